What follows belongs to an exercise in optimizing a design on an open flow for small area; a production flow would make more cautious choices. At most, simulation tests tie the RTL to the original design; equivalence was not proved. Order is by start time. A run may have started before the one above it ended, and the first run may already hold edits. Not every run is shown, and edits may drop behaviour that the tests do not exercise. The RTL of runs 4, 5 and 16 was laid out without a check of its function. No activity file was given, so power comes from the tool's default toggle rates.

$ cat design/flow/run.sh
#!/bin/bash
# synth_recipe.tcl (not shown) runs the flow's synth.tcl, then flattens the netlist and writes it again
# the make line also repeats each setting of config.mk as NAME=value (left out here)
make -C /OpenROAD-flow-scripts/flow DESIGN_CONFIG=/design/flow/config.mk WORK_HOME=/design/flow/orfs CLKGATE_MAP_FILE= SYNTH_SCRIPT=/design/flow/synth_recipe.tcl finish
$ cat design/flow/config.mk
export PLATFORM = sky130hd
export DESIGN_NAME = qe_unit
export DESIGN_NICKNAME = qe_unit
export VERILOG_FILES = /design/flow/design.v
export SDC_FILE = /design/flow/constraint.sdc
export NUM_CORES = 4
export LEC_CHECK = 0
export CAP_MARGIN = 40
export CORE_MARGIN = 2
export CORE_UTILIZATION = 40
export SLEW_MARGIN = 30
$ cat design/flow/constraint.sdc
create_clock -name core_clock -period 10.0 [get_ports {clk}]
set_input_delay 2.0000 -clock core_clock [delete_from_list [all_inputs] [get_ports {clk}]]
set_output_delay 2.0000 -clock core_clock [all_outputs]
set_load 0.01 [all_outputs]
$ cat design/flow/design.v
module qe_filter (
    input  wire       clk,
    input  wire       rst,
    input  wire [3:0] flt,
    input  wire       din,
    output wire       q_next,    
    output reg        q          
);
    reg [3:0] cnt;
    assign q_next = (din != q && cnt >= flt) ? din : q;
    always @(posedge clk) begin
        if (rst) begin
            q   <= 1'b0;
            cnt <= 4'd0;
        end else begin
            q <= q_next;
            if (din == q || cnt >= flt)
                cnt <= 4'd0;
            else
                cnt <= cnt + 4'd1;
        end
    end
endmodule
module qe_window (
    input  wire              clk,
    input  wire              rst,
    input  wire signed [31:0] pos,
    input  wire              referenced,
    input  wire              still,
    input  wire              fresh,       
    input  wire signed [31:0] start,
    input  wire [23:0]       width,
    input  wire [6:0]        hys,
    input  wire              still_req,
    output reg               win
);
    wire signed [33:0] p     = {{2{pos[31]}}, pos};
    wire signed [33:0] lo    = {{2{start[31]}}, start};
    wire signed [33:0] hi    = lo + $signed({10'd0, width});
    wire signed [33:0] lo_h  = lo - $signed({27'd0, hys});
    wire signed [33:0] hi_h  = hi + $signed({27'd0, hys});
    wire in_core = (p >= lo) && (p <= hi);
    wire in_hys  = (p >= lo_h) && (p <= hi_h);
    always @(posedge clk) begin
        if (rst)
            win <= 1'b0;
        else
            win <= referenced && (still || !still_req) &&
                   (in_core || (win && !fresh && in_hys));
    end
endmodule
module qe_unit (
    input  wire        clk,
    input  wire        rst_n,         
    input  wire        qa,
    input  wire        qb,
    input  wire        qz,
    input  wire        tick_ms,
    input  wire        confirm,
    input  wire [4:0]  confirm_pair,
    input  wire        wr_en,
    input  wire [4:0]  wr_addr,
    input  wire [31:0] wr_data,
    input  wire [4:0]  rd_addr,
    output reg  [31:0] rd_data,
    output wire [7:0]  win_h,
    output reg         ev_uncertain,
    output reg         ev_referenced,
    output reg         ev_refused
);
    localparam [2:0] C_NONE = 3'd0, C_NOREF = 3'd1, C_ILLEGAL = 3'd2,
                     C_OVERSPEED = 3'd3, C_MISMATCH = 3'd4, C_RANGE = 3'd5,
                     C_DISABLED = 3'd6;
    localparam [6:0] OVERSPEED_SAMPLES = 7'd80;       
    localparam [13:0] ARM_MS = 14'd10000;             
    localparam signed [31:0] POS_MAX = 32'sh7FFF_FFFF;
    localparam signed [31:0] POS_MIN = -32'sh7FFF_FFFF;
    wire rst = !rst_n;
    reg               cfg_dir;
    reg  [1:0]        cfg_ref_mode;
    reg               cfg_zgate;
    reg  [3:0]        cfg_flt;
    reg  [4:0]        cfg_ref_pair;
    reg  [7:0]        cfg_still_t;
    reg               cfg_en;
    reg  signed [31:0] ref_pos;
    reg  [7:0]        still_band;
    reg  [7:0]        ztol;
    reg  signed [31:0] win_start [0:7];
    reg  [23:0]       win_width [0:7];
    reg  [6:0]        win_hys   [0:7];
    reg               win_sreq  [0:7];
    reg  signed [31:0] pos;
    reg  signed [31:0] zpos;
    reg  signed [31:0] anchor;
    reg               referenced;
    reg               illegal_flag;
    reg               still;
    reg  [7:0]        still_cnt;
    reg               ref_armed;
    reg  [13:0]       arm_cnt;
    reg  [2:0]        cause;
    reg  [7:0]        last_refusal;
    reg               wr_ign;
    reg  [15:0]       illegal_cnt;
    reg  [15:0]       refs;
    reg  [6:0]        age_a, age_b;
    reg               fresh;
    wire fa, fb, fz, fa_n, fb_n, fz_n;
    qe_filter u_flt_a (.clk(clk), .rst(rst), .flt(cfg_flt), .din(qa), .q_next(fa_n), .q(fa));
    qe_filter u_flt_b (.clk(clk), .rst(rst), .flt(cfg_flt), .din(qb), .q_next(fb_n), .q(fb));
    qe_filter u_flt_z (.clk(clk), .rst(rst), .flt(cfg_flt), .din(qz), .q_next(fz_n), .q(fz));
    /*verilator lint_off UNUSEDSIGNAL*/
    wire [4:0] wr_off = wr_addr - 5'h08;
    /*verilator lint_on UNUSEDSIGNAL*/
    wire [2:0] wr_idx = wr_off[3:1];                 
    wire wr_win    = wr_en && wr_addr >= 5'h08 && wr_addr <= 5'h17;
    wire wr_cfg    = wr_en && wr_addr == 5'h00;
    wire wr_guard  = wr_en && (wr_addr == 5'h01 || wr_addr == 5'h02) || wr_win;
    wire en_next   = wr_cfg ? wr_data[31] : cfg_en;
    wire enabling  = !cfg_en && en_next;
    wire disabling = cfg_en && !en_next;
    integer i;
    always @(posedge clk) begin
        if (rst) begin
            cfg_dir      <= 1'b0;
            cfg_ref_mode <= 2'd0;
            cfg_zgate    <= 1'b0;
            cfg_flt      <= 4'd0;
            cfg_ref_pair <= 5'd0;
            cfg_still_t  <= 8'd0;
            cfg_en       <= 1'b0;
            ref_pos      <= 32'sd0;
            still_band   <= 8'd0;
            ztol         <= 8'd0;
            wr_ign       <= 1'b0;
            for (i = 0; i < 8; i = i + 1) begin
                win_start[i] <= 32'sd0;
                win_width[i] <= 24'd0;
                win_hys[i]   <= 7'd0;
                win_sreq[i]  <= 1'b0;
            end
        end else begin
            cfg_en <= en_next;
            if (!cfg_en) begin
                if (wr_cfg) begin
                    cfg_dir      <= wr_data[0];
                    cfg_ref_mode <= wr_data[2:1];
                    cfg_zgate    <= wr_data[3];
                    cfg_flt      <= wr_data[7:4];
                    cfg_ref_pair <= wr_data[12:8];
                    cfg_still_t  <= wr_data[23:16];
                end
                if (wr_en && wr_addr == 5'h01)
                    ref_pos <= wr_data;
                if (wr_en && wr_addr == 5'h02) begin
                    still_band <= wr_data[7:0];
                    ztol       <= wr_data[15:8];
                end
                for (i = 0; i < 8; i = i + 1) begin
                    if (wr_win && wr_idx == i[2:0] && !wr_addr[0])
                        win_start[i] <= wr_data;
                    if (wr_win && wr_idx == i[2:0] && wr_addr[0]) begin
                        win_width[i] <= wr_data[23:0];
                        win_hys[i]   <= wr_data[30:24];
                        win_sreq[i]  <= wr_data[31];
                    end
                end
            end else begin
                if (wr_guard)
                    wr_ign <= 1'b1;
                if (disabling)
                    wr_ign <= 1'b0;
            end
        end
    end
    wire d_a     = fa_n ^ fa;
    wire d_b     = fb_n ^ fb;
    wire illegal = d_a && d_b;
    wire stepped = d_a ^ d_b;
    wire up_raw  = d_a ? (fa_n ^ fb) : !(fb_n ^ fa);
    wire up      = up_raw ^ cfg_dir;
    wire range_err = stepped && (up ? (pos >= POS_MAX) : (pos <= POS_MIN));
    wire do_step   = stepped && !range_err;
    wire overspeed = stepped && ((d_a && age_a < OVERSPEED_SAMPLES) ||
                                 (d_b && age_b < OVERSPEED_SAMPLES));
    reg  signed [31:0] s_pos, s_zpos, s_anchor;
    reg               s_ref, s_ill, s_still, s_armed, s_fresh;
    reg  [2:0]        s_cause;
    reg               s_unc_ev, s_ref_ev, s_refuse_ev;
    reg  [7:0]        s_refusal;
    reg  [15:0]       s_refs;
    reg               anchor_reset;
    wire index_ev = fz_n && !fz && (!cfg_zgate || (fa_n && fb_n));
    wire confirm_ev = confirm && confirm_pair == cfg_ref_pair;
    function [32:0] absdiff;
        input signed [31:0] a;
        input signed [31:0] b;
        reg   signed [32:0] d;
        begin
            d = {a[31], a} - {b[31], b};
            absdiff = d[32] ? -d : d;
        end
    endfunction
    always @* begin
        s_pos       = pos;
        s_zpos      = zpos;
        s_anchor    = anchor;
        s_ref       = referenced;
        s_ill       = illegal_flag;
        s_still     = still;
        s_armed     = ref_armed;
        s_cause     = cause;
        s_unc_ev    = 1'b0;
        s_ref_ev    = 1'b0;
        s_refuse_ev = 1'b0;
        s_refusal   = last_refusal;
        s_refs      = refs;
        s_fresh     = 1'b0;
        anchor_reset = 1'b0;
        if (cfg_en) begin
            if (illegal) begin
                s_ill    = 1'b1;
                s_ref    = 1'b0;
                s_cause  = C_ILLEGAL;
                s_unc_ev = 1'b1;
            end else if (stepped) begin
                if (do_step)
                    s_pos = up ? pos + 32'sd1 : pos - 32'sd1;
                if (range_err) begin
                    s_ref    = 1'b0;
                    s_cause  = C_RANGE;
                    s_unc_ev = 1'b1;
                end else if (overspeed) begin
                    s_ref    = 1'b0;
                    s_cause  = C_OVERSPEED;
                    s_unc_ev = 1'b1;
                end
                if (do_step && absdiff(s_pos, anchor) > {25'd0, still_band}) begin
                    anchor_reset = 1'b1;
                    s_anchor     = s_pos;
                    s_still      = 1'b0;
                end
            end
            if (index_ev && !illegal &&
                (cfg_ref_mode == 2'd1 || cfg_ref_mode == 2'd3)) begin
                if ((cfg_ref_mode == 2'd1 && !s_ref) ||
                    (cfg_ref_mode == 2'd3 && s_armed)) begin
                    s_pos    = ref_pos;
                    s_anchor = ref_pos;
                    s_ref    = 1'b1;
                    s_ill    = 1'b0;
                    s_cause  = C_NONE;
                    s_armed  = 1'b0;
                    s_ref_ev = 1'b1;
                    s_fresh  = 1'b1;
                    if (s_refs != 16'hFFFF)
                        s_refs = s_refs + 16'd1;
                end else if (s_ref) begin
                    s_zpos = s_pos;
                    if (absdiff(s_pos, ref_pos) <= {25'd0, ztol}) begin
                        s_pos    = ref_pos;
                        s_anchor = ref_pos;
                    end else begin
                        s_ref    = 1'b0;
                        s_cause  = C_MISMATCH;
                        s_unc_ev = 1'b1;
                    end
                end
            end
            if (confirm_ev) begin
                if (cfg_ref_mode == 2'd2) begin
                    if (s_still) begin
                        s_pos    = ref_pos;
                        s_anchor = ref_pos;
                        s_ref    = 1'b1;
                        s_ill    = 1'b0;
                        s_cause  = C_NONE;
                        s_ref_ev = 1'b1;
                        s_fresh  = 1'b1;
                        if (s_refs != 16'hFFFF)
                            s_refs = s_refs + 16'd1;
                    end else begin
                        s_refusal   = 8'h64;
                        s_refuse_ev = 1'b1;
                    end
                end else if (cfg_ref_mode == 2'd3) begin
                    s_armed = 1'b1;
                end
            end
        end else begin
            if (confirm_ev && cfg_ref_mode[1]) begin
                s_refusal   = 8'h65;
                s_refuse_ev = 1'b1;
            end
        end
    end
    always @(posedge clk) begin
        if (rst) begin
            pos           <= 32'sd0;
            zpos          <= 32'sd0;
            anchor        <= 32'sd0;
            referenced    <= 1'b0;
            illegal_flag  <= 1'b0;
            still         <= 1'b0;
            still_cnt     <= 8'd0;
            ref_armed     <= 1'b0;
            arm_cnt       <= 14'd0;
            cause         <= C_DISABLED;
            last_refusal  <= 8'h00;
            illegal_cnt   <= 16'd0;
            refs          <= 16'd0;
            age_a         <= OVERSPEED_SAMPLES;
            age_b         <= OVERSPEED_SAMPLES;
            fresh         <= 1'b0;
            ev_uncertain  <= 1'b0;
            ev_referenced <= 1'b0;
            ev_refused    <= 1'b0;
        end else begin
            age_a <= d_a ? 7'd1 : (age_a < OVERSPEED_SAMPLES ? age_a + 7'd1 : age_a);
            age_b <= d_b ? 7'd1 : (age_b < OVERSPEED_SAMPLES ? age_b + 7'd1 : age_b);
            last_refusal  <= s_refusal;
            ev_refused    <= s_refuse_ev;
            if (enabling) begin
                pos           <= 32'sd0;
                anchor        <= 32'sd0;
                referenced    <= 1'b0;
                still         <= 1'b0;
                still_cnt     <= 8'd0;
                ref_armed     <= 1'b0;
                arm_cnt       <= 14'd0;
                cause         <= C_NOREF;
                fresh         <= 1'b0;
                ev_uncertain  <= 1'b1;
                ev_referenced <= 1'b0;
            end else if (cfg_en) begin
                pos           <= s_pos;
                zpos          <= s_zpos;
                anchor        <= s_anchor;
                illegal_flag  <= s_ill;
                refs          <= s_refs;
                ev_referenced <= s_ref_ev;
                if (illegal && illegal_cnt != 16'hFFFF)
                    illegal_cnt <= illegal_cnt + 16'd1;
                if (disabling) begin
                    referenced   <= 1'b0;
                    still        <= 1'b0;
                    still_cnt    <= 8'd0;
                    ref_armed    <= 1'b0;
                    arm_cnt      <= 14'd0;
                    cause        <= C_DISABLED;
                    fresh        <= 1'b0;
                    ev_uncertain <= 1'b1;
                end else begin
                    referenced   <= s_ref;
                    cause        <= s_cause;
                    fresh        <= s_fresh;
                    ev_uncertain <= s_unc_ev;
                    if (anchor_reset) begin
                        still_cnt <= 8'd0;
                        still     <= 1'b0;
                    end else begin
                        if (tick_ms && still_cnt != 8'hFF)
                            still_cnt <= still_cnt + 8'd1;
                        still <= ((tick_ms && still_cnt != 8'hFF) ? still_cnt + 8'd1 : still_cnt)
                                 >= cfg_still_t;
                    end
                    if (confirm_ev && cfg_ref_mode == 2'd3) begin
                        ref_armed <= 1'b1;
                        arm_cnt   <= 14'd0;
                    end else if (s_armed && tick_ms) begin
                        if (arm_cnt == ARM_MS - 14'd1) begin
                            ref_armed <= 1'b0;
                            arm_cnt   <= 14'd0;
                        end else begin
                            arm_cnt <= arm_cnt + 14'd1;
                        end
                    end else begin
                        ref_armed <= s_armed;
                        if (!s_armed)
                            arm_cnt <= 14'd0;
                    end
                end
            end else begin
                fresh         <= 1'b0;
                ev_uncertain  <= 1'b0;
                ev_referenced <= 1'b0;
            end
        end
    end
    genvar w;
    generate
        for (w = 0; w < 8; w = w + 1) begin : g_win
            qe_window u_win (
                .clk(clk), .rst(rst),
                .pos(pos), .referenced(referenced), .still(still), .fresh(fresh),
                .start(win_start[w]), .width(win_width[w]), .hys(win_hys[w]),
                .still_req(win_sreq[w]),
                .win(win_h[w])
            );
        end
    endgenerate
    wire [4:0] rd_off = rd_addr - 5'h08;
    wire [2:0] rd_idx = rd_off[3:1];
    reg [31:0] rd_mux;
    always @* begin
        rd_mux = 32'd0;
        case (rd_addr)
            5'h00: rd_mux = {cfg_en, 7'd0, cfg_still_t, 3'd0, cfg_ref_pair,
                             cfg_flt, cfg_zgate, cfg_ref_mode, cfg_dir};
            5'h01: rd_mux = ref_pos;
            5'h02: rd_mux = {16'd0, ztol, still_band};
            5'h03: rd_mux = {8'd0, last_refusal, 5'd0, cause, 2'd0, ref_armed, wr_ign,
                             still, illegal_flag, !referenced, referenced};
            5'h04: rd_mux = pos;
            5'h05: rd_mux = zpos;
            5'h06: rd_mux = {refs, illegal_cnt};
            5'h07: rd_mux = {13'd0, fa, fb, fz, win_h, 8'd0};
            default: begin
                if (rd_addr >= 5'h08 && rd_addr <= 5'h17) begin
                    if (rd_addr[0] == 1'b0)
                        rd_mux = win_start[rd_idx];
                    else
                        rd_mux = {win_sreq[rd_idx],
                                  win_hys[rd_idx],
                                  win_width[rd_idx]};
                end
            end
        endcase
    end
    always @(posedge clk) begin
        if (rst)
            rd_data <= 32'd0;
        else
            rd_data <= rd_mux;
    end
endmodule
==> results by group, run 1 <==
Power
  • Internal Dissipation: 9103 uW
  • Static leakage: 0.04360 uW
  • Reg power frac: 22.6%
  • Maximum VDD drop: 0.1377 mV
  • Ratio of total power to cell area: 142.7 mW/mm^2
  • Comb power frac: 50.4%
  • Clk network pwr share: 27.0%
  • NetSw: 5908 uW
  • Switching share of power: 39.36%

Logic synthesis
  • Synthesis warning total: 11
  • Predominant post-synthesis flop cell: sky130_fd_sc_hd__dfxtp_1
  • Synthesized area divided by synthesized cell count: 7.424 um^2
  • Synthesized net count: 13,830
  • Number of flip-flops and latches in the synthesized netlist: 815
  • Count of flip-flops with a built-in enable after synthesis: 0
  • Async S/R FF share, synth: 0%
  • Instance count of the mapped netlist: 12,280
  • Distinct cell type count after synthesis: 101
  • Share of the yosys chip area belonging to registers: 17.90%
  • Netlist area before placement: 0.09116 mm^2

Floorplanning
  • Core box area: 0.2271 mm^2
  • Die boundary width: 481.4 um
  • Vert. Die Dim: 481.4 um
  • I/O pin count: 98
  • Die Area: 0.2317 mm^2
  • Initial Utilization: 40.15%
  • Cell Rows: 175

Timing
  • Maximum clock frequency: 103.1 MHz
  • Slew @ Worst Pin: 1.039 ns
  • Final worst path period need: 9.699 ns
  • Hold violation count in the final report: 0
  • Worst setup margin: 0.3006 ns
  • Final-layout worst hold slack: 0.4597 ns
  • Max Slew Vio Count: 0
  • Fin Clk Skew: 0.05301 ns
  • Worst slew margin relative to its limit: 30.76%
  • Fin crit share: 96.99%
  • Number of setup violations in the final report: 0

Setup path
  • Most frequent CP cell: sky130_fd_sc_hd__buf_4
  • Depth of the critical timing path with buffers and inverters included: 45
  • Critical path required time: 10.75 ns
  • Stage delay of the slowest cell on the critical path: 0.69 ns
  • Startpoint kind of the worst setup timing path: primary input
  • Crit path max-delay family: compound AO/OA/AOI/OAI gates
  • Worst setup slack for register-to-register paths: 0.61 ns
  • Origin of the critical flop-to-flop path: cfg_flt[2]
  • Worst-path maximum fanout: 5
  • Cell count of the worst reg-to-reg path: 46
  • Reg2Reg Capture Point: anchor[19]
  • CP Class: primary input to register
  • WP data arrival: 10.45 ns
  • Highest-delay cell along the critical path: sky130_fd_sc_hd__or4_4
  • Endpoint of the worst setup timing path: anchor[19]
  • CP bufs+invs: 7
  • Launch point of the critical path: qa
  • Setup crit end kind: register

Global routing
  • Total global routing overflow: 0
  • Global routing usage summed across all routing layers: 39.47%
  • Antenna violations before repair: 63
  • Global-route wire length before repair: 666,800 um
  • Maximum number of pins on one net before global-route repair: 207
  • Vias in the first global route: 93,760

Route
  • Total length of routed wires: 475,300 um
  • Count of unresolved DRC violations after routing: 0
  • Vias after detailed routing: 100,600
  • Pre-Repair DR Iteration Count: 9
  • Average wire per cell in the routed design: 29.89 um
  • First-iteration detailed-routing DRC count: 13,230
  • Via count normalized by instance count: 6.324
  • Antenna Violating Nets Remaining: 0

Finish
  • Highest-count cells in the layout ignoring fill and taps: sky130_fd_sc_hd__nand2_1, sky130_fd_sc_hd__ha_1, sky130_fd_sc_hd__a21oi_1
  • Most common cell after layout, fill and taps aside: sky130_fd_sc_hd__nand2_1
  • Fraction of layout cells with a size suffix above 1: 10.55%
  • Layout overhead on the synthesized area: 15.36%
  • Number of nets in the layout: 14,340
  • Design area: 0.1052 mm^2
  • FILL cells: 22,490
  • Final design utilization: 46.31%

Flow run
  • Max-capacitance violation count: 0

Placed design
  • Post-Place Cell Area: 0.1006 mm^2
  • DPL Wire Length: 364,500 um
  • Post-Place Worst Slack: -1.423 ns
  • Total of buffers placed on input and output ports: 97
  • Final weighted congestion of routability-driven global placement: 1.081

Clock network
  • Clock edge transition at the registers on the reported setup and hold paths: 0.07 ns
  • Count of hold buffers inserted by post-cts repair: 0
  • Maximum root-to-sink buffer count: 3
  • Clock root cell: sky130_fd_sc_hd__clkbuf_16
  • Worst-skew pair later-pin latency: 0.82 ns
  • CTS tree: built
  • # H-tree levels: 3
  • Number of buffers created by CTS: 97
  • Number of clock sinks seen by CTS: 815

Status
  • Run status: finished clean

Worst hold path
  • Class of the worst hold path: register to register
==> cells by family (layout without fill, tap and decap cells) <==
family	after synthesis	count (layout)	synth area share [%]
other cells	0	31	0
simple gates	4352	4352	22.92
fa+ha+maj	1500	1500	20.80
flops	815	815	17.90
compound gates	3249	3249	22.21
mux	181	181	2.325
buf+inv	1313	1897	5.492
xor+xnor	869	869	8.349
==> tightest hold or removal path, cell delays in order, from the launching register on <==
cell and delay, ns:
sky130_fd_sc_hd__dfxtp_1 0.31, sky130_fd_sc_hd__nand2_1 0.05, sky130_fd_sc_hd__a21oi_1 0.05
==> state kept, by name, indices dropped and copies added (netlist names), 8 cells and up <==
signal,count
refs,16
pos,32
arm_cnt,14
still_band,8
zpos,32
ref_pos,32
illegal_cnt,16
win_hys,56
win_sreq,8
ztol,8
win_width,192
win_start,256
cfg_still_t,8
rd_data,32
still_cnt,8
g_win.u_win.win,8
anchor,32
==> power groups by stage <==
stage | Clock [uW] | Combinational (uW) | Sequential, uW
CTS | 4030 | 7310 | 3380
global placement | 0 | 7190 | 3450
detailed placement | 0 | 7240 | 3450
global route | 4160 | 8200 | 3380
finish | 4060 | 7560 | 3390
floorplan | 0 | 4030 | 3400
==> cells in the mapped netlist (all sizes together), types with 143 or more instances <==
cell	n	area share, %
nor2b	230	1.6
nand3	253	1.4
dfxtp	815	18
nand2	1758	7.2
a21o	316	2.6
o21ai	544	3.0
nor3	301	1.7
nand4	331	2.3
nor2	655	2.7
nand2b	222	1.5
xnor2	604	5.8
xor2	265	2.5
ha	1474	20
clkbuf	518	2.1
inv	731	3.0
o21a	143	1.2
a21oi	1347	7.4
==> final cells by class <==
| type | instances | area [um^2] | area share (%) |
|---|---|---|---|
| sequential | 815 | 16430 | 15.62 |
| antenna | 31 | 77.57 | 0.07377 |
| inverter | 735 | 2766 | 2.631 |
| multi-input combinational | 10150 | 70570 | 67.11 |
| clock inverter | 51 | 775.7 | 0.7377 |
| timing repair buffer | 984 | 7993 | 7.601 |
| tap | 3009 | 3765 | 3.580 |
| clock buffer | 127 | 2784 | 2.647 |
==> per-stage QoR <==
stage | total power (uW) | setup TNS (ns) | instances
after global placement | 10640 | -110.41 | 15640
after detailed placement | 10690 | -116.66 | 15650
final | 15010 | 0 | 15900
after floorplan | 7430 | -0.01702 | 12280
after global routing | 15730 | -0.6707 | 15880
after CTS | 14720 | 0 | 15840
==> routing by layer <==
layer  global-route usage [%]  part of all wire (%)  vias to the layer above
li1                         -                     -                    45120
met2                    58.94                    41                     5892
met4                    29.73                   9.2                       34
met5                   0.2486                 0.064                        -
met1                    49.68                    39                    47990
met3                    8.364                    10                     1542
==> worst min-delay path by stage <==
stage / start / end / slack (ns) / cells past startpoint
global placement: still_band[1] / still_band[1] / 0.44 / 2
detailed placement: still_band[1] / still_band[1] / 0.45 / 2
CTS: still_band[1] / still_band[1] / 0.45 / 2
finish: still_band[1] / still_band[1] / 0.46 / 2
floorplan: last_refusal[5] / last_refusal[5] / 0.43 / 1
global route: still_band[1] / still_band[1] / 0.47 / 2
==> what timing repair did <==
action / in CTS / in global routing
endpoints found under the setup margin: 100 / 100
cloned: 0 / 2
setup buffers: 6 / 20
gates resized for setup: 26 / 90
pin swaps: 7 / 36
==> run 2, diff against run 1 <==
==> design/flow/design.v (replaced) <==
module qe_filter (
    input  wire       clk,
    input  wire       rst,
    input  wire [3:0] flt,
    input  wire       din,
    output wire       q_next,    
    output reg        q          
);
    reg  [3:0] cnt;
    wire       diff = din ^ q;
    wire       c_ge = (cnt[3] & ~flt[3]) | (~(cnt[3] ^ flt[3]) &
                      ((cnt[2] & ~flt[2]) | (~(cnt[2] ^ flt[2]) &
                      ((cnt[1] & ~flt[1]) | (~(cnt[1] ^ flt[1]) &
                      (cnt[0] | ~flt[0]))))));
    wire       flip = diff & c_ge;
    assign q_next = q ^ flip;
    wire [3:0] cnt_inc = {cnt[3] ^ (cnt[2] & cnt[1] & cnt[0]),
                          cnt[2] ^ (cnt[1] & cnt[0]),
                          cnt[1] ^ cnt[0],
                          ~cnt[0]};
    always @(posedge clk) begin
        if (rst) begin
            q   <= 1'b0;
            cnt <= 4'd0;
        end else begin
            q   <= q_next;
            cnt <= (diff & ~c_ge) ? cnt_inc : 4'd0;
        end
    end
endmodule
module qe_rel (
    input  wire [31:0] x,
    input  wire [31:0] npos,
    output wire [24:0] e,
    output wire        neg,
    output wire        hi0,
    output wire        hi1
);
    wire [12:0] c;
    assign c[0] = 1'b1;
    genvar i;
    generate
        for (i = 0; i < 12; i = i + 1) begin : g_lo
            assign e[i] = x[i] ^ npos[i] ^ c[i];
            assign c[i+1] = (x[i] & npos[i]) | (c[i] & (x[i] | npos[i]));
        end
    endgenerate
    wire [11:0] g = x[11:0] & npos[11:0];
    wire [11:0] p = x[11:0] | npos[11:0];
    wire gg0 = g[3] | (p[3] & (g[2] | (p[2] & (g[1] | (p[1] & g[0])))));
    wire pp0 = p[3] & p[2] & p[1] & p[0];
    wire gg1 = g[7] | (p[7] & (g[6] | (p[6] & (g[5] | (p[5] & g[4])))));
    wire pp1 = p[7] & p[6] & p[5] & p[4];
    wire gg2 = g[11] | (p[11] & (g[10] | (p[10] & (g[9] | (p[9] & g[8])))));
    wire pp2 = p[11] & p[10] & p[9] & p[8];
    wire c12f = gg2 | (pp2 & (gg1 | (pp1 & (gg0 | pp0))));
    wire [25:12] ch;
    assign ch[12] = c12f;
    generate
        for (i = 12; i < 25; i = i + 1) begin : g_hi
            assign e[i] = x[i] ^ npos[i] ^ ch[i];
            assign ch[i+1] = (x[i] & npos[i]) | (ch[i] & (x[i] | npos[i]));
        end
    endgenerate
    wire c25 = ch[25];
    wire [7:0] xa = {x[31], x[31:25]};
    wire [7:0] na = {npos[31], npos[31:25]};
    wire [7:0] d;
    wire [8:0] cd;
    assign cd[0] = 1'b0;
    generate
        for (i = 0; i < 8; i = i + 1) begin : g_d
            assign d[i] = xa[i] ^ na[i] ^ cd[i];
            assign cd[i+1] = (xa[i] & na[i]) | (cd[i] & (xa[i] | na[i]));
        end
    endgenerate
    wire d_ones7 = &d[6:0];
    wire d_zero  = ~|d;
    wire d_ones  = d_ones7 & d[7];
    wire d_fe    = (&d[7:1]) & ~d[0];
    assign neg = d[7] ^ (c25 & d_ones7);
    assign hi0 = c25 ? d_ones : d_zero;
    assign hi1 = c25 ? d_fe : d_ones;
endmodule
module qe_window (
    input  wire        clk,
    input  wire        rst,
    input  wire [31:0] npos,
    input  wire        referenced,
    input  wire        still,
    input  wire        fresh,
    input  wire [31:0] start,
    input  wire [23:0] width,
    input  wire [6:0]  hys,
    input  wire        still_req,
    output reg         win
);
    wire [24:0] e;           
    wire        neg, hi0, hi1;
    qe_rel u_rel (.x(start), .npos(npos), .e(e), .neg(neg), .hi0(hi0), .hi1(hi1));
    wire [6:0] h = (win & ~fresh) ? hys : 7'd0;
    wire [7:0] cl;
    assign cl[0] = 1'b1;
    genvar i;
    generate
        for (i = 0; i < 7; i = i + 1) begin : g_cl
            assign cl[i+1] = (h[i] & ~e[i]) | (cl[i] & (h[i] | ~e[i]));
        end
    endgenerate
    wire cond_lo = neg | (hi0 & ~|e[24:7] & cl[7]);
    wire [24:0] f;
    wire [25:0] cf;
    assign cf[0] = 1'b0;
    generate
        for (i = 0; i < 24; i = i + 1) begin : g_f
            assign f[i] = e[i] ^ width[i] ^ cf[i];
            assign cf[i+1] = (e[i] & width[i]) | (cf[i] & (e[i] | width[i]));
        end
    endgenerate
    assign f[24]  = e[24] ^ cf[24];
    assign cf[25] = e[24] & cf[24];
    wire [7:0] ch;
    assign ch[0] = 1'b0;
    generate
        for (i = 0; i < 7; i = i + 1) begin : g_ch
            assign ch[i+1] = (f[i] & h[i]) | (ch[i] & (f[i] | h[i]));
        end
    endgenerate
    wire cond_hi = ~neg | (hi1 & (cf[25] | (&f[24:7] & ch[7])));
    always @(posedge clk) begin
        if (rst)
            win <= 1'b0;
        else
            win <= referenced & (still | ~still_req) & cond_lo & cond_hi;
    end
endmodule
module qe_unit (
    input  wire        clk,
    input  wire        rst_n,         
    input  wire        qa,
    input  wire        qb,
    input  wire        qz,
    input  wire        tick_ms,
    input  wire        confirm,
    input  wire [4:0]  confirm_pair,
    input  wire        wr_en,
    input  wire [4:0]  wr_addr,
    input  wire [31:0] wr_data,
    input  wire [4:0]  rd_addr,
    output reg  [31:0] rd_data,
    output wire [7:0]  win_h,
    output reg         ev_uncertain,
    output reg         ev_referenced,
    output reg         ev_refused
);
    localparam [2:0] C_NONE = 3'd0, C_NOREF = 3'd1, C_ILLEGAL = 3'd2,
                     C_OVERSPEED = 3'd3, C_MISMATCH = 3'd4, C_RANGE = 3'd5,
                     C_DISABLED = 3'd6;
    wire rst = !rst_n;
    genvar i;
    reg               cfg_dir;
    reg  [1:0]        cfg_ref_mode;
    reg               cfg_zgate;
    reg  [3:0]        cfg_flt;
    reg  [4:0]        cfg_ref_pair;
    reg  [7:0]        cfg_still_t;
    reg               cfg_en;
    reg  [31:0]       ref_pos;
    reg  [7:0]        still_band;
    reg  [7:0]        ztol;
    reg  [31:0]       win_start [0:7];
    reg  [31:0]       win_ctl   [0:7];
    reg  [31:0]       pos;
    reg  [31:0]       zpos;
    reg  [8:0]        delta;         
    reg               illegal_flag;
    reg               still;
    reg  [7:0]        still_cnt;
    reg               ref_armed;
    reg  [13:0]       arm_cnt;
    reg  [2:0]        cause;
    reg               rf_set;        
    reg               rf_lsb;        
    reg               wr_ign;
    reg  [15:0]       illegal_cnt;
    reg  [15:0]       refs;
    reg  [6:0]        age_a, age_b;
    reg               fresh;
    wire referenced = (cause == C_NONE);
    wire fa, fb, fz, fa_n, fb_n, fz_n;
    qe_filter u_flt_a (.clk(clk), .rst(rst), .flt(cfg_flt), .din(qa), .q_next(fa_n), .q(fa));
    qe_filter u_flt_b (.clk(clk), .rst(rst), .flt(cfg_flt), .din(qb), .q_next(fb_n), .q(fb));
    qe_filter u_flt_z (.clk(clk), .rst(rst), .flt(cfg_flt), .din(qz), .q_next(fz_n), .q(fz));
    wire [31:0] wd      = wr_data & {32{rst_n}};
    wire        wr_cfg  = wr_en && wr_addr == 5'h00;
    wire        wr_open = wr_en && !cfg_en;
    wire        ld_cfg  = rst | (wr_open && wr_addr == 5'h00);
    wire        ld_ref  = rst | (wr_open && wr_addr == 5'h01);
    wire        ld_tol  = rst | (wr_open && wr_addr == 5'h02);
    wire        wr_win  = wr_en && (wr_addr[4] ^ wr_addr[3]);    
    wire        wr_guard = wr_en && (wr_addr == 5'h01 || wr_addr == 5'h02) || wr_win;
    wire        en_next = wr_cfg ? wr_data[31] : cfg_en;
    wire        enabling  = !cfg_en && en_next;
    wire        disabling = cfg_en && !en_next;
    always @(posedge clk) begin
        if (ld_cfg) begin
            cfg_dir      <= wd[0];
            cfg_ref_mode <= wd[2:1];
            cfg_zgate    <= wd[3];
            cfg_flt      <= wd[7:4];
            cfg_ref_pair <= wd[12:8];
            cfg_still_t  <= wd[23:16];
        end
        if (rst | wr_cfg)
            cfg_en <= wd[31];
        if (ld_ref)
            ref_pos <= wd;
        if (ld_tol) begin
            still_band <= wd[7:0];
            ztol       <= wd[15:8];
        end
        if (rst)
            wr_ign <= 1'b0;
        else if (cfg_en) begin
            if (disabling)
                wr_ign <= 1'b0;
            else if (wr_guard)
                wr_ign <= 1'b1;
        end
    end
    generate
        for (i = 0; i < 8; i = i + 1) begin : g_wcfg
            wire ld_s = rst | (wr_open && wr_addr == 5'h08 + 2 * i);
            wire ld_c = rst | (wr_open && wr_addr == 5'h09 + 2 * i);
            always @(posedge clk) begin
                if (ld_s)
                    win_start[i] <= wd;
                if (ld_c)
                    win_ctl[i] <= wd;
            end
        end
    endgenerate
    wire d_a     = fa_n ^ fa;
    wire d_b     = fb_n ^ fb;
    wire illegal = d_a & d_b;
    wire stepped = d_a ^ d_b;
    wire up_raw  = d_a ? (fa_n ^ fb) : !(fb_n ^ fa);
    wire up      = up_raw ^ cfg_dir;
    wire [32:0] pf1, pf0;
    assign pf1[0] = 1'b1;
    assign pf0[0] = 1'b1;
    generate
        for (i = 0; i < 32; i = i + 1) begin : g_pf
            assign pf1[i+1] = pf1[i] & pos[i];
            assign pf0[i+1] = pf0[i] & ~pos[i];
        end
    endgenerate
    wire at_max = pf1[31] & ~pos[31];                        
    wire at_min = pos[31] & (&(~pos[30:1]));                  
    wire range_err = stepped & (up ? at_max : at_min);
    wire do_step   = stepped & !range_err;
    wire age_a_lt  = !(age_a[6] & (age_a[5] | age_a[4]));    
    wire age_b_lt  = !(age_b[6] & (age_b[5] | age_b[4]));
    wire overspeed = (d_a & age_a_lt) | (d_b & age_b_lt);
    wire [31:0] tgl  = up ? pf1[31:0] : pf0[31:0];
    wire [31:0] pos1 = pos ^ (tgl & {32{do_step}});
    wire [9:0] dlt  = {delta[8], delta};
    wire [9:0] dn;                                            
    wire [10:0] dc;
    assign dc[0] = 1'b1;
    generate
        for (i = 0; i < 10; i = i + 1) begin : g_dn
            wire b = (i == 0) ? 1'b0 : ~up;
            assign dn[i]   = dlt[i] ^ b ^ dc[i];
            assign dc[i+1] = (dlt[i] & b) | (dc[i] & (dlt[i] | b));
        end
    endgenerate
    wire [9:0] dm = dn ^ {10{dn[9]}};
    wire [9:0] nb = ~{2'b00, still_band};
    wire [10:0] bc;
    assign bc[0] = dn[9];
    generate
        for (i = 0; i < 10; i = i + 1) begin : g_bc
            assign bc[i+1] = (dm[i] & nb[i]) | (bc[i] & (dm[i] | nb[i]));
        end
    endgenerate
    wire anchor_reset = do_step & bc[10];
    wire still1 = still & !anchor_reset;
    wire unc1   = illegal | (stepped & (range_err | overspeed));
    wire [2:0] cause1 = illegal ? C_ILLEGAL : range_err ? C_RANGE : C_OVERSPEED;
    wire ref1   = referenced & !unc1;
    wire mode1 = cfg_ref_mode == 2'd1;
    wire mode2 = cfg_ref_mode == 2'd2;
    wire mode3 = cfg_ref_mode == 2'd3;
    wire index_ev = fz_n && !fz && (!cfg_zgate || (fa_n && fb_n)) && !illegal && cfg_ref_mode[0];
    wire ref_idx  = index_ev & ((mode1 & !ref1) | (mode3 & ref_armed));
    wire chk      = index_ev & !ref_idx & ref1;
    wire [31:0] npos = ~pos;
    wire [24:0] y;
    wire        y_neg, y_hi0, y_hi1;
    qe_rel u_yrel (.x(ref_pos), .npos(npos), .e(y), .neg(y_neg), .hi0(y_hi0), .hi1(y_hi1));
    wire near = (y_hi0 & ~|y[24:9]) | (y_hi1 & &y[24:9]);     
    wire [10:0] y11 = {y[9], y[9:0]};
    wire [10:0] zn  = ~{3'b000, ztol};
    wire [10:0] zp  = {3'b000, ztol};
    wire [10:0] ymz, ypz;
    wire [11:0] cm, cp;
    assign cm[0] = 1'b1;
    assign cp[0] = 1'b0;
    generate
        for (i = 0; i < 11; i = i + 1) begin : g_z
            assign ymz[i]  = y11[i] ^ zn[i] ^ cm[i];
            assign cm[i+1] = (y11[i] & zn[i]) | (cm[i] & (y11[i] | zn[i]));
            assign ypz[i]  = y11[i] ^ zp[i] ^ cp[i];
            assign cp[i+1] = (y11[i] & zp[i]) | (cp[i] & (y11[i] | zp[i]));
        end
    endgenerate
    wire ymz_z1 = ~|ymz[10:1];
    wire ypz_1s = &ypz;
    wire ypz_nz = |ypz;
    wire tol_m = !do_step ? (ymz[10] | (ymz_z1 & ~ymz[0])) :
                 up       ? (ymz[10] | ymz_z1) : ymz[10];
    wire tol_p = !do_step ? ~ypz[10] :
                 up       ? (~ypz[10] & ypz_nz) : (~ypz[10] | ypz_1s);
    wire in_tol = near & tol_m & tol_p;
    wire chk_ok  = chk & in_tol;
    wire chk_bad = chk & !in_tol;
    wire confirm_ev = confirm && confirm_pair == cfg_ref_pair;
    wire ref_cfm    = mode2 & confirm_ev & still1;
    wire ref_any    = ref_idx | ref_cfm;
    wire arm_cfm    = mode3 & confirm_ev;
    wire s_armed    = arm_cfm | (ref_armed & !ref_idx);
    wire to_ref     = ref_any | chk_ok;
    wire refuse_en  = cfg_en & mode2 & confirm_ev & !still1;
    wire refuse_dis = !cfg_en & cfg_ref_mode[1] & confirm_ev;
    wire [16:0] ic, rc;
    assign ic[0] = 1'b1;
    assign rc[0] = 1'b1;
    generate
        for (i = 0; i < 16; i = i + 1) begin : g_cnt
            assign ic[i+1] = ic[i] & illegal_cnt[i];
            assign rc[i+1] = rc[i] & refs[i];
        end
    endgenerate
    wire [15:0] ill_inc  = illegal_cnt ^ (ic[15:0] & {16{illegal & !ic[16]}});
    wire [15:0] refs_inc = refs ^ (rc[15:0] & {16{ref_any & !rc[16]}});
    wire        st_inc = tick_ms & !(&still_cnt);
    wire [8:0]  sc;
    assign sc[0] = st_inc;
    wire [7:0]  st_next;
    generate
        for (i = 0; i < 8; i = i + 1) begin : g_st
            assign st_next[i] = still_cnt[i] ^ sc[i];
            assign sc[i+1]    = still_cnt[i] & sc[i];
        end
    endgenerate
    wire [8:0] sg;
    assign sg[0] = 1'b1;
    generate
        for (i = 0; i < 8; i = i + 1) begin : g_sg
            assign sg[i+1] = (st_next[i] & ~cfg_still_t[i]) | (sg[i] & (st_next[i] | ~cfg_still_t[i]));
        end
    endgenerate
    wire st_ge = sg[8];
    wire        arm_end = arm_cnt == 14'd9999;
    wire [14:0] ac;
    assign ac[0] = 1'b1;
    wire [13:0] arm_inc;
    generate
        for (i = 0; i < 14; i = i + 1) begin : g_ac
            assign arm_inc[i] = arm_cnt[i] ^ ac[i];
            assign ac[i+1]    = arm_cnt[i] & ac[i];
        end
    endgenerate
    wire [8:0] delta_next = (to_ref | anchor_reset) ? 9'd0 : do_step ? dn[8:0] : delta;
    wire [2:0] s_cause = ref_any ? C_NONE : chk_bad ? C_MISMATCH : unc1 ? cause1 : cause;
    always @(posedge clk) begin
        if (rst) begin
            pos           <= 32'd0;
            zpos          <= 32'd0;
            delta         <= 9'd0;
            illegal_flag  <= 1'b0;
            still         <= 1'b0;
            still_cnt     <= 8'd0;
            ref_armed     <= 1'b0;
            arm_cnt       <= 14'd0;
            cause         <= C_DISABLED;
            rf_set        <= 1'b0;
            rf_lsb        <= 1'b0;
            illegal_cnt   <= 16'd0;
            refs          <= 16'd0;
            age_a         <= 7'd80;
            age_b         <= 7'd80;
            fresh         <= 1'b0;
            ev_uncertain  <= 1'b0;
            ev_referenced <= 1'b0;
            ev_refused    <= 1'b0;
        end else begin
            age_a <= d_a ? 7'd1 : (age_a_lt ? age_a + 7'd1 : age_a);
            age_b <= d_b ? 7'd1 : (age_b_lt ? age_b + 7'd1 : age_b);
            ev_refused <= refuse_en | refuse_dis;
            if (refuse_en | refuse_dis) begin
                rf_set <= 1'b1;
                rf_lsb <= refuse_dis;
            end
            if (enabling) begin
                pos           <= 32'd0;
                delta         <= 9'd0;
                still         <= 1'b0;
                still_cnt     <= 8'd0;
                ref_armed     <= 1'b0;
                arm_cnt       <= 14'd0;
                cause         <= C_NOREF;
                fresh         <= 1'b0;
                ev_uncertain  <= 1'b1;
                ev_referenced <= 1'b0;
            end else if (cfg_en) begin
                pos           <= to_ref ? ref_pos : pos1;
                if (chk)
                    zpos <= pos1;
                delta         <= delta_next;
                illegal_flag  <= !ref_any & (illegal | illegal_flag);
                refs          <= refs_inc;
                ev_referenced <= ref_any;
                illegal_cnt   <= ill_inc;
                if (disabling) begin
                    still        <= 1'b0;
                    still_cnt    <= 8'd0;
                    ref_armed    <= 1'b0;
                    arm_cnt      <= 14'd0;
                    cause        <= C_DISABLED;
                    fresh        <= 1'b0;
                    ev_uncertain <= 1'b1;
                end else begin
                    cause        <= s_cause;
                    fresh        <= ref_any;
                    ev_uncertain <= unc1 | chk_bad;
                    if (anchor_reset) begin
                        still_cnt <= 8'd0;
                        still     <= 1'b0;
                    end else begin
                        still_cnt <= st_next;
                        still     <= st_ge;
                    end
                    ref_armed <= arm_cfm | (s_armed & !(tick_ms & arm_end));
                    if (arm_cfm)
                        arm_cnt <= 14'd0;
                    else if (s_armed & tick_ms)
                        arm_cnt <= arm_end ? 14'd0 : arm_inc;
                    else if (!s_armed)
                        arm_cnt <= 14'd0;
                end
            end else begin
                fresh         <= 1'b0;
                ev_uncertain  <= 1'b0;
                ev_referenced <= 1'b0;
            end
        end
    end
    generate
        for (i = 0; i < 8; i = i + 1) begin : g_win
            qe_window u_win (
                .clk(clk), .rst(rst),
                .npos(npos), .referenced(referenced), .still(still), .fresh(fresh),
                .start(win_start[i]), .width(win_ctl[i][23:0]), .hys(win_ctl[i][30:24]),
                .still_req(win_ctl[i][31]),
                .win(win_h[i])
            );
        end
    endgenerate
    wire [7:0] last_refusal = {1'b0, rf_set, rf_set, 2'b00, rf_set, 1'b0, rf_lsb};
    reg [31:0] rd_mux;
    always @* begin
        rd_mux = 32'd0;
        case (rd_addr)
            5'h00: rd_mux = {cfg_en, 7'd0, cfg_still_t, 3'd0, cfg_ref_pair,
                             cfg_flt, cfg_zgate, cfg_ref_mode, cfg_dir};
            5'h01: rd_mux = ref_pos;
            5'h02: rd_mux = {16'd0, ztol, still_band};
            5'h03: rd_mux = {8'd0, last_refusal, 5'd0, cause, 2'd0, ref_armed, wr_ign,
                             still, illegal_flag, !referenced, referenced};
            5'h04: rd_mux = pos;
            5'h05: rd_mux = zpos;
            5'h06: rd_mux = {refs, illegal_cnt};
            5'h07: rd_mux = {13'd0, fa, fb, fz, win_h, 8'd0};
            5'h08: rd_mux = win_start[0];
            5'h09: rd_mux = win_ctl[0];
            5'h0A: rd_mux = win_start[1];
            5'h0B: rd_mux = win_ctl[1];
            5'h0C: rd_mux = win_start[2];
            5'h0D: rd_mux = win_ctl[2];
            5'h0E: rd_mux = win_start[3];
            5'h0F: rd_mux = win_ctl[3];
            5'h10: rd_mux = win_start[4];
            5'h11: rd_mux = win_ctl[4];
            5'h12: rd_mux = win_start[5];
            5'h13: rd_mux = win_ctl[5];
            5'h14: rd_mux = win_start[6];
            5'h15: rd_mux = win_ctl[6];
            5'h16: rd_mux = win_start[7];
            5'h17: rd_mux = win_ctl[7];
            default: rd_mux = 32'd0;
        endcase
    end
    always @(posedge clk) begin
        if (rst)
            rd_data <= 32'd0;
        else
            rd_data <= rd_mux;
    end
endmodule
==> run 2 against run 1 <==
Against the previous run:
- the layout now fails its checks (setup timing)
- critical endpoint is now g_win[6].u_win.win
- largest cell class unchanged
- routed wire length decreased by 50%
- non-clock buffer count decreased by 526
- worst hold slack improved by 0.011 ns
- via count decreased by 60%
- area after synthesis decreased by 45%
- clock skew decreased by 0.0071 ns
- clock-buffer cell count decreased by 10
- first-iteration DRC count decreased by 53%
- sequential share of layout area increased by 21 points
- cell area decreased by 43%
- setup slack got worse by 1.4 ns
==> results by group, run 2 <==
Clock network
  • Worst-skew pair later-pin latency: 0.72 ns (-0.10 ns)
  • Clock edge transition at the registers on the reported setup and hold paths: 0.06 ns (about the same)
  • Count of hold buffers inserted by post-cts repair: 0 (unchanged)
  • Maximum root-to-sink buffer count: 3 (unchanged)
  • Number of clock sinks seen by CTS: 791 (-2.9%)
  • Clock root cell: sky130_fd_sc_hd__clkbuf_16
  • CTS tree: built
  • # H-tree levels: 3 (unchanged)
  • Number of buffers created by CTS: 91 (-6.2%)

Finish
  • Final design utilization: 48.26% (+1.9 points)
  • Fraction of layout cells with a size suffix above 1: 19.40% (+8.9 points)
  • Top flop regs: win_ctl x256, win_start x256
  • Layout overhead on the synthesized area: 19.37%
  • Number of nets in the layout: 5,364 (-63%)
  • Highest-count cells in the layout ignoring fill and taps: sky130_fd_sc_hd__edfxtp_1, sky130_fd_sc_hd__inv_1, sky130_fd_sc_hd__buf_4
  • Most common cell after layout, fill and taps aside: sky130_fd_sc_hd__edfxtp_1
  • FILL cells: 11,090 (-51%)

Logic synthesis
  • Cell type contributing the most total cell area after synthesis: sky130_fd_sc_hd__edfxtp_1
  • Instance count of the mapped netlist: 4,161 (-66%)
  • Distinct cell type count after synthesis: 90 (-11%)
  • Number of flip-flops and latches in the synthesized netlist: 791 (-2.9%)
  • Most frequent cell after synthesis: sky130_fd_sc_hd__edfxtp_1
  • Synthesized area divided by synthesized cell count: 12.04 um^2 (+62%)
  • Synthesized net count: 4,969 (-64%)
  • Synthesis warning total: 7 (-4)
  • Fraction of post-synthesis cell area in the top cell type by area: 34.87% (+15 points)
  • Post-synth top cells: sky130_fd_sc_hd__edfxtp_1, sky130_fd_sc_hd__fa_1, sky130_fd_sc_hd__inv_1
  • Leading post-synthesis cells by cell area: sky130_fd_sc_hd__edfxtp_1, sky130_fd_sc_hd__fa_1, sky130_fd_sc_hd__dfxtp_1
  • Predominant post-synthesis flop cell: sky130_fd_sc_hd__edfxtp_1
  • Count of flip-flops with a built-in enable after synthesis: 582 (+582)
  • Netlist area before placement: 0.05011 mm^2 (-45%)
  • Share of the yosys chip area belonging to registers: 43.22% (+25 points)
  • Async S/R FF share, synth: 0% (unchanged)

Status
  • SO Viols: setup timing
  • Run status: complete, but fails checks

Worst hold path
  • Worst min-delay path startpoint: u_flt_b.cnt[0]
  • Depth of the worst hold-timing path: 1 (-1)
  • End point of the most critical hold path: u_flt_b.cnt[0]
  • Class of the worst hold path: register to register

Route
  • Pre-Repair DR Iteration Count: 7 (-2)
  • Average wire per cell in the routed design: 37.77 um (+26%)
  • Antenna Violating Nets Remaining: 0 (unchanged)
  • Count of unresolved DRC violations after routing: 0 (unchanged)
  • First-iteration detailed-routing DRC count: 6,162 (-53%)
  • Via count normalized by instance count: 6.400 (+1.2%)
  • Total length of routed wires: 237,400 um (-50%)
  • Vias after detailed routing: 40,230 (-60%)

Setup path
  • Startpoint kind of the worst setup timing path: register
  • CP Class: register to register
  • Setup crit end kind: register
  • Worst-path maximum fanout: 8 (+3)
  • Cell count of the worst reg-to-reg path: 39 (-15%)
  • Reg2Reg Capture Point: g_win[6].u_win.win
  • Worst setup slack for register-to-register paths: -1.12 ns (-1.73 ns)
  • WP data arrival: 11.74 ns (+1.29 ns)
  • Most frequent CP cell: sky130_fd_sc_hd__fa_2
  • Critical path required time: 10.62 ns (-0.13 ns)
  • Origin of the critical flop-to-flop path: pos[0]
  • Highest-delay cell along the critical path: sky130_fd_sc_hd__fa_2
  • Stage delay of the slowest cell on the critical path: 0.45 ns (-0.24 ns)

Floorplanning
  • Die Area: 0.1281 mm^2 (-45%)
  • Initial Utilization: 40.43% (+0.28 points)
  • Core box area: 0.1240 mm^2 (-45%)
  • Vert. Die Dim: 358.0 um (-26%)
  • I/O pin count: 98 (unchanged)
  • Die boundary width: 358.0 um (-26%)
  • Cell Rows: 129 (-26%)

Global routing
  • Global routing usage summed across all routing layers: 36.83% (-2.6 points)
  • Maximum number of pins on one net before global-route repair: 42 (-80%)
  • Antenna violations before repair: 18 (-71%)
  • Total global routing overflow: 0 (unchanged)
  • Vias in the first global route: 38,910 (-59%)
  • Global-route wire length before repair: 320,600 um (-52%)

Flow run
  • Max-capacitance violation count: 0 (unchanged)

Timing
  • Worst slew margin relative to its limit: 28.42% (-2.3 points)
  • Max Slew Vio Count: 0 (unchanged)
  • Number of setup violations in the final report: 49 (+49)
  • Setup repair after global routing missed its margin: true
  • Fin crit share: 111.2% (+14 points)
  • Hold violation count in the final report: 0 (unchanged)
  • Slew @ Worst Pin: 1.064 ns (+0.02520 ns)
  • Fin Clk Skew: 0.04592 ns (-0.007093 ns)
  • Aggregate negative setup slack: -19.29 ns (-19.29 ns)
  • Maximum clock frequency: 89.93 MHz (-13%)
  • Final worst path period need: 11.12 ns (+1.420 ns)
  • Worst setup margin: -1.120 ns (-1.420 ns)

Power
  • Static leakage: 0.02187 uW (-50%)
  • Maximum VDD drop: 0.1226 mV (-11%)
  • Pwr Total: 9593 uW (-36%)
  • Ratio of total power to cell area: 160.4 mW/mm^2 (+12%)

Placed design
  • DPL Wire Length: 173,400 um (-52%)
  • Final weighted congestion of routability-driven global placement: 1.053 (-2.5%)
  • Total of buffers placed on input and output ports: 97 (unchanged)
## run 2: through the flow
stage / hold WS [ns] / cell area [um^2] / instances / setup WS, ns
global route: 0.4892 / 59790 / 6275 / -1.397
detailed placement: 0.4525 / 56160 / 6071 / -1.388
floorplan: 0.4252 / 50670 / 4161 / -0.8716
CTS: 0.4683 / 59530 / 6254 / -1.135
finish: 0.4711 / 59820 / 6286 / -1.120
global placement: 0.4459 / 55860 / 6055 / -1.292
## run 2: where the power goes
group          leakage, uW  total (uW)  switching, uW  internal, uW
sequential         0.00770        3940            227          3710
clock              0.00147        3460           1500          1970
combinational       0.0127        2190           1340           854
## run 2: worst max-delay path by stage
stage | startpoint | endpoint | slack, ns | cells past startpoint
finish | pos[0] | g_win[6].u_win.win | -1.12 | 39
global route | pos[0] | g_win[6].u_win.win | -1.40 | 37
CTS | pos[0] | g_win[7].u_win.win | -1.13 | 36
detailed placement | pos[0] | pos[2] | -1.39 | 39
global placement | pos[0] | pos[2] | -1.29 | 39
floorplan | pos[1] | g_win[5].u_win.win | -0.87 | 33
## run 2: cell type report
class	count	area, um^2	share of cell area [%]
Timing Repair Buffer	458	4060	6.787
Inverter	425	1600	2.675
Multi-Input combinational cell	2789	27400	45.81
Clock buffer	117	2476	4.139
Sequential cell	791	21670	36.22
Clock inverter	54	528.0	0.8827
Antenna cell	15	37.54	0.06275
Tap cell	1637	2048	3.424
## run 2: timing repair
item | in CTS | in global routing
cloned | 0 | 0
gates resized for setup | 76 | 25
setup buffers | 13 | 9
pin swaps | 66 | 65
endpoints found under the setup margin | 53 | 53
## run 2: logic make-up (layout without fill, tap and decap cells)
group | Yosys count | after routing | synth area share (%)
mux | 53 | 53 | 1.081
buf+inv | 581 | 1054 | 4.554
simple gates | 910 | 910 | 9.645
flops | 791 | 791 | 43.22
compound gates | 955 | 955 | 13.72
xor+xnor | 97 | 97 | 1.695
fa+ha+maj | 774 | 774 | 26.08
other cells | 0 | 15 | 0
## run 2: per-layer routing
metal	vias up	global-route usage, %	wire length (um)
met5	-	0	56
met1	20070	46.96	86770
met3	883	9.766	29180
met4	8	27.51	21290
li1	16040	-	-
met2	3225	53.76	100100
## run 2: worst max-delay path: cells and delay by family, from the launching register on
family                   cells  cell delay [ns]
AO/OA/AOI/OAI                3             0.53
adder cells (fa/ha/maj)     26             9.09
buffers and inverters        8             0.71
flip-flops                   1             0.42
AND/OR/NAND/NOR              2             0.28
==> run 3, diff against run 2 <==
--- a/design/flow/design.v
+++ b/design/flow/design.v
@@ -32,36 +32,34 @@
     input  wire [31:0] x,
     input  wire [31:0] npos,
-    output wire [24:0] e,
+    output wire [11:0] e_lo,
+    output wire        c12,
+    output wire [12:0] eh,
+    output wire        eh_z,      
+    output wire        eh_o,      
     output wire        neg,
     output wire        hi0,
     output wire        hi1
 );
+    genvar i;
     wire [12:0] c;
     assign c[0] = 1'b1;
-    genvar i;
     generate
         for (i = 0; i < 12; i = i + 1) begin : g_lo
-            assign e[i] = x[i] ^ npos[i] ^ c[i];
-            assign c[i+1] = (x[i] & npos[i]) | (c[i] & (x[i] | npos[i]));
+            assign e_lo[i] = x[i] ^ npos[i] ^ c[i];
+            assign c[i+1]  = (x[i] & npos[i]) | (c[i] & (x[i] | npos[i]));
         end
     endgenerate
-    wire [11:0] g = x[11:0] & npos[11:0];
-    wire [11:0] p = x[11:0] | npos[11:0];
-    wire gg0 = g[3] | (p[3] & (g[2] | (p[2] & (g[1] | (p[1] & g[0])))));
-    wire pp0 = p[3] & p[2] & p[1] & p[0];
-    wire gg1 = g[7] | (p[7] & (g[6] | (p[6] & (g[5] | (p[5] & g[4])))));
-    wire pp1 = p[7] & p[6] & p[5] & p[4];
-    wire gg2 = g[11] | (p[11] & (g[10] | (p[10] & (g[9] | (p[9] & g[8])))));
-    wire pp2 = p[11] & p[10] & p[9] & p[8];
-    wire c12f = gg2 | (pp2 & (gg1 | (pp1 & (gg0 | pp0))));
-    wire [25:12] ch;
-    assign ch[12] = c12f;
-    generate
-        for (i = 12; i < 25; i = i + 1) begin : g_hi
-            assign e[i] = x[i] ^ npos[i] ^ ch[i];
-            assign ch[i+1] = (x[i] & npos[i]) | (ch[i] & (x[i] | npos[i]));
+    assign c12 = c[12];
+    wire [13:0] ch;
+    assign ch[0] = 1'b0;
+    generate
+        for (i = 0; i < 13; i = i + 1) begin : g_hi
+            assign eh[i]   = x[12+i] ^ npos[12+i] ^ ch[i];
+            assign ch[i+1] = (x[12+i] & npos[12+i]) | (ch[i] & (x[12+i] | npos[12+i]));
         end
     endgenerate
-    wire c25 = ch[25];
+    assign eh_z = ~|eh;
+    assign eh_o = &eh;
+    wire c25 = ch[13] | (c12 & eh_o);
     wire [7:0] xa = {x[31], x[31:25]};
     wire [7:0] na = {npos[31], npos[31:25]};
@@ -83,56 +81,128 @@
     assign hi1 = c25 ? d_fe : d_ones;
 endmodule
-module qe_window (
-    input  wire        clk,
-    input  wire        rst,
+module qe_wincmp (
     input  wire [31:0] npos,
-    input  wire        referenced,
-    input  wire        still,
-    input  wire        fresh,
     input  wire [31:0] start,
     input  wire [23:0] width,
-    input  wire [6:0]  hys,
-    input  wire        still_req,
-    output reg         win
+    input  wire [6:0]  h,
+    output wire        in_range
 );
-    wire [24:0] e;           
-    wire        neg, hi0, hi1;
-    qe_rel u_rel (.x(start), .npos(npos), .e(e), .neg(neg), .hi0(hi0), .hi1(hi1));
-    wire [6:0] h = (win & ~fresh) ? hys : 7'd0;
+    genvar i;
+    wire [11:0] e_lo;
+    wire [12:0] eh;
+    wire        c12, eh_z, eh_o, neg, hi0, hi1;
+    qe_rel u_rel (.x(start), .npos(npos), .e_lo(e_lo), .c12(c12), .eh(eh),
+                  .eh_z(eh_z), .eh_o(eh_o), .neg(neg), .hi0(hi0), .hi1(hi1));
     wire [7:0] cl;
     assign cl[0] = 1'b1;
-    genvar i;
     generate
         for (i = 0; i < 7; i = i + 1) begin : g_cl
-            assign cl[i+1] = (h[i] & ~e[i]) | (cl[i] & (h[i] | ~e[i]));
+            assign cl[i+1] = (h[i] & ~e_lo[i]) | (cl[i] & (h[i] | ~e_lo[i]));
         end
     endgenerate
-    wire cond_lo = neg | (hi0 & ~|e[24:7] & cl[7]);
-    wire [24:0] f;
-    wire [25:0] cf;
+    wire e_z7 = ~|e_lo[11:7] & (c12 ? eh_o : eh_z);      
+    wire cond_lo = neg | (hi0 & e_z7 & cl[7]);
+    wire [11:0] f_lo;
+    wire [12:0] cf;
     assign cf[0] = 1'b0;
     generate
-        for (i = 0; i < 24; i = i + 1) begin : g_f
-            assign f[i] = e[i] ^ width[i] ^ cf[i];
-            assign cf[i+1] = (e[i] & width[i]) | (cf[i] & (e[i] | width[i]));
-        end
-    endgenerate
-    assign f[24]  = e[24] ^ cf[24];
-    assign cf[25] = e[24] & cf[24];
-    wire [7:0] ch;
-    assign ch[0] = 1'b0;
+        for (i = 0; i < 12; i = i + 1) begin : g_f
+            assign f_lo[i]  = e_lo[i] ^ width[i] ^ cf[i];
+            assign cf[i+1]  = (e_lo[i] & width[i]) | (cf[i] & (e_lo[i] | width[i]));
+        end
+    endgenerate
+    wire [12:0] wh = {1'b0, width[23:12]};
+    wire [12:0] fh;
+    wire [13:0] cg;
+    assign cg[0] = 1'b0;
+    generate
+        for (i = 0; i < 13; i = i + 1) begin : g_fh
+            assign fh[i]    = eh[i] ^ wh[i] ^ cg[i];
+            assign cg[i+1]  = (eh[i] & wh[i]) | (cg[i] & (eh[i] | wh[i]));
+        end
+    endgenerate
+    wire k1 = c12 ^ cf[12];
+    wire k2 = c12 & cf[12];
+    wire fh_o  = &fh;
+    wire fh_fe = (&fh[12:1]) & ~fh[0];
+    wire fh_fd = (&fh[12:2]) & ~fh[1] & fh[0];
+    wire wrap  = c12 & eh_o;
+    wire f_ovf = ~wrap & (cg[13] | (k1 & fh_o) | (k2 & (fh_o | fh_fe)));
+    wire f_o12 = ~wrap & ((~k1 & ~k2 & fh_o) | (k1 & fh_fe) | (k2 & fh_fd));
+    wire [7:0] cu;
+    assign cu[0] = 1'b0;
     generate
-        for (i = 0; i < 7; i = i + 1) begin : g_ch
-            assign ch[i+1] = (f[i] & h[i]) | (ch[i] & (f[i] | h[i]));
+        for (i = 0; i < 7; i = i + 1) begin : g_cu
+            assign cu[i+1] = (f_lo[i] & h[i]) | (cu[i] & (f_lo[i] | h[i]));
         end
     endgenerate
-    wire cond_hi = ~neg | (hi1 & (cf[25] | (&f[24:7] & ch[7])));
+    wire cond_hi = ~neg | (hi1 & (f_ovf | (f_o12 & &f_lo[11:7] & cu[7])));
+    assign in_range = cond_lo & cond_hi;
+endmodule
+module qe_window (
+    input  wire        clk,
+    input  wire        rst,
+    input  wire [31:0] npos,
+    input  wire        referenced,
+    input  wire        still,
+    input  wire        fresh,
+    input  wire [31:0] start,
+    input  wire [23:0] width,
+    input  wire [6:0]  hys,
+    input  wire        still_req,
+    output reg         win
+);
+    wire [6:0] h = (win & ~fresh) ? hys : 7'd0;
+    wire       in_range;
+    qe_wincmp u_cmp (.npos(npos), .start(start), .width(width), .h(h), .in_range(in_range));
     always @(posedge clk) begin
         if (rst)
             win <= 1'b0;
         else
-            win <= referenced & (still | ~still_req) & cond_lo & cond_hi;
+            win <= referenced & (still | ~still_req) & in_range;
     end
 endmodule
+module qe_tol (
+    input  wire [31:0] npos,
+    input  wire [31:0] ref_pos,
+    input  wire [7:0]  ztol,
+    input  wire        do_step,
+    input  wire        up,
+    output wire        in_tol
+);
+    genvar i;
+    wire [11:0] y_lo;
+    wire [12:0] yh;
+    wire        y_c12, yh_z, yh_o, y_neg, y_hi0, y_hi1;
+    qe_rel u_yrel (.x(ref_pos), .npos(npos), .e_lo(y_lo), .c12(y_c12), .eh(yh),
+                   .eh_z(yh_z), .eh_o(yh_o), .neg(y_neg), .hi0(y_hi0), .hi1(y_hi1));
+    wire y_z12 = y_c12 ? yh_o : yh_z;
+    wire y_o12 = y_c12 ? ((&yh[12:1]) & ~yh[0]) : yh_o;
+    wire near = (y_hi0 & y_z12 & ~|y_lo[11:9]) | (y_hi1 & y_o12 & &y_lo[11:9]);    
+    wire [9:0] y = y_lo[9:0];
+    wire [10:0] y11 = {y[9], y[9:0]};
+    wire [10:0] zn  = ~{3'b000, ztol};
+    wire [10:0] zp  = {3'b000, ztol};
+    wire [10:0] ymz, ypz;
+    wire [11:0] cm, cp;
+    assign cm[0] = 1'b1;
+    assign cp[0] = 1'b0;
+    generate
+        for (i = 0; i < 11; i = i + 1) begin : g_z
+            assign ymz[i]  = y11[i] ^ zn[i] ^ cm[i];
+            assign cm[i+1] = (y11[i] & zn[i]) | (cm[i] & (y11[i] | zn[i]));
+            assign ypz[i]  = y11[i] ^ zp[i] ^ cp[i];
+            assign cp[i+1] = (y11[i] & zp[i]) | (cp[i] & (y11[i] | zp[i]));
+        end
+    endgenerate
+    wire ymz_z1 = ~|ymz[10:1];
+    wire ypz_1s = &ypz;
+    wire ypz_nz = |ypz;
+    wire tol_m = !do_step ? (ymz[10] | (ymz_z1 & ~ymz[0])) :
+                 up       ? (ymz[10] | ymz_z1) : ymz[10];
+    wire tol_p = !do_step ? ~ypz[10] :
+                 up       ? (~ypz[10] & ypz_nz) : (~ypz[10] | ypz_1s);
+    assign in_tol = near & tol_m & tol_p;
+endmodule
 module qe_unit (
     input  wire        clk,
@@ -297,31 +367,7 @@
     wire chk      = index_ev & !ref_idx & ref1;
     wire [31:0] npos = ~pos;
-    wire [24:0] y;
-    wire        y_neg, y_hi0, y_hi1;
-    qe_rel u_yrel (.x(ref_pos), .npos(npos), .e(y), .neg(y_neg), .hi0(y_hi0), .hi1(y_hi1));
-    wire near = (y_hi0 & ~|y[24:9]) | (y_hi1 & &y[24:9]);     
-    wire [10:0] y11 = {y[9], y[9:0]};
-    wire [10:0] zn  = ~{3'b000, ztol};
-    wire [10:0] zp  = {3'b000, ztol};
-    wire [10:0] ymz, ypz;
-    wire [11:0] cm, cp;
-    assign cm[0] = 1'b1;
-    assign cp[0] = 1'b0;
-    generate
-        for (i = 0; i < 11; i = i + 1) begin : g_z
-            assign ymz[i]  = y11[i] ^ zn[i] ^ cm[i];
-            assign cm[i+1] = (y11[i] & zn[i]) | (cm[i] & (y11[i] | zn[i]));
-            assign ypz[i]  = y11[i] ^ zp[i] ^ cp[i];
-            assign cp[i+1] = (y11[i] & zp[i]) | (cp[i] & (y11[i] | zp[i]));
-        end
-    endgenerate
-    wire ymz_z1 = ~|ymz[10:1];
-    wire ypz_1s = &ypz;
-    wire ypz_nz = |ypz;
-    wire tol_m = !do_step ? (ymz[10] | (ymz_z1 & ~ymz[0])) :
-                 up       ? (ymz[10] | ymz_z1) : ymz[10];
-    wire tol_p = !do_step ? ~ypz[10] :
-                 up       ? (~ypz[10] & ypz_nz) : (~ypz[10] | ypz_1s);
-    wire in_tol = near & tol_m & tol_p;
+    wire in_tol;
+    qe_tol u_tol (.npos(npos), .ref_pos(ref_pos), .ztol(ztol), .do_step(do_step), .up(up),
+                  .in_tol(in_tol));
     wire chk_ok  = chk & in_tol;
     wire chk_bad = chk & !in_tol;
==> run 3 against run 2 <==
Against the previous run:
- maximum frequency increased by 23%
- area after synthesis fell by 6.0%
- combinational power shrank 12%
- clock-buffer cell count rose by 17
- routed wire length fell by 9.3%
- clock power up 1%
- synthesized cell count down 6.7%
- core utilization is 1.9 points lower
- clock skew decreased by 0.011 ns
- final cell count shrank 10%
- the run now finishes clean
==> results by group, run 3 <==
Finish
  • Most common cell after layout, fill and taps aside: sky130_fd_sc_hd__edfxtp_1
  • Design area: 0.05403 mm^2 (-9.7%)
  • FILL cells: 10,470 (-5.6%)
  • Layout overhead on the synthesized area: 14.65%
  • Top flop regs: win_ctl x256, win_start x256
  • Area used by multi-input combinational logic: 0.02415 mm^2 (-12%)
  • Number of nets in the layout: 4,670 (-13%)
  • Final cell count without fillers: 5,650 (-10%)
  • Sequential standard cell area: 0.02166 mm^2 (about the same)
  • Highest-count cells in the layout ignoring fill and taps: sky130_fd_sc_hd__edfxtp_1, sky130_fd_sc_hd__fa_1, sky130_fd_sc_hd__inv_1
  • Fraction of layout cells with a size suffix above 1: 8.829% (-11 points)

Timing
  • Worst slew margin relative to its limit: 21.71% (-6.7 points)
  • Fin crit share: 90.52% (-21 points)
  • Aggregate negative setup slack: 0 ns (+19.29 ns)
  • Setup repair after global routing missed its margin: false
  • Fin Clk Skew: 0.03510 ns (-0.01082 ns)
  • Number of setup violations in the final report: 0 (-100%)
  • Final worst path period need: 9.052 ns (-2.067 ns)
  • Maximum clock frequency: 110.5 MHz (+23%)
  • Worst setup margin: 0.9476 ns (+2.067 ns)
  • Final-layout worst hold slack: 0.4574 ns (-0.01367 ns)
  • Max Slew Vio Count: 0 (unchanged)
  • Slew @ Worst Pin: 1.174 ns (+0.1104 ns)
  • Hold violation count in the final report: 0 (unchanged)

Floorplanning
  • Die boundary width: 347.2 um (-3.0%)
  • I/O pin count: 98 (unchanged)
  • Core box area: 0.1165 mm^2 (-6.0%)
  • Vert. Die Dim: 347.2 um (-3.0%)
  • Die Area: 0.1206 mm^2 (-5.9%)
  • Cell Rows: 125 (-3.1%)
  • Initial Utilization: 40.44% (about the same)

Placed design
  • Final weighted congestion of routability-driven global placement: 1.068 (+1.4%)
  • Post-Place Worst Slack: 0.9923 ns (+2.380 ns)
  • Number of placed instances with taps included: 5,465 (-10%)
  • Total of buffers placed on input and output ports: 97 (unchanged)
  • Post-Place Cell Area: 0.05084 mm^2 (-9.5%)
  • DPL Wire Length: 160,300 um (-7.5%)

Setup path
  • Critical path required time: 10.65 ns (+0.03 ns)
  • Highest-delay cell along the critical path: sky130_fd_sc_hd__or3b_2
  • Startpoint kind of the worst setup timing path: register
  • Stage delay of the slowest cell on the critical path: 0.48 ns (+0.03 ns)
  • CP bufs+invs: 4 (-4)
  • Crit path max-delay family: adder cells
  • Most frequent CP cell: sky130_fd_sc_hd__fa_1
  • WP data arrival: 9.70 ns (-2.04 ns)
  • Worst-path maximum fanout: 24 (+16)
  • Setup crit end kind: register
  • CP Class: register to register

Global routing
  • Global routing usage summed across all routing layers: 35.39% (-1.4 points)
  • Global-route wire length before repair: 293,700 um (-8.4%)
  • Antenna violations before repair: 6 (-12)
  • Vias in the first global route: 36,060 (-7.3%)
  • Maximum number of pins on one net before global-route repair: 71 (+69%)
  • Total global routing overflow: 0 (unchanged)

Logic synthesis
  • Synthesized area divided by synthesized cell count: 12.14 um^2 (+0.79%)
  • Synthesis warning total: 7 (unchanged)
  • Most frequent cell after synthesis: sky130_fd_sc_hd__edfxtp_1
  • Instance count of the mapped netlist: 3,882 (-6.7%)
  • Fraction of post-synthesis cell area in the top cell type by area: 37.09% (+2.2 points)
  • Portion of netlist area occupied by mux cells: 0.5178% (-0.56 points)
  • Netlist area before placement: 0.04712 mm^2 (-6.0%)
  • Share of the yosys chip area belonging to registers: 45.97% (+2.7 points)
  • Simple logic cell fraction of the synthesized area: 11.61% (+2.0 points)
  • Cell type contributing the most total cell area after synthesis: sky130_fd_sc_hd__edfxtp_1
  • Post-synthesis share of cell area spent on full adders, half adders and majority gates: 23.04% (-3.0 points)
  • Async S/R FF share, synth: 0% (unchanged)
  • Share of the synthesized area in compound gates (AO/OA/AOI/OAI): 13.69% (-0.032 points)
  • Xor/xnor share of the synthesized area: 1.519% (-0.18 points)
  • Number of flip-flops and latches in the synthesized netlist: 791 (unchanged)
  • Distinct cell type count after synthesis: 92 (+2.2%)
  • Predominant post-synthesis flop cell: sky130_fd_sc_hd__edfxtp_1
  • Leading post-synthesis cells by cell area: sky130_fd_sc_hd__edfxtp_1, sky130_fd_sc_hd__fa_1, sky130_fd_sc_hd__dfxtp_1
  • Post-synth top cells: sky130_fd_sc_hd__edfxtp_1, sky130_fd_sc_hd__fa_1, sky130_fd_sc_hd__inv_1
  • Synthesized net count: 4,507 (-9.3%)
  • Count of flip-flops with a built-in enable after synthesis: 582 (unchanged)
  • Main combinational cell family by area after synthesis: adder cells

Route
  • Vias after detailed routing: 37,590 (-6.6%)
  • Antenna Violating Nets Remaining: 0 (unchanged)
  • Total length of routed wires: 215,400 um (-9.3%)
  • Count of unresolved DRC violations after routing: 0 (unchanged)
  • Average wire per cell in the routed design: 38.12 um (+0.94%)
  • First-iteration detailed-routing DRC count: 5,771 (-6.3%)
  • Pre-Repair DR Iteration Count: 8 (+1)
  • Via count normalized by instance count: 6.652 (+3.9%)

Flow run
  • Max-capacitance violation count: 0 (unchanged)

Status
  • Run status: finished clean

Clock network
  • Clock edge transition at the registers on the reported setup and hold paths: 0.06 ns (about the same)
  • # H-tree levels: 3 (unchanged)
  • Count of hold buffers inserted by post-cts repair: 0 (unchanged)
  • Number of clock sinks seen by CTS: 791 (unchanged)
  • CTS resizes: 0 (-100%)
  • CTS tree: built
  • Worst-skew pair later-pin latency: 0.71 ns (about the same)
  • Post-CTS setup buffer count: 0 (-13)
  • Number of buffers created by CTS: 93 (+2.2%)
  • Clock root cell: sky130_fd_sc_hd__clkbuf_16
  • Maximum root-to-sink buffer count: 3 (unchanged)

Worst hold path
  • Class of the worst hold path: register to register

Power
  • Static leakage: 0.01909 uW (-13%)
  • Ratio of total power to cell area: 173.2 mW/mm^2 (+8.0%)
  • Maximum VDD drop: 0.1322 mV (+7.9%)
-- run 3: cell types whose count changed in the layout (fill, tap and decap cells not counted), moves of 55 or more --
cell and change:
sky130_fd_sc_hd__fa_2 -243, sky130_fd_sc_hd__fa_1 +236, sky130_fd_sc_hd__buf_4 -210, sky130_fd_sc_hd__ha_1 -170, sky130_fd_sc_hd__inv_1 -128, sky130_fd_sc_hd__nand2_1 +55
-- run 3: cell families (layout without fill, tap and decap cells) --
family                   count (synthesis)  in the layout
buffers and inverters                  447            688
AND/OR/NAND/NOR                       1058           1058
multiplexers                            24             24
flip-flops                             791            791
other                                    0              3
AO/OA/AOI/OAI                          878            878
adder cells (fa/ha/maj)                604            604
XOR/XNOR                                80             80
-- run 3: through the flow --
stage	utilization [%]	power, uW
after global placement	43.34	5797
after global routing	46.36	9648
after floorplan	-	5018
after CTS	46.27	9291
final	46.37	9359
after detailed placement	43.63	5825
-- run 3: area by class of cell --
cell class | instances | area share (%)
Clock buffer | 134 | 4.979
Clock inverter | 39 | 0.7226
Multi-Input combinational cell | 2644 | 44.70
Tap cell | 1524 | 3.529
Timing Repair Buffer | 236 | 4.027
Inverter | 279 | 1.938
Sequential cell | 791 | 40.09
Antenna cell | 3 | 0.01390
-- run 3: worst register-to-register path: cells and delay by family (launching register included) --
kind            cells  cell delay, ns
mux                 2            0.31
buf+inv             4            0.67
simple gates        6            1.40
fa+ha+maj          13            4.92
flops               1            0.42
compound gates      5            1.32
-- run 3: worst paths after layout --
check                                start         end  slack (ns)  cells after the start
worst max-delay path               pos[12]      pos[0]        0.95                     30
worst min-delay path            arm_cnt[1]  arm_cnt[1]        0.46                      2
worst max register to register     pos[12]      pos[0]        0.95                     30
worst min register to register  arm_cnt[1]  arm_cnt[1]        0.46                      2
-- run 3: power by group --
group          switching, uW  internal [uW]  total, uW
combinational           1220            706       1920
clock                   1500           2010       3510
sequential               212           3710       3920
-- run 3: routing by layer --
layer	wire length (um)	track usage, %	vias up
li1	-	-	14980
met1	78250	44.48	18830
met2	89360	50.97	3058
met3	28160	12.10	718
met4	19630	25.08	2
met5	10	0	-
==> run 4, diff against run 3 <==
--- a/design/flow/design.v
+++ b/design/flow/design.v
@@ -255,5 +255,5 @@
     reg  [15:0]       illegal_cnt;
     reg  [15:0]       refs;
-    reg  [6:0]        age_a, age_b;
+    reg  [6:0]        age_a, age_b;     
     reg               fresh;
     wire referenced = (cause == C_NONE);
@@ -330,6 +330,9 @@
     wire range_err = stepped & (up ? at_max : at_min);
     wire do_step   = stepped & !range_err;
-    wire age_a_lt  = !(age_a[6] & (age_a[5] | age_a[4]));    
-    wire age_b_lt  = !(age_b[6] & (age_b[5] | age_b[4]));
+    localparam [6:0] AGE_80 = 7'd18;
+    wire age_a_lt  = age_a != AGE_80;                        
+    wire age_b_lt  = age_b != AGE_80;
+    wire [6:0] age_a_inc = {age_a[5:0], ~(age_a[6] ^ age_a[5])};
+    wire [6:0] age_b_inc = {age_b[5:0], ~(age_b[6] ^ age_b[5])};
     wire overspeed = (d_a & age_a_lt) | (d_b & age_b_lt);
     wire [31:0] tgl  = up ? pf1[31:0] : pf0[31:0];
@@ -409,14 +412,7 @@
     endgenerate
     wire st_ge = sg[8];
-    wire        arm_end = arm_cnt == 14'd9999;
-    wire [14:0] ac;
-    assign ac[0] = 1'b1;
-    wire [13:0] arm_inc;
-    generate
-        for (i = 0; i < 14; i = i + 1) begin : g_ac
-            assign arm_inc[i] = arm_cnt[i] ^ ac[i];
-            assign ac[i+1]    = arm_cnt[i] & ac[i];
-        end
-    endgenerate
+    localparam [13:0] ARM_END = 14'd8629;
+    wire        arm_end = arm_cnt == ARM_END;
+    wire [13:0] arm_inc = {arm_cnt[12:0], ~(arm_cnt[13] ^ arm_cnt[12] ^ arm_cnt[11] ^ arm_cnt[1])};
     wire [8:0] delta_next = (to_ref | anchor_reset) ? 9'd0 : do_step ? dn[8:0] : delta;
     wire [2:0] s_cause = ref_any ? C_NONE : chk_bad ? C_MISMATCH : unc1 ? cause1 : cause;
@@ -436,6 +432,6 @@
             illegal_cnt   <= 16'd0;
             refs          <= 16'd0;
-            age_a         <= 7'd80;
-            age_b         <= 7'd80;
+            age_a         <= AGE_80;
+            age_b         <= AGE_80;
             fresh         <= 1'b0;
             ev_uncertain  <= 1'b0;
@@ -443,6 +439,6 @@
             ev_refused    <= 1'b0;
         end else begin
-            age_a <= d_a ? 7'd1 : (age_a_lt ? age_a + 7'd1 : age_a);
-            age_b <= d_b ? 7'd1 : (age_b_lt ? age_b + 7'd1 : age_b);
+            age_a <= d_a ? 7'd0 : (age_a_lt ? age_a_inc : age_a);
+            age_b <= d_b ? 7'd0 : (age_b_lt ? age_b_inc : age_b);
             ev_refused <= refuse_en | refuse_dis;
             if (refuse_en | refuse_dis) begin
--- a/design/flow/config.mk
+++ b/design/flow/config.mk
@@ -9,3 +9,6 @@
 export CORE_MARGIN = 2
 export CORE_UTILIZATION = 40
+export CTS_BUF_LIST = sky130_fd_sc_hd__clkbuf_16
+export CTS_CLUSTER_DIAMETER = 80
+export CTS_CLUSTER_SIZE = 22
 export SLEW_MARGIN = 30
==> run 4 against run 3 <==
Against the previous run:
- die area fell by 0.70%
- first-iteration DRC count up 5.8%
- setup slack worse by 0.057 ns
- cell area shrank 3.5%
- final cell count is 3.0% lower
==> results by group, run 4 <==
Logic synthesis
  • Predominant post-synthesis flop cell: sky130_fd_sc_hd__edfxtp_1
  • Synthesis warning total: 7 (unchanged)
  • Netlist area before placement: 0.04679 mm^2 (-0.70%)
  • Cell type contributing the most total cell area after synthesis: sky130_fd_sc_hd__edfxtp_1
  • Synthesized net count: 4,414 (-2.1%)
  • Leading post-synthesis cells by cell area: sky130_fd_sc_hd__edfxtp_1, sky130_fd_sc_hd__fa_1, sky130_fd_sc_hd__dfxtp_1
  • Fraction of post-synthesis cell area in the top cell type by area: 37.35% (+0.26 points)
  • Share of the yosys chip area belonging to registers: 46.29% (+0.33 points)
  • Count of flip-flops with a built-in enable after synthesis: 582 (unchanged)
  • Async S/R FF share, synth: 0% (unchanged)
  • Distinct cell type count after synthesis: 116 (+26%)
  • Most frequent cell after synthesis: sky130_fd_sc_hd__edfxtp_1
  • Synthesized area divided by synthesized cell count: 12.31 um^2 (+1.4%)
  • Number of flip-flops and latches in the synthesized netlist: 791 (unchanged)
  • Instance count of the mapped netlist: 3,802 (-2.1%)
  • Post-synth top cells: sky130_fd_sc_hd__edfxtp_1, sky130_fd_sc_hd__fa_1, sky130_fd_sc_hd__inv_1

Route
  • Average wire per cell in the routed design: 38.82 um (+1.8%)
  • Count of unresolved DRC violations after routing: 0 (unchanged)
  • Via count normalized by instance count: 6.720 (+1.0%)
  • Antenna Violating Nets Remaining: 0 (unchanged)
  • Total length of routed wires: 212,800 um (-1.2%)
  • First-iteration detailed-routing DRC count: 6,108 (+5.8%)
  • Vias after detailed routing: 36,840 (-2.0%)
  • Pre-Repair DR Iteration Count: 9 (+1)

Setup path
  • Worst setup slack for register-to-register paths: 0.89 ns (-0.06 ns)
  • Depth of the critical timing path with buffers and inverters included: 28 (-6.7%)
  • Stage delay of the slowest cell on the critical path: 0.49 ns (about the same)
  • CP Class: register to register
  • Worst-path maximum fanout: 29 (+21%)
  • Critical path required time: 10.61 ns (-0.04 ns)
  • Setup crit end kind: register
  • WP data arrival: 9.72 ns (+0.02 ns)
  • Highest-delay cell along the critical path: sky130_fd_sc_hd__or4_1
  • Crit path max-delay family: adder cells
  • Most frequent CP cell: sky130_fd_sc_hd__fa_1
  • CP bufs+invs: 3 (-1)
  • Startpoint kind of the worst setup timing path: register
  • Cell count of the worst reg-to-reg path: 28 (-6.7%)
  • Origin of the critical flop-to-flop path: pos[12]
  • Reg2Reg Capture Point: pos[23]

Timing
  • Number of setup violations in the final report: 0 (unchanged)
  • Slew @ Worst Pin: 1.009 ns (-0.1652 ns)
  • Final worst path period need: 9.110 ns (+0.05747 ns)
  • Fin Clk Skew: 0.05616 ns (+0.02106 ns)
  • Fin crit share: 91.10% (+0.57 points)
  • Worst slew margin relative to its limit: 32.73% (+11 points)
  • Hold violation count in the final report: 0 (unchanged)
  • Maximum clock frequency: 109.8 MHz (-0.63%)
  • Setup repair after global routing missed its margin: false
  • Aggregate negative setup slack: 0 ns (unchanged)
  • Max Slew Vio Count: 0 (unchanged)

Clock network
  • Count of hold buffers inserted by post-cts repair: 0 (unchanged)
  • Number of buffers created by CTS: 49 (-47%)
  • Post-CTS setup buffer count: 0 (unchanged)
  • Number of clock sinks seen by CTS: 791 (unchanged)
  • Clock root cell: sky130_fd_sc_hd__clkbuf_16
  • Clock edge transition at the registers on the reported setup and hold paths: 0.10 ns (+0.04 ns)
  • CTS tree: built
  • Maximum root-to-sink buffer count: 3 (unchanged)
  • Worst-skew pair later-pin latency: 0.73 ns (+0.02 ns)
  • CTS resizes: 0 (unchanged)
  • # H-tree levels: 2 (-1)

Finish
  • Most common cell after layout, fill and taps aside: sky130_fd_sc_hd__edfxtp_1
  • Top flop regs: win_ctl x256, win_start x256
  • Layout overhead on the synthesized area: 11.43%
  • Number of nets in the layout: 4,525 (-3.1%)
  • Final design utilization: 44.93% (-1.4 points)
  • Highest-count cells in the layout ignoring fill and taps: sky130_fd_sc_hd__edfxtp_1, sky130_fd_sc_hd__fa_1, sky130_fd_sc_hd__inv_1
  • Fraction of layout cells with a size suffix above 1: 8.093% (-0.74 points)
  • FILL cells: 10,590 (+1.1%)

Global routing
  • Maximum number of pins on one net before global-route repair: 57 (-20%)
  • Vias in the first global route: 35,940 (-0.33%)
  • Global routing usage summed across all routing layers: 35.19% (-0.20 points)
  • Global-route wire length before repair: 291,900 um (-0.64%)
  • Total global routing overflow: 0 (unchanged)
  • Antenna violations before repair: 10 (+4)

Power
  • Maximum VDD drop: 0.1356 mV (+2.6%)
  • Ratio of total power to cell area: 159.0 mW/mm^2 (-8.2%)
  • Static leakage: 0.01825 uW (-4.4%)

Floorplanning
  • Cell Rows: 125 (unchanged)
  • Core box area: 0.1160 mm^2 (-0.40%)
  • Die boundary width: 346.0 um (-0.35%)
  • Die Area: 0.1197 mm^2 (-0.70%)
  • Initial Utilization: 40.32% (-0.12 points)
  • I/O pin count: 98 (unchanged)
  • Vert. Die Dim: 346.0 um (-0.35%)

Placed design
  • DPL Wire Length: 155,600 um (-3.0%)
  • Total of buffers placed on input and output ports: 97 (unchanged)
  • Final weighted congestion of routability-driven global placement: 1.031 (-3.5%)

Flow run
  • Max-capacitance violation count: 0 (unchanged)

Worst hold path
  • Depth of the worst hold-timing path: 2 (unchanged)
  • Class of the worst hold path: register to register
  • Worst min-delay path startpoint: age_a[4]
  • End point of the most critical hold path: age_a[5]

Status
  • Run status: finished clean
[run 4: final cells by class]
class / instances / area (um^2) / area share, %
inverters: 296 / 1111 / 2.131
clock buffers: 53 / 1326 / 2.544
repair buffers: 221 / 1973 / 3.784
multi-input cells: 2554 / 23820 / 45.68
diodes: 3 / 7.507 / 0.01440
flip-flops and latches: 791 / 21660 / 41.55
clock inverters: 39 / 336.6 / 0.6455
well taps: 1524 / 1907 / 3.657
[run 4: report_power, final]
part           internal [uW]  switching (uW)  total (uW)
combinational            733            1280        2010
sequential              3710             213        3920
clock                   1050            1310        2350
[run 4: layer usage]
layer  part of all wire [%]  track usage [%]  vias up
met5                  0.030                0        -
met4                    7.9            23.45       10
met3                     14            11.07      675
met2                     42            50.97     3080
met1                     36            45.24    18550
li1                       -                -    14520
[run 4: logic make-up (layout without fill, tap and decap cells)]
kind of cell             after synthesis  count (layout)  synth area share (%)
other                                  0               3                     0
AO/OA/AOI/OAI                        875             875                 13.90
AND/OR/NAND/NOR                      981             981                 11.02
adder cells (fa/ha/maj)              596             596                 22.97
XOR/XNOR                              82              82                 1.535
flip-flops                           791             791                 46.29
multiplexers                          20              20                0.4439
buffers and inverters                457             609                 3.832
[run 4: how the worst max path moves through the flow]
stage	slack, ns	to	startpoint
after global placement	0.95	g_win[1].u_win.win	pos[12]
after floorplan	2.07	delta[0]	pos[13]
after detailed placement	1.14	pos[0]	pos[12]
after global routing	0.49	pos[23]	pos[12]
final	0.89	pos[23]	pos[12]
after CTS	1.09	pos[23]	pos[12]
[run 4: through the flow]
stage / instance area, um^2 / hold slack, ns / cells / worst slack [ns] / total power (uW)
CTS: 52000 / 0.4422 / 5466 / 1.094 / 8217
detailed placement: 50340 / 0.4305 / 5374 / 1.142 / 5928
finish: 52140 / 0.4407 / 5481 / 0.8901 / 8290
global route: 52130 / 0.4559 / 5478 / 0.4941 / 8540
global placement: 50150 / 0.4231 / 5359 / 0.9462 / 5914
floorplan: 46790 / 0.4077 / 3802 / 2.073 / 5065
[run 4: worst reg2reg max path, delay by kind of cell (launching register included)]
kind	cells	cell delay [ns]
adders and majority gates	13	5.15
and+or+nand+nor	8	1.94
AOI/OAI and AO/OA	4	0.84
buffers and inverters	3	0.61
DFF	1	0.48
==> run 5, diff against run 4 <==
--- a/design/flow/config.mk
+++ b/design/flow/config.mk
@@ -9,6 +9,6 @@
 export CORE_MARGIN = 2
 export CORE_UTILIZATION = 40
-export CTS_BUF_LIST = sky130_fd_sc_hd__clkbuf_16
-export CTS_CLUSTER_DIAMETER = 80
-export CTS_CLUSTER_SIZE = 22
+export CTS_BUF_LIST = sky130_fd_sc_hd__clkbuf_8
+export CTS_CLUSTER_DIAMETER = 60
+export CTS_CLUSTER_SIZE = 12
 export SLEW_MARGIN = 30
==> run 5 against run 4 <==
Against the previous run:
- critical endpoint is now pos[0]
- die area stayed put
- first-iteration DRC count shrank 7.7%
- final cell count is 1.6% higher
- still clean
- register-to-register slack improved by 0.03 ns
- routed wire length is 0.73% higher
- area after synthesis unchanged
- via count up 0.23%
- non-clock buffer count unchanged
- combinational power is essentially flat
- critical path depth is the same
- synthesized cell count is the same
- maximum frequency increased by 0.38%
==> results by group, run 5 <==
Status
  • Run status: finished clean

Logic synthesis
  • Count of flip-flops with a built-in enable after synthesis: 582 (unchanged)
  • Leading post-synthesis cells by cell area: sky130_fd_sc_hd__edfxtp_1, sky130_fd_sc_hd__fa_1, sky130_fd_sc_hd__dfxtp_1
  • Number of flip-flops and latches in the synthesized netlist: 791 (unchanged)
  • Netlist area before placement: 0.04679 mm^2 (unchanged)
  • Fraction of post-synthesis cell area in the top cell type by area: 37.35% (unchanged)
  • Post-synth top cells: sky130_fd_sc_hd__edfxtp_1, sky130_fd_sc_hd__fa_1, sky130_fd_sc_hd__inv_1
  • Synthesized net count: 4,414 (unchanged)
  • Synthesis warning total: 7 (unchanged)
  • Cell type contributing the most total cell area after synthesis: sky130_fd_sc_hd__edfxtp_1
  • Distinct cell type count after synthesis: 116 (unchanged)
  • Async S/R FF share, synth: 0% (unchanged)
  • Synthesized area divided by synthesized cell count: 12.31 um^2 (unchanged)
  • Share of the yosys chip area belonging to registers: 46.29% (unchanged)
  • Predominant post-synthesis flop cell: sky130_fd_sc_hd__edfxtp_1
  • Most frequent cell after synthesis: sky130_fd_sc_hd__edfxtp_1
  • Instance count of the mapped netlist: 3,802 (unchanged)

Global routing
  • Global routing usage summed across all routing layers: 35.51% (+0.32 points)
  • Maximum number of pins on one net before global-route repair: 57 (unchanged)
  • Antenna violations before repair: 15 (+5)
  • Total global routing overflow: 0 (unchanged)
  • Vias in the first global route: 36,230 (+0.81%)
  • Global-route wire length before repair: 293,900 um (+0.71%)

Floorplanning
  • Cell Rows: 125 (unchanged)
  • Die Area: 0.1197 mm^2 (unchanged)
  • I/O pin count: 98 (unchanged)
  • Vert. Die Dim: 346.0 um (unchanged)
  • Core box area: 0.1160 mm^2 (unchanged)
  • Die boundary width: 346.0 um (unchanged)
  • Initial Utilization: 40.32% (unchanged)

Timing
  • Fin Clk Skew: 0.06987 ns (+0.01371 ns)
  • Number of setup violations in the final report: 0 (unchanged)
  • Slew @ Worst Pin: 0.9827 ns (-0.02633 ns)
  • Worst slew margin relative to its limit: 34.49% (+1.8 points)
  • Worst setup margin: 0.9245 ns (+0.03443 ns)
  • Maximum clock frequency: 110.2 MHz (+0.38%)
  • Hold violation count in the final report: 0 (unchanged)
  • Max Slew Vio Count: 0 (unchanged)
  • Fin crit share: 90.75% (-0.34 points)
  • Setup repair after global routing missed its margin: false
  • Final worst path period need: 9.075 ns (-0.03443 ns)
  • Aggregate negative setup slack: 0 ns (unchanged)

Clock network
  • Clock edge transition at the registers on the reported setup and hold paths: 0.07 ns (-0.03 ns)
  • Number of buffers created by CTS: 96 (+96%)
  • Post-CTS setup buffer count: 0 (unchanged)
  • Clock root cell: sky130_fd_sc_hd__clkbuf_8
  • Maximum root-to-sink buffer count: 3 (unchanged)
  • Worst-skew pair later-pin latency: 0.85 ns (+0.12 ns)
  • CTS resizes: 0 (unchanged)
  • # H-tree levels: 3 (+1)
  • CTS tree: built
  • Number of clock sinks seen by CTS: 791 (unchanged)
  • Count of hold buffers inserted by post-cts repair: 0 (unchanged)

Route
  • Via count normalized by instance count: 6.629 (-1.4%)
  • Total length of routed wires: 214,300 um (+0.73%)
  • Count of unresolved DRC violations after routing: 0 (unchanged)
  • Pre-Repair DR Iteration Count: 7 (-2)
  • Vias after detailed routing: 36,920 (+0.23%)
  • Average wire per cell in the routed design: 38.48 um (-0.87%)
  • Antenna Violating Nets Remaining: 0 (unchanged)
  • First-iteration detailed-routing DRC count: 5,639 (-7.7%)

Setup path
  • Origin of the critical flop-to-flop path: pos[12]
  • Reg2Reg Capture Point: pos[0]
  • Highest-delay cell along the critical path: sky130_fd_sc_hd__o21ai_0
  • WP data arrival: 9.80 ns (+0.08 ns)
  • Cell count of the worst reg-to-reg path: 28 (unchanged)
  • Worst setup slack for register-to-register paths: 0.92 ns (+0.03 ns)
  • Setup crit end kind: register
  • Most frequent CP cell: sky130_fd_sc_hd__fa_1
  • Stage delay of the slowest cell on the critical path: 0.69 ns (+0.20 ns)
  • Worst-path maximum fanout: 10 (-66%)
  • Critical path required time: 10.73 ns (+0.12 ns)
  • CP Class: register to register
  • Startpoint kind of the worst setup timing path: register

Worst hold path
  • End point of the most critical hold path: age_a[2]
  • Class of the worst hold path: register to register
  • Depth of the worst hold-timing path: 2 (unchanged)
  • Worst min-delay path startpoint: age_a[1]

Placed design
  • DPL Wire Length: 155,600 um (unchanged)
  • Post-Place Worst Slack: 1.142 ns (unchanged)
  • Post-Place Cell Area: 0.05034 mm^2 (unchanged)
  • Final weighted congestion of routability-driven global placement: 1.031 (unchanged)
  • Number of placed instances with taps included: 5,374 (unchanged)
  • Total of buffers placed on input and output ports: 97 (unchanged)

Power
  • Static leakage: 0.01856 uW (+1.7%)
  • Pwr Total: 8583 uW (+3.5%)
  • Ratio of total power to cell area: 163.2 mW/mm^2 (+2.6%)
  • Maximum VDD drop: 0.09856 mV (-27%)

Finish
  • Top flop regs: win_ctl x256, win_start x256
  • Highest-count cells in the layout ignoring fill and taps: sky130_fd_sc_hd__edfxtp_1, sky130_fd_sc_hd__fa_1, sky130_fd_sc_hd__inv_1
  • Layout overhead on the synthesized area: 12.40%
  • Fraction of layout cells with a size suffix above 1: 9.849% (+1.8 points)
  • Number of nets in the layout: 4,572 (+1.0%)
  • Most common cell after layout, fill and taps aside: sky130_fd_sc_hd__edfxtp_1
  • Final cell count without fillers: 5,569 (+1.6%)
  • Design area: 0.05259 mm^2 (+0.88%)

Flow run
  • Max-capacitance violation count: 0 (unchanged)
==> run 5: cell counts after synthesis <==
Identical to the previous run, type by type.
==> run 5: stage by stage <==
stage	utilization, %	hold WS [ns]
3_3_place_gp	43.22	0.4231
2_1_floorplan	-	0.4077
6_report	45.32	0.4406
5_1_grt	45.31	0.4555
3_5_place_dp	43.38	0.4305
4_1_cts	45.21	0.4436
==> run 5: logic make-up (layout without fill, tap and decap cells) <==
family / count (synthesis) / count (layout) / share of synthesized area, %
AOI/OAI and AO/OA: 875 / 875 / 13.90
xor gates and xnor gates: 82 / 82 / 1.535
adders and majority gates: 596 / 596 / 22.97
buffers and inverters: 457 / 696 / 3.832
DFF: 791 / 791 / 46.29
muxes: 20 / 20 / 0.4439
other: 0 / 4 / 0
and+or+nand+nor: 981 / 981 / 11.02
==> run 5: layout make-up <==
cell class / count / area (um^2)
antenna: 4 / 10.01
multi-input combinational: 2554 / 23820
timing repair buffer: 221 / 1971
clock buffer: 111 / 1528
fill: 10550 / 63450
sequential: 791 / 21660
inverter: 296 / 1111
tap: 1524 / 1907
clock inverter: 68 / 591.8
==> run 5: critical path, delay by kind of cell (launching register included) <==
kind | cells | cell delay, ns
AOI/OAI and AO/OA | 5 | 1.50
adders and majority gates | 13 | 5.15
buffers and inverters | 2 | 0.35
DFF | 1 | 0.47
and+or+nand+nor | 8 | 1.54
==> run 5: how the worst max path moves through the flow <==
stage             from            endpoint  slack (ns)  cells past startpoint
2_1_floorplan  pos[13]            delta[0]        2.07                     27
3_3_place_gp   pos[12]  g_win[1].u_win.win        0.95                     23
3_5_place_dp   pos[12]              pos[0]        1.14                     28
4_1_cts        pos[12]              pos[0]        1.12                     28
5_1_grt        pos[12]             pos[23]        0.53                     28
6_report       pos[12]              pos[0]        0.92                     28
==> run 5: where the power goes <==
part           internal, uW  switching [uW]  leakage (uW)  total [uW]
clock                  1230            1410       0.00118        2640
sequential             3710             213       0.00770        3930
combinational           732            1280       0.00968        2010
==> run 5: layer usage <==
layer  wire length, um  up-vias  GRT usage, %
met4             17510       14         23.08
met2             89800     2968         51.33
li1                  -    14650             -
met3             29520      723         11.73
met1             77370    18570         45.58
met5                84        -        0.1601
==> run 6, diff against run 5 <==
--- a/design/flow/design.v
+++ b/design/flow/design.v
@@ -1,207 +1,11 @@
-module qe_filter (
-    input  wire       clk,
-    input  wire       rst,
-    input  wire [3:0] flt,
-    input  wire       din,
-    output wire       q_next,    
-    output reg        q          
+module qe_fa (
+    input  wire a,
+    input  wire b,
+    input  wire c,
+    output wire s,
+    output wire co
 );
-    reg  [3:0] cnt;
-    wire       diff = din ^ q;
-    wire       c_ge = (cnt[3] & ~flt[3]) | (~(cnt[3] ^ flt[3]) &
-                      ((cnt[2] & ~flt[2]) | (~(cnt[2] ^ flt[2]) &
-                      ((cnt[1] & ~flt[1]) | (~(cnt[1] ^ flt[1]) &
-                      (cnt[0] | ~flt[0]))))));
-    wire       flip = diff & c_ge;
-    assign q_next = q ^ flip;
-    wire [3:0] cnt_inc = {cnt[3] ^ (cnt[2] & cnt[1] & cnt[0]),
-                          cnt[2] ^ (cnt[1] & cnt[0]),
-                          cnt[1] ^ cnt[0],
-                          ~cnt[0]};
-    always @(posedge clk) begin
-        if (rst) begin
-            q   <= 1'b0;
-            cnt <= 4'd0;
-        end else begin
-            q   <= q_next;
-            cnt <= (diff & ~c_ge) ? cnt_inc : 4'd0;
-        end
-    end
-endmodule
-module qe_rel (
-    input  wire [31:0] x,
-    input  wire [31:0] npos,
-    output wire [11:0] e_lo,
-    output wire        c12,
-    output wire [12:0] eh,
-    output wire        eh_z,      
-    output wire        eh_o,      
-    output wire        neg,
-    output wire        hi0,
-    output wire        hi1
-);
-    genvar i;
-    wire [12:0] c;
-    assign c[0] = 1'b1;
-    generate
-        for (i = 0; i < 12; i = i + 1) begin : g_lo
-            assign e_lo[i] = x[i] ^ npos[i] ^ c[i];
-            assign c[i+1]  = (x[i] & npos[i]) | (c[i] & (x[i] | npos[i]));
-        end
-    endgenerate
-    assign c12 = c[12];
-    wire [13:0] ch;
-    assign ch[0] = 1'b0;
-    generate
-        for (i = 0; i < 13; i = i + 1) begin : g_hi
-            assign eh[i]   = x[12+i] ^ npos[12+i] ^ ch[i];
-            assign ch[i+1] = (x[12+i] & npos[12+i]) | (ch[i] & (x[12+i] | npos[12+i]));
-        end
-    endgenerate
-    assign eh_z = ~|eh;
-    assign eh_o = &eh;
-    wire c25 = ch[13] | (c12 & eh_o);
-    wire [7:0] xa = {x[31], x[31:25]};
-    wire [7:0] na = {npos[31], npos[31:25]};
-    wire [7:0] d;
-    wire [8:0] cd;
-    assign cd[0] = 1'b0;
-    generate
-        for (i = 0; i < 8; i = i + 1) begin : g_d
-            assign d[i] = xa[i] ^ na[i] ^ cd[i];
-            assign cd[i+1] = (xa[i] & na[i]) | (cd[i] & (xa[i] | na[i]));
-        end
-    endgenerate
-    wire d_ones7 = &d[6:0];
-    wire d_zero  = ~|d;
-    wire d_ones  = d_ones7 & d[7];
-    wire d_fe    = (&d[7:1]) & ~d[0];
-    assign neg = d[7] ^ (c25 & d_ones7);
-    assign hi0 = c25 ? d_ones : d_zero;
-    assign hi1 = c25 ? d_fe : d_ones;
-endmodule
-module qe_wincmp (
-    input  wire [31:0] npos,
-    input  wire [31:0] start,
-    input  wire [23:0] width,
-    input  wire [6:0]  h,
-    output wire        in_range
-);
-    genvar i;
-    wire [11:0] e_lo;
-    wire [12:0] eh;
-    wire        c12, eh_z, eh_o, neg, hi0, hi1;
-    qe_rel u_rel (.x(start), .npos(npos), .e_lo(e_lo), .c12(c12), .eh(eh),
-                  .eh_z(eh_z), .eh_o(eh_o), .neg(neg), .hi0(hi0), .hi1(hi1));
-    wire [7:0] cl;
-    assign cl[0] = 1'b1;
-    generate
-        for (i = 0; i < 7; i = i + 1) begin : g_cl
-            assign cl[i+1] = (h[i] & ~e_lo[i]) | (cl[i] & (h[i] | ~e_lo[i]));
-        end
-    endgenerate
-    wire e_z7 = ~|e_lo[11:7] & (c12 ? eh_o : eh_z);      
-    wire cond_lo = neg | (hi0 & e_z7 & cl[7]);
-    wire [11:0] f_lo;
-    wire [12:0] cf;
-    assign cf[0] = 1'b0;
-    generate
-        for (i = 0; i < 12; i = i + 1) begin : g_f
-            assign f_lo[i]  = e_lo[i] ^ width[i] ^ cf[i];
-            assign cf[i+1]  = (e_lo[i] & width[i]) | (cf[i] & (e_lo[i] | width[i]));
-        end
-    endgenerate
-    wire [12:0] wh = {1'b0, width[23:12]};
-    wire [12:0] fh;
-    wire [13:0] cg;
-    assign cg[0] = 1'b0;
-    generate
-        for (i = 0; i < 13; i = i + 1) begin : g_fh
-            assign fh[i]    = eh[i] ^ wh[i] ^ cg[i];
-            assign cg[i+1]  = (eh[i] & wh[i]) | (cg[i] & (eh[i] | wh[i]));
-        end
-    endgenerate
-    wire k1 = c12 ^ cf[12];
-    wire k2 = c12 & cf[12];
-    wire fh_o  = &fh;
-    wire fh_fe = (&fh[12:1]) & ~fh[0];
-    wire fh_fd = (&fh[12:2]) & ~fh[1] & fh[0];
-    wire wrap  = c12 & eh_o;
-    wire f_ovf = ~wrap & (cg[13] | (k1 & fh_o) | (k2 & (fh_o | fh_fe)));
-    wire f_o12 = ~wrap & ((~k1 & ~k2 & fh_o) | (k1 & fh_fe) | (k2 & fh_fd));
-    wire [7:0] cu;
-    assign cu[0] = 1'b0;
-    generate
-        for (i = 0; i < 7; i = i + 1) begin : g_cu
-            assign cu[i+1] = (f_lo[i] & h[i]) | (cu[i] & (f_lo[i] | h[i]));
-        end
-    endgenerate
-    wire cond_hi = ~neg | (hi1 & (f_ovf | (f_o12 & &f_lo[11:7] & cu[7])));
-    assign in_range = cond_lo & cond_hi;
-endmodule
-module qe_window (
-    input  wire        clk,
-    input  wire        rst,
-    input  wire [31:0] npos,
-    input  wire        referenced,
-    input  wire        still,
-    input  wire        fresh,
-    input  wire [31:0] start,
-    input  wire [23:0] width,
-    input  wire [6:0]  hys,
-    input  wire        still_req,
-    output reg         win
-);
-    wire [6:0] h = (win & ~fresh) ? hys : 7'd0;
-    wire       in_range;
-    qe_wincmp u_cmp (.npos(npos), .start(start), .width(width), .h(h), .in_range(in_range));
-    always @(posedge clk) begin
-        if (rst)
-            win <= 1'b0;
-        else
-            win <= referenced & (still | ~still_req) & in_range;
-    end
-endmodule
-module qe_tol (
-    input  wire [31:0] npos,
-    input  wire [31:0] ref_pos,
-    input  wire [7:0]  ztol,
-    input  wire        do_step,
-    input  wire        up,
-    output wire        in_tol
-);
-    genvar i;
-    wire [11:0] y_lo;
-    wire [12:0] yh;
-    wire        y_c12, yh_z, yh_o, y_neg, y_hi0, y_hi1;
-    qe_rel u_yrel (.x(ref_pos), .npos(npos), .e_lo(y_lo), .c12(y_c12), .eh(yh),
-                   .eh_z(yh_z), .eh_o(yh_o), .neg(y_neg), .hi0(y_hi0), .hi1(y_hi1));
-    wire y_z12 = y_c12 ? yh_o : yh_z;
-    wire y_o12 = y_c12 ? ((&yh[12:1]) & ~yh[0]) : yh_o;
-    wire near = (y_hi0 & y_z12 & ~|y_lo[11:9]) | (y_hi1 & y_o12 & &y_lo[11:9]);    
-    wire [9:0] y = y_lo[9:0];
-    wire [10:0] y11 = {y[9], y[9:0]};
-    wire [10:0] zn  = ~{3'b000, ztol};
-    wire [10:0] zp  = {3'b000, ztol};
-    wire [10:0] ymz, ypz;
-    wire [11:0] cm, cp;
-    assign cm[0] = 1'b1;
-    assign cp[0] = 1'b0;
-    generate
-        for (i = 0; i < 11; i = i + 1) begin : g_z
-            assign ymz[i]  = y11[i] ^ zn[i] ^ cm[i];
-            assign cm[i+1] = (y11[i] & zn[i]) | (cm[i] & (y11[i] | zn[i]));
-            assign ypz[i]  = y11[i] ^ zp[i] ^ cp[i];
-            assign cp[i+1] = (y11[i] & zp[i]) | (cp[i] & (y11[i] | zp[i]));
-        end
-    endgenerate
-    wire ymz_z1 = ~|ymz[10:1];
-    wire ypz_1s = &ypz;
-    wire ypz_nz = |ypz;
-    wire tol_m = !do_step ? (ymz[10] | (ymz_z1 & ~ymz[0])) :
-                 up       ? (ymz[10] | ymz_z1) : ymz[10];
-    wire tol_p = !do_step ? ~ypz[10] :
-                 up       ? (~ypz[10] & ypz_nz) : (~ypz[10] | ypz_1s);
-    assign in_tol = near & tol_m & tol_p;
+    assign s  = a ^ b ^ c;
+    assign co = (a & b) | (c & (a | b));
 endmodule
 module qe_unit (
@@ -228,5 +32,5 @@
                      C_DISABLED = 3'd6;
     wire rst = !rst_n;
-    genvar i;
+    genvar i, r, w;
     reg               cfg_dir;
     reg  [1:0]        cfg_ref_mode;
@@ -258,8 +62,34 @@
     reg               fresh;
     wire referenced = (cause == C_NONE);
-    wire fa, fb, fz, fa_n, fb_n, fz_n;
-    qe_filter u_flt_a (.clk(clk), .rst(rst), .flt(cfg_flt), .din(qa), .q_next(fa_n), .q(fa));
-    qe_filter u_flt_b (.clk(clk), .rst(rst), .flt(cfg_flt), .din(qb), .q_next(fb_n), .q(fb));
-    qe_filter u_flt_z (.clk(clk), .rst(rst), .flt(cfg_flt), .din(qz), .q_next(fz_n), .q(fz));
+    reg  [2:0] flt_q;             
+    reg  [3:0] flt_cnt [0:2];
+    wire [2:0] flt_in = {qz, qb, qa};
+    wire [2:0] flt_n;             
+    generate
+        for (i = 0; i < 3; i = i + 1) begin : g_flt
+            wire [3:0] cnt  = flt_cnt[i];
+            wire       diff = flt_in[i] ^ flt_q[i];
+            wire       c_ge = (cnt[3] & ~cfg_flt[3]) | (~(cnt[3] ^ cfg_flt[3]) &
+                              ((cnt[2] & ~cfg_flt[2]) | (~(cnt[2] ^ cfg_flt[2]) &
+                              ((cnt[1] & ~cfg_flt[1]) | (~(cnt[1] ^ cfg_flt[1]) &
+                              (cnt[0] | ~cfg_flt[0]))))));
+            wire [3:0] cnt_inc = {cnt[3] ^ (cnt[2] & cnt[1] & cnt[0]),
+                                  cnt[2] ^ (cnt[1] & cnt[0]),
+                                  cnt[1] ^ cnt[0],
+                                  ~cnt[0]};
+            assign flt_n[i] = flt_q[i] ^ (diff & c_ge);
+            always @(posedge clk) begin
+                if (rst) begin
+                    flt_q[i]   <= 1'b0;
+                    flt_cnt[i] <= 4'd0;
+                end else begin
+                    flt_q[i]   <= flt_n[i];
+                    flt_cnt[i] <= (diff & ~c_ge) ? cnt_inc : 4'd0;
+                end
+            end
+        end
+    endgenerate
+    wire fa = flt_q[0], fb = flt_q[1], fz = flt_q[2];
+    wire fa_n = flt_n[0], fb_n = flt_n[1], fz_n = flt_n[2];
     wire [31:0] wd      = wr_data & {32{rst_n}};
     wire        wr_cfg  = wr_en && wr_addr == 5'h00;
@@ -341,10 +171,9 @@
     wire [9:0] dn;                                            
     wire [10:0] dc;
-    assign dc[0] = 1'b1;
+    assign dn[0] = ~dlt[0];
+    assign dc[1] = dlt[0];
     generate
-        for (i = 0; i < 10; i = i + 1) begin : g_dn
-            wire b = (i == 0) ? 1'b0 : ~up;
-            assign dn[i]   = dlt[i] ^ b ^ dc[i];
-            assign dc[i+1] = (dlt[i] & b) | (dc[i] & (dlt[i] | b));
+        for (i = 1; i < 10; i = i + 1) begin : g_dn
+            qe_fa u_d (.a(dlt[i]), .b(~up), .c(dc[i]), .s(dn[i]), .co(dc[i+1]));
         end
     endgenerate
@@ -370,7 +199,88 @@
     wire chk      = index_ev & !ref_idx & ref1;
     wire [31:0] npos = ~pos;
-    wire in_tol;
-    qe_tol u_tol (.npos(npos), .ref_pos(ref_pos), .ztol(ztol), .do_step(do_step), .up(up),
-                  .in_tol(in_tol));
+    wire [11:0] r_elo [0:8];
+    wire [12:0] r_eh  [0:8];
+    wire [8:0]  r_c12, r_ehz, r_eho, r_neg, r_hi0, r_hi1;
+    generate
+        for (r = 0; r < 9; r = r + 1) begin : g_rel
+            wire [31:0] x;
+            if (r < 8) begin : g_xw
+                assign x = win_start[r];
+            end else begin : g_xr
+                assign x = ref_pos;
+            end
+            wire [11:0] e_lo;
+            wire [12:0] c;
+            assign e_lo[0] = ~(x[0] ^ npos[0]);
+            assign c[1]    = x[0] | npos[0];
+            for (i = 1; i < 12; i = i + 1) begin : g_lo
+                qe_fa u_fa (.a(x[i]), .b(npos[i]), .c(c[i]), .s(e_lo[i]), .co(c[i+1]));
+            end
+            wire [12:0] eh;
+            wire [13:0] ch;
+            assign eh[0] = x[12] ^ npos[12];
+            assign ch[1] = x[12] & npos[12];
+            for (i = 1; i < 13; i = i + 1) begin : g_hi
+                qe_fa u_fa (.a(x[12+i]), .b(npos[12+i]), .c(ch[i]), .s(eh[i]), .co(ch[i+1]));
+            end
+            wire eh_z = ~|eh;
+            wire eh_o = &eh;
+            wire c25  = ch[13] | (c[12] & eh_o);
+            wire [7:0] xa = {x[31], x[31:25]};
+            wire [7:0] na = {npos[31], npos[31:25]};
+            wire [7:0] d;
+            wire [8:0] cd;
+            assign d[0]  = xa[0] ^ na[0];
+            assign cd[1] = xa[0] & na[0];
+            for (i = 1; i < 8; i = i + 1) begin : g_d
+                qe_fa u_fa (.a(xa[i]), .b(na[i]), .c(cd[i]), .s(d[i]), .co(cd[i+1]));
+            end
+            wire d_ones7 = &d[6:0];
+            wire d_zero  = ~|d;
+            wire d_ones  = d_ones7 & d[7];
+            wire d_fe    = (&d[7:1]) & ~d[0];
+            assign r_elo[r] = e_lo;
+            assign r_eh[r]  = eh;
+            assign r_c12[r] = c[12];
+            assign r_ehz[r] = eh_z;
+            assign r_eho[r] = eh_o;
+            assign r_neg[r] = d[7] ^ (c25 & d_ones7);
+            assign r_hi0[r] = c25 ? d_ones : d_zero;
+            assign r_hi1[r] = c25 ? d_fe : d_ones;
+        end
+    endgenerate
+    wire [11:0] y_lo = r_elo[8];
+    wire [12:0] yh   = r_eh[8];
+    wire        y_c12 = r_c12[8];
+    wire y_z12 = y_c12 ? r_eho[8] : r_ehz[8];
+    wire y_o12 = y_c12 ? ((&yh[12:1]) & ~yh[0]) : r_eho[8];
+    wire near = (r_hi0[8] & y_z12 & ~|y_lo[11:9]) | (r_hi1[8] & y_o12 & &y_lo[11:9]);
+    wire [10:0] y11 = {y_lo[9], y_lo[9:0]};
+    wire [10:0] ymz, ypz;
+    wire [11:0] cm, cp;
+    assign ymz[0] = y11[0] ^ ztol[0];
+    assign cm[1]  = y11[0] | ~ztol[0];
+    assign ypz[0] = y11[0] ^ ztol[0];
+    assign cp[1]  = y11[0] & ztol[0];
+    generate
+        for (i = 1; i < 8; i = i + 1) begin : g_z
+            qe_fa u_m (.a(y11[i]), .b(~ztol[i]), .c(cm[i]), .s(ymz[i]), .co(cm[i+1]));
+            qe_fa u_p (.a(y11[i]), .b(ztol[i]),  .c(cp[i]), .s(ypz[i]), .co(cp[i+1]));
+        end
+        for (i = 8; i < 11; i = i + 1) begin : g_zh
+            assign ymz[i]  = ~(y11[i] ^ cm[i]);
+            assign cm[i+1] = y11[i] | cm[i];
+            assign ypz[i]  = y11[i] ^ cp[i];
+            assign cp[i+1] = y11[i] & cp[i];
+        end
+    endgenerate
+    wire ymz_z1 = ~|ymz[10:1];
+    wire ypz_1s = &ypz;
+    wire ypz_nz = |ypz;
+    wire tol_m = !do_step ? (ymz[10] | (ymz_z1 & ~ymz[0])) :
+                 up       ? (ymz[10] | ymz_z1) : ymz[10];
+    wire tol_p = !do_step ? ~ypz[10] :
+                 up       ? (~ypz[10] & ypz_nz) : (~ypz[10] | ypz_1s);
+    wire in_tol = near & tol_m & tol_p;
     wire chk_ok  = chk & in_tol;
     wire chk_bad = chk & !in_tol;
@@ -500,13 +410,57 @@
         end
     end
+    reg  [7:0] win;
+    assign win_h = win;
     generate
-        for (i = 0; i < 8; i = i + 1) begin : g_win
-            qe_window u_win (
-                .clk(clk), .rst(rst),
-                .npos(npos), .referenced(referenced), .still(still), .fresh(fresh),
-                .start(win_start[i]), .width(win_ctl[i][23:0]), .hys(win_ctl[i][30:24]),
-                .still_req(win_ctl[i][31]),
-                .win(win_h[i])
-            );
+        for (w = 0; w < 8; w = w + 1) begin : g_win
+            wire [23:0] width = win_ctl[w][23:0];
+            wire [6:0]  h     = (win[w] & ~fresh) ? win_ctl[w][30:24] : 7'd0;
+            wire [11:0] e_lo  = r_elo[w];
+            wire [12:0] eh    = r_eh[w];
+            wire        c12   = r_c12[w];
+            wire        neg   = r_neg[w];
+            wire [7:0] cl;
+            assign cl[0] = 1'b1;
+            for (i = 0; i < 7; i = i + 1) begin : g_cl
+                assign cl[i+1] = (h[i] & ~e_lo[i]) | (cl[i] & (h[i] | ~e_lo[i]));
+            end
+            wire e_z7 = ~|e_lo[11:7] & (c12 ? r_eho[w] : r_ehz[w]);    
+            wire cond_lo = neg | (r_hi0[w] & e_z7 & cl[7]);
+            wire [11:0] f_lo;
+            wire [12:0] cf;
+            assign f_lo[0] = e_lo[0] ^ width[0];
+            assign cf[1]   = e_lo[0] & width[0];
+            for (i = 1; i < 12; i = i + 1) begin : g_f
+                qe_fa u_fa (.a(e_lo[i]), .b(width[i]), .c(cf[i]), .s(f_lo[i]), .co(cf[i+1]));
+            end
+            wire [12:0] fh;
+            wire [13:0] cg;
+            assign fh[0] = eh[0] ^ width[12];
+            assign cg[1] = eh[0] & width[12];
+            for (i = 1; i < 12; i = i + 1) begin : g_fh
+                qe_fa u_fa (.a(eh[i]), .b(width[12+i]), .c(cg[i]), .s(fh[i]), .co(cg[i+1]));
+            end
+            assign fh[12] = eh[12] ^ cg[12];
+            assign cg[13] = eh[12] & cg[12];
+            wire k1    = c12 ^ cf[12];
+            wire k2    = c12 & cf[12];
+            wire fh_o  = &fh;
+            wire fh_fe = (&fh[12:1]) & ~fh[0];
+            wire fh_fd = (&fh[12:2]) & ~fh[1] & fh[0];
+            wire wrap  = c12 & r_eho[w];
+            wire f_ovf = ~wrap & (cg[13] | (k1 & fh_o) | (k2 & (fh_o | fh_fe)));
+            wire f_o12 = ~wrap & ((~k1 & ~k2 & fh_o) | (k1 & fh_fe) | (k2 & fh_fd));
+            wire [7:0] cu;
+            assign cu[0] = 1'b0;
+            for (i = 0; i < 7; i = i + 1) begin : g_cu
+                assign cu[i+1] = (f_lo[i] & h[i]) | (cu[i] & (f_lo[i] | h[i]));
+            end
+            wire cond_hi = ~neg | (r_hi1[w] & (f_ovf | (f_o12 & &f_lo[11:7] & cu[7])));
+            always @(posedge clk) begin
+                if (rst)
+                    win[w] <= 1'b0;
+                else
+                    win[w] <= referenced & (still | ~win_ctl[w][31]) & cond_lo & cond_hi;
+            end
         end
     endgenerate
--- a/design/flow/config.mk
+++ b/design/flow/config.mk
@@ -13,2 +13,4 @@
 export CTS_CLUSTER_SIZE = 12
 export SLEW_MARGIN = 30
+export SYNTH_HIERARCHICAL = 1
+export SYNTH_MINIMUM_KEEP_SIZE = 0
==> run 6 against run 5 <==
Against the previous run:
- first-iteration DRC count grew 8.1%
- clock-buffer cell count is 12 lower
- register-to-register slack worse by 0.18 ns
- critical path type is now primary input to register
- largest power group unchanged
- highest routed layer unchanged
==> results by group, run 6 <==
Finish
  • Top flop regs: win_ctl x256, win_start x256
  • Highest-count cells in the layout ignoring fill and taps: sky130_fd_sc_hd__edfxtp_1, sky130_fd_sc_hd__fa_1, sky130_fd_sc_hd__dfxtp_1
  • Layout overhead on the synthesized area: 12.18%
  • Final cell count without fillers: 5,536 (-0.59%)
  • Most common cell after layout, fill and taps aside: sky130_fd_sc_hd__edfxtp_1
  • Number of nets in the layout: 4,552 (-0.44%)
  • FILL cells: 10,630 (+0.78%)
  • Fraction of layout cells with a size suffix above 1: 8.868% (-0.98 points)

Global routing
  • Antenna violations before repair: 16 (+1)
  • Total global routing overflow: 0 (unchanged)
  • Maximum number of pins on one net before global-route repair: 73 (+28%)
  • Vias in the first global route: 35,480 (-2.1%)
  • Global routing usage summed across all routing layers: 33.65% (-1.9 points)
  • Global-route wire length before repair: 282,500 um (-3.9%)

Clock network
  • Clock edge transition at the registers on the reported setup and hold paths: 0.08 ns (about the same)
  • Worst-skew pair later-pin latency: 0.79 ns (-0.06 ns)
  • Clock root cell: sky130_fd_sc_hd__clkbuf_8
  • Number of clock sinks seen by CTS: 791 (unchanged)
  • Maximum root-to-sink buffer count: 3 (unchanged)
  • Count of hold buffers inserted by post-cts repair: 0 (unchanged)
  • CTS resizes: 0 (unchanged)
  • # H-tree levels: 3 (unchanged)
  • Post-CTS setup buffer count: 0 (unchanged)
  • Number of buffers created by CTS: 87 (-9.4%)
  • CTS tree: built

Timing
  • Number of setup violations in the final report: 0 (unchanged)
  • Fin crit share: 94.41% (+3.7 points)
  • Final worst path period need: 9.441 ns (+0.3659 ns)
  • Maximum clock frequency: 105.9 MHz (-3.9%)
  • Slew @ Worst Pin: 0.9754 ns (-0.007341 ns)
  • Max Slew Vio Count: 0 (unchanged)
  • Hold violation count in the final report: 0 (unchanged)
  • Setup repair after global routing missed its margin: false
  • Worst slew margin relative to its limit: 33.29% (-1.2 points)
  • Fin Clk Skew: 0.04404 ns (-0.02583 ns)

Route
  • Pre-Repair DR Iteration Count: 7 (unchanged)
  • Average wire per cell in the routed design: 37.07 um (-3.7%)
  • Antenna Violating Nets Remaining: 0 (unchanged)
  • Total length of routed wires: 205,200 um (-4.2%)
  • First-iteration detailed-routing DRC count: 6,098 (+8.1%)
  • Vias after detailed routing: 37,210 (+0.79%)
  • Via count normalized by instance count: 6.721 (+1.4%)
  • Count of unresolved DRC violations after routing: 0 (unchanged)

Logic synthesis
  • Most frequent cell after synthesis: sky130_fd_sc_hd__edfxtp_1
  • Fraction of post-synthesis cell area in the top cell type by area: 37.17% (-0.18 points)
  • Share of the yosys chip area belonging to registers: 46.06% (-0.23 points)
  • Share of the synthesized area in compound gates (AO/OA/AOI/OAI): 14.39% (+0.48 points)
  • Netlist area before placement: 0.04702 mm^2 (+0.50%)
  • Number of flip-flops and latches in the synthesized netlist: 791 (unchanged)
  • Synthesized net count: 4,400 (-0.32%)
  • Synthesis warning total: 10 (+3)
  • Synthesized area divided by synthesized cell count: 12.45 um^2 (+1.1%)
  • Post-synthesis share of cell area spent on full adders, half adders and majority gates: 23.13% (+0.16 points)
  • Simple logic cell fraction of the synthesized area: 11.81% (+0.79 points)
  • Post-synth top cells: sky130_fd_sc_hd__edfxtp_1, sky130_fd_sc_hd__fa_1, sky130_fd_sc_hd__nor2_1
  • Instance count of the mapped netlist: 3,778 (-0.63%)
  • Async S/R FF share, synth: 0% (unchanged)
  • Main combinational cell family by area after synthesis: adder cells
  • Cell type contributing the most total cell area after synthesis: sky130_fd_sc_hd__edfxtp_1
  • Distinct cell type count after synthesis: 89 (-23%)
  • Portion of netlist area occupied by mux cells: 0.6067% (+0.16 points)
  • Predominant post-synthesis flop cell: sky130_fd_sc_hd__edfxtp_1
  • Leading post-synthesis cells by cell area: sky130_fd_sc_hd__edfxtp_1, sky130_fd_sc_hd__fa_1, sky130_fd_sc_hd__dfxtp_1
  • Count of flip-flops with a built-in enable after synthesis: 582 (unchanged)
  • Xor/xnor share of the synthesized area: 1.378% (-0.16 points)

Placed design
  • DPL Wire Length: 154,000 um (-1.0%)
  • Total of buffers placed on input and output ports: 97 (unchanged)
  • Final weighted congestion of routability-driven global placement: 1.021 (-0.96%)
  • Number of placed instances with taps included: 5,348 (-0.48%)

Flow run
  • Max-capacitance violation count: 0 (unchanged)

Status
  • Run status: finished clean

Floorplanning
  • Core box area: 0.1164 mm^2 (+0.27%)
  • Die boundary width: 346.9 um (+0.25%)
  • Cell Rows: 125 (unchanged)
  • I/O pin count: 98 (unchanged)
  • Die Area: 0.1203 mm^2 (+0.49%)
  • Vert. Die Dim: 346.9 um (+0.25%)
  • Initial Utilization: 40.41% (+0.092 points)

Power
  • Pwr Total: 8599 uW (+0.19%)
  • Ratio of total power to cell area: 163.0 mW/mm^2 (-0.12%)
  • Static leakage: 0.01800 uW (-3.0%)
  • Maximum VDD drop: 0.1323 mV (+34%)

Setup path
  • WP data arrival: 10.14 ns (+0.34 ns)
  • Setup crit end kind: register
  • CP Class: primary input to register
  • Critical path required time: 10.70 ns (-0.03 ns)
  • Startpoint kind of the worst setup timing path: primary input
  • Worst-path maximum fanout: 13 (+3)

Worst hold path
  • Class of the worst hold path: register to register
[run 6: cell types whose count changed after synthesis, moves of 17 or more]
cell,delta
sky130_fd_sc_hd__a211o_1,+17
sky130_fd_sc_hd__nor4_1,+18
sky130_fd_sc_hd__nand4b_1,-17
sky130_fd_sc_hd__a31oi_1,+27
sky130_fd_sc_hd__o311ai_0,-26
sky130_fd_sc_hd__fa_1,+18
sky130_fd_sc_hd__nand2b_1,+25
sky130_fd_sc_hd__o211ai_1,+29
sky130_fd_sc_hd__inv_1,-145
sky130_fd_sc_hd__a22o_1,+23
sky130_fd_sc_hd__a21oi_1,-27
sky130_fd_sc_hd__nor2_1,-18
sky130_fd_sc_hd__clkbuf_1,+19
sky130_fd_sc_hd__nand2_1,+23
[run 6: final timing paths]
kind,from,end,slack [ns],cells after the start
max,qa,refs[10],0.56,26
min,age_a[1],age_a[2],0.46,1
max reg2reg,cfg_flt[3],refs[10],0.74,29
min reg2reg,age_a[1],age_a[2],0.46,1
[run 6: final cells by class]
cell class | count | area [um^2] | area share (%)
Multi-Input combinational cell | 2664 | 24550 | 46.55
Tap cell | 1524 | 1907 | 3.615
Clock buffer | 99 | 1363 | 2.583
Sequential cell | 791 | 21660 | 41.06
Clock inverter | 63 | 535.5 | 1.015
Inverter | 148 | 555.5 | 1.053
Antenna cell | 9 | 22.52 | 0.04269
Timing Repair Buffer | 238 | 2155 | 4.084
[run 6: critical path: stages]
cell and delay (ns):
sky130_fd_sc_hd__clkdlybuf4s50_1 0.42, sky130_fd_sc_hd__and3_1 0.18, sky130_fd_sc_hd__or4_1 0.58, sky130_fd_sc_hd__a31o_2 0.30
sky130_fd_sc_hd__nand2_1 0.09, sky130_fd_sc_hd__inv_1 0.10, sky130_fd_sc_hd__fa_1 0.42, sky130_fd_sc_hd__fa_1 0.40
sky130_fd_sc_hd__fa_1 0.39, sky130_fd_sc_hd__fa_1 0.38, sky130_fd_sc_hd__fa_1 0.39, sky130_fd_sc_hd__fa_1 0.38
sky130_fd_sc_hd__fa_1 0.39, sky130_fd_sc_hd__fa_1 0.39, sky130_fd_sc_hd__fa_1 0.75, sky130_fd_sc_hd__xnor2_1 0.20
sky130_fd_sc_hd__o22ai_1 0.12, sky130_fd_sc_hd__a211oi_1 0.28, sky130_fd_sc_hd__o22ai_1 0.15, sky130_fd_sc_hd__a32oi_1 0.21
sky130_fd_sc_hd__a31oi_1 0.09, sky130_fd_sc_hd__a41oi_1 0.30, sky130_fd_sc_hd__a21o_2 0.24, sky130_fd_sc_hd__and3_1 0.55
sky130_fd_sc_hd__and3_1 0.25, sky130_fd_sc_hd__mux2i_1 0.19
[run 6: per-module statistics from Yosys, one instance, submodules excluded]
module   cells inside  cell area [um^2]
qe_unit          3309             37630
qe_fa               1             20.02
[run 6: layer usage]
metal	vias up	GRT usage, %	share of wire [%]
li1	14770	-	-
met3	684	8.047	12
met2	3035	49.15	42
met5	-	0	0.048
met4	14	22.15	8.4
met1	18710	44.69	37
[run 6: logic make-up (layout without fill, tap and decap cells)]
logic type      after synthesis  after routing
simple gates               1046           1046
compound gates              923            923
flops                       791            791
fa+ha+maj                   593            593
buf+inv                     323            548
xor+xnor                     74             74
mux                          28             28
other cells                   0              9
[run 6: stage by stage]
stage	hold WS, ns	setup WS, ns	area [um^2]	TNS, ns	utilization (%)
2_1_floorplan	0.4210	0.06437	47030	0	-
3_3_place_gp	0.4323	0.01090	50460	0	43.36
3_5_place_dp	0.4439	-0.1100	50660	-0.4753	43.53
4_1_cts	0.4657	0.7104	52560	0	45.17
5_1_grt	0.4965	0.2751	52730	0	45.32
6_report	0.4609	0.5586	52750	0	45.34
[run 6: power by group]
part	switching (uW)	leakage, uW	internal, uW
sequential	226	0.00770	3710
clock	1330	0.00109	1140
combinational	1350	0.00921	842
==> run 7, diff against run 6 <==
--- a/design/flow/config.mk
+++ b/design/flow/config.mk
@@ -6,5 +6,5 @@
 export NUM_CORES = 4
 export LEC_CHECK = 0
-export CAP_MARGIN = 40
+export CAP_MARGIN = 10
 export CORE_MARGIN = 2
 export CORE_UTILIZATION = 40
@@ -12,5 +12,5 @@
 export CTS_CLUSTER_DIAMETER = 60
 export CTS_CLUSTER_SIZE = 12
-export SLEW_MARGIN = 30
+export SLEW_MARGIN = 10
 export SYNTH_HIERARCHICAL = 1
 export SYNTH_MINIMUM_KEEP_SIZE = 0
==> run 7 against run 6 <==
Against the previous run:
- still clean
- via count fell by 0.95%
- setup slack improved by 0.037 ns
- final cell count fell by 0.63%
- combinational power barely moved
- sequential power barely moved
- maximum frequency rose by 0.39%
- clock power fell by 6%
- register-to-register slack improved by 0.05 ns
- critical endpoint unchanged
- highest routed layer unchanged
==> results by group, run 7 <==
Clock network
  • Maximum root-to-sink buffer count: 3 (unchanged)
  • Count of hold buffers inserted by post-cts repair: 0 (unchanged)
  • CTS tree: built
  • Post-CTS setup buffer count: 0 (unchanged)
  • # H-tree levels: 3 (unchanged)
  • Number of clock sinks seen by CTS: 791 (unchanged)
  • Clock root cell: sky130_fd_sc_hd__clkbuf_8
  • CTS resizes: 0 (unchanged)
  • Worst-skew pair later-pin latency: 0.81 ns (+0.02 ns)
  • Number of buffers created by CTS: 86 (-1.1%)
  • Clock edge transition at the registers on the reported setup and hold paths: 0.08 ns (about the same)

Logic synthesis
  • Synthesized net count: 4,400 (unchanged)
  • Instance count of the mapped netlist: 3,778 (unchanged)
  • Synthesized area divided by synthesized cell count: 12.45 um^2 (unchanged)
  • Share of the yosys chip area belonging to registers: 46.06% (unchanged)
  • Post-synth top cells: sky130_fd_sc_hd__edfxtp_1, sky130_fd_sc_hd__fa_1, sky130_fd_sc_hd__nor2_1
  • Number of flip-flops and latches in the synthesized netlist: 791 (unchanged)
  • Count of flip-flops with a built-in enable after synthesis: 582 (unchanged)
  • Cell type contributing the most total cell area after synthesis: sky130_fd_sc_hd__edfxtp_1
  • Leading post-synthesis cells by cell area: sky130_fd_sc_hd__edfxtp_1, sky130_fd_sc_hd__fa_1, sky130_fd_sc_hd__dfxtp_1
  • Predominant post-synthesis flop cell: sky130_fd_sc_hd__edfxtp_1
  • Netlist area before placement: 0.04702 mm^2 (unchanged)
  • Async S/R FF share, synth: 0% (unchanged)
  • Distinct cell type count after synthesis: 89 (unchanged)
  • Synthesis warning total: 10 (unchanged)
  • Most frequent cell after synthesis: sky130_fd_sc_hd__edfxtp_1
  • Fraction of post-synthesis cell area in the top cell type by area: 37.17% (unchanged)

Floorplanning
  • Die boundary width: 346.9 um (unchanged)
  • Initial Utilization: 40.41% (unchanged)
  • Cell Rows: 125 (unchanged)
  • Vert. Die Dim: 346.9 um (unchanged)
  • I/O pin count: 98 (unchanged)
  • Core box area: 0.1164 mm^2 (unchanged)
  • Die Area: 0.1203 mm^2 (unchanged)

Setup path
  • Highest-delay cell along the critical path: sky130_fd_sc_hd__fa_1
  • Setup crit end kind: register
  • Most frequent CP cell: sky130_fd_sc_hd__fa_1
  • Origin of the critical flop-to-flop path: cfg_flt[3]
  • Startpoint kind of the worst setup timing path: primary input
  • Cell count of the worst reg-to-reg path: 29 (unchanged)
  • Critical path required time: 10.71 ns (about the same)
  • Worst-path maximum fanout: 13 (unchanged)
  • Stage delay of the slowest cell on the critical path: 0.76 ns (about the same)
  • Worst setup slack for register-to-register paths: 0.79 ns (+0.05 ns)
  • WP data arrival: 10.11 ns (-0.03 ns)
  • Reg2Reg Capture Point: refs[10]
  • CP Class: primary input to register

Global routing
  • Met2 track utilization from global routing: 49.24% (+0.094 points)
  • Maximum number of pins on one net before global-route repair: 73 (unchanged)
  • GRT met3 Usage: 8.352% (+0.31 points)
  • Vias in the first global route: 35,470 (-0.020%)
  • Total global routing overflow: 0 (unchanged)
  • Met1 layer usage reported by global route: 44.02% (-0.67 points)
  • Peak-usage layer in the global routing report: met2
  • Global-route wire length before repair: 281,500 um (-0.38%)
  • Global routing usage summed across all routing layers: 33.55% (-0.10 points)
  • Antenna violations before repair: 10 (-6)

Placed design
  • DPL Wire Length: 153,300 um (-0.45%)
  • Post-Place Cell Area: 0.05046 mm^2 (-0.39%)
  • Total of buffers placed on input and output ports: 97 (unchanged)
  • Final weighted congestion of routability-driven global placement: 1.021 (unchanged)

Timing
  • Fin crit share: 94.04% (-0.37 points)
  • Fin Clk Skew: 0.05571 ns (+0.01167 ns)
  • Final-layout worst hold slack: 0.4536 ns (-0.007246 ns)
  • Worst slew margin relative to its limit: 7.010% (-26 points)
  • Setup repair after global routing missed its margin: false
  • Slew @ Worst Pin: 1.382 ns (+0.4067 ns)
  • Maximum clock frequency: 106.3 MHz (+0.39%)
  • Final worst path period need: 9.404 ns (-0.03703 ns)
  • Max Slew Vio Count: 0 (unchanged)
  • Hold violation count in the final report: 0 (unchanged)
  • Number of setup violations in the final report: 0 (unchanged)

Route
  • Antenna Violating Nets Remaining: 0 (unchanged)
  • Total length of routed wires: 204,300 um (-0.43%)
  • Pre-Repair DR Iteration Count: 8 (+1)
  • First-iteration detailed-routing DRC count: 6,048 (-0.82%)
  • Count of unresolved DRC violations after routing: 0 (unchanged)
  • Via count normalized by instance count: 6.700 (-0.32%)
  • Vias after detailed routing: 36,860 (-0.95%)
  • Average wire per cell in the routed design: 37.14 um (+0.20%)

Power
  • Ratio of total power to cell area: 161.1 mW/mm^2 (-1.1%)
  • Maximum VDD drop: 0.1179 mV (-11%)
  • Pwr Total: 8414 uW (-2.1%)
  • Static leakage: 0.01772 uW (-1.6%)

Worst hold path
  • Class of the worst hold path: register to register
  • End point of the most critical hold path: age_b[5]
  • Worst min-delay path startpoint: age_b[4]
  • Depth of the worst hold-timing path: 1 (unchanged)

Flow run
  • Max-capacitance violation count: 0 (unchanged)

Status
  • Run status: finished clean

Finish
  • Highest-count cells in the layout ignoring fill and taps: sky130_fd_sc_hd__edfxtp_1, sky130_fd_sc_hd__fa_1, sky130_fd_sc_hd__dfxtp_1
  • Top flop regs: win_ctl x256, win_start x256
  • Sequential standard cell area: 0.02166 mm^2 (unchanged)
  • Layout overhead on the synthesized area: 11.05%
  • FILL cells: 10,640 (+0.019%)
  • Fraction of layout cells with a size suffix above 1: 8.035% (-0.83 points)
  • Most common cell after layout, fill and taps aside: sky130_fd_sc_hd__edfxtp_1
  • Number of nets in the layout: 4,521 (-0.68%)
  • Final design utilization: 44.88% (-0.46 points)
  • Design area: 0.05222 mm^2 (-1.0%)
  • Area used by multi-input combinational logic: 0.02454 mm^2 (about the same)
[run 7: power breakdown]
| group | total [uW] | switching, uW | internal, uW |
|---|---|---|---|
| clock network | 2310 | 1320 | 994 |
| logic | 2170 | 1340 | 826 |
| registers | 3940 | 225 | 3710 |
[run 7: worst max path at each step]
| stage | start | endpoint | slack, ns | cells after the start |
|---|---|---|---|---|
| 2_1_floorplan | qa | cause[1] | 0.06 | 28 |
| 3_3_place_gp | qa | refs[10] | 0.01 | 26 |
| 3_5_place_dp | qa | cause[1] | -0.11 | 26 |
| 4_1_cts | qa | cause[1] | 0.71 | 26 |
| 5_1_grt | qa | cause[0] | 0.29 | 27 |
| 6_report | qa | refs[10] | 0.60 | 26 |
[run 7: worst max-delay path: cells and delay by family]
kind | cells | cell delay, ns
AND/OR/NAND/NOR | 5 | 1.63
buffers and inverters | 2 | 0.52
multiplexers | 1 | 0.19
adder cells (fa/ha/maj) | 9 | 3.90
AO/OA/AOI/OAI | 8 | 1.64
XOR/XNOR | 1 | 0.21
[run 7: metal layers]
metal	wire length, um	vias to the layer above	part of all wire (%)
met5	26	-	0.013
met4	16800	4	8.2
met3	25550	701	13
met2	86980	3003	43
met1	74970	18440	37
li1	-	14710	-
[run 7: cell type report]
cell class	count	share of cell area, %
tap	1524	3.651
multi-input combinational	2664	46.99
clock inverter	65	0.8530
inverter	148	1.064
clock buffer	94	2.477
timing repair buffer	208	3.450
sequential	791	41.48
antenna	7	0.03354
[run 7: metrics by stage]
step	instances	setup TNS, ns	setup WS (ns)
after floorplan	3778	0	0.06437
after global placement	5335	0	0.01090
after detailed placement	5335	-0.4653	-0.1068
after CTS	5494	0	0.7055
after global routing	5495	0	0.2877
final	5501	0	0.5957
[run 7: Yosys stat by module, one instance, submodules excluded]
| module | area (um^2) | flops+latches | copies in the design |
|---|---|---|---|
| qe_fa | 20.02 | 0 | 469 |
| qe_unit | 37630 | 791 | 1 |
[run 7: logic make-up after synthesis]
logic type                 Yosys count  share of synthesized area [%]
muxes                               28                         0.6066
and+or+nand+nor                   1046                          11.81
AOI/OAI and AO/OA                  923                          14.39
DFF                                791                          46.06
buffers and inverters              323                          2.621
xor gates and xnor gates            74                          1.378
adders and majority gates          593                          23.13
==> run 8, diff against run 7 <==
--- a/design/flow/design.v
+++ b/design/flow/design.v
@@ -466,8 +466,9 @@
     endgenerate
     wire [7:0] last_refusal = {1'b0, rf_set, rf_set, 2'b00, rf_set, 1'b0, rf_lsb};
+    wire [4:0] rd_sel = rst ? 5'h1F : rd_addr;
     reg [31:0] rd_mux;
     always @* begin
         rd_mux = 32'd0;
-        case (rd_addr)
+        case (rd_sel)
             5'h00: rd_mux = {cfg_en, 7'd0, cfg_still_t, 3'd0, cfg_ref_pair,
                              cfg_flt, cfg_zgate, cfg_ref_mode, cfg_dir};
@@ -499,9 +500,5 @@
         endcase
     end
-    always @(posedge clk) begin
-        if (rst)
-            rd_data <= 32'd0;
-        else
-            rd_data <= rd_mux;
-    end
+    always @(posedge clk)
+        rd_data <= rd_mux;
 endmodule
==> design/flow/flow/run.sh (new file) <==
#!/bin/bash
# Layout flow: the standard layout (standard.sh, which runs the standard
# synthesis unchanged), with two changes to how the layout is made:
#  - the port buffers are the smallest buffer cell (buffer_ports -buffer_cell);
#  - the clock tree is built without dummy loads.
# make's full output goes to standard.log here; ORFS keeps each step's log
# under orfs/logs/.
set -euo pipefail
export BUFFER_PORTS_ARGS="-buffer_cell sky130_fd_sc_hd__buf_1"
export CTS_ARGS="-sink_clustering_enable -repair_clock_nets -sink_clustering_size 22 -sink_clustering_max_diameter 80 -buf_list sky130_fd_sc_hd__clkbuf_16 -dont_use_dummy_load"
if ! bash standard.sh > standard.log 2>&1; then
    tail -n 40 standard.log
    exit 1
fi
tail -n 5 standard.log
==> design/flow/standard.sh (new file) <==
#!/bin/bash
# synth_recipe.tcl (not shown) runs the flow's synth.tcl, then flattens the netlist and writes it again
# the make line also repeats each setting of config.mk as NAME=value (left out here)
make -C /OpenROAD-flow-scripts/flow DESIGN_CONFIG=/design/flow/config.mk WORK_HOME=/design/flow/orfs CLKGATE_MAP_FILE= SYNTH_SCRIPT=/design/flow/synth_recipe.tcl "${@:-finish}"
==> design/flow/config.mk (replaced) <==
export PLATFORM = sky130hd
export DESIGN_NAME = qe_unit
export DESIGN_NICKNAME = qe_unit
export VERILOG_FILES = /design/flow/design.v
export SDC_FILE = /design/flow/constraint.sdc
export NUM_CORES = 4
export LEC_CHECK = 0
export CAP_MARGIN = 40
export CORE_MARGIN = 2
export CORE_UTILIZATION = 40
export CTS_BUF_LIST = sky130_fd_sc_hd__clkbuf_16
export CTS_CLUSTER_DIAMETER = 80
export CTS_CLUSTER_SIZE = 22
export SLEW_MARGIN = 30
export SYNTH_HIERARCHICAL = 1
export SYNTH_MINIMUM_KEEP_SIZE = 0
removed: design/flow/run.sh
==> run 8 against run 7 <==
Against the previous run:
- still clean
- core utilization fell by 0.56 points
- cell area fell by 1.3%
- sequential cell count did not move
- final cell count fell by 2.0%
- clock-buffer cell count fell by 45
- setup slack got worse by 0.027 ns
- synthesized cell count fell by 1.0%
- routed wire length rose by 5.9%
- critical path type unchanged
- highest routed layer unchanged
==> results by group, run 8 <==
Logic synthesis
  • Async S/R FF share, synth: 0% (unchanged)
  • Netlist area before placement: 0.04700 mm^2 (about the same)
  • Cell type contributing the most total cell area after synthesis: sky130_fd_sc_hd__edfxtp_1
  • Count of flip-flops with a built-in enable after synthesis: 582 (unchanged)
  • Synthesized area divided by synthesized cell count: 12.57 um^2 (+0.96%)
  • Number of flip-flops and latches in the synthesized netlist: 791 (unchanged)
  • Distinct cell type count after synthesis: 100 (+12%)
  • Post-synth top cells: sky130_fd_sc_hd__edfxtp_1, sky130_fd_sc_hd__fa_1, sky130_fd_sc_hd__a22oi_1
  • Predominant post-synthesis flop cell: sky130_fd_sc_hd__edfxtp_1
  • Leading post-synthesis cells by cell area: sky130_fd_sc_hd__edfxtp_1, sky130_fd_sc_hd__fa_1, sky130_fd_sc_hd__dfxtp_1
  • Synthesized net count: 4,362 (-0.86%)
  • Synthesis warning total: 10 (unchanged)
  • Share of the yosys chip area belonging to registers: 46.09% (about the same)
  • Most frequent cell after synthesis: sky130_fd_sc_hd__edfxtp_1
  • Fraction of post-synthesis cell area in the top cell type by area: 37.19% (about the same)
  • Instance count of the mapped netlist: 3,740 (-1.0%)

Setup path
  • Cell count of the worst reg-to-reg path: 28 (-3.4%)
  • WP data arrival: 10.03 ns (-0.08 ns)
  • Worst setup slack for register-to-register paths: 0.68 ns (-0.11 ns)
  • Launch point of the critical path: qa
  • Endpoint of the worst setup timing path: pos[21]
  • Startpoint kind of the worst setup timing path: primary input
  • Setup crit end kind: register
  • Critical path required time: 10.59 ns (-0.12 ns)
  • CP Class: primary input to register
  • Reg2Reg Capture Point: pos[21]
  • Worst-path maximum fanout: 47 (+34)
  • Origin of the critical flop-to-flop path: cfg_flt[2]

Power
  • Reg power frac: 46.8% (about the same)
  • Clk network pwr share: 24.3% (-3.2 points)
  • Comb power frac: 28.9% (+3.2 points)
  • Internal Dissipation: 5477 uW (-1.0%)
  • Static leakage: 0.01724 uW (-2.7%)
  • NetSw: 2953 uW (+2.5%)
  • Ratio of total power to cell area: 163.5 mW/mm^2 (+1.5%)
  • Maximum VDD drop: 0.1537 mV (+30%)
  • Pwr Total: 8431 uW (+0.19%)
  • Switching share of power: 35.03% (+0.79 points)

Placed design
  • DPL Wire Length: 160,800 um (+4.9%)
  • Post-Place Cell Area: 0.05022 mm^2 (-0.48%)
  • Final weighted congestion of routability-driven global placement: 1.020 (about the same)
  • Post-Place Worst Slack: 0.03001 ns (+0.1368 ns)
  • Total of buffers placed on input and output ports: 97 (unchanged)

Floorplanning
  • Cell Rows: 125 (unchanged)
  • Die boundary width: 346.8 um (about the same)
  • Vert. Die Dim: 346.8 um (about the same)
  • Core box area: 0.1164 mm^2 (unchanged)
  • Initial Utilization: 40.39% (about the same)
  • I/O pin count: 98 (unchanged)
  • Die Area: 0.1203 mm^2 (about the same)

Global routing
  • Maximum number of pins on one net before global-route repair: 61 (-16%)
  • Global routing usage summed across all routing layers: 35.60% (+2.1 points)
  • Total global routing overflow: 0 (unchanged)
  • Antenna violations before repair: 12 (+2)
  • Global-route wire length before repair: 296,000 um (+5.2%)
  • Vias in the first global route: 35,620 (+0.41%)

Route
  • Via count normalized by instance count: 6.944 (+3.6%)
  • Count of unresolved DRC violations after routing: 0 (unchanged)
  • Vias after detailed routing: 37,450 (+1.6%)
  • Pre-Repair DR Iteration Count: 8 (unchanged)
  • First-iteration detailed-routing DRC count: 6,625 (+9.5%)
  • Total length of routed wires: 216,400 um (+5.9%)
  • Average wire per cell in the routed design: 40.13 um (+8.0%)
  • Antenna Violating Nets Remaining: 0 (unchanged)

Clock network
  • Worst-skew pair later-pin latency: 0.70 ns (-0.11 ns)
  • # H-tree levels: 2 (-1)
  • Number of buffers created by CTS: 49 (-43%)
  • Count of hold buffers inserted by post-cts repair: 0 (unchanged)
  • Clock edge transition at the registers on the reported setup and hold paths: 0.08 ns (about the same)
  • Number of clock sinks seen by CTS: 791 (unchanged)
  • Clock root cell: sky130_fd_sc_hd__clkbuf_16
  • Maximum root-to-sink buffer count: 3 (unchanged)
  • CTS tree: built
  • Post-CTS setup buffer count: 0 (unchanged)
  • CTS resizes: 0 (unchanged)

Timing
  • Worst slew margin relative to its limit: 35.28% (+28 points)
  • Final worst path period need: 9.431 ns (+0.02685 ns)
  • Number of setup violations in the final report: 0 (unchanged)
  • Aggregate negative setup slack: 0 ns (unchanged)
  • Hold violation count in the final report: 0 (unchanged)
  • Worst setup margin: 0.5688 ns (-0.02685 ns)
  • Maximum clock frequency: 106.0 MHz (-0.28%)
  • Setup repair after global routing missed its margin: false
  • Max Slew Vio Count: 0 (unchanged)
  • Fin Clk Skew: 0.06444 ns (+0.008722 ns)
  • Fin crit share: 94.31% (+0.27 points)
  • Slew @ Worst Pin: 0.9619 ns (-0.4202 ns)
  • Final-layout worst hold slack: 0.4454 ns (-0.008220 ns)

Finish
  • Highest-count cells in the layout ignoring fill and taps: sky130_fd_sc_hd__edfxtp_1, sky130_fd_sc_hd__fa_1, sky130_fd_sc_hd__a22oi_1
  • Layout overhead on the synthesized area: 9.714%
  • Design area: 0.05156 mm^2 (-1.3%)
  • Most common cell after layout, fill and taps aside: sky130_fd_sc_hd__edfxtp_1
  • Top flop regs: win_ctl x256, win_start x256
  • Fraction of layout cells with a size suffix above 1: 7.861% (-0.17 points)
  • Number of nets in the layout: 4,491 (-0.66%)
  • FILL cells: 10,690 (+0.49%)

Flow run
  • Max-capacitance violation count: 0 (unchanged)

Worst hold path
  • Worst min-delay path startpoint: age_a[1]
  • Class of the worst hold path: register to register

Status
  • Run status: finished clean
## run 8: changes by cell type after synthesis, moves of 16 or more
cell / before / now
sky130_fd_sc_hd__a211oi_1: 37 / 21
sky130_fd_sc_hd__o211ai_1: 42 / 73
sky130_fd_sc_hd__nand2_1: 175 / 109
sky130_fd_sc_hd__a221oi_1: 104 / 61
sky130_fd_sc_hd__a31oi_1: 83 / 34
sky130_fd_sc_hd__nand4_1: 116 / 139
sky130_fd_sc_hd__nor2_1: 217 / 181
sky130_fd_sc_hd__nand3_1: 112 / 151
sky130_fd_sc_hd__a22oi_1: 150 / 236
sky130_fd_sc_hd__a22o_1: 114 / 66
sky130_fd_sc_hd__nand2b_1: 54 / 33
sky130_fd_sc_hd__nor4_1: 80 / 101
## run 8: cell type report
class                           instances  area (um^2)  share of cell area [%]
Timing Repair Buffer                  252         1730                   3.356
Sequential cell                       791        21660                   42.01
Antenna cell                            2        5.005                0.009706
Multi-Input combinational cell       2621        24460                   47.43
Inverter                              154        578.1                   1.121
Clock buffer                           49         1226                   2.378
Tap cell                             1524         1907                   3.698
## run 8: power groups by stage
stage | combinational, uW | clock, uW | sequential (uW)
3_3_place_gp | 2290 | 0 | 4010
5_1_grt | 2600 | 2150 | 3950
3_5_place_dp | 2320 | 0 | 4010
4_1_cts | 2340 | 2060 | 3940
6_report | 2430 | 2050 | 3950
2_1_floorplan | 1450 | 0 | 3910
## run 8: how the worst min path moves through the flow
| stage | cells after the start | slack, ns | to |
|---|---|---|---|
| floorplan | 1 | 0.42 | age_a[5] |
| global placement | 1 | 0.43 | age_b[5] |
| detailed placement | 1 | 0.44 | age_b[5] |
| CTS | 1 | 0.44 | age_a[2] |
| global route | 1 | 0.47 | age_a[2] |
| finish | 1 | 0.45 | age_a[2] |
## run 8: kinds of logic after synthesis
group / count (synthesis) / share of synthesized area (%)
adders and majority gates: 597 / 23.22
and+or+nand+nor: 1018 / 11.89
muxes: 13 / 0.2928
DFF: 791 / 46.09
buffers and inverters: 328 / 2.731
AOI/OAI and AO/OA: 923 / 14.47
xor gates and xnor gates: 70 / 1.304
## run 8: worst max-delay path, cell delays in order
cell and delay (ns):
sky130_fd_sc_hd__buf_1 0.15, sky130_fd_sc_hd__or3b_4 0.44, sky130_fd_sc_hd__o31a_2 0.39, sky130_fd_sc_hd__a31oi_4 0.25
sky130_fd_sc_hd__nor2_8 0.05, sky130_fd_sc_hd__fa_1 0.40, sky130_fd_sc_hd__fa_1 0.40, sky130_fd_sc_hd__fa_1 0.39
sky130_fd_sc_hd__fa_1 0.39, sky130_fd_sc_hd__fa_1 0.39, sky130_fd_sc_hd__fa_1 0.39, sky130_fd_sc_hd__fa_1 0.39
sky130_fd_sc_hd__fa_1 0.39, sky130_fd_sc_hd__fa_1 0.62, sky130_fd_sc_hd__buf_4 0.24, sky130_fd_sc_hd__xnor2_1 0.12
sky130_fd_sc_hd__a22o_1 0.25, sky130_fd_sc_hd__a211oi_1 0.28, sky130_fd_sc_hd__a211oi_1 0.12, sky130_fd_sc_hd__o32ai_1 0.45
sky130_fd_sc_hd__o21a_1 0.37, sky130_fd_sc_hd__o22a_4 0.56, sky130_fd_sc_hd__buf_4 0.29, sky130_fd_sc_hd__o211ai_1 0.11
sky130_fd_sc_hd__a31oi_1 0.19
## run 8: Yosys stat by module, one instance, submodules excluded
module | cell area [um^2] | cells inside | flops+latches
qe_fa | 20.02 | 1 | 0
qe_unit | 37610 | 3271 | 791
## run 8: metal layers
layer  track usage (%)  up-vias  share of wire (%)
met5                 0        -              0.018
met3             9.102      666                 13
met4             23.33        6                8.1
li1                  -    14670                  -
met1             46.40    18900                 36
met2             52.62     3199                 43
## run 8: through the flow
step                utilization, %  instances
finish                       44.31       5393
global route                 44.31       5392
CTS                          44.21       5380
detailed placement           43.16       5331
global placement             42.84       5306
floorplan                        -       3740
==> run 9, diff against run 8 <==
--- a/design/flow/config.mk
+++ b/design/flow/config.mk
@@ -13,4 +13,2 @@
 export CTS_CLUSTER_SIZE = 22
 export SLEW_MARGIN = 30
-export SYNTH_HIERARCHICAL = 1
-export SYNTH_MINIMUM_KEEP_SIZE = 0
==> run 9 against run 8 <==
Against the previous run:
- still clean on timing, DRC and antenna
- critical path depth grew 2
- power shrank 6.4%
- clock skew grew 0.046 ns
- worst hold slack is essentially flat
- non-clock buffer count shrank 42
- sequential share of layout area grew 0.50 points
- die area shrank 0.87%
- maximum frequency grew 0.78%
- clock-buffer cell count grew 2
- sequential cell count is the same
- synthesized cell count grew 1.2%
- setup slack gained 0.073 ns
- critical path type is now register to register
- critical endpoint is now win[1]
- largest cell class unchanged
==> results by group, run 9 <==
Finish
  • Top flop regs: win_ctl x256, win_start x256
  • Sequential standard cell area: 0.02166 mm^2 (unchanged)
  • Final cell count without fillers: 5,430 (+0.69%)
  • Highest-count cells in the layout ignoring fill and taps: sky130_fd_sc_hd__edfxtp_1, sky130_fd_sc_hd__fa_1, sky130_fd_sc_hd__inv_1
  • FILL cells: 10,650 (-0.36%)
  • Fraction of layout cells with a size suffix above 1: 6.692% (-1.2 points)
  • Number of nets in the layout: 4,516 (+0.56%)
  • Layout overhead on the synthesized area: 9.395%
  • Area used by multi-input combinational logic: 0.02370 mm^2 (-3.1%)
  • Most common cell after layout, fill and taps aside: sky130_fd_sc_hd__edfxtp_1

Logic synthesis
  • Post-synth top cells: sky130_fd_sc_hd__edfxtp_1, sky130_fd_sc_hd__fa_1, sky130_fd_sc_hd__inv_1
  • Share of the yosys chip area belonging to registers: 46.50% (+0.41 points)
  • Number of flip-flops and latches in the synthesized netlist: 791 (unchanged)
  • Main combinational cell family by area after synthesis: adder cells
  • Share of the synthesized area in compound gates (AO/OA/AOI/OAI): 12.90% (-1.6 points)
  • Simple logic cell fraction of the synthesized area: 11.73% (-0.16 points)
  • Async S/R FF share, synth: 0% (unchanged)
  • Synthesized area divided by synthesized cell count: 12.31 um^2 (-2.1%)
  • Post-synthesis share of cell area spent on full adders, half adders and majority gates: 23.05% (-0.17 points)
  • Leading post-synthesis cells by cell area: sky130_fd_sc_hd__edfxtp_1, sky130_fd_sc_hd__fa_1, sky130_fd_sc_hd__dfxtp_1
  • Instance count of the mapped netlist: 3,785 (+1.2%)
  • Netlist area before placement: 0.04659 mm^2 (-0.88%)
  • Predominant post-synthesis flop cell: sky130_fd_sc_hd__edfxtp_1
  • Xor/xnor share of the synthesized area: 1.593% (+0.29 points)
  • Distinct cell type count after synthesis: 95 (-5.0%)
  • Fraction of post-synthesis cell area in the top cell type by area: 37.52% (+0.33 points)
  • Count of flip-flops with a built-in enable after synthesis: 582 (unchanged)
  • Cell type contributing the most total cell area after synthesis: sky130_fd_sc_hd__edfxtp_1
  • Synthesis warning total: 4 (-6)
  • Most frequent cell after synthesis: sky130_fd_sc_hd__edfxtp_1
  • Synthesized net count: 4,399 (+0.85%)
  • Portion of netlist area occupied by mux cells: 0.7117% (+0.42 points)

Placed design
  • Post-Place Worst Slack: 0.5237 ns (+0.4936 ns)
  • Final weighted congestion of routability-driven global placement: 1.021 (about the same)
  • Number of placed instances with taps included: 5,363 (+0.60%)
  • DPL Wire Length: 147,000 um (-8.6%)
  • Total of buffers placed on input and output ports: 97 (unchanged)

Power
  • Static leakage: 0.01783 uW (+3.4%)
  • Maximum VDD drop: 0.1466 mV (-4.6%)
  • Ratio of total power to cell area: 154.8 mW/mm^2 (-5.3%)

Timing
  • Fin Clk Skew: 0.1109 ns (+0.04647 ns)
  • Worst setup margin: 0.6414 ns (+0.07257 ns)
  • Maximum clock frequency: 106.9 MHz (+0.78%)
  • Slew @ Worst Pin: 1.010 ns (+0.04826 ns)
  • Worst slew margin relative to its limit: 32.14% (-3.1 points)
  • Fin crit share: 93.59% (-0.73 points)
  • Max Slew Vio Count: 0 (unchanged)
  • Hold violation count in the final report: 0 (unchanged)
  • Final worst path period need: 9.359 ns (-0.07257 ns)
  • Number of setup violations in the final report: 0 (unchanged)
  • Setup repair after global routing missed its margin: false
  • Aggregate negative setup slack: 0 ns (unchanged)

Flow run
  • Max-capacitance violation count: 0 (unchanged)

Route
  • First-iteration detailed-routing DRC count: 5,850 (-12%)
  • Vias after detailed routing: 36,160 (-3.4%)
  • Via count normalized by instance count: 6.659 (-4.1%)
  • Count of unresolved DRC violations after routing: 0 (unchanged)
  • Average wire per cell in the routed design: 37.20 um (-7.3%)
  • Total length of routed wires: 202,000 um (-6.7%)
  • Pre-Repair DR Iteration Count: 6 (-2)
  • Antenna Violating Nets Remaining: 0 (unchanged)

Clock network
  • CTS tree: built
  • Post-CTS setup buffer count: 0 (unchanged)
  • Clock root cell: sky130_fd_sc_hd__clkbuf_16
  • Number of buffers created by CTS: 51 (+4.1%)
  • # H-tree levels: 2 (unchanged)
  • Worst-skew pair later-pin latency: 0.73 ns (+0.03 ns)
  • Maximum root-to-sink buffer count: 3 (unchanged)
  • Count of hold buffers inserted by post-cts repair: 0 (unchanged)
  • CTS resizes: 0 (unchanged)
  • Clock edge transition at the registers on the reported setup and hold paths: 0.10 ns (+0.02 ns)
  • Number of clock sinks seen by CTS: 791 (unchanged)

Setup path
  • Launch point of the critical path: pos[12]
  • Setup crit end kind: register
  • Most frequent CP cell: sky130_fd_sc_hd__fa_1
  • Critical path required time: 10.60 ns (about the same)
  • WP data arrival: 9.96 ns (-0.07 ns)
  • Highest-delay cell along the critical path: sky130_fd_sc_hd__a2111oi_0
  • Worst setup slack for register-to-register paths: 0.64 ns (-0.04 ns)
  • CP Class: register to register
  • Stage delay of the slowest cell on the critical path: 0.64 ns (+0.02 ns)
  • Startpoint kind of the worst setup timing path: register
  • Origin of the critical flop-to-flop path: pos[12]
  • Worst-path maximum fanout: 11 (-77%)

Floorplanning
  • Die Area: 0.1192 mm^2 (-0.87%)
  • Vert. Die Dim: 345.3 um (-0.44%)
  • Core box area: 0.1159 mm^2 (-0.40%)
  • I/O pin count: 98 (unchanged)
  • Die boundary width: 345.3 um (-0.44%)
  • Initial Utilization: 40.20% (-0.19 points)
  • Cell Rows: 125 (unchanged)

Global routing
  • Global routing usage summed across all routing layers: 33.51% (-2.1 points)
  • Maximum number of pins on one net before global-route repair: 64 (+4.9%)
  • Total global routing overflow: 0 (unchanged)
  • Antenna violations before repair: 11 (-1)
  • Vias in the first global route: 35,840 (+0.62%)
  • Global-route wire length before repair: 279,100 um (-5.7%)

Status
  • Run status: finished clean

Worst hold path
  • Worst min-delay path startpoint: age_b[4]
  • Class of the worst hold path: register to register
run 9: path summary, 6_finish.rpt:
path / to / cells after the start
worst max-delay path: win[1] / 27
worst min-delay path: age_b[5] / 1
worst max register to register: win[1] / 27
worst min register to register: age_b[5] / 1
run 9: per-stage QoR:
step                total power [uW]  cell area, um^2  util [%]  hold WS [ns]
floorplan                       5038            46590         -        0.4105
global placement                5777            49310     42.55        0.4372
detailed placement              5810            49520     42.73        0.4326
CTS                             7829            50800     43.83        0.4423
global route                    8161            50950     43.96        0.4802
finish                          7888            50960     43.97        0.4454
run 9: critical path, delay by kind of cell, from the launching register on:
kind / cells / cell delay (ns)
adder cells (fa/ha/maj): 13 / 5.00
AO/OA/AOI/OAI: 7 / 2.13
AND/OR/NAND/NOR: 3 / 1.16
flip-flops: 1 / 0.49
buffers and inverters: 4 / 0.52
run 9: final cells by class:
class / instances / share of cell area [%]
Antenna cell: 6 / 0.02946
Sequential cell: 791 / 42.50
Timing Repair Buffer: 210 / 2.649
Multi-Input combinational cell: 2568 / 46.51
Inverter: 280 / 2.062
Clock buffer: 51 / 2.504
Tap cell: 1524 / 3.742
run 9: logic make-up (layout without fill, tap and decap cells):
family	Yosys count	count (layout)
AO/OA/AOI/OAI	813	813
XOR/XNOR	83	83
adder cells (fa/ha/maj)	595	595
buffers and inverters	426	541
flip-flops	791	791
multiplexers	32	32
other	0	6
AND/OR/NAND/NOR	1045	1045
run 9: layer usage:
metal	routed length, um	global-route usage, %	vias to the layer above	share of wire (%)
li1	-	-	14370	-
met1	72320	42.21	18300	36
met2	86300	49.68	2771	43
met3	26640	10.24	711	13
met4	16580	22.60	10	8.2
met5	124	0.4402	-	0.061
run 9: power by group:
group / internal (uW) / switching, uW
combinational: 695 / 1210
sequential: 3710 / 202
clock: 901 / 1170
total: 5310 / 2580
==> run 10, diff against run 9 <==
--- a/design/flow/config.mk
+++ b/design/flow/config.mk
@@ -6,5 +6,5 @@
 export NUM_CORES = 4
 export LEC_CHECK = 0
-export CAP_MARGIN = 40
+export CAP_MARGIN = 10
 export CORE_MARGIN = 2
 export CORE_UTILIZATION = 40
@@ -12,3 +12,3 @@
 export CTS_CLUSTER_DIAMETER = 80
 export CTS_CLUSTER_SIZE = 22
-export SLEW_MARGIN = 30
+export SLEW_MARGIN = 10
==> run 10 against run 9 <==
Against the previous run:
- routed wire length down 0.49%
- global-route usage down 0.15 points
- combinational power barely moved
==> results by group, run 10 <==
Logic synthesis
  • Most frequent cell after synthesis: sky130_fd_sc_hd__edfxtp_1
  • Fraction of post-synthesis cell area in the top cell type by area: 37.52% (unchanged)
  • Count of flip-flops with a built-in enable after synthesis: 582 (unchanged)
  • Cell type contributing the most total cell area after synthesis: sky130_fd_sc_hd__edfxtp_1
  • Synthesized net count: 4,399 (unchanged)
  • Instance count of the mapped netlist: 3,785 (unchanged)
  • Netlist area before placement: 0.04659 mm^2 (unchanged)
  • Leading post-synthesis cells by cell area: sky130_fd_sc_hd__edfxtp_1, sky130_fd_sc_hd__fa_1, sky130_fd_sc_hd__dfxtp_1
  • Synthesis warning total: 4 (unchanged)
  • Post-synth top cells: sky130_fd_sc_hd__edfxtp_1, sky130_fd_sc_hd__fa_1, sky130_fd_sc_hd__inv_1
  • Share of the yosys chip area belonging to registers: 46.50% (unchanged)
  • Async S/R FF share, synth: 0% (unchanged)
  • Distinct cell type count after synthesis: 95 (unchanged)
  • Predominant post-synthesis flop cell: sky130_fd_sc_hd__edfxtp_1
  • Number of flip-flops and latches in the synthesized netlist: 791 (unchanged)
  • Synthesized area divided by synthesized cell count: 12.31 um^2 (unchanged)

Power
  • Maximum VDD drop: 0.1405 mV (-4.1%)
  • Ratio of total power to cell area: 154.8 mW/mm^2 (about the same)
  • Static leakage: 0.01763 uW (-1.1%)
  • Pwr Total: 7828 uW (-0.76%)

Finish
  • Fraction of layout cells with a size suffix above 1: 5.940% (-0.75 points)
  • Highest-count cells in the layout ignoring fill and taps: sky130_fd_sc_hd__edfxtp_1, sky130_fd_sc_hd__fa_1, sky130_fd_sc_hd__inv_1
  • Top flop regs: win_ctl x256, win_start x256
  • Final design utilization: 43.63% (-0.35 points)
  • Final cell count without fillers: 5,400 (-0.55%)
  • Number of nets in the layout: 4,488 (-0.62%)
  • Layout overhead on the synthesized area: 8.533%
  • Most common cell after layout, fill and taps aside: sky130_fd_sc_hd__edfxtp_1

Route
  • First-iteration detailed-routing DRC count: 5,948 (+1.7%)
  • Antenna Violating Nets Remaining: 0 (unchanged)
  • Pre-Repair DR Iteration Count: 9 (+3)
  • Average wire per cell in the routed design: 37.22 um (about the same)
  • Via count normalized by instance count: 6.671 (+0.18%)
  • Vias after detailed routing: 36,020 (-0.38%)
  • Count of unresolved DRC violations after routing: 0 (unchanged)
  • Total length of routed wires: 201,000 um (-0.49%)

Floorplanning
  • Die boundary width: 345.3 um (unchanged)
  • I/O pin count: 98 (unchanged)
  • Cell Rows: 125 (unchanged)
  • Core box area: 0.1159 mm^2 (unchanged)
  • Vert. Die Dim: 345.3 um (unchanged)
  • Initial Utilization: 40.20% (unchanged)
  • Die Area: 0.1192 mm^2 (unchanged)

Timing
  • Slew @ Worst Pin: 1.257 ns (+0.2469 ns)
  • Fin Clk Skew: 0.09678 ns (-0.01413 ns)
  • Final worst path period need: 9.653 ns (+0.2940 ns)
  • Fin crit share: 96.53% (+2.9 points)
  • Number of setup violations in the final report: 0 (unchanged)
  • Setup repair after global routing missed its margin: false
  • Maximum clock frequency: 103.6 MHz (-3.0%)
  • Max Slew Vio Count: 0 (unchanged)
  • Worst slew margin relative to its limit: 15.48% (-17 points)
  • Aggregate negative setup slack: 0 ns (unchanged)
  • Final-layout worst hold slack: 0.4431 ns (-0.002334 ns)
  • Hold violation count in the final report: 0 (unchanged)

Setup path
  • Worst-path maximum fanout: 11 (unchanged)
  • Worst setup slack for register-to-register paths: 0.35 ns (-0.29 ns)
  • Startpoint kind of the worst setup timing path: register
  • Endpoint of the worst setup timing path: win[1]
  • Setup crit end kind: register
  • CP Class: register to register
  • Launch point of the critical path: pos[12]
  • Critical path required time: 10.59 ns (about the same)
  • Origin of the critical flop-to-flop path: pos[12]
  • Cell count of the worst reg-to-reg path: 27 (unchanged)
  • Reg2Reg Capture Point: win[1]
  • WP data arrival: 10.25 ns (+0.29 ns)

Clock network
  • Number of clock sinks seen by CTS: 791 (unchanged)
  • Clock edge transition at the registers on the reported setup and hold paths: 0.11 ns (about the same)
  • Maximum root-to-sink buffer count: 3 (unchanged)
  • CTS resizes: 0 (unchanged)
  • CTS tree: built
  • Number of buffers created by CTS: 49 (-3.9%)
  • Post-CTS setup buffer count: 0 (unchanged)
  • Count of hold buffers inserted by post-cts repair: 0 (unchanged)
  • Clock root cell: sky130_fd_sc_hd__clkbuf_16
  • Worst-skew pair later-pin latency: 0.72 ns (about the same)
  • # H-tree levels: 2 (unchanged)

Status
  • Run status: finished clean

Global routing
  • Total global routing overflow: 0 (unchanged)
  • Global routing usage summed across all routing layers: 33.36% (-0.15 points)
  • Vias in the first global route: 35,840 (-0.011%)
  • Maximum number of pins on one net before global-route repair: 64 (unchanged)
  • Antenna violations before repair: 6 (-5)
  • Global-route wire length before repair: 277,700 um (-0.49%)

Flow run
  • Max-capacitance violation count: 0 (unchanged)

Placed design
  • Number of placed instances with taps included: 5,347 (-0.30%)
  • Total of buffers placed on input and output ports: 97 (unchanged)
  • DPL Wire Length: 145,800 um (-0.82%)
  • Final weighted congestion of routability-driven global placement: 1.021 (unchanged)

Worst hold path
  • Class of the worst hold path: register to register
run 10: changes by cell type in the layout (fill, tap and decap cells not counted), moves of 2 or more:
cell / delta
sky130_fd_sc_hd__diode_2: -2
sky130_fd_sc_hd__buf_4: -2
sky130_fd_sc_hd__buf_2: -5
sky130_fd_sc_hd__buf_8: -8
sky130_fd_sc_hd__buf_6: -7
sky130_fd_sc_hd__clkbuf_16: -2
sky130_fd_sc_hd__buf_16: -3
run 10: worst min-delay path by stage:
stage / startpoint / to / slack (ns) / cells after the start
6_report: age_a[4] / age_a[5] / 0.44 / 2
5_1_grt: flt_cnt[1][0] / flt_cnt[1][0] / 0.48 / 1
4_1_cts: age_a[4] / age_a[5] / 0.44 / 2
3_5_place_dp: age_a[4] / age_a[5] / 0.43 / 2
3_3_place_gp: age_a[4] / age_a[5] / 0.44 / 2
2_1_floorplan: age_a[4] / age_a[5] / 0.41 / 2
run 10: metrics by stage:
step           instance area (um^2)  setup slack [ns]
6_report                      50560            0.3474
5_1_grt                       50550           0.04433
4_1_cts                       50550            0.5406
3_5_place_dp                  49320            0.5062
3_3_place_gp                  49310            0.4402
2_1_floorplan                 46590             2.120
run 10: worst max-delay path, stage by stage, from the launching register on:
cell and delay (ns):
sky130_fd_sc_hd__dfxtp_1 0.48, sky130_fd_sc_hd__inv_1 0.11, sky130_fd_sc_hd__buf_4 0.21, sky130_fd_sc_hd__ha_1 0.22, sky130_fd_sc_hd__fa_1 0.38, sky130_fd_sc_hd__fa_1 0.39
sky130_fd_sc_hd__fa_1 0.41, sky130_fd_sc_hd__fa_1 0.40, sky130_fd_sc_hd__fa_1 0.39, sky130_fd_sc_hd__fa_1 0.39, sky130_fd_sc_hd__fa_1 0.42, sky130_fd_sc_hd__fa_1 0.40
sky130_fd_sc_hd__fa_1 0.39, sky130_fd_sc_hd__fa_1 0.40, sky130_fd_sc_hd__fa_1 0.37, sky130_fd_sc_hd__inv_1 0.10, sky130_fd_sc_hd__fa_1 0.43, sky130_fd_sc_hd__inv_1 0.10
sky130_fd_sc_hd__nand4_1 0.08, sky130_fd_sc_hd__nor4_1 0.77, sky130_fd_sc_hd__a41oi_1 0.24, sky130_fd_sc_hd__a2111oi_0 0.67, sky130_fd_sc_hd__o21ai_0 0.20, sky130_fd_sc_hd__a21oi_1 0.52
sky130_fd_sc_hd__a22o_1 0.25, sky130_fd_sc_hd__a21oi_1 0.07, sky130_fd_sc_hd__or4_1 0.51, sky130_fd_sc_hd__a221oi_1 0.29
run 10: area by class of cell:
| class | count | area [um^2] |
|---|---|---|
| flip-flops and latches | 791 | 21660 |
| inverters | 280 | 1051 |
| multi-input cells | 2568 | 23680 |
| fillers | 10720 | 65330 |
| repair buffers | 184 | 1023 |
| well taps | 1524 | 1907 |
| diodes | 4 | 10.01 |
| clock buffers | 49 | 1226 |
run 10: cells by family (layout without fill, tap and decap cells):
| family | after synthesis | in the layout | synth area share (%) |
|---|---|---|---|
| AO/OA/AOI/OAI | 813 | 813 | 12.90 |
| XOR/XNOR | 83 | 83 | 1.593 |
| adder cells (fa/ha/maj) | 595 | 595 | 23.05 |
| buffers and inverters | 426 | 513 | 3.513 |
| flip-flops | 791 | 791 | 46.50 |
| multiplexers | 32 | 32 | 0.7117 |
| other | 0 | 4 | 0 |
| AND/OR/NAND/NOR | 1045 | 1045 | 11.73 |
run 10: power breakdown:
part	switching, uW	leakage [uW]	internal [uW]	total, uW
Sequential	200	0.00770	3710	3910
Combinational	1200	0.00932	683	1890
Clock	1160	0.000604	868	2030
Total	2560	0.0176	5270	7830
run 10: layer usage:
layer	GRT usage [%]	vias up	wire length (um)	share of wire, %
li1	-	14320	-	-
met1	42.34	18110	71590	36
met2	49.33	2880	85220	42
met3	9.622	713	26920	13
met4	23.02	0	17250	8.6
met5	0	-	0	0
==> run 11, diff against run 10 <==
--- a/design/flow/design.v
+++ b/design/flow/design.v
@@ -159,5 +159,5 @@
     wire at_min = pos[31] & (&(~pos[30:1]));                  
     wire range_err = stepped & (up ? at_max : at_min);
-    wire do_step   = stepped & !range_err;
+    wire do_step   = cfg_en & stepped & !range_err;    
     localparam [6:0] AGE_80 = 7'd18;
     wire age_a_lt  = age_a != AGE_80;                        
@@ -328,14 +328,16 @@
     wire [2:0] s_cause = ref_any ? C_NONE : chk_bad ? C_MISMATCH : unc1 ? cause1 : cause;
     always @(posedge clk) begin
+        if (rst | enabling) begin
+            pos   <= 32'd0;
+            delta <= 9'd0;
+        end else begin
+            pos   <= (cfg_en & to_ref) ? ref_pos : pos1;
+            delta <= (cfg_en & to_ref) ? 9'd0 : delta_next;
+        end
+    end
+    always @(posedge clk) begin
         if (rst) begin
-            pos           <= 32'd0;
             zpos          <= 32'd0;
-            delta         <= 9'd0;
             illegal_flag  <= 1'b0;
-            still         <= 1'b0;
-            still_cnt     <= 8'd0;
-            ref_armed     <= 1'b0;
-            arm_cnt       <= 14'd0;
-            cause         <= C_DISABLED;
             rf_set        <= 1'b0;
             rf_lsb        <= 1'b0;
@@ -344,7 +346,4 @@
             age_a         <= AGE_80;
             age_b         <= AGE_80;
-            fresh         <= 1'b0;
-            ev_uncertain  <= 1'b0;
-            ev_referenced <= 1'b0;
             ev_refused    <= 1'b0;
         end else begin
@@ -356,58 +355,29 @@
                 rf_lsb <= refuse_dis;
             end
-            if (enabling) begin
-                pos           <= 32'd0;
-                delta         <= 9'd0;
-                still         <= 1'b0;
-                still_cnt     <= 8'd0;
-                ref_armed     <= 1'b0;
-                arm_cnt       <= 14'd0;
-                cause         <= C_NOREF;
-                fresh         <= 1'b0;
-                ev_uncertain  <= 1'b1;
-                ev_referenced <= 1'b0;
-            end else if (cfg_en) begin
-                pos           <= to_ref ? ref_pos : pos1;
+            if (cfg_en) begin
                 if (chk)
                     zpos <= pos1;
-                delta         <= delta_next;
                 illegal_flag  <= !ref_any & (illegal | illegal_flag);
                 refs          <= refs_inc;
-                ev_referenced <= ref_any;
                 illegal_cnt   <= ill_inc;
-                if (disabling) begin
-                    still        <= 1'b0;
-                    still_cnt    <= 8'd0;
-                    ref_armed    <= 1'b0;
-                    arm_cnt      <= 14'd0;
-                    cause        <= C_DISABLED;
-                    fresh        <= 1'b0;
-                    ev_uncertain <= 1'b1;
-                end else begin
-                    cause        <= s_cause;
-                    fresh        <= ref_any;
-                    ev_uncertain <= unc1 | chk_bad;
-                    if (anchor_reset) begin
-                        still_cnt <= 8'd0;
-                        still     <= 1'b0;
-                    end else begin
-                        still_cnt <= st_next;
-                        still     <= st_ge;
-                    end
-                    ref_armed <= arm_cfm | (s_armed & !(tick_ms & arm_end));
-                    if (arm_cfm)
-                        arm_cnt <= 14'd0;
-                    else if (s_armed & tick_ms)
-                        arm_cnt <= arm_end ? 14'd0 : arm_inc;
-                    else if (!s_armed)
-                        arm_cnt <= 14'd0;
-                end
-            end else begin
-                fresh         <= 1'b0;
-                ev_uncertain  <= 1'b0;
-                ev_referenced <= 1'b0;
             end
         end
     end
+    wire run = rst_n & cfg_en & !disabling;       
+    always @(posedge clk) begin
+        still         <= run & !anchor_reset & st_ge;
+        still_cnt     <= (run & !anchor_reset) ? st_next : 8'd0;
+        ref_armed     <= run & (arm_cfm | (s_armed & !(tick_ms & arm_end)));
+        if (!run | arm_cfm)
+            arm_cnt <= 14'd0;
+        else if (s_armed & tick_ms)
+            arm_cnt <= arm_end ? 14'd0 : arm_inc;
+        else if (!s_armed)
+            arm_cnt <= 14'd0;
+        cause         <= rst ? C_DISABLED : enabling ? C_NOREF : run ? s_cause : C_DISABLED;
+        fresh         <= run & ref_any;
+        ev_uncertain  <= rst_n & (enabling | disabling | (run & (unc1 | chk_bad)));
+        ev_referenced <= rst_n & cfg_en & ref_any;
+    end
     reg  [7:0] win;
     assign win_h = win;
==> run 11 against run 10 <==
Against the previous run:
- still clean
- clock-buffer cell count is 1 higher
- non-clock buffer count down 2
- core utilization grew 0.28 points
- combinational power about the same
- sequential power is essentially flat
- power about the same
- maximum frequency is 4.3% higher
- sequential cell count unchanged
- area after synthesis down 0.72%
- via count rose by 0.42%
- cell area decreased by 0.57%
- critical endpoint is now pos[16]
- largest cell class unchanged
==> results by group, run 11 <==
Logic synthesis
  • Cell type contributing the most total cell area after synthesis: sky130_fd_sc_hd__edfxtp_1
  • Fraction of post-synthesis cell area in the top cell type by area: 37.79% (+0.27 points)
  • Distinct cell type count after synthesis: 105 (+11%)
  • Most frequent cell after synthesis: sky130_fd_sc_hd__edfxtp_1
  • Synthesized area divided by synthesized cell count: 12.30 um^2 (about the same)
  • Synthesis warning total: 4 (unchanged)
  • Netlist area before placement: 0.04625 mm^2 (-0.72%)
  • Instance count of the mapped netlist: 3,759 (-0.69%)
  • Synthesized net count: 4,372 (-0.61%)
  • Count of flip-flops with a built-in enable after synthesis: 582 (unchanged)
  • Post-synth top cells: sky130_fd_sc_hd__edfxtp_1, sky130_fd_sc_hd__fa_1, sky130_fd_sc_hd__inv_1
  • Leading post-synthesis cells by cell area: sky130_fd_sc_hd__edfxtp_1, sky130_fd_sc_hd__fa_1, sky130_fd_sc_hd__dfxtp_1
  • Share of the yosys chip area belonging to registers: 46.83% (+0.34 points)
  • Predominant post-synthesis flop cell: sky130_fd_sc_hd__edfxtp_1
  • Async S/R FF share, synth: 0% (unchanged)
  • Number of flip-flops and latches in the synthesized netlist: 791 (unchanged)

Flow run
  • Max-capacitance violation count: 0 (unchanged)

Global routing
  • Vias in the first global route: 35,190 (-1.8%)
  • Maximum number of pins on one net before global-route repair: 43 (-33%)
  • Global-route wire length before repair: 277,300 um (-0.14%)
  • Antenna violations before repair: 12 (+6)
  • Global routing usage summed across all routing layers: 34.07% (+0.71 points)
  • Total global routing overflow: 0 (unchanged)

Timing
  • Hold violation count in the final report: 0 (unchanged)
  • Final worst path period need: 9.251 ns (-0.4019 ns)
  • Fin Clk Skew: 0.1093 ns (+0.01256 ns)
  • Number of setup violations in the final report: 0 (unchanged)
  • Maximum clock frequency: 108.1 MHz (+4.3%)
  • Max Slew Vio Count: 0 (unchanged)
  • Worst slew margin relative to its limit: 14.21% (-1.3 points)
  • Fin crit share: 92.51% (-4.0 points)
  • Aggregate negative setup slack: 0 ns (unchanged)
  • Setup repair after global routing missed its margin: false
  • Slew @ Worst Pin: 1.285 ns (+0.02831 ns)

Setup path
  • Highest-delay cell along the critical path: sky130_fd_sc_hd__o211a_2
  • Most frequent CP cell: sky130_fd_sc_hd__fa_1
  • Launch point of the critical path: pos[12]
  • Worst-path maximum fanout: 32 (+21)
  • Startpoint kind of the worst setup timing path: register
  • Stage delay of the slowest cell on the critical path: 0.91 ns (+0.14 ns)
  • CP Class: register to register
  • Origin of the critical flop-to-flop path: pos[12]
  • WP data arrival: 9.85 ns (-0.40 ns)
  • Setup crit end kind: register
  • Critical path required time: 10.60 ns (about the same)

Placed design
  • Total of buffers placed on input and output ports: 97 (unchanged)
  • Number of placed instances with taps included: 5,316 (-0.58%)
  • Final weighted congestion of routability-driven global placement: 1.029 (+0.76%)
  • DPL Wire Length: 146,600 um (+0.55%)

Finish
  • Top flop regs: win_ctl x256, win_start x256
  • Final cell count without fillers: 5,372 (-0.52%)
  • Highest-count cells in the layout ignoring fill and taps: sky130_fd_sc_hd__edfxtp_1, sky130_fd_sc_hd__fa_1, sky130_fd_sc_hd__inv_1
  • Most common cell after layout, fill and taps aside: sky130_fd_sc_hd__edfxtp_1
  • Number of nets in the layout: 4,470 (-0.40%)
  • Layout overhead on the synthesized area: 8.700%
  • Fraction of layout cells with a size suffix above 1: 6.226% (+0.29 points)
  • FILL cells: 10,650 (-0.61%)

Clock network
  • Post-CTS setup buffer count: 0 (unchanged)
  • Worst-skew pair later-pin latency: 0.71 ns (about the same)
  • Number of clock sinks seen by CTS: 791 (unchanged)
  • CTS resizes: 0 (unchanged)
  • Clock edge transition at the registers on the reported setup and hold paths: 0.09 ns (-0.02 ns)
  • CTS tree: built
  • Count of hold buffers inserted by post-cts repair: 0 (unchanged)
  • Number of buffers created by CTS: 50 (+2.0%)
  • # H-tree levels: 2 (unchanged)
  • Maximum root-to-sink buffer count: 3 (unchanged)
  • Clock root cell: sky130_fd_sc_hd__clkbuf_16

Floorplanning
  • I/O pin count: 98 (unchanged)
  • Initial Utilization: 40.39% (+0.20 points)
  • Die Area: 0.1184 mm^2 (-0.71%)
  • Die boundary width: 344.0 um (-0.36%)
  • Vert. Die Dim: 344.0 um (-0.36%)
  • Core box area: 0.1145 mm^2 (-1.2%)
  • Cell Rows: 124 (-0.80%)

Power
  • Static leakage: 0.01748 uW (-0.86%)
  • Ratio of total power to cell area: 155.7 mW/mm^2 (+0.59%)
  • Maximum VDD drop: 0.1721 mV (+22%)

Route
  • Via count normalized by instance count: 6.734 (+0.95%)
  • Vias after detailed routing: 36,170 (+0.42%)
  • Count of unresolved DRC violations after routing: 0 (unchanged)
  • Average wire per cell in the routed design: 37.78 um (+1.5%)
  • First-iteration detailed-routing DRC count: 5,720 (-3.8%)
  • Antenna Violating Nets Remaining: 0 (unchanged)
  • Total length of routed wires: 203,000 um (+0.98%)
  • Pre-Repair DR Iteration Count: 8 (-1)

Worst hold path
  • Worst min-delay path startpoint: age_b[1]
  • Class of the worst hold path: register to register

Status
  • Run status: finished clean
==> run 11: cell types whose count changed after synthesis, moves of 17 or more <==
cell and delta:
sky130_fd_sc_hd__nand4_1 -24, sky130_fd_sc_hd__nand2b_1 -20, sky130_fd_sc_hd__clkbuf_1 -17, sky130_fd_sc_hd__a21oi_1 +37, sky130_fd_sc_hd__nor3_1 +98, sky130_fd_sc_hd__nand3_1 -48
sky130_fd_sc_hd__a22o_1 -23, sky130_fd_sc_hd__a211oi_1 -30
==> run 11: final timing paths <==
check / depth (start not counted) / end / slack (ns)
setup / recovery: 28 / pos[16] / 0.75
hold / removal: 1 / age_b[2] / 0.42
setup reg to reg: 28 / pos[16] / 0.75
hold reg to reg: 1 / age_b[2] / 0.42
==> run 11: metrics by stage <==
stage | setup WS [ns] | total power, uW | area (um^2) | hold slack, ns | utilization (%)
2_1_floorplan | 1.945 | 5019 | 46250 | 0.4105 | -
3_3_place_gp | 1.179 | 5765 | 49000 | 0.4364 | 42.79
3_5_place_dp | 0.9025 | 5783 | 49000 | 0.4311 | 42.79
4_1_cts | 0.8535 | 7774 | 50250 | 0.4308 | 43.88
5_1_grt | 0.3673 | 8083 | 50260 | 0.4499 | 43.90
6_report | 0.7493 | 7829 | 50270 | 0.4243 | 43.91
==> run 11: report_power, final <==
| group | internal (uW) | total, uW | switching (uW) |
|---|---|---|---|
| combinational | 682 | 1880 | 1190 |
| clock | 885 | 2040 | 1150 |
| sequential | 3710 | 3920 | 201 |
| total | 5280 | 7830 | 2550 |
==> run 11: per-layer routing <==
metal,vias up,part of all wire (%),track usage (%)
met3,782,14,11.39
met2,3116,42,50.10
met1,18110,36,43.36
met5,-,0.034,0
met4,10,8.0,21.22
li1,14150,-,-
==> run 11: cells by family after synthesis <==
| group | count (synthesis) | share of synthesized area, % |
|---|---|---|
| buf+inv | 428 | 3.563 |
| mux | 18 | 0.4031 |
| simple gates | 1045 | 11.82 |
| fa+ha+maj | 594 | 23.19 |
| xor+xnor | 88 | 1.772 |
| compound gates | 795 | 12.41 |
| flops | 791 | 46.83 |
==> run 11: worst max-delay path: cells and delay by family (launching register included) <==
family / cells / cell delay [ns]
flops: 1 / 0.38
buf+inv: 3 / 0.32
simple gates: 6 / 1.23
compound gates: 5 / 2.18
mux: 1 / 0.09
fa+ha+maj: 13 / 4.91
==> run 11: area by class of cell <==
class	instances	area [um^2]	share of cell area (%)
Multi-Input combinational cell	2540	23350	46.44
Tap cell	1512	1892	3.763
Antenna cell	5	12.51	0.02489
Clock buffer	50	1251	2.489
Inverter	292	1097	2.183
Sequential cell	791	21660	43.09
Timing Repair Buffer	182	1013	2.016
==> run 12, diff against run 11 <==
--- a/design/flow/config.mk
+++ b/design/flow/config.mk
@@ -8,5 +8,5 @@
 export CAP_MARGIN = 10
 export CORE_MARGIN = 2
-export CORE_UTILIZATION = 40
+export CORE_UTILIZATION = 55
 export CTS_BUF_LIST = sky130_fd_sc_hd__clkbuf_16
 export CTS_CLUSTER_DIAMETER = 80
==> run 12 against run 11 <==
Against the previous run:
- still clean on timing, DRC and antenna
- routed wire length grew 3.1%
- global-route usage up 15 points
- power down 0.46%
- sequential share of layout area increased by 0.50 points
- setup slack worse by 0.40 ns
- largest power group unchanged
- area after synthesis stayed put
- die area shrank 27%
- critical path depth fell by 1
- sequential power about the same
==> results by group, run 12 <==
Setup path
  • CP Class: register to register
  • Reg2Reg Capture Point: pos[26]
  • Critical path required time: 10.52 ns (-0.08 ns)
  • Worst-path maximum fanout: 24 (-25%)
  • Launch point of the critical path: pos[12]
  • Startpoint kind of the worst setup timing path: register
  • Cell count of the worst reg-to-reg path: 27 (-3.6%)
  • Depth of the critical timing path with buffers and inverters included: 27 (-3.6%)
  • Worst setup slack for register-to-register paths: 0.35 ns (-0.40 ns)
  • CP bufs+invs: 3 (unchanged)
  • Highest-delay cell along the critical path: sky130_fd_sc_hd__a21oi_4
  • WP data arrival: 10.17 ns (+0.32 ns)
  • Most frequent CP cell: sky130_fd_sc_hd__fa_1
  • Endpoint of the worst setup timing path: pos[26]
  • Crit path max-delay family: adder cells
  • Origin of the critical flop-to-flop path: pos[12]
  • Setup crit end kind: register
  • Stage delay of the slowest cell on the critical path: 0.78 ns (-0.13 ns)

Global routing
  • Total global routing overflow: 0 (unchanged)
  • Antenna violations before repair: 12 (unchanged)
  • Global-route wire length before repair: 285,600 um (+3.0%)
  • Maximum number of pins on one net before global-route repair: 47 (+9.3%)
  • Global routing usage summed across all routing layers: 48.67% (+15 points)
  • Vias in the first global route: 36,290 (+3.1%)

Clock network
  • Count of hold buffers inserted by post-cts repair: 0 (unchanged)
  • Post-CTS setup buffer count: 0 (unchanged)
  • Clock edge transition at the registers on the reported setup and hold paths: 0.09 ns (about the same)
  • Number of clock sinks seen by CTS: 791 (unchanged)
  • CTS resizes: 0 (unchanged)
  • Clock root cell: sky130_fd_sc_hd__clkbuf_16
  • Worst-skew pair later-pin latency: 0.68 ns (-0.03 ns)
  • Number of buffers created by CTS: 47 (-6.0%)
  • Maximum root-to-sink buffer count: 3 (unchanged)
  • CTS tree: built
  • # H-tree levels: 2 (unchanged)

Logic synthesis
  • Async S/R FF share, synth: 0% (unchanged)
  • Xor/xnor share of the synthesized area: 1.772% (unchanged)
  • Simple logic cell fraction of the synthesized area: 11.82% (unchanged)
  • Predominant post-synthesis flop cell: sky130_fd_sc_hd__edfxtp_1
  • Fraction of post-synthesis cell area in the top cell type by area: 37.79% (unchanged)
  • Netlist area before placement: 0.04625 mm^2 (unchanged)
  • Cell type contributing the most total cell area after synthesis: sky130_fd_sc_hd__edfxtp_1
  • Synthesis warning total: 4 (unchanged)
  • Count of flip-flops with a built-in enable after synthesis: 582 (unchanged)
  • Synthesized area divided by synthesized cell count: 12.30 um^2 (unchanged)
  • Portion of netlist area occupied by mux cells: 0.4031% (unchanged)
  • Share of the yosys chip area belonging to registers: 46.83% (unchanged)
  • Leading post-synthesis cells by cell area: sky130_fd_sc_hd__edfxtp_1, sky130_fd_sc_hd__fa_1, sky130_fd_sc_hd__dfxtp_1
  • Most frequent cell after synthesis: sky130_fd_sc_hd__edfxtp_1
  • Instance count of the mapped netlist: 3,759 (unchanged)
  • Main combinational cell family by area after synthesis: adder cells
  • Share of the synthesized area in compound gates (AO/OA/AOI/OAI): 12.41% (unchanged)
  • Post-synthesis share of cell area spent on full adders, half adders and majority gates: 23.19% (unchanged)
  • Number of flip-flops and latches in the synthesized netlist: 791 (unchanged)
  • Distinct cell type count after synthesis: 105 (unchanged)
  • Post-synth top cells: sky130_fd_sc_hd__edfxtp_1, sky130_fd_sc_hd__fa_1, sky130_fd_sc_hd__inv_1
  • Synthesized net count: 4,372 (unchanged)

Placed design
  • Total of buffers placed on input and output ports: 97 (unchanged)
  • Post-Place Cell Area: 0.04849 mm^2 (-1.0%)
  • DPL Wire Length: 152,600 um (+4.1%)
  • Final weighted congestion of routability-driven global placement: 1.054 (+2.4%)

Power
  • Switching share of power: 32.85% (+0.30 points)
  • Reg power frac: 50.4% (+0.4 points)
  • Comb power frac: 24.5% (+0.5 points)
  • Static leakage: 0.01745 uW (-0.15%)
  • Ratio of total power to cell area: 156.8 mW/mm^2 (+0.69%)
  • NetSw: 2560 uW (+0.45%)
  • Pwr Total: 7793 uW (-0.46%)
  • Clk network pwr share: 25.2% (-0.8 points)
  • Maximum VDD drop: 0.1327 mV (-23%)
  • Internal Dissipation: 5233 uW (-0.90%)

Floorplanning
  • Die Area: 0.08643 mm^2 (-27%)
  • I/O pin count: 98 (unchanged)
  • Initial Utilization: 55.44% (+15 points)
  • Core box area: 0.08342 mm^2 (-27%)
  • Cell Rows: 106 (-15%)
  • Die boundary width: 294.0 um (-15%)
  • Vert. Die Dim: 294.0 um (-15%)

Route
  • Average wire per cell in the routed design: 42.35 um (+12%)
  • Count of unresolved DRC violations after routing: 0 (unchanged)
  • Via count normalized by instance count: 7.504 (+11%)
  • Pre-Repair DR Iteration Count: 7 (-1)
  • Vias after detailed routing: 37,080 (+2.5%)
  • First-iteration detailed-routing DRC count: 6,299 (+10%)
  • Antenna Violating Nets Remaining: 0 (unchanged)
  • Total length of routed wires: 209,300 um (+3.1%)

Finish
  • Highest-count cells in the layout ignoring fill and taps: sky130_fd_sc_hd__edfxtp_1, sky130_fd_sc_hd__fa_1, sky130_fd_sc_hd__inv_1
  • Layout overhead on the synthesized area: 7.450%
  • Design area: 0.04970 mm^2 (-1.1%)
  • FILL cells: 6,689 (-37%)
  • Most common cell after layout, fill and taps aside: sky130_fd_sc_hd__edfxtp_1
  • Fraction of layout cells with a size suffix above 1: 6.281% (+0.055 points)
  • Top flop regs: win_ctl x256, win_start x256
  • Number of nets in the layout: 4,468 (-0.045%)

Timing
  • Fin crit share: 96.46% (+4.0 points)
  • Max Slew Vio Count: 0 (unchanged)
  • Worst slew margin relative to its limit: 11.89% (-2.3 points)
  • Number of setup violations in the final report: 0 (unchanged)
  • Slew @ Worst Pin: 1.320 ns (+0.03478 ns)
  • Aggregate negative setup slack: 0 ns (unchanged)
  • Fin Clk Skew: 0.09361 ns (-0.01572 ns)
  • Final worst path period need: 9.646 ns (+0.3954 ns)
  • Maximum clock frequency: 103.7 MHz (-4.1%)
  • Setup repair after global routing missed its margin: false
  • Hold violation count in the final report: 0 (unchanged)

Flow run
  • Max-capacitance violation count: 0 (unchanged)

Worst hold path
  • Class of the worst hold path: register to register

Status
  • Run status: finished clean
## run 12: cell counts after synthesis
No cell type changed its count.
## run 12: layout make-up
class | count | area (um^2) | share of cell area [%]
antenna | 9 | 22.52 | 0.04532
clock buffer | 47 | 1176 | 2.367
inverter | 292 | 1097 | 2.208
multi-input combinational | 2540 | 23370 | 47.03
sequential | 791 | 21660 | 43.59
tap | 1080 | 1351 | 2.719
timing repair buffer | 183 | 1016 | 2.044
## run 12: layer usage
layer / wire length [um] / track usage [%]
met1: 70870 / 62.67
met2: 85480 / 68.06
met3: 33470 / 17.04
met4: 19360 / 35.89
met5: 113 / 0.05672
## run 12: worst min-delay path by stage
stage	start	end	slack (ns)	cells after the start
2_1_floorplan	age_a[4]	age_a[5]	0.41	2
3_3_place_gp	age_a[4]	age_a[5]	0.42	2
3_5_place_dp	age_a[4]	age_a[5]	0.44	2
4_1_cts	age_a[4]	age_a[5]	0.45	2
5_1_grt	age_a[4]	age_a[5]	0.47	2
6_report	age_a[4]	age_a[5]	0.45	2
## run 12: power by group through the flow
stage | clock [uW] | combinational (uW) | sequential [uW]
floorplan | 0 | 1120 | 3900
finish | 1960 | 1910 | 3930
global placement | 0 | 1780 | 3980
detailed placement | 0 | 1820 | 3990
global route | 2040 | 2020 | 3930
CTS | 1950 | 1830 | 3910
## run 12: worst reg2reg max path: stages (launching register included)
cell                       delay, ns
sky130_fd_sc_hd__dfxtp_1        0.41
sky130_fd_sc_hd__inv_1          0.27
sky130_fd_sc_hd__ha_1           0.32
sky130_fd_sc_hd__fa_1           0.38
sky130_fd_sc_hd__fa_1           0.40
sky130_fd_sc_hd__fa_1           0.40
sky130_fd_sc_hd__fa_1           0.42
sky130_fd_sc_hd__fa_1           0.39
sky130_fd_sc_hd__fa_1           0.41
sky130_fd_sc_hd__fa_1           0.39
sky130_fd_sc_hd__fa_1           0.40
sky130_fd_sc_hd__fa_1           0.39
sky130_fd_sc_hd__fa_1           0.42
sky130_fd_sc_hd__fa_1           0.38
sky130_fd_sc_hd__inv_1          0.08
sky130_fd_sc_hd__fa_1           0.45
sky130_fd_sc_hd__nand4b_1       0.22
sky130_fd_sc_hd__nor4_1         0.35
sky130_fd_sc_hd__a31oi_1        0.06
sky130_fd_sc_hd__or4_1          0.43
sky130_fd_sc_hd__o32ai_1        0.64
sky130_fd_sc_hd__o211ai_1       0.22
sky130_fd_sc_hd__nor2_1         0.14
sky130_fd_sc_hd__o31ai_1        0.19
sky130_fd_sc_hd__a21oi_4        0.78
sky130_fd_sc_hd__buf_4          0.30
sky130_fd_sc_hd__a21oi_1        0.07
sky130_fd_sc_hd__nor3_1         0.20
## run 12: cell families (layout without fill, tap and decap cells)
| kind of cell | after synthesis | count (layout) |
|---|---|---|
| buf+inv | 428 | 522 |
| mux | 18 | 18 |
| flops | 791 | 791 |
| fa+ha+maj | 594 | 594 |
| simple gates | 1045 | 1045 |
| xor+xnor | 88 | 88 |
| compound gates | 795 | 795 |
| other cells | 0 | 9 |
## run 12: metrics by stage
step	cells	utilization, %	setup slack, ns	hold WS, ns
2_1_floorplan	3759	-	1.945	0.4105
3_3_place_gp	4884	58.08	0.01375	0.4186
3_5_place_dp	4886	58.13	0.6977	0.4401
4_1_cts	4933	59.54	0.6329	0.4529
5_1_grt	4937	59.56	0.1045	0.4728
6_report	4942	59.57	0.3539	0.4538
==> run 13, diff against run 12 <==
--- a/design/flow/flow/run.sh
+++ b/design/flow/flow/run.sh
@@ -8,5 +8,5 @@
 set -euo pipefail
 export BUFFER_PORTS_ARGS="-buffer_cell sky130_fd_sc_hd__buf_1"
-export CTS_ARGS="-sink_clustering_enable -repair_clock_nets -sink_clustering_size 22 -sink_clustering_max_diameter 80 -buf_list sky130_fd_sc_hd__clkbuf_16 -dont_use_dummy_load"
+export CTS_ARGS="-sink_clustering_enable -repair_clock_nets -sink_clustering_size 27 -sink_clustering_max_diameter 90 -buf_list sky130_fd_sc_hd__clkbuf_16 -dont_use_dummy_load"
 if ! bash standard.sh > standard.log 2>&1; then
     tail -n 40 standard.log
--- a/design/flow/config.mk
+++ b/design/flow/config.mk
@@ -8,7 +8,7 @@
 export CAP_MARGIN = 10
 export CORE_MARGIN = 2
-export CORE_UTILIZATION = 55
+export CORE_UTILIZATION = 40
 export CTS_BUF_LIST = sky130_fd_sc_hd__clkbuf_16
-export CTS_CLUSTER_DIAMETER = 80
-export CTS_CLUSTER_SIZE = 22
+export CTS_CLUSTER_DIAMETER = 90
+export CTS_CLUSTER_SIZE = 27
 export SLEW_MARGIN = 10
==> run 13 against run 12 <==
Against the previous run:
- critical path depth grew 1
- clock skew shrank 0.025 ns
- first-iteration DRC count shrank 9.5%
- final cell count grew 8.6%
- global-route usage shrank 15 points
- clock-buffer cell count shrank 5
- power shrank 1.5%
- combinational power is essentially flat
- maximum frequency grew 4.1%
- register-to-register slack gained 0.38 ns
- non-clock buffer count shrank 1
- still clean on timing, DRC and antenna
- setup slack gained 0.38 ns
==> results by group, run 13 <==
Status
  • Run status: finished clean

Route
  • Antenna Violating Nets Remaining: 0 (unchanged)
  • Count of unresolved DRC violations after routing: 0 (unchanged)
  • Average wire per cell in the routed design: 37.83 um (-11%)
  • Pre-Repair DR Iteration Count: 7 (unchanged)
  • Total length of routed wires: 202,900 um (-3.0%)
  • Via count normalized by instance count: 6.700 (-11%)
  • First-iteration detailed-routing DRC count: 5,702 (-9.5%)
  • Vias after detailed routing: 35,940 (-3.1%)

Clock network
  • Worst-skew pair later-pin latency: 0.70 ns (+0.02 ns)
  • Number of buffers created by CTS: 42 (-11%)
  • # H-tree levels: 2 (unchanged)
  • Clock root cell: sky130_fd_sc_hd__clkbuf_16
  • Maximum root-to-sink buffer count: 3 (unchanged)
  • Number of clock sinks seen by CTS: 791 (unchanged)
  • Post-CTS setup buffer count: 0 (unchanged)
  • CTS tree: built
  • CTS resizes: 0 (unchanged)
  • Count of hold buffers inserted by post-cts repair: 0 (unchanged)
  • Clock edge transition at the registers on the reported setup and hold paths: 0.09 ns (about the same)

Power
  • Static leakage: 0.01738 uW (-0.41%)
  • Ratio of total power to cell area: 153.3 mW/mm^2 (-2.3%)
  • Maximum VDD drop: 0.1117 mV (-16%)

Logic synthesis
  • Leading post-synthesis cells by cell area: sky130_fd_sc_hd__edfxtp_1, sky130_fd_sc_hd__fa_1, sky130_fd_sc_hd__dfxtp_1
  • Netlist area before placement: 0.04625 mm^2 (unchanged)
  • Predominant post-synthesis flop cell: sky130_fd_sc_hd__edfxtp_1
  • Share of the yosys chip area belonging to registers: 46.83% (unchanged)
  • Post-synth top cells: sky130_fd_sc_hd__edfxtp_1, sky130_fd_sc_hd__fa_1, sky130_fd_sc_hd__inv_1
  • Number of flip-flops and latches in the synthesized netlist: 791 (unchanged)
  • Fraction of post-synthesis cell area in the top cell type by area: 37.79% (unchanged)
  • Async S/R FF share, synth: 0% (unchanged)
  • Cell type contributing the most total cell area after synthesis: sky130_fd_sc_hd__edfxtp_1
  • Synthesized area divided by synthesized cell count: 12.30 um^2 (unchanged)
  • Distinct cell type count after synthesis: 105 (unchanged)
  • Instance count of the mapped netlist: 3,759 (unchanged)
  • Count of flip-flops with a built-in enable after synthesis: 582 (unchanged)
  • Most frequent cell after synthesis: sky130_fd_sc_hd__edfxtp_1
  • Synthesized net count: 4,372 (unchanged)
  • Synthesis warning total: 4 (unchanged)

Setup path
  • Highest-delay cell along the critical path: sky130_fd_sc_hd__o211a_2
  • WP data arrival: 9.86 ns (-0.31 ns)
  • Crit path max-delay family: adder cells
  • CP bufs+invs: 3 (unchanged)
  • Stage delay of the slowest cell on the critical path: 0.92 ns (+0.14 ns)
  • Worst setup slack for register-to-register paths: 0.74 ns (+0.38 ns)
  • Worst-path maximum fanout: 32 (+33%)
  • Setup crit end kind: register
  • Startpoint kind of the worst setup timing path: register
  • Origin of the critical flop-to-flop path: pos[12]
  • Critical path required time: 10.60 ns (+0.08 ns)
  • Most frequent CP cell: sky130_fd_sc_hd__fa_1
  • Cell count of the worst reg-to-reg path: 28 (+3.7%)
  • CP Class: register to register
  • Reg2Reg Capture Point: pos[16]

Global routing
  • Total global routing overflow: 0 (unchanged)
  • Global-route wire length before repair: 277,600 um (-2.8%)
  • Vias in the first global route: 35,100 (-3.3%)
  • Global routing usage summed across all routing layers: 34.13% (-15 points)
  • Met2 track utilization from global routing: 49.89% (-18 points)
  • GRT met3 Usage: 10.64% (-6.4 points)
  • Antenna violations before repair: 13 (+1)
  • Maximum number of pins on one net before global-route repair: 43 (-8.5%)
  • Met1 layer usage reported by global route: 43.93% (-19 points)
  • Peak-usage layer in the global routing report: met2

Finish
  • FILL cells: 10,670 (+60%)
  • Most common cell after layout, fill and taps aside: sky130_fd_sc_hd__edfxtp_1
  • Number of nets in the layout: 4,462 (-0.13%)
  • Top flop regs: win_ctl x256, win_start x256
  • Layout overhead on the synthesized area: 8.273%
  • Fraction of layout cells with a size suffix above 1: 6.031% (-0.25 points)
  • Design area: 0.05008 mm^2 (+0.77%)
  • Final cell count without fillers: 5,365 (+8.6%)
  • Highest-count cells in the layout ignoring fill and taps: sky130_fd_sc_hd__edfxtp_1, sky130_fd_sc_hd__fa_1, sky130_fd_sc_hd__inv_1

Flow run
  • Max-capacitance violation count: 0 (unchanged)

Timing
  • Slew @ Worst Pin: 1.226 ns (-0.09407 ns)
  • Number of setup violations in the final report: 0 (unchanged)
  • Maximum clock frequency: 107.9 MHz (+4.1%)
  • Fin crit share: 92.65% (-3.8 points)
  • Worst slew margin relative to its limit: 18.26% (+6.4 points)
  • Hold violation count in the final report: 0 (unchanged)
  • Final-layout worst hold slack: 0.4291 ns (-0.02469 ns)
  • Fin Clk Skew: 0.06887 ns (-0.02475 ns)
  • Setup repair after global routing missed its margin: false
  • Max Slew Vio Count: 0 (unchanged)
  • Aggregate negative setup slack: 0 ns (unchanged)
  • Final worst path period need: 9.265 ns (-0.3815 ns)

Floorplanning
  • Die Area: 0.1184 mm^2 (+37%)
  • Cell Rows: 124 (+17%)
  • Core box area: 0.1145 mm^2 (+37%)
  • I/O pin count: 98 (unchanged)
  • Die boundary width: 344.0 um (+17%)
  • Vert. Die Dim: 344.0 um (+17%)
  • Initial Utilization: 40.39% (-15 points)

Placed design
  • Post-Place Cell Area: 0.04900 mm^2 (+1.0%)
  • Final weighted congestion of routability-driven global placement: 1.029 (-2.4%)
  • Total of buffers placed on input and output ports: 97 (unchanged)
  • DPL Wire Length: 146,600 um (-4.0%)
  • Number of placed instances with taps included: 5,316 (+8.8%)

Worst hold path
  • Worst min-delay path startpoint: age_a[4]
  • Depth of the worst hold-timing path: 2 (unchanged)
  • Class of the worst hold path: register to register
  • End point of the most critical hold path: age_a[5]
-- run 13: worst register-to-register path, delay by kind of cell, from the launching register on --
family,cells,cell delay [ns]
DFF,1,0.38
adders and majority gates,13,4.93
AOI/OAI and AO/OA,5,2.18
buffers and inverters,3,0.33
muxes,1,0.09
and+or+nand+nor,6,1.25
-- run 13: worst max-delay path by stage --
| stage | start | end | slack, ns | cells after the start |
|---|---|---|---|---|
| 2_1_floorplan | pos[1] | pos[10] | 1.94 | 26 |
| 3_3_place_gp | pos[12] | pos[16] | 1.18 | 28 |
| 3_5_place_dp | pos[12] | pos[16] | 0.90 | 28 |
| 4_1_cts | pos[12] | pos[16] | 0.85 | 28 |
| 5_1_grt | pos[12] | pos[16] | 0.38 | 28 |
| 6_report | pos[12] | pos[16] | 0.74 | 28 |
-- run 13: layer usage --
| layer | wire length (um) | vias up | part of all wire (%) |
|---|---|---|---|
| li1 | - | 14120 | - |
| met4 | 16590 | 12 | 8.2 |
| met2 | 85310 | 3044 | 42 |
| met5 | 83 | - | 0.041 |
| met3 | 28220 | 770 | 14 |
| met1 | 72750 | 18000 | 36 |
-- run 13: final cells by class --
cell class / instances / area, um^2 / share of cell area, %
Sequential cell: 791 / 21660 / 43.26
Clock buffer: 42 / 1051 / 2.099
Tap cell: 1512 / 1892 / 3.778
Timing Repair Buffer: 182 / 1013 / 2.024
Antenna cell: 6 / 15.01 / 0.02998
Multi-Input combinational cell: 2540 / 23350 / 46.62
Inverter: 292 / 1097 / 2.191
-- run 13: cell families after synthesis --
kind of cell | share of synthesized area [%]
buf+inv | 3.563
xor+xnor | 1.772
simple gates | 11.82
flops | 46.83
compound gates | 12.41
mux | 0.4031
fa+ha+maj | 23.19
-- run 13: stage by stage --
step / total power [uW] / utilization, % / setup slack (ns)
after floorplan: 5019 / - / 1.945
after global placement: 5765 / 42.79 / 1.179
after detailed placement: 5783 / 42.79 / 0.9025
after CTS: 7611 / 43.71 / 0.8537
after global routing: 7918 / 43.72 / 0.3771
final: 7675 / 43.74 / 0.7355
-- run 13: power by group --
part | switching (uW) | leakage [uW] | internal, uW
clock | 1130 | 0.000518 | 753
combinational | 1200 | 0.00916 | 682
sequential | 201 | 0.00770 | 3710
==> run 14, diff against run 13 <==
--- a/design/flow/design.v
+++ b/design/flow/design.v
@@ -147,14 +147,13 @@
     wire up_raw  = d_a ? (fa_n ^ fb) : !(fb_n ^ fa);
     wire up      = up_raw ^ cfg_dir;
-    wire [32:0] pf1, pf0;
-    assign pf1[0] = 1'b1;
-    assign pf0[0] = 1'b1;
+    wire [31:0] px = pos ^ {32{~up}};
+    wire [32:0] pf;
+    assign pf[0] = 1'b1;
     generate
         for (i = 0; i < 32; i = i + 1) begin : g_pf
-            assign pf1[i+1] = pf1[i] & pos[i];
-            assign pf0[i+1] = pf0[i] & ~pos[i];
+            assign pf[i+1] = pf[i] & px[i];
         end
     endgenerate
-    wire at_max = pf1[31] & ~pos[31];                        
+    wire at_max = (&pos[30:0]) & ~pos[31];                   
     wire at_min = pos[31] & (&(~pos[30:1]));                  
     wire range_err = stepped & (up ? at_max : at_min);
@@ -166,6 +165,5 @@
     wire [6:0] age_b_inc = {age_b[5:0], ~(age_b[6] ^ age_b[5])};
     wire overspeed = (d_a & age_a_lt) | (d_b & age_b_lt);
-    wire [31:0] tgl  = up ? pf1[31:0] : pf0[31:0];
-    wire [31:0] pos1 = pos ^ (tgl & {32{do_step}});
+    wire [31:0] pos1 = pos ^ (pf[31:0] & {32{do_step}});
     wire [9:0] dlt  = {delta[8], delta};
     wire [9:0] dn;                                            
==> run 14 against run 13 <==
Against the previous run:
- clock skew increased by 0.026 ns
- core utilization is essentially flat
- still clean on timing, DRC and antenna
- routed wire length decreased by 2.6%
- largest power group unchanged
- critical endpoint is now pos[6]
- combinational power down 24%
==> results by group, run 14 <==
Status
  • Run status: finished clean

Logic synthesis
  • Instance count of the mapped netlist: 3,706 (-1.4%)
  • Count of flip-flops with a built-in enable after synthesis: 582 (unchanged)
  • Async S/R FF share, synth: 0% (unchanged)
  • Cell type contributing the most total cell area after synthesis: sky130_fd_sc_hd__edfxtp_1
  • Most frequent cell after synthesis: sky130_fd_sc_hd__edfxtp_1
  • Synthesized area divided by synthesized cell count: 12.48 um^2 (+1.5%)
  • Netlist area before placement: 0.04627 mm^2 (about the same)
  • Leading post-synthesis cells by cell area: sky130_fd_sc_hd__edfxtp_1, sky130_fd_sc_hd__fa_1, sky130_fd_sc_hd__dfxtp_1
  • Post-synth top cells: sky130_fd_sc_hd__edfxtp_1, sky130_fd_sc_hd__fa_1, sky130_fd_sc_hd__nor2_1
  • Synthesized net count: 4,319 (-1.2%)
  • Synthesis warning total: 4 (unchanged)
  • Predominant post-synthesis flop cell: sky130_fd_sc_hd__edfxtp_1
  • Number of flip-flops and latches in the synthesized netlist: 791 (unchanged)
  • Fraction of post-synthesis cell area in the top cell type by area: 37.77% (about the same)
  • Share of the yosys chip area belonging to registers: 46.82% (about the same)
  • Distinct cell type count after synthesis: 94 (-10%)

Setup path
  • Worst-path maximum fanout: 32 (unchanged)
  • Critical path required time: 10.50 ns (-0.10 ns)
  • Startpoint kind of the worst setup timing path: register
  • Stage delay of the slowest cell on the critical path: 0.47 ns (-0.45 ns)
  • WP data arrival: 9.63 ns (-0.23 ns)
  • Setup crit end kind: register
  • Highest-delay cell along the critical path: sky130_fd_sc_hd__dfxtp_1
  • Most frequent CP cell: sky130_fd_sc_hd__fa_1
  • CP Class: register to register

Placed design
  • Total of buffers placed on input and output ports: 97 (unchanged)
  • DPL Wire Length: 144,100 um (-1.7%)
  • Post-Place Cell Area: 0.04901 mm^2 (about the same)
  • Final weighted congestion of routability-driven global placement: 1.018 (-1.1%)

Finish
  • Layout overhead on the synthesized area: 8.332% (about the same)
  • Top flop regs: win_ctl x256, win_start x256
  • Area used by multi-input combinational logic: 0.02343 mm^2 (+0.36%)
  • Sequential standard cell area: 0.02166 mm^2 (unchanged)
  • Number of nets in the layout: 4,415 (-1.1%)
  • Most common cell after layout, fill and taps aside: sky130_fd_sc_hd__edfxtp_1
  • Fraction of layout cells with a size suffix above 1: 5.842% (-0.19 points)
  • Highest-count cells in the layout ignoring fill and taps: sky130_fd_sc_hd__edfxtp_1, sky130_fd_sc_hd__fa_1, sky130_fd_sc_hd__inv_1
  • FILL cells: 10,600 (-0.67%)
  • Design area: 0.05012 mm^2 (about the same)

Route
  • Met2 routed wirelength: 82,400 um (-3.4%)
  • Count of unresolved DRC violations after routing: 0 (unchanged)
  • Average wire per cell in the routed design: 37.19 um (-1.7%)
  • First-iteration detailed-routing DRC count: 5,918 (+3.8%)
  • Met1 wire length: 72,020 um (-1.0%)
  • Total length of routed wires: 197,700 um (-2.6%)
  • Highest signal layer in the routed design: met5
  • Vias after detailed routing: 35,150 (-2.2%)
  • Antenna Violating Nets Remaining: 0 (unchanged)
  • Via count normalized by instance count: 6.614 (-1.3%)
  • Pre-Repair DR Iteration Count: 8 (+1)
  • Routed wire length on met3: 28,640 um (+1.5%)

Clock network
  • Post-CTS setup buffer count: 0 (unchanged)
  • # H-tree levels: 2 (unchanged)
  • Number of clock sinks seen by CTS: 791 (unchanged)
  • CTS tree: built
  • CTS resizes: 0 (unchanged)
  • Clock edge transition at the registers on the reported setup and hold paths: 0.12 ns (+0.03 ns)
  • Number of buffers created by CTS: 44 (+4.8%)
  • Worst-skew pair later-pin latency: 0.71 ns (about the same)
  • Clock root cell: sky130_fd_sc_hd__clkbuf_16
  • Count of hold buffers inserted by post-cts repair: 0 (unchanged)
  • Maximum root-to-sink buffer count: 3 (unchanged)

Timing
  • Fin crit share: 91.30% (-1.3 points)
  • Max Slew Vio Count: 0 (unchanged)
  • Maximum clock frequency: 109.5 MHz (+1.5%)
  • Setup repair after global routing missed its margin: false
  • Number of setup violations in the final report: 0 (unchanged)
  • Slew @ Worst Pin: 1.341 ns (+0.1151 ns)
  • Final worst path period need: 9.130 ns (-0.1344 ns)
  • Hold violation count in the final report: 0 (unchanged)
  • Fin Clk Skew: 0.09480 ns (+0.02593 ns)
  • Worst slew margin relative to its limit: 10.36% (-7.9 points)
  • Aggregate negative setup slack: 0 ns (unchanged)

Floorplanning
  • Cell Rows: 124 (unchanged)
  • Core box area: 0.1145 mm^2 (unchanged)
  • Die Area: 0.1184 mm^2 (about the same)
  • Initial Utilization: 40.41% (about the same)
  • Die boundary width: 344.1 um (about the same)
  • I/O pin count: 98 (unchanged)
  • Vert. Die Dim: 344.1 um (about the same)

Global routing
  • Maximum number of pins on one net before global-route repair: 47 (+9.3%)
  • Global routing usage summed across all routing layers: 33.25% (-0.88 points)
  • Global-route wire length before repair: 271,700 um (-2.1%)
  • Vias in the first global route: 34,100 (-2.8%)
  • Total global routing overflow: 0 (unchanged)
  • Antenna violations before repair: 12 (-1)

Power
  • Static leakage: 0.01767 uW (+1.7%)
  • Ratio of total power to cell area: 144.3 mW/mm^2 (-5.8%)
  • Maximum VDD drop: 0.1138 mV (+1.9%)

Worst hold path
  • Class of the worst hold path: register to register

Flow run
  • Max-capacitance violation count: 0 (unchanged)
run 14: changes by cell type in the layout (fill, tap and decap cells not counted), sizes merged, moves of 7 or more:
cell    change
nor3       -96
mux2i      +74
a21oi      -33
inv        -16
nor4       +16
o21ai      -16
nor2       +14
or3        -12
nand2b     +11
nand4      +11
nand3      +10
a22oi       -9
and4        +7
run 14: metal layers:
metal	GRT usage, %	vias up
li1	-	13910
met1	43.80	17660
met2	47.93	2887
met3	11.02	680
met4	19.22	20
met5	0	-
run 14: cells by family after synthesis:
group / count (synthesis) / synth area share [%]
AOI/OAI and AO/OA: 738 / 11.57
adders and majority gates: 591 / 23.12
muxes: 97 / 2.126
xor gates and xnor gates: 90 / 1.720
DFF: 791 / 46.82
buffers and inverters: 406 / 3.372
and+or+nand+nor: 993 / 11.27
run 14: critical path: cells and delay by family (launching register included):
kind	cells	cell delay, ns
DFF	1	0.47
adders and majority gates	12	4.81
buffers and inverters	4	0.73
muxes	2	0.40
AOI/OAI and AO/OA	4	0.73
and+or+nand+nor	8	1.81
run 14: final timing paths:
| check | slack, ns | startpoint | depth (start not counted) | endpoint |
|---|---|---|---|---|
| worst max-delay path | 0.87 | pos[13] | 30 | pos[6] |
| worst min-delay path | 0.40 | win_ctl[5][31] | 1 | win[5] |
| worst min register to register | 0.40 | win_ctl[5][31] | 1 | win[5] |
| worst max register to register | 0.87 | pos[13] | 30 | pos[6] |
run 14: through the flow:
stage	hold slack (ns)	total power [uW]	utilization (%)	instances	setup WS, ns
after floorplan	0.4105	4744	-	3706	1.801
after global placement	0.4323	5331	42.81	5268	1.176
after detailed placement	0.4342	5342	42.81	5268	0.9576
after CTS	0.4009	7196	43.77	5312	0.9523
after global routing	0.4137	7452	43.77	5312	0.5087
final	0.3996	7233	43.77	5315	0.8699
run 14: area by class of cell:
cell class	instances	share of cell area, %
multi-input combinational	2509	46.75
sequential	791	43.22
tap	1512	3.774
clock buffer	44	2.197
inverter	276	2.069
timing repair buffer	180	1.977
antenna	3	0.01498
run 14: where the power goes:
part | internal (uW) | leakage, uW | switching, uW
logic | 508 | 0.00943 | 916
clock network | 784 | 0.000542 | 1120
registers | 3710 | 0.00770 | 194
==> run 15, diff against run 14 <==
--- a/design/flow/config.mk
+++ b/design/flow/config.mk
@@ -6,5 +6,5 @@
 export NUM_CORES = 4
 export LEC_CHECK = 0
-export CAP_MARGIN = 10
+export CAP_MARGIN = 5
 export CORE_MARGIN = 2
 export CORE_UTILIZATION = 40
@@ -12,3 +12,3 @@
 export CTS_CLUSTER_DIAMETER = 90
 export CTS_CLUSTER_SIZE = 27
-export SLEW_MARGIN = 10
+export SLEW_MARGIN = 5
==> run 15 against run 14 <==
Against the previous run:
- largest cell class unchanged
- critical endpoint unchanged
- core utilization is the same
- clock skew is the same
- global-route usage is the same
- final cell count is the same
- critical path type unchanged
- largest power group unchanged
==> results by group, run 15 <==
Status
  • Run status: finished clean

Setup path
  • Worst-path maximum fanout: 32 (unchanged)
  • Stage delay of the slowest cell on the critical path: 0.47 ns (about the same)
  • Setup crit end kind: register
  • WP data arrival: 9.63 ns (about the same)
  • Startpoint kind of the worst setup timing path: register
  • Critical path required time: 10.50 ns (about the same)
  • Highest-delay cell along the critical path: sky130_fd_sc_hd__dfxtp_1
  • Most frequent CP cell: sky130_fd_sc_hd__fa_1
  • Cell count of the worst reg-to-reg path: 30 (unchanged)
  • CP Class: register to register

Clock network
  • Worst-skew pair later-pin latency: 0.71 ns (about the same)
  • Number of clock sinks seen by CTS: 791 (unchanged)
  • CTS resizes: 0 (unchanged)
  • CTS tree: built
  • Count of hold buffers inserted by post-cts repair: 0 (unchanged)
  • Post-CTS setup buffer count: 0 (unchanged)
  • Clock root cell: sky130_fd_sc_hd__clkbuf_16
  • Maximum root-to-sink buffer count: 3 (unchanged)
  • Clock edge transition at the registers on the reported setup and hold paths: 0.12 ns (about the same)
  • # H-tree levels: 2 (unchanged)
  • Number of buffers created by CTS: 44 (unchanged)

Global routing
  • Total global routing overflow: 0 (unchanged)
  • Antenna violations before repair: 12 (unchanged)
  • Maximum number of pins on one net before global-route repair: 47 (unchanged)
  • Vias in the first global route: 34,100 (unchanged)
  • Global-route wire length before repair: 271,700 um (unchanged)
  • Global routing usage summed across all routing layers: 33.25% (unchanged)

Finish
  • Highest-count cells in the layout ignoring fill and taps: sky130_fd_sc_hd__edfxtp_1, sky130_fd_sc_hd__fa_1, sky130_fd_sc_hd__inv_1
  • Fraction of layout cells with a size suffix above 1: 5.842% (unchanged)
  • Number of nets in the layout: 4,415 (unchanged)
  • Design area: 0.05012 mm^2 (unchanged)
  • Top flop regs: win_ctl x256, win_start x256
  • Final design utilization: 43.77% (unchanged)
  • FILL cells: 10,600 (unchanged)
  • Area used by multi-input combinational logic: 0.02343 mm^2 (unchanged)
  • Sequential standard cell area: 0.02166 mm^2 (unchanged)
  • Most common cell after layout, fill and taps aside: sky130_fd_sc_hd__edfxtp_1
  • Layout overhead on the synthesized area: 8.332% (unchanged)

Timing
  • Max Slew Vio Count: 0 (unchanged)
  • Fin Clk Skew: 0.09480 ns (unchanged)
  • Slew @ Worst Pin: 1.341 ns (unchanged)
  • Aggregate negative setup slack: 0 ns (unchanged)
  • Maximum clock frequency: 109.5 MHz (unchanged)
  • Setup repair after global routing missed its margin: false
  • Final worst path period need: 9.130 ns (unchanged)
  • Hold violation count in the final report: 0 (unchanged)
  • Number of setup violations in the final report: 0 (unchanged)
  • Worst slew margin relative to its limit: 10.36% (unchanged)
  • Fin crit share: 91.30% (unchanged)

Power
  • Pwr Total: 7233 uW (unchanged)
  • Ratio of total power to cell area: 144.3 mW/mm^2 (unchanged)
  • Static leakage: 0.01767 uW (unchanged)
  • Maximum VDD drop: 0.1138 mV (unchanged)

Route
  • Via count normalized by instance count: 6.614 (unchanged)
  • Average wire per cell in the routed design: 37.19 um (unchanged)
  • Pre-Repair DR Iteration Count: 8 (unchanged)
  • First-iteration detailed-routing DRC count: 5,918 (unchanged)
  • Count of unresolved DRC violations after routing: 0 (unchanged)
  • Total length of routed wires: 197,700 um (unchanged)
  • Vias after detailed routing: 35,150 (unchanged)
  • Antenna Violating Nets Remaining: 0 (unchanged)

Logic synthesis
  • Leading post-synthesis cells by cell area: sky130_fd_sc_hd__edfxtp_1, sky130_fd_sc_hd__fa_1, sky130_fd_sc_hd__dfxtp_1
  • Synthesized area divided by synthesized cell count: 12.48 um^2 (unchanged)
  • Post-synth top cells: sky130_fd_sc_hd__edfxtp_1, sky130_fd_sc_hd__fa_1, sky130_fd_sc_hd__nor2_1
  • Cell type contributing the most total cell area after synthesis: sky130_fd_sc_hd__edfxtp_1
  • Synthesized net count: 4,319 (unchanged)
  • Number of flip-flops and latches in the synthesized netlist: 791 (unchanged)
  • Netlist area before placement: 0.04627 mm^2 (unchanged)
  • Async S/R FF share, synth: 0% (unchanged)
  • Share of the yosys chip area belonging to registers: 46.82% (unchanged)
  • Synthesis warning total: 4 (unchanged)
  • Predominant post-synthesis flop cell: sky130_fd_sc_hd__edfxtp_1
  • Most frequent cell after synthesis: sky130_fd_sc_hd__edfxtp_1
  • Distinct cell type count after synthesis: 94 (unchanged)
  • Instance count of the mapped netlist: 3,706 (unchanged)
  • Count of flip-flops with a built-in enable after synthesis: 582 (unchanged)
  • Fraction of post-synthesis cell area in the top cell type by area: 37.77% (unchanged)

Worst hold path
  • Depth of the worst hold-timing path: 1 (unchanged)
  • Class of the worst hold path: register to register

Placed design
  • Post-Place Cell Area: 0.04901 mm^2 (unchanged)
  • Total of buffers placed on input and output ports: 97 (unchanged)
  • Final weighted congestion of routability-driven global placement: 1.018 (unchanged)
  • DPL Wire Length: 144,100 um (unchanged)

Floorplanning
  • Vert. Die Dim: 344.1 um (unchanged)
  • Cell Rows: 124 (unchanged)
  • I/O pin count: 98 (unchanged)
  • Core box area: 0.1145 mm^2 (unchanged)
  • Initial Utilization: 40.41% (unchanged)
  • Die Area: 0.1184 mm^2 (unchanged)
  • Die boundary width: 344.1 um (unchanged)

Flow run
  • Max-capacitance violation count: 0 (unchanged)
## run 15: cell counts after synthesis
Identical to the previous run, type by type.
## run 15: through the flow
step	worst slack (ns)	instances	hold slack [ns]
2_1_floorplan	1.801	3706	0.4105
3_3_place_gp	1.176	5268	0.4323
3_5_place_dp	0.9576	5268	0.4342
4_1_cts	0.9523	5312	0.4009
5_1_grt	0.5087	5312	0.4137
6_report	0.8699	5315	0.3996
## run 15: worst paths after layout
| path | startpoint | slack (ns) | end |
|---|---|---|---|
| min | win_ctl[5][31] | 0.40 | win[5] |
| max reg2reg | pos[13] | 0.87 | pos[6] |
| max | pos[13] | 0.87 | pos[6] |
| min reg2reg | win_ctl[5][31] | 0.40 | win[5] |
## run 15: where the power goes
part           leakage, uW  switching [uW]  total [uW]  internal (uW)
combinational      0.00943             916        1420            508
clock             0.000542            1120        1910            784
sequential         0.00770             194        3900           3710
## run 15: layout make-up
cell class	count	share of cell area (%)
Tap cell	1512	3.774
Inverter	276	2.069
Timing Repair Buffer	180	1.977
Antenna cell	3	0.01498
Clock buffer	44	2.197
Sequential cell	791	43.22
Multi-Input combinational cell	2509	46.75
## run 15: critical path, delay by kind of cell (launching register included)
kind | cells | cell delay (ns)
adders and majority gates | 12 | 4.81
and+or+nand+nor | 8 | 1.81
buffers and inverters | 4 | 0.73
AOI/OAI and AO/OA | 4 | 0.73
DFF | 1 | 0.47
muxes | 2 | 0.40
## run 15: cells by family (layout without fill, tap and decap cells)
| family | count (synthesis) | after routing | synth area share (%) |
|---|---|---|---|
| xor gates and xnor gates | 90 | 90 | 1.720 |
| adders and majority gates | 591 | 591 | 23.12 |
| AOI/OAI and AO/OA | 738 | 738 | 11.57 |
| DFF | 791 | 791 | 46.82 |
| muxes | 97 | 97 | 2.126 |
| other | 0 | 3 | 0 |
| buffers and inverters | 406 | 500 | 3.372 |
| and+or+nand+nor | 993 | 993 | 11.27 |
## run 15: layer usage
layer / vias up / GRT usage [%] / wire (um)
li1: 13910 / - / -
met1: 17660 / 43.80 / 72020
met2: 2887 / 47.93 / 82400
met3: 680 / 11.02 / 28640
met4: 20 / 19.22 / 14470
met5: - / 0 / 126
==> run 16, diff against run 15 <==
--- a/design/flow/design.v
+++ b/design/flow/design.v
@@ -166,24 +166,21 @@
     wire overspeed = (d_a & age_a_lt) | (d_b & age_b_lt);
     wire [31:0] pos1 = pos ^ (pf[31:0] & {32{do_step}});
-    wire [9:0] dlt  = {delta[8], delta};
-    wire [9:0] dn;                                            
-    wire [10:0] dc;
-    assign dn[0] = ~dlt[0];
-    assign dc[1] = dlt[0];
+    wire       d_neg = delta[8];
+    wire [7:0] d_mag = delta[7:0];
+    wire       d_z   = ~|d_mag;
+    wire       d_one = (d_mag == 8'd1);
+    wire       away  = d_z | (d_neg ^ up);
+    wire [7:0] dmx = d_mag ^ {8{~away}};
+    wire [8:0] dpf;
+    assign dpf[0] = 1'b1;
     generate
-        for (i = 1; i < 10; i = i + 1) begin : g_dn
-            qe_fa u_d (.a(dlt[i]), .b(~up), .c(dc[i]), .s(dn[i]), .co(dc[i+1]));
+        for (i = 0; i < 8; i = i + 1) begin : g_dpf
+            assign dpf[i+1] = dpf[i] & dmx[i];
         end
     endgenerate
-    wire [9:0] dm = dn ^ {10{dn[9]}};
-    wire [9:0] nb = ~{2'b00, still_band};
-    wire [10:0] bc;
-    assign bc[0] = dn[9];
-    generate
-        for (i = 0; i < 10; i = i + 1) begin : g_bc
-            assign bc[i+1] = (dm[i] & nb[i]) | (bc[i] & (dm[i] | nb[i]));
-        end
-    endgenerate
-    wire anchor_reset = do_step & bc[10];
+    wire [7:0] d_mag1 = d_mag ^ dpf[7:0];
+    wire       d_neg1 = away ? ~up : (d_neg & ~d_one);
+    wire [8:0] dn     = {d_neg1, d_mag1};               
+    wire anchor_reset = do_step & away & (d_mag == still_band);
     wire still1 = still & !anchor_reset;
     wire unc1   = illegal | (stepped & (range_err | overspeed));
--- a/design/flow/config.mk
+++ b/design/flow/config.mk
@@ -6,5 +6,5 @@
 export NUM_CORES = 4
 export LEC_CHECK = 0
-export CAP_MARGIN = 5
+export CAP_MARGIN = 10
 export CORE_MARGIN = 2
 export CORE_UTILIZATION = 40
@@ -12,3 +12,3 @@
 export CTS_CLUSTER_DIAMETER = 90
 export CTS_CLUSTER_SIZE = 27
-export SLEW_MARGIN = 5
+export SLEW_MARGIN = 10
==> run 16 against run 15 <==
Against the previous run:
- largest cell class unchanged
- largest power group unchanged
- sequential share of layout area down 0.24 points
- highest routed layer unchanged
- die area up 1.1%
- critical endpoint is now win[5]
- critical path depth down 6
- maximum frequency up 3.6%
==> results by group, run 16 <==
Route
  • First-iteration detailed-routing DRC count: 5,624 (-5.0%)
  • Antenna Violating Nets Remaining: 0 (unchanged)
  • Vias after detailed routing: 35,610 (+1.3%)
  • Pre-Repair DR Iteration Count: 7 (-1)
  • Total length of routed wires: 201,000 um (+1.7%)
  • Average wire per cell in the routed design: 36.87 um (-0.86%)
  • Count of unresolved DRC violations after routing: 0 (unchanged)
  • Via count normalized by instance count: 6.532 (-1.2%)

Logic synthesis
  • Synthesized area divided by synthesized cell count: 12.16 um^2 (-2.6%)
  • Post-synth top cells: sky130_fd_sc_hd__edfxtp_1, sky130_fd_sc_hd__fa_1, sky130_fd_sc_hd__inv_1
  • Instance count of the mapped netlist: 3,845 (+3.8%)
  • Async S/R FF share, synth: 0% (unchanged)
  • Netlist area before placement: 0.04677 mm^2 (+1.1%)
  • Predominant post-synthesis flop cell: sky130_fd_sc_hd__edfxtp_1
  • Cell type contributing the most total cell area after synthesis: sky130_fd_sc_hd__edfxtp_1
  • Fraction of post-synthesis cell area in the top cell type by area: 37.37% (-0.40 points)
  • Most frequent cell after synthesis: sky130_fd_sc_hd__edfxtp_1
  • Distinct cell type count after synthesis: 104 (+11%)
  • Count of flip-flops with a built-in enable after synthesis: 582 (unchanged)
  • Share of the yosys chip area belonging to registers: 46.32% (-0.50 points)
  • Synthesized net count: 4,450 (+3.0%)
  • Leading post-synthesis cells by cell area: sky130_fd_sc_hd__edfxtp_1, sky130_fd_sc_hd__fa_1, sky130_fd_sc_hd__dfxtp_1
  • Number of flip-flops and latches in the synthesized netlist: 791 (unchanged)
  • Synthesis warning total: 4 (unchanged)

Timing
  • Aggregate negative setup slack: 0 ns (unchanged)
  • Final worst path period need: 8.815 ns (-0.3154 ns)
  • Number of setup violations in the final report: 0 (unchanged)
  • Worst slew margin relative to its limit: 19.60% (+9.2 points)
  • Fin Clk Skew: 0.04642 ns (-0.04837 ns)
  • Max Slew Vio Count: 0 (unchanged)
  • Setup repair after global routing missed its margin: false
  • Maximum clock frequency: 113.4 MHz (+3.6%)
  • Fin crit share: 88.15% (-3.2 points)
  • Hold violation count in the final report: 0 (unchanged)
  • Worst setup margin: 1.185 ns (+0.3154 ns)
  • Slew @ Worst Pin: 1.206 ns (-0.1353 ns)

Clock network
  • Maximum root-to-sink buffer count: 3 (unchanged)
  • Worst-skew pair later-pin latency: 0.64 ns (-0.07 ns)
  • CTS resizes: 0 (unchanged)
  • Clock root cell: sky130_fd_sc_hd__clkbuf_16
  • Count of hold buffers inserted by post-cts repair: 0 (unchanged)
  • Number of buffers created by CTS: 38 (-14%)
  • CTS tree: built
  • Number of clock sinks seen by CTS: 791 (unchanged)
  • Clock edge transition at the registers on the reported setup and hold paths: 0.10 ns (-0.02 ns)
  • Post-CTS setup buffer count: 0 (unchanged)
  • # H-tree levels: 2 (unchanged)

Setup path
  • Most frequent CP cell: sky130_fd_sc_hd__fa_1
  • CP bufs+invs: 3 (-1)
  • Crit path max-delay family: adder cells
  • Worst-path maximum fanout: 9 (-72%)
  • Highest-delay cell along the critical path: sky130_fd_sc_hd__o21ai_0
  • Startpoint kind of the worst setup timing path: register
  • Stage delay of the slowest cell on the critical path: 0.61 ns (+0.14 ns)
  • CP Class: register to register
  • WP data arrival: 9.35 ns (-0.28 ns)
  • Critical path required time: 10.53 ns (+0.03 ns)
  • Cell-by-cell trace of the critical path: buf_4 -> ha_1 -> fa_1 -> inv_1 -> fa_1 -> fa_1 -> fa_1 -> fa_1 -> fa_1 -> fa_1 -> fa_1 -> fa_1 -> fa_1 -> fa_1 -> inv_1 -> fa_1 -> nor3_1 -> a21o_1 -> a221oi_1 -> o21ai_0 -> nand4_1 -> nor2_1 -> o2111ai_1 -> a221oi_1
  • Setup crit end kind: register

Floorplanning
  • Die Area: 0.1197 mm^2 (+1.1%)
  • Cell Rows: 125 (+0.81%)
  • I/O pin count: 98 (unchanged)
  • Die boundary width: 345.9 um (+0.53%)
  • Initial Utilization: 40.30% (-0.11 points)
  • Core box area: 0.1160 mm^2 (+1.4%)
  • Vert. Die Dim: 345.9 um (+0.53%)

Finish
  • Number of nets in the layout: 4,533 (+2.7%)
  • Most common cell after layout, fill and taps aside: sky130_fd_sc_hd__edfxtp_1
  • Sequential standard cell area: 0.02166 mm^2 (unchanged)
  • Area used by multi-input combinational logic: 0.02318 mm^2 (-1.1%)
  • Layout overhead on the synthesized area: 7.780%
  • FILL cells: 10,860 (+2.5%)
  • Fraction of layout cells with a size suffix above 1: 5.909% (+0.067 points)
  • Top flop regs: win_ctl x256, win_start x256
  • Highest-count cells in the layout ignoring fill and taps: sky130_fd_sc_hd__edfxtp_1, sky130_fd_sc_hd__fa_1, sky130_fd_sc_hd__inv_1

Power
  • Ratio of total power to cell area: 143.1 mW/mm^2 (-0.85%)
  • Static leakage: 0.01783 uW (+0.89%)
  • Maximum VDD drop: 0.1160 mV (+2.0%)

Placed design
  • DPL Wire Length: 149,300 um (+3.6%)
  • Final weighted congestion of routability-driven global placement: 1.055 (+3.7%)
  • Post-Place Worst Slack: 1.440 ns (+0.4826 ns)
  • Total of buffers placed on input and output ports: 97 (unchanged)

Status
  • Run status: finished clean

Global routing
  • Global routing usage summed across all routing layers: 33.04% (-0.21 points)
  • Total global routing overflow: 0 (unchanged)
  • Vias in the first global route: 34,320 (+0.63%)
  • Global-route wire length before repair: 275,700 um (+1.5%)
  • Antenna violations before repair: 13 (+1)
  • Maximum number of pins on one net before global-route repair: 85 (+81%)

Worst hold path
  • Class of the worst hold path: register to register

Flow run
  • Max-capacitance violation count: 0 (unchanged)
[run 16: cell count changes in the layout (fill, tap and decap cells not counted), sizes merged, moves of 12 or more]
| cell | previous run | this run |
|---|---|---|
| a211oi | 10 | 32 |
| a21oi | 122 | 142 |
| a22oi | 228 | 209 |
| a311oi | 0 | 23 |
| and3 | 22 | 34 |
| inv | 274 | 448 |
| mux2i | 87 | 17 |
| nand2 | 125 | 138 |
| nand3 | 93 | 110 |
| nor2 | 275 | 208 |
| nor4 | 79 | 60 |
| nor4b | 7 | 29 |
| xnor2 | 65 | 77 |
[run 16: layout make-up]
class | count | share of cell area [%]
Clock buffer | 38 | 1.887
Tap cell | 1524 | 3.783
Sequential cell | 791 | 42.97
Multi-Input combinational cell | 2464 | 45.99
Inverter | 451 | 3.361
Timing Repair Buffer | 182 | 1.996
Antenna cell | 2 | 0.009929
[run 16: through the flow]
| stage | utilization (%) | hold slack, ns | power (uW) | instance area [um^2] | instances |
|---|---|---|---|---|---|
| floorplan | - | 0.4210 | 4799 | 46770 | 3845 |
| global placement | 42.61 | 0.4308 | 5425 | 49450 | 5412 |
| detailed placement | 42.61 | 0.4401 | 5434 | 49450 | 5412 |
| CTS | 43.43 | 0.4567 | 7167 | 50400 | 5450 |
| global route | 43.43 | 0.4856 | 7440 | 50400 | 5450 |
| finish | 43.44 | 0.4592 | 7212 | 50410 | 5452 |
[run 16: final timing paths]
kind / from / to / slack, ns / depth (start not counted)
worst max-delay path: pos[0] / win[5] / 1.19 / 24
worst max register to register: pos[0] / win[5] / 1.19 / 24
worst min register to register: age_b[4] / age_b[5] / 0.46 / 1
worst min-delay path: age_b[4] / age_b[5] / 0.46 / 1
[run 16: per-layer routing]
layer | up-vias | track usage (%) | part of all wire (%)
met2 | 2902 | 47.92 | 42
met5 | - | 0 | 0.018
met1 | 17890 | 43.21 | 37
met4 | 8 | 20.53 | 7.7
li1 | 14250 | - | -
met3 | 565 | 10.08 | 14
[run 16: cell families (layout without fill, tap and decap cells)]
group                      after synthesis  count (layout)  share of synthesized area [%]
adders and majority gates              581             581                          22.62
muxes                                   20              20                         0.4361
and+or+nand+nor                        955             955                          11.15
AOI/OAI and AO/OA                      810             810                          12.67
DFF                                    791             791                          46.32
other                                    0               2                              0
buffers and inverters                  590             671                          4.949
xor gates and xnor gates                98              98                          1.865
[run 16: where the power goes]
group / internal (uW) / switching (uW) / leakage (uW)
Clock: 686 / 1090 / 0.000468
Sequential: 3710 / 179 / 0.00770
Combinational: 551 / 993 / 0.00966
Total: 4950 / 2260 / 0.0178
==> run 17, diff against run 16 <==
--- a/design/flow/design.v
+++ b/design/flow/design.v
@@ -166,21 +166,24 @@
     wire overspeed = (d_a & age_a_lt) | (d_b & age_b_lt);
     wire [31:0] pos1 = pos ^ (pf[31:0] & {32{do_step}});
-    wire       d_neg = delta[8];
-    wire [7:0] d_mag = delta[7:0];
-    wire       d_z   = ~|d_mag;
-    wire       d_one = (d_mag == 8'd1);
-    wire       away  = d_z | (d_neg ^ up);
-    wire [7:0] dmx = d_mag ^ {8{~away}};
-    wire [8:0] dpf;
-    assign dpf[0] = 1'b1;
+    wire [9:0] dlt  = {delta[8], delta};
+    wire [9:0] dn;                                            
+    wire [10:0] dc;
+    assign dn[0] = ~dlt[0];
+    assign dc[1] = dlt[0];
     generate
-        for (i = 0; i < 8; i = i + 1) begin : g_dpf
-            assign dpf[i+1] = dpf[i] & dmx[i];
+        for (i = 1; i < 10; i = i + 1) begin : g_dn
+            qe_fa u_d (.a(dlt[i]), .b(~up), .c(dc[i]), .s(dn[i]), .co(dc[i+1]));
         end
     endgenerate
-    wire [7:0] d_mag1 = d_mag ^ dpf[7:0];
-    wire       d_neg1 = away ? ~up : (d_neg & ~d_one);
-    wire [8:0] dn     = {d_neg1, d_mag1};               
-    wire anchor_reset = do_step & away & (d_mag == still_band);
+    wire [9:0] dm = dn ^ {10{dn[9]}};
+    wire [9:0] nb = ~{2'b00, still_band};
+    wire [10:0] bc;
+    assign bc[0] = dn[9];
+    generate
+        for (i = 0; i < 10; i = i + 1) begin : g_bc
+            assign bc[i+1] = (dm[i] & nb[i]) | (bc[i] & (dm[i] | nb[i]));
+        end
+    endgenerate
+    wire anchor_reset = do_step & bc[10];
     wire still1 = still & !anchor_reset;
     wire unc1   = illegal | (stepped & (range_err | overspeed));
--- a/design/flow/config.mk
+++ b/design/flow/config.mk
@@ -12,3 +12,4 @@
 export CTS_CLUSTER_DIAMETER = 90
 export CTS_CLUSTER_SIZE = 27
+export PLACE_DENSITY = 0.8
 export SLEW_MARGIN = 10
==> run 17 against run 16 <==
Against the previous run:
- sequential cell count unchanged
- critical endpoint is now pos[21]
- clock-buffer cell count increased by 3
- clock skew increased by 0.056 ns
- cell area decreased by 0.89%
- area after synthesis decreased by 1.1%
- global-route usage decreased by 0.74 points
- still clean on timing, DRC and antenna
- via count increased by 1.1%
- clock power increased by 3%
- final cell count decreased by 2.8%
- power decreased by 0.48%
==> results by group, run 17 <==
Global routing
  • Antenna violations before repair: 8 (-5)
  • Global-route wire length before repair: 266,900 um (-3.2%)
  • Global routing usage summed across all routing layers: 32.29% (-0.74 points)
  • Vias in the first global route: 35,140 (+2.4%)
  • Maximum number of pins on one net before global-route repair: 48 (-44%)
  • Total global routing overflow: 0 (unchanged)

Route
  • Pre-Repair DR Iteration Count: 8 (+1)
  • Vias after detailed routing: 36,020 (+1.1%)
  • Average wire per cell in the routed design: 36.24 um (-1.7%)
  • Total length of routed wires: 192,100 um (-4.4%)
  • Antenna Violating Nets Remaining: 0 (unchanged)
  • Count of unresolved DRC violations after routing: 0 (unchanged)
  • Via count normalized by instance count: 6.796 (+4.0%)
  • First-iteration detailed-routing DRC count: 6,348 (+13%)

Timing
  • Number of setup violations in the final report: 0 (unchanged)
  • Aggregate negative setup slack: 0 ns (unchanged)
  • Fin crit share: 96.37% (+8.2 points)
  • Fin Clk Skew: 0.1025 ns (+0.05604 ns)
  • Final worst path period need: 9.637 ns (+0.8227 ns)
  • Max Slew Vio Count: 0 (unchanged)
  • Hold violation count in the final report: 0 (unchanged)
  • Setup repair after global routing missed its margin: false
  • Maximum clock frequency: 103.8 MHz (-8.5%)
  • Slew @ Worst Pin: 1.392 ns (+0.1860 ns)
  • Worst setup margin: 0.3626 ns (-0.8227 ns)
  • Final-layout worst hold slack: 0.4194 ns (-0.03983 ns)
  • Worst slew margin relative to its limit: 6.345% (-13 points)

Logic synthesis
  • Post-synth top cells: sky130_fd_sc_hd__edfxtp_1, sky130_fd_sc_hd__fa_1, sky130_fd_sc_hd__nor2_1
  • Count of flip-flops with a built-in enable after synthesis: 582 (unchanged)
  • Leading post-synthesis cells by cell area: sky130_fd_sc_hd__edfxtp_1, sky130_fd_sc_hd__fa_1, sky130_fd_sc_hd__dfxtp_1
  • Share of the yosys chip area belonging to registers: 46.82% (+0.50 points)
  • Netlist area before placement: 0.04627 mm^2 (-1.1%)
  • Fraction of post-synthesis cell area in the top cell type by area: 37.77% (+0.40 points)
  • Distinct cell type count after synthesis: 94 (-9.6%)
  • Instance count of the mapped netlist: 3,706 (-3.6%)
  • Predominant post-synthesis flop cell: sky130_fd_sc_hd__edfxtp_1
  • Number of flip-flops and latches in the synthesized netlist: 791 (unchanged)
  • Synthesized area divided by synthesized cell count: 12.48 um^2 (+2.6%)
  • Most frequent cell after synthesis: sky130_fd_sc_hd__edfxtp_1
  • Synthesis warning total: 4 (unchanged)
  • Async S/R FF share, synth: 0% (unchanged)
  • Cell type contributing the most total cell area after synthesis: sky130_fd_sc_hd__edfxtp_1
  • Synthesized net count: 4,319 (-2.9%)

Setup path
  • Setup crit end kind: register
  • Cell count of the worst reg-to-reg path: 29 (+21%)
  • Startpoint kind of the worst setup timing path: register
  • Highest-delay cell along the critical path: sky130_fd_sc_hd__fa_1
  • CP Class: register to register
  • Stage delay of the slowest cell on the critical path: 0.52 ns (-0.09 ns)
  • Worst-path maximum fanout: 22 (+13)
  • Critical path required time: 10.44 ns (-0.09 ns)
  • WP data arrival: 10.07 ns (+0.72 ns)
  • Most frequent CP cell: sky130_fd_sc_hd__fa_1

Clock network
  • Maximum root-to-sink buffer count: 3 (unchanged)
  • Clock root cell: sky130_fd_sc_hd__clkbuf_16
  • CTS tree: built
  • Number of clock sinks seen by CTS: 791 (unchanged)
  • Post-CTS setup buffer count: 0 (unchanged)
  • Worst-skew pair later-pin latency: 0.67 ns (+0.03 ns)
  • Number of buffers created by CTS: 41 (+7.9%)
  • # H-tree levels: 2 (unchanged)
  • Clock edge transition at the registers on the reported setup and hold paths: 0.11 ns (about the same)

Floorplanning
  • Cell Rows: 124 (-0.80%)
  • I/O pin count: 98 (unchanged)
  • Die boundary width: 344.1 um (-0.53%)
  • Vert. Die Dim: 344.1 um (-0.53%)
  • Die Area: 0.1184 mm^2 (-1.1%)
  • Initial Utilization: 40.41% (+0.11 points)
  • Core box area: 0.1145 mm^2 (-1.3%)

Finish
  • Fraction of layout cells with a size suffix above 1: 5.420% (-0.49 points)
  • Number of nets in the layout: 4,397 (-3.0%)
  • Design area: 0.04996 mm^2 (-0.89%)
  • Highest-count cells in the layout ignoring fill and taps: sky130_fd_sc_hd__edfxtp_1, sky130_fd_sc_hd__fa_1, sky130_fd_sc_hd__inv_1
  • Top flop regs: win_ctl x256, win_start x256
  • Most common cell after layout, fill and taps aside: sky130_fd_sc_hd__edfxtp_1
  • Layout overhead on the synthesized area: 7.978%

Power
  • Ratio of total power to cell area: 143.7 mW/mm^2 (+0.41%)
  • Pwr Total: 7178 uW (-0.48%)
  • Static leakage: 0.01756 uW (-1.5%)
  • Maximum VDD drop: 0.1249 mV (+7.6%)

Placed design
  • Post-Place Cell Area: 0.04891 mm^2 (-1.1%)
  • Post-Place Worst Slack: 0.7559 ns (-0.6843 ns)
  • DPL Wire Length: 139,700 um (-6.4%)
  • Final weighted congestion of routability-driven global placement: 1.092 (+3.5%)
  • Total of buffers placed on input and output ports: 97 (unchanged)

Worst hold path
  • Depth of the worst hold-timing path: 1 (unchanged)
  • Class of the worst hold path: register to register

Status
  • Run status: finished clean

Flow run
  • Max-capacitance violation count: 0 (unchanged)
-- run 17: changes by cell type after synthesis, sizes merged, moves of 20 or more --
cell	change
buf	-22
nor4b	-22
a311oi	-23
nor2	+67
mux2i	+70
a21oi	-20
a211oi	-22
inv	-174
-- run 17: cell type report --
class                   count  area, um^2
inverters                 276        1036
clock buffers              41        1026
multi-input cells        2509       23440
flip-flops and latches    791       21660
repair buffers            165       890.9
well taps                1512        1892
fillers                 10460       64540
diodes                      7       17.52
-- run 17: worst paths after layout --
kind,from,end,slack [ns]
worst min-delay path,win_ctl[3][31],win[3],0.42
worst min register to register,win_ctl[3][31],win[3],0.42
worst max-delay path,pos[13],pos[21],0.36
worst max register to register,pos[13],pos[21],0.36
-- run 17: critical path: cells and delay by family (launching register included) --
family / cells / cell delay [ns]
adders and majority gates: 12 / 4.94
and+or+nand+nor: 8 / 1.95
buffers and inverters: 3 / 0.67
AOI/OAI and AO/OA: 4 / 1.05
DFF: 1 / 0.46
muxes: 2 / 0.33
-- run 17: cell families after synthesis --
logic type      share of synthesized area [%]
xor+xnor                                1.720
buf+inv                                 3.372
simple gates                            11.27
mux                                     2.126
compound gates                          11.57
fa+ha+maj                               23.12
flops                                   46.82
-- run 17: timing repair --
action / CTS / global route
endpoints found under the setup margin: 0 / 22
hold buffers: 0 / 0
resized for setup: 0 / 1
-- run 17: report_power, final --
part	switching [uW]	internal [uW]
clock	1100	735
combinational	930	513
sequential	188	3710
total	2220	4960
-- run 17: per-stage QoR --
step | cells | utilization (%)
after floorplan | 3706 | -
after global placement | 5253 | 42.72
after detailed placement | 5253 | 42.72
after CTS | 5294 | 43.61
after global routing | 5294 | 43.62
final | 5301 | 43.63
-- run 17: per-layer routing --
metal	track usage (%)	part of all wire, %	up-vias
met1	39.85	33	17740
met4	22.80	9.0	14
met3	13.44	17	888
met5	0	0.043	-
li1	-	-	13910
met2	45.67	41	3473

==> what the ideal ports hide <==
Ports are ideal in the flow. The routed layouts listed here were re-timed in OpenROAD. Step 1 sets driving cells, clkbuf_16 on the clock port and buf_2 on the other inputs (assumed; they add their load-dependent delay and slew). Step 2 adds t to the input delays and takes it off the output delays; t is the mean of the earliest and latest rising clock arrival at the registers after step 1. Input paths then give back, and output paths get back, about the clock's delay inside the block. Three values: no drivers, after step 1, after step 2; two values: the first two.
run | t (ns) | slack for setup (ns) | worst hold slack (ns)
run 1 | 0.888 | 0.301 / 0.364 / -0.524 | 0.460 / 0.460 / 0.460
run 2 | 0.779 | -1.120 / -1.120 / -1.120 | 0.471 / 0.471 / 0.471
run 3 | 0.770 | 0.948 / 0.948 / 0.948 | 0.457 / 0.457 / 0.457
run 4 | 0.769 | 0.890 / 0.890 / 0.890 | 0.441 / 0.441 / 0.441
run 5 | 0.880 | 0.925 / 0.925 / 0.925 | 0.441 / 0.441 / 0.441
run 6 | 0.845 | 0.559 / 0.611 / -0.234 | 0.461 / 0.461 / 0.461
run 7 | 0.856 | 0.596 / 0.646 / -0.210 | 0.454 / 0.454 / 0.454
run 8 | 0.746 | 0.569 / 0.611 / -0.135 | 0.445 / 0.445 / 0.445
run 9 | 0.750 | 0.641 / 0.641 / 0.641 | 0.445 / 0.445 / 0.445
run 10 | 0.749 | 0.347 / 0.347 / 0.347 | 0.443 / 0.443 / 0.443
run 11 | 0.725 | 0.749 / 0.749 / 0.749 | 0.424 / 0.424 / 0.424
run 12 | 0.701 | 0.354 / 0.354 / 0.354 | 0.454 / 0.454 / 0.454
run 13 | 0.738 | 0.735 / 0.735 / 0.735 | 0.429 / 0.429 / 0.429
run 14 | 0.732 | 0.870 / 0.870 / 0.870 | 0.400 / 0.400 / 0.400
run 15 | 0.732 | 0.870 / 0.870 / 0.870 | 0.400 / 0.400 / 0.400
run 16 | 0.688 | 1.185 / 1.185 / 1.185 | 0.459 / 0.459 / 0.459
run 17 | 0.700 | 0.363 / 0.363 / 0.363 | 0.419 / 0.419 / 0.419
Met with ideal ports but missed after step 2: setup timing in run 1, run 6, run 7 and run 8. The setup slack of run 1, which loses most, moves by +0.063 ns with the drivers and by -0.825 ns with both steps.
